This design comes from an exercise in tuning for small area and a short achievable clock period on the open sky130 flow, not from production work.
At most, simulation tests tie the RTL to the original design; equivalence was not proved.
Runs are listed by start time; runs that overlapped did not see each other's results, and the first one shown may already differ from the original design.
The series may have gaps, and a smaller design here may also do less where the tests do not look.
For runs 3 to 6 and 8, only the layout was checked, not whether the RTL still works.
Power and IR drop assume default switching activity.

### design/flow/design.v
module jizin_rx (
    input  wire        clk,
    input  wire        rst,
    input  wire        in_valid,
    input  wire [1:0]  in_hdr,        
    input  wire [63:0] in_data,       
    output reg         dat_valid,
    output reg  [63:0] dat_data,
    output reg         frm_valid,
    output reg  [1:0]  frm_status,    
    output reg         frm_crc_err,
    output reg  [11:0] frm_seq,
    output reg  [1:0]  frm_vc,
    output reg         frm_sot,
    output reg         frm_eot,
    output reg  [7:0]  frm_len_m1,
    output reg         lc_valid,
    output reg  [7:0]  lc_type,
    output reg  [39:0] lc_fields,     
    output reg         mk_valid,
    output reg         mk_stripe,
    output reg  [7:0]  mk_lane,
    output reg  [7:0]  mk_epoch,
    output reg  [7:0]  mk_mask,
    output reg  [11:0] next_rx,
    output reg  [15:0] blk_errs,
    output reg  [15:0] crc_errs,
    output reg  [15:0] frames_rx
);
    localparam [7:0] T_IDLE   = 8'h1E;
    localparam [7:0] T_AM     = 8'h2D;
    localparam [7:0] T_STRIPE = 8'h33;
    localparam [7:0] T_LC     = 8'h4B;
    localparam [7:0] T_SOF    = 8'h78;
    localparam [7:0] T_EOF    = 8'h87;
    localparam [1:0] ST_ACCEPT = 2'd0;
    localparam [1:0] ST_DUP    = 2'd1;
    localparam [1:0] ST_BAD    = 2'd2;
    localparam [1:0] ST_LOST   = 2'd3;
    function [31:0] crc32_byte;
        input [31:0] crc;
        input [7:0]  b;
        integer k;
        reg [31:0] c;
        begin
            c = crc ^ {24'd0, b};
            for (k = 0; k < 8; k = k + 1)
                c = c[0] ? ((c >> 1) ^ 32'hEDB88320) : (c >> 1);
            crc32_byte = c;
        end
    endfunction
    function [7:0] crc8_block;
        input [63:0] blk;
        integer bi, k;
        reg [7:0] c;
        begin
            c = 8'h00;
            for (bi = 1; bi <= 6; bi = bi + 1) begin
                c = c ^ blk[8*bi +: 8];
                for (k = 0; k < 8; k = k + 1)
                    c = c[7] ? ((c << 1) ^ 8'h07) : (c << 1);
            end
            crc8_block = c;
        end
    endfunction
    reg  [57:0] scr;
    reg  [121:0] ext;
    reg  [63:0]  pay;
    integer i;
    always @(*) begin
        ext = {in_data, scr};             
        for (i = 0; i < 64; i = i + 1)
            pay[i] = ext[58 + i] ^ ext[58 + i - 39] ^ ext[58 + i - 58];
    end
    always @(posedge clk) begin
        if (rst)
            scr <= {58{1'b1}};
        else if (in_valid)
            scr <= in_data[63:6];
    end
    wire        is_data = (in_hdr == 2'b01);
    wire        is_ctrl = (in_hdr == 2'b10);
    wire [7:0]  btype   = pay[7:0];
    wire        crc8_ok = (crc8_block(pay) == pay[63:56]);
    wire c_idle   = is_ctrl && btype == T_IDLE;
    wire c_am     = is_ctrl && btype == T_AM;
    wire c_stripe = is_ctrl && btype == T_STRIPE;
    wire c_lc     = is_ctrl && btype == T_LC;
    wire c_sof    = is_ctrl && btype == T_SOF;
    wire c_eof    = is_ctrl && btype == T_EOF;
    wire c_known  = c_idle | c_am | c_stripe | c_lc | c_sof | c_eof;
    wire blk_err  = !(is_data || is_ctrl)
                  || (is_ctrl && !c_known)
                  || ((c_am || c_stripe || c_lc) && !crc8_ok);
    reg         in_frame;
    reg         f_bad;           
    reg  [11:0] f_seq;
    reg  [1:0]  f_vc;
    reg         f_sot, f_eot;
    reg  [7:0]  f_len_m1;
    reg         f_rsvd_bad;
    reg  [5:0]  f_blocks;        
    reg  [31:0] f_crc;
    reg  [31:0] crc_data;
    integer b;
    always @(*) begin
        crc_data = f_crc;
        for (b = 0; b < 8; b = b + 1)
            if ({f_blocks, b[2:0]} <= {1'b0, f_len_m1})
                crc_data = crc32_byte(crc_data, pay[8*b +: 8]);
    end
    reg  [31:0] crc_sof;
    always @(*) begin
        crc_sof = 32'hFFFFFFFF;
        for (b = 1; b < 8; b = b + 1)
            crc_sof = crc32_byte(crc_sof, pay[8*b +: 8]);
    end
    wire [5:0]  need_blocks = {1'b0, f_len_m1[7:3]} + 6'd1;
    wire        count_ok    = (f_blocks == need_blocks);
    wire [31:0] rx_crc      = pay[39:8];
    wire        crc_fail    = count_ok && ((~f_crc) != rx_crc);
    wire        eof_bad     = f_bad || f_rsvd_bad || !count_ok || crc_fail;
    wire [11:0] seq_diff    = next_rx - f_seq;
    wire        seq_dup     = (seq_diff != 12'd0) && (seq_diff <= 12'd256);
    wire        brk         = in_frame && (c_idle || c_sof);
    wire        close_eof   = in_frame && c_eof;
    always @(posedge clk) begin
        if (rst) begin
            in_frame    <= 1'b0;
            f_bad       <= 1'b0;
            f_seq       <= 12'd0;
            f_vc        <= 2'd0;
            f_sot       <= 1'b0;
            f_eot       <= 1'b0;
            f_len_m1    <= 8'd0;
            f_rsvd_bad  <= 1'b0;
            f_blocks    <= 6'd0;
            f_crc       <= 32'd0;
            dat_valid   <= 1'b0;
            dat_data    <= 64'd0;
            frm_valid   <= 1'b0;
            frm_status  <= 2'd0;
            frm_crc_err <= 1'b0;
            frm_seq     <= 12'd0;
            frm_vc      <= 2'd0;
            frm_sot     <= 1'b0;
            frm_eot     <= 1'b0;
            frm_len_m1  <= 8'd0;
            lc_valid    <= 1'b0;
            lc_type     <= 8'd0;
            lc_fields   <= 40'd0;
            mk_valid    <= 1'b0;
            mk_stripe   <= 1'b0;
            mk_lane     <= 8'd0;
            mk_epoch    <= 8'd0;
            mk_mask     <= 8'd0;
            next_rx     <= 12'd0;
            blk_errs    <= 16'd0;
            crc_errs    <= 16'd0;
            frames_rx   <= 16'd0;
        end else begin
            dat_valid <= 1'b0;
            frm_valid <= 1'b0;
            lc_valid  <= 1'b0;
            mk_valid  <= 1'b0;
            if (in_valid) begin
                if (blk_err)
                    blk_errs <= blk_errs + 16'd1;
                if (in_frame && is_data) begin
                    dat_valid <= 1'b1;
                    dat_data  <= pay;
                    f_crc     <= crc_data;
                    if (f_blocks != 6'd63)
                        f_blocks <= f_blocks + 6'd1;
                end
                if (in_frame && blk_err)
                    f_bad <= 1'b1;
                if (c_lc && crc8_ok) begin
                    lc_valid  <= 1'b1;
                    lc_type   <= pay[15:8];
                    lc_fields <= pay[55:16];
                end
                if ((c_am || c_stripe) && crc8_ok) begin
                    mk_valid  <= 1'b1;
                    mk_stripe <= c_stripe;
                    mk_lane   <= pay[15:8];
                    mk_epoch  <= pay[23:16];
                    mk_mask   <= pay[31:24];
                end
                if (brk || close_eof) begin
                    frm_valid   <= 1'b1;
                    frm_seq     <= f_seq;
                    frm_vc      <= f_vc;
                    frm_sot     <= f_sot;
                    frm_eot     <= f_eot;
                    frm_len_m1  <= f_len_m1;
                    frm_crc_err <= close_eof && crc_fail;
                    if (close_eof && crc_fail)
                        crc_errs <= crc_errs + 16'd1;
                    if (brk || eof_bad)
                        frm_status <= ST_BAD;
                    else if (f_seq == next_rx) begin
                        frm_status <= ST_ACCEPT;
                        next_rx    <= next_rx + 12'd1;
                        frames_rx  <= frames_rx + 16'd1;
                    end else if (seq_dup)
                        frm_status <= ST_DUP;
                    else
                        frm_status <= ST_LOST;
                    in_frame <= 1'b0;
                end
                if (c_sof) begin
                    in_frame   <= 1'b1;
                    f_bad      <= 1'b0;
                    f_seq      <= pay[19:8];
                    f_vc       <= pay[21:20];
                    f_sot      <= pay[22];
                    f_eot      <= pay[23];
                    f_len_m1   <= pay[31:24];
                    f_rsvd_bad <= (pay[63:32] != 32'd0);
                    f_blocks   <= 6'd0;
                    f_crc      <= crc_sof;
                end
            end
        end
    end
endmodule
### design/flow/run.sh
#!/bin/bash
# synth_recipe.tcl (not shown) runs the flow's synth.tcl, then flattens the netlist and writes it again
# the make line also repeats each setting of config.mk as NAME=value (left out here)
make -C /OpenROAD-flow-scripts/flow DESIGN_CONFIG=/design/flow/config.mk WORK_HOME=/design/flow/orfs CLKGATE_MAP_FILE= SYNTH_SCRIPT=/design/flow/synth_recipe.tcl finish
### design/flow/config.mk
export PLATFORM = sky130hd
export DESIGN_NAME = jizin_rx
export DESIGN_NICKNAME = jizin_rx
export VERILOG_FILES = /design/flow/design.v
export SDC_FILE = /design/flow/constraint.sdc
export NUM_CORES = 4
export LEC_CHECK = 0
export CAP_MARGIN = 20
export CORE_MARGIN = 2
export CORE_UTILIZATION = 40
export SLEW_MARGIN = 20
### design/flow/constraint.sdc
create_clock -name core_clock -period 11.5 [get_ports {clk}]
set_input_delay 2.3000 -clock core_clock [delete_from_list [all_inputs] [get_ports {clk}]]
set_output_delay 2.3000 -clock core_clock [all_outputs]
set_load 0.01 [all_outputs]
==> flow_summary.yaml, run 1 <==
grt:
  grt_pass1_vias: 27900
  grt_usage: 0.307
  overflow: 0
  grt_max_degree: 106
  grt_pass1_wl_um: 187000
  antenna_found_initial: 2
yosys:
  yosys.area.top_type_share: 0.244
  synth_nets: 3862
  syn_avg_cell_area_um2: 8.40
  yosysTopAreaCell: "xnor2_1"
  synth-edff-count: 0
  synth.distinct_cells: 98
  yosysWarnings: 1
  netlist_instances: 3770
  syn_area_um2: 31700
  synth_area_leaders: "xnor2_1 (24%), dfxtp_1 (22%), xor2_1 (8.1%), nor2_1 (6.3%), xnor3_1 (5.5%)"
  seq_area_frac_synth: 0.222
  synth-async-reset-ratio: 0
  yosys_most_used_dff: "dfxtp_1"
  synth-seq-cells: 351
floorplanning:
  start_util: 0.402
  core_area_um2: 78700
  io_pins: 297
  die_w_um: 285
  dieArea_um2: 81500
  rows: 103
  fp.dieH_um: 285
worst_setup_path:
  crit_fanout: 5
  reg2reg_to: "f_crc[24]"
  rrSetupSlack_ns: 0.99
  reg2reg_from: "f_len_m1[6]"
  crit_required_ns: 12.02
  end_kind: "flop"
  crit_type: "in2reg"
  slowest_stage: "or4_4"
  crit_path_max_incr_delay_ns: 0.55
  cp.arrival_ns: 11.61
  rr_worst_depth: 38
  start_kind: "input port"
timing:
  holdWs_ns: 0.453
  hold_viol: 0
  setup_viol: 0
  rsz0062_at_grt: "no"
  tightestPinTransition_ns: 1.12
  period_needed_ns: 11.09
  slew_headroom: 0.251
  skew_ns: 0.0566
  clock.fmax_ghz: 0.0902
  finalMaxSlewViolations: 0
  fin_crit_sh: 0.964
worst_hold_path:
  whs_endpoint: "frm_status[0]"
  hold_depth: 2
  hold_path.class: "reg2reg"
  min_from: "frm_status[0]"
clock_tree:
  ctsHoldBuffers: 0
  cts.sinks: 351
  cts_root_buffer: "clkbuf_16"
  cts_made_buffers: 42
  clk_pin_slew_ns: 0.07
  cts_max_level: 2
  worstSkewPairLatency_ns: 0.60
  clk_path_buf_depth: 3
  cts_tree: "built"
detailed_routing:
  drc_errors: 0
  wirelength_um: 128000
  viasPerCell: 5.30
  drt_iter0_markers: 2630
  routed-via-count: 29000
  drtAntennaViolNets: 0
  drtPass1Iterations: 6
  routedWlPerCell_um: 23.4
job:
  cap_violations: 0
layout:
  syn_to_final_growth_pct: 28.4
  nNetsFinal: 4486
  final_layout_size_suffix_gt1_frac: 0.159
  fillers: 7462
place:
  io_buffers: 296
  place_congestion: 0.992
  hpwlAfterDp_um: 99400
status:
  outcome: "no timing/DRC/antenna violations"
metal layers:
metal | global-route usage | up-vias | routed length, um
met5 | 0 | - | 0
met1 | 0.406 | 13800 | 54600
met3 | 0.0626 | 277 | 10800
met2 | 0.493 | 1100 | 57400
li1 | - | 13800 | -
met4 | 0.113 | 0 | 5640
placed cells by master, fill, tap and decap left out, types with 42 or more instances in the layout:
master and n:
mux2i_1 137, nand3_1 48, buf_4 471, nand4_1 43, o21ai_0 98, clkdlybuf4s50_1 294, nor2_1 528, xnor3_1 77
xnor2_2 55, clkbuf_16 42, inv_1 43, nand2_1 284, a21oi_1 309, nor3_1 50, xnor2_1 852, dfxtp_1 351
xor2_1 290
stage by stage:
stage               setup slack, ns  instance area (um^2)  TNS, ns  cells   util
floorplan                   -0.0260                 31700  -0.0260   3770      -
global placement             -0.136                 39100   -0.936   5400  0.497
detailed placement           -0.210                 39100    -1.53   5400  0.497
CTS                           0.419                 40600        0   5475  0.516
global route                0.00350                 40700        0   5475  0.517
finish                        0.409                 40700        0   5477  0.517
kinds of logic after synthesis:
family / share of synthesized area
AOI/OAI and AO/OA: 0.115
xor gates and xnor gates: 0.427
adders and majority gates: 0.00908
buffers and inverters: 0.0279
DFF: 0.222
muxes: 0.0519
and+or+nand+nor: 0.147
how the worst max path moves through the flow:
stage	cells after the start	from	slack [ns]	endpoint
finish	35	in_data[6]	0.41	f_crc[24]
global route	35	in_data[6]	0.003	f_crc[21]
CTS	35	in_data[6]	0.42	f_crc[24]
detailed placement	35	in_data[6]	-0.21	f_crc[24]
global placement	36	in_data[7]	-0.14	f_crc[22]
floorplan	31	in_data[6]	-0.03	f_crc[18]
worst max-delay path: cells and delay by family:
family | cells | cell delay, ns
XOR/XNOR | 16 | 4.49
buffers and inverters | 4 | 1.11
AO/OA/AOI/OAI | 7 | 1.65
AND/OR/NAND/NOR | 5 | 1.24
multiplexers | 3 | 0.77
Yosys cell counts, types with 6 or more instances:
cell type  count
a211o_1        7
a211oi_1      24
a21o_1        12
a21oi_1      311
a221oi_1       7
a22oi_1        6
a31oi_1       13
and2_1        15
and3_1        16
buf_1         25
clkbuf_1     157
dfxtp_1      351
ha_1          23
inv_1         43
mux2_2        10
mux2i_1      137
nand2_1      286
nand2b_1       6
nand3_1       49
nand4_1       43
nor2_1       530
nor2b_1        9
nor3_1        50
nor4_1        17
o211a_1        9
o211ai_1      16
o21a_1        13
o21ai_0      100
o21ai_1        7
o221ai_1       9
o22ai_1        6
or3_1         24
xnor2_1      883
xnor2_2       24
xnor2_4       12
xnor3_1       77
xor2_1       293
xor2_2        17
xor3_1        12
area by class of cell:
type,count,area [um^2],area share
tap,1050,1310,0.0323
clock inverter,18,302,0.00741
inverter,46,173,0.00424
antenna,2,5.00,0.000123
clock buffer,57,1190,0.0292
multi-input combinational,3186,24200,0.594
timing repair buffer,767,6510,0.160
sequential,351,7030,0.173
registers in the layout, indices dropped and copies added, names as in the netlist, 2 cells and up:
register	count
frm_seq	12
dat_data	64
frm_len_m1	8
f_seq	12
f_len_m1	8
frm_status	2
mk_mask	8
frames_rx	16
scr	58
lc_fields	40
blk_errs	16
mk_epoch	8
f_vc	2
f_crc	32
crc_errs	16
frm_vc	2
lc_type	8
mk_lane	8
next_rx	12
f_blocks	6
timing repair:
action                     in CTS  in global routing
setup buffers                   0                  0
setup endpoints to repair       0                 18
gates resized for setup         0                 13
Power of run 1 is not shown: default switching activity piles up to over one toggle a cycle in this logic, so the estimate is an artifact.
==> run 2, diff against run 1 <==
==> design/flow/design.v (replaced) <==
module jizin_rx (
    input  wire        clk,
    input  wire        rst,
    input  wire        in_valid,
    input  wire [1:0]  in_hdr,
    input  wire [63:0] in_data,
    output reg         dat_valid,
    output wire [63:0] dat_data,
    output reg         frm_valid,
    output reg  [1:0]  frm_status,
    output reg         frm_crc_err,
    output wire [11:0] frm_seq,
    output wire [1:0]  frm_vc,
    output wire        frm_sot,
    output wire        frm_eot,
    output wire [7:0]  frm_len_m1,
    output reg         lc_valid,
    output wire [7:0]  lc_type,
    output wire [39:0] lc_fields,
    output reg         mk_valid,
    output reg         mk_stripe,
    output wire [7:0]  mk_lane,
    output wire [7:0]  mk_epoch,
    output wire [7:0]  mk_mask,
    output wire [11:0] next_rx,
    output reg  [15:0] blk_errs,
    output reg  [15:0] crc_errs,
    output reg  [15:0] frames_rx
);
    localparam [31:0] C_SOF = 32'hF0958FA1;    
    localparam [31:0] K_EOF = 32'h9ADD2096;    
    reg  [57:0]  scr;
    wire [121:0] ext = {in_data, scr};
    wire [63:0]  pay;
    genvar gi;
    generate
        for (gi = 0; gi < 64; gi = gi + 1) begin : g_ds
            assign pay[gi] = ext[58 + gi] ^ ext[19 + gi] ^ ext[gi];
        end
    endgenerate
    always @(posedge clk) begin
        if (rst)
            scr <= {58{1'b1}};
        else if (in_valid)
            scr <= in_data[63:6];
    end
    reg  [63:0] p1;
    reg         v1, h1d, h1c;
    reg  [47:0] p2;
    wire        in_frame_nx;
    always @(posedge clk) begin
        p1        <= pay;
        v1        <= in_valid & ~rst;
        h1d       <= (in_hdr == 2'b01);
        h1c       <= (in_hdr == 2'b10);
        dat_valid <= in_valid & ~rst & (in_hdr == 2'b01) & in_frame_nx;
        p2        <= p1[55:8];
    end
    assign dat_data = p1;
    wire [7:0] bt = p1[7:0];
    wire t_idle   = (bt == 8'h1E);
    wire t_am     = (bt == 8'h2D);
    wire t_stripe = (bt == 8'h33);
    wire t_lc     = (bt == 8'h4B);
    wire t_sof    = (bt == 8'h78);
    wire t_eof    = (bt == 8'h87);
    wire is_data  = v1 & h1d;
    wire is_ctrl  = v1 & h1c;
    wire c_idle   = is_ctrl & t_idle;
    wire c_sof    = is_ctrl & t_sof;
    wire c_eof    = is_ctrl & t_eof;
    wire c_lc     = is_ctrl & t_lc;
    wire c_mk     = is_ctrl & (t_am | t_stripe);
    wire t_known  = t_idle | t_am | t_stripe | t_lc | t_sof | t_eof;
    wire [7:0] syn8;
    wire crc8_ok  = ~|syn8;
    wire blk_err  = v1 & (~(h1d | h1c) | (h1c & ~t_known) |
                          (h1c & (t_am | t_stripe | t_lc) & ~crc8_ok));
    reg         in_frame;
    reg         f_bad, f_rsvd;
    reg  [4:0]  f_rem;           
    reg         f_got;           
    reg         f_over;          
    reg  [2:0]  f_l3;            
    reg  [31:0] f_crc;
    reg         sof_d;
    reg  [23:0] f_hdr;           
    wire in_dat   = in_frame & is_data;
    wire brk      = in_frame & (c_idle | c_sof);
    wire close    = in_frame & c_eof;
    assign in_frame_nx = c_sof | (in_frame & ~(c_idle | c_eof));
    wire last     = ~f_got & (f_rem == 5'd0);
    wire        e_blk = h1c & t_eof;
    wire [7:0]  lmask;
    wire [3:0]  psel;
    generate
        for (gi = 0; gi < 8; gi = gi + 1) begin : g_lm
            assign lmask[gi] = (gi <= f_l3);
        end
        for (gi = 0; gi < 4; gi = gi + 1) begin : g_ps
            assign psel[gi] = e_blk & (f_l3[1:0] == (2'd3 - gi));
        end
    endgenerate
    wire [63:0] d_msk;
    wire [63:0] x_sh;
    generate
        for (gi = 0; gi < 8; gi = gi + 1) begin : g_dm
            assign d_msk[8*gi +: 8] = p1[8*gi +: 8] & {8{~e_blk & (h1c | ~last | lmask[gi])}};
        end
    endgenerate
    assign x_sh = ({32'd0, f_crc}       & {64{psel[0]}})
                | ({24'd0, f_crc,  8'd0} & {64{psel[1]}})
                | ({16'd0, f_crc, 16'd0} & {64{psel[2]}})
                | ({ 8'd0, f_crc, 24'd0} & {64{psel[3]}});
    wire [63:0] crc_d = d_msk | x_sh;
    wire [31:0] crc_s = ~h1c ? f_crc : (e_blk ? p1[39:8] : C_SOF);
    wire [31:0] crc_q = crc_s ^ crc_d[31:0];
    wire [31:0] crc_mid;
    wire [31:0] crc_r = crc_mid ^ crc_d[63:32];
    wire [31:0] crc_out;
    wire ma_t0 = crc_q[0] ^ crc_q[22];
    wire ma_t1 = crc_q[2] ^ crc_q[7];
    wire ma_t2 = crc_q[1] ^ crc_q[23];
    wire ma_t3 = crc_q[3] ^ crc_q[5];
    wire ma_t4 = crc_q[4] ^ ma_t0;
    wire ma_t5 = crc_q[6] ^ crc_q[9];
    wire ma_t6 = crc_q[10] ^ crc_q[24];
    wire ma_t7 = crc_q[11] ^ crc_q[25];
    wire ma_t8 = crc_q[12] ^ crc_q[28];
    wire ma_t9 = crc_q[13] ^ crc_q[29];
    wire ma_t10 = crc_q[14] ^ crc_q[30];
    wire ma_t11 = crc_q[15] ^ crc_q[31];
    wire ma_t12 = crc_q[18] ^ crc_q[26];
    wire ma_t13 = crc_q[19] ^ crc_q[27];
    wire ma_t14 = crc_q[8] ^ crc_q[20];
    wire ma_t15 = crc_q[3] ^ crc_q[21];
    wire ma_t16 = crc_q[8] ^ ma_t3;
    wire ma_t17 = crc_q[16] ^ crc_q[23];
    wire ma_t18 = crc_q[17] ^ crc_q[24];
    wire ma_t19 = crc_q[0] ^ ma_t8;
    wire ma_t20 = crc_q[4] ^ crc_q[11];
    wire ma_t21 = crc_q[5] ^ crc_q[12];
    wire ma_t22 = crc_q[6] ^ ma_t1;
    wire ma_t23 = crc_q[7] ^ crc_q[16];
    wire ma_t24 = crc_q[26] ^ ma_t2;
    wire ma_t25 = crc_q[27] ^ ma_t7;
    wire ma_t26 = crc_q[30] ^ ma_t12;
    wire ma_t27 = crc_q[31] ^ ma_t13;
    wire ma_t28 = ma_t4 ^ ma_t10;
    wire ma_t29 = crc_q[2] ^ crc_q[29];
    wire ma_t30 = crc_q[9] ^ crc_q[14];
    wire ma_t31 = crc_q[13] ^ ma_t4;
    wire ma_t32 = crc_q[15] ^ ma_t20;
    wire ma_t33 = crc_q[17] ^ ma_t6;
    wire ma_t34 = crc_q[17] ^ ma_t11;
    wire ma_t35 = crc_q[18] ^ crc_q[25];
    wire ma_t36 = crc_q[21] ^ ma_t16;
    wire ma_t37 = crc_q[22] ^ ma_t13;
    wire ma_t38 = crc_q[28] ^ ma_t5;
    wire ma_t39 = ma_t9 ^ ma_t18;
    wire ma_t40 = crc_q[1] ^ crc_q[25];
    wire ma_t41 = crc_q[3] ^ crc_q[20];
    wire ma_t42 = crc_q[4] ^ crc_q[7];
    wire ma_t43 = crc_q[6] ^ ma_t28;
    wire ma_t44 = crc_q[10] ^ ma_t2;
    wire ma_t45 = crc_q[10] ^ ma_t9;
    wire ma_t46 = crc_q[16] ^ ma_t7;
    wire ma_t47 = crc_q[19] ^ ma_t3;
    wire ma_t48 = crc_q[26] ^ ma_t6;
    wire ma_t49 = crc_q[28] ^ ma_t23;
    wire ma_t50 = crc_q[31] ^ ma_t25;
    wire ma_t51 = ma_t0 ^ ma_t11;
    wire ma_t52 = ma_t1 ^ ma_t12;
    wire ma_t53 = ma_t1 ^ ma_t14;
    wire ma_t54 = ma_t1 ^ ma_t15;
    wire ma_t55 = ma_t3 ^ ma_t34;
    wire ma_t56 = ma_t5 ^ ma_t7;
    wire ma_t57 = ma_t5 ^ ma_t19;
    wire ma_t58 = ma_t8 ^ ma_t17;
    wire ma_t59 = ma_t10 ^ ma_t15;
    wire ma_t60 = ma_t10 ^ ma_t35;
    wire ma_t61 = ma_t14 ^ ma_t22;
    wire ma_t62 = ma_t17 ^ ma_t38;
    wire ma_t63 = ma_t25 ^ ma_t29;
    wire ma_t64 = ma_t30 ^ ma_t52;
    wire ma_u0 = crc_q[16] ^ crc_q[3];
    wire ma_u1 = ma_u0 ^ ma_t24;
    wire ma_u2 = ma_t4 ^ ma_t61;
    assign crc_mid[0] = ma_u1 ^ ma_u2;
    wire ma_u3 = crc_q[27] ^ crc_q[4];
    wire ma_u4 = crc_q[9] ^ ma_t1;
    wire ma_u5 = ma_t18 ^ ma_t2;
    wire ma_u6 = ma_u3 ^ ma_u4;
    wire ma_u7 = ma_u5 ^ ma_t36;
    assign crc_mid[1] = ma_u6 ^ ma_u7;
    wire ma_u8 = crc_q[2] ^ ma_t35;
    wire ma_u9 = ma_t6 ^ ma_t16;
    wire ma_u10 = ma_t38 ^ ma_t4;
    wire ma_u11 = ma_u8 ^ ma_u10;
    assign crc_mid[2] = ma_u9 ^ ma_u11;
    wire ma_u12 = crc_q[10] ^ crc_q[29];
    wire ma_u13 = ma_t42 ^ ma_u12;
    wire ma_u14 = ma_t24 ^ ma_t47;
    wire ma_u15 = ma_t56 ^ ma_u13;
    assign crc_mid[3] = ma_u14 ^ ma_u15;
    wire ma_u16 = crc_q[27] ^ crc_q[30];
    wire ma_u17 = ma_t20 ^ ma_t21;
    wire ma_u18 = ma_u16 ^ ma_t48;
    wire ma_u19 = ma_u17 ^ ma_t61;
    assign crc_mid[4] = ma_u18 ^ ma_u19;
    wire ma_u20 = crc_q[13] ^ crc_q[7];
    wire ma_u21 = ma_u20 ^ ma_t36;
    wire ma_u22 = ma_t50 ^ ma_t57;
    assign crc_mid[5] = ma_u21 ^ ma_u22;
    wire ma_u23 = crc_q[2] ^ ma_t17;
    wire ma_u24 = ma_t30 ^ ma_t41;
    wire ma_u25 = ma_t19 ^ ma_t45;
    wire ma_u26 = ma_u23 ^ ma_u24;
    assign crc_mid[6] = ma_u25 ^ ma_u26;
    wire ma_u27 = crc_q[1] ^ ma_t9;
    wire ma_u28 = ma_t32 ^ ma_t33;
    wire ma_u29 = ma_t59 ^ ma_u27;
    assign crc_mid[7] = ma_u28 ^ ma_u29;
    wire ma_u30 = crc_q[18] ^ crc_q[2];
    wire ma_u31 = ma_t11 ^ ma_t21;
    wire ma_u32 = ma_u30 ^ ma_t46;
    wire ma_u33 = ma_u31 ^ ma_t28;
    assign crc_mid[8] = ma_u32 ^ ma_u33;
    wire ma_u34 = crc_q[19] ^ ma_t21;
    wire ma_u35 = ma_t34 ^ ma_t53;
    wire ma_u36 = ma_u34 ^ ma_t31;
    assign crc_mid[9] = ma_u35 ^ ma_u36;
    wire ma_u37 = crc_q[21] ^ crc_q[5];
    wire ma_u38 = ma_u37 ^ ma_t31;
    assign crc_mid[10] = ma_t64 ^ ma_u38;
    wire ma_u39 = crc_q[14] ^ crc_q[15];
    wire ma_u40 = crc_q[6] ^ ma_u39;
    wire ma_u41 = ma_t16 ^ ma_t37;
    wire ma_u42 = ma_t44 ^ ma_u40;
    assign crc_mid[11] = ma_u41 ^ ma_u42;
    wire ma_u43 = crc_q[20] ^ crc_q[24];
    wire ma_u44 = ma_t1 ^ ma_u43;
    wire ma_u45 = ma_t32 ^ ma_u44;
    assign crc_mid[12] = ma_t62 ^ ma_u45;
    wire ma_u46 = crc_q[0] ^ crc_q[12];
    wire ma_u47 = crc_q[25] ^ crc_q[29];
    wire ma_u48 = ma_t23 ^ ma_u46;
    wire ma_u49 = ma_u47 ^ ma_t33;
    wire ma_u50 = ma_u48 ^ ma_t36;
    assign crc_mid[13] = ma_u49 ^ ma_u50;
    wire ma_u51 = crc_q[17] ^ crc_q[1];
    wire ma_u52 = crc_q[8] ^ ma_u51;
    wire ma_u53 = ma_t26 ^ ma_t56;
    wire ma_u54 = ma_u52 ^ ma_t31;
    assign crc_mid[14] = ma_u53 ^ ma_u54;
    wire ma_u55 = ma_t21 ^ ma_t27;
    wire ma_u56 = ma_t44 ^ ma_t64;
    assign crc_mid[15] = ma_u55 ^ ma_u56;
    wire ma_u57 = crc_q[13] ^ ma_t6;
    wire ma_u58 = ma_t24 ^ ma_t32;
    wire ma_u59 = ma_t37 ^ ma_t49;
    wire ma_u60 = ma_u57 ^ ma_u58;
    assign crc_mid[16] = ma_u59 ^ ma_u60;
    wire ma_u61 = crc_q[14] ^ crc_q[5];
    wire ma_u62 = ma_t14 ^ ma_t18;
    wire ma_u63 = ma_u61 ^ ma_t58;
    wire ma_u64 = ma_u62 ^ ma_t63;
    assign crc_mid[17] = ma_u63 ^ ma_u64;
    wire ma_u65 = crc_q[15] ^ crc_q[25];
    wire ma_u66 = ma_t15 ^ ma_u65;
    wire ma_u67 = ma_t26 ^ ma_t39;
    wire ma_u68 = ma_u66 ^ ma_t57;
    assign crc_mid[18] = ma_u67 ^ ma_u68;
    wire ma_u69 = ma_t12 ^ ma_t23;
    wire ma_u70 = ma_t40 ^ ma_t27;
    wire ma_u71 = ma_t45 ^ ma_u69;
    wire ma_u72 = ma_t28 ^ ma_u70;
    assign crc_mid[19] = ma_u71 ^ ma_u72;
    wire ma_u73 = crc_q[11] ^ ma_t13;
    wire ma_u74 = ma_t49 ^ ma_u73;
    wire ma_u75 = ma_t55 ^ ma_u74;
    assign crc_mid[20] = ma_t43 ^ ma_u75;
    wire ma_u76 = ma_t0 ^ ma_t12;
    wire ma_u77 = ma_t29 ^ ma_t8;
    wire ma_u78 = ma_u76 ^ ma_u77;
    assign crc_mid[21] = ma_t55 ^ ma_u78;
    wire ma_u79 = ma_t9 ^ ma_t26;
    wire ma_u80 = ma_t37 ^ ma_t53;
    assign crc_mid[22] = ma_u79 ^ ma_u80;
    wire ma_u81 = crc_q[0] ^ crc_q[23];
    wire ma_u82 = crc_q[28] ^ crc_q[9];
    wire ma_u83 = ma_t14 ^ ma_u81;
    wire ma_u84 = ma_u82 ^ ma_t27;
    wire ma_u85 = ma_t59 ^ ma_u83;
    assign crc_mid[23] = ma_u84 ^ ma_u85;
    wire ma_u86 = crc_q[29] ^ crc_q[8];
    wire ma_u87 = ma_t11 ^ ma_u86;
    wire ma_u88 = ma_t48 ^ ma_t54;
    wire ma_u89 = ma_u87 ^ ma_t62;
    assign crc_mid[24] = ma_u88 ^ ma_u89;
    wire ma_u90 = crc_q[20] ^ crc_q[30];
    wire ma_u91 = ma_t5 ^ ma_u90;
    wire ma_u92 = ma_t24 ^ ma_t33;
    wire ma_u93 = ma_u91 ^ ma_t63;
    assign crc_mid[25] = ma_u92 ^ ma_u93;
    wire ma_u94 = ma_t6 ^ ma_t8;
    wire ma_u95 = ma_t26 ^ ma_t54;
    wire ma_u96 = ma_u94 ^ ma_t50;
    assign crc_mid[26] = ma_u95 ^ ma_u96;
    wire ma_u97 = crc_q[20] ^ ma_t2;
    wire ma_u98 = ma_t9 ^ ma_t19;
    wire ma_u99 = ma_t22 ^ ma_t27;
    wire ma_u100 = ma_t46 ^ ma_u97;
    wire ma_u101 = ma_u100 ^ ma_u98;
    assign crc_mid[27] = ma_u99 ^ ma_u101;
    wire ma_u102 = crc_q[21] ^ ma_t39;
    wire ma_u103 = ma_t58 ^ ma_u102;
    assign crc_mid[28] = ma_t43 ^ ma_u103;
    wire ma_u104 = crc_q[5] ^ crc_q[7];
    wire ma_u105 = ma_t2 ^ ma_u104;
    wire ma_u106 = ma_t39 ^ ma_t51;
    wire ma_u107 = ma_t60 ^ ma_u105;
    assign crc_mid[29] = ma_u106 ^ ma_u107;
    wire ma_u108 = crc_q[19] ^ crc_q[22];
    wire ma_u109 = crc_q[24] ^ ma_t11;
    wire ma_u110 = ma_t41 ^ ma_t42;
    wire ma_u111 = ma_u108 ^ ma_t60;
    wire ma_u112 = ma_u109 ^ ma_u110;
    assign crc_mid[30] = ma_u111 ^ ma_u112;
    wire ma_u113 = crc_q[21] ^ ma_t40;
    wire ma_u114 = ma_t22 ^ ma_t47;
    wire ma_u115 = ma_t51 ^ ma_u113;
    assign crc_mid[31] = ma_u114 ^ ma_u115;
    wire mb_t0 = crc_r[0] ^ crc_r[22];
    wire mb_t1 = crc_r[2] ^ crc_r[7];
    wire mb_t2 = crc_r[1] ^ crc_r[23];
    wire mb_t3 = crc_r[3] ^ crc_r[5];
    wire mb_t4 = crc_r[4] ^ mb_t0;
    wire mb_t5 = crc_r[6] ^ crc_r[9];
    wire mb_t6 = crc_r[10] ^ crc_r[24];
    wire mb_t7 = crc_r[11] ^ crc_r[25];
    wire mb_t8 = crc_r[12] ^ crc_r[28];
    wire mb_t9 = crc_r[13] ^ crc_r[29];
    wire mb_t10 = crc_r[14] ^ crc_r[30];
    wire mb_t11 = crc_r[15] ^ crc_r[31];
    wire mb_t12 = crc_r[18] ^ crc_r[26];
    wire mb_t13 = crc_r[19] ^ crc_r[27];
    wire mb_t14 = crc_r[8] ^ crc_r[20];
    wire mb_t15 = crc_r[3] ^ crc_r[21];
    wire mb_t16 = crc_r[8] ^ mb_t3;
    wire mb_t17 = crc_r[16] ^ crc_r[23];
    wire mb_t18 = crc_r[17] ^ crc_r[24];
    wire mb_t19 = crc_r[0] ^ mb_t8;
    wire mb_t20 = crc_r[4] ^ crc_r[11];
    wire mb_t21 = crc_r[5] ^ crc_r[12];
    wire mb_t22 = crc_r[6] ^ mb_t1;
    wire mb_t23 = crc_r[7] ^ crc_r[16];
    wire mb_t24 = crc_r[26] ^ mb_t2;
    wire mb_t25 = crc_r[27] ^ mb_t7;
    wire mb_t26 = crc_r[30] ^ mb_t12;
    wire mb_t27 = crc_r[31] ^ mb_t13;
    wire mb_t28 = mb_t4 ^ mb_t10;
    wire mb_t29 = crc_r[2] ^ crc_r[29];
    wire mb_t30 = crc_r[9] ^ crc_r[14];
    wire mb_t31 = crc_r[13] ^ mb_t4;
    wire mb_t32 = crc_r[15] ^ mb_t20;
    wire mb_t33 = crc_r[17] ^ mb_t6;
    wire mb_t34 = crc_r[17] ^ mb_t11;
    wire mb_t35 = crc_r[18] ^ crc_r[25];
    wire mb_t36 = crc_r[21] ^ mb_t16;
    wire mb_t37 = crc_r[22] ^ mb_t13;
    wire mb_t38 = crc_r[28] ^ mb_t5;
    wire mb_t39 = mb_t9 ^ mb_t18;
    wire mb_t40 = crc_r[1] ^ crc_r[25];
    wire mb_t41 = crc_r[3] ^ crc_r[20];
    wire mb_t42 = crc_r[4] ^ crc_r[7];
    wire mb_t43 = crc_r[6] ^ mb_t28;
    wire mb_t44 = crc_r[10] ^ mb_t2;
    wire mb_t45 = crc_r[10] ^ mb_t9;
    wire mb_t46 = crc_r[16] ^ mb_t7;
    wire mb_t47 = crc_r[19] ^ mb_t3;
    wire mb_t48 = crc_r[26] ^ mb_t6;
    wire mb_t49 = crc_r[28] ^ mb_t23;
    wire mb_t50 = crc_r[31] ^ mb_t25;
    wire mb_t51 = mb_t0 ^ mb_t11;
    wire mb_t52 = mb_t1 ^ mb_t12;
    wire mb_t53 = mb_t1 ^ mb_t14;
    wire mb_t54 = mb_t1 ^ mb_t15;
    wire mb_t55 = mb_t3 ^ mb_t34;
    wire mb_t56 = mb_t5 ^ mb_t7;
    wire mb_t57 = mb_t5 ^ mb_t19;
    wire mb_t58 = mb_t8 ^ mb_t17;
    wire mb_t59 = mb_t10 ^ mb_t15;
    wire mb_t60 = mb_t10 ^ mb_t35;
    wire mb_t61 = mb_t14 ^ mb_t22;
    wire mb_t62 = mb_t17 ^ mb_t38;
    wire mb_t63 = mb_t25 ^ mb_t29;
    wire mb_t64 = mb_t30 ^ mb_t52;
    wire mb_u0 = crc_r[16] ^ crc_r[3];
    wire mb_u1 = mb_u0 ^ mb_t24;
    wire mb_u2 = mb_t4 ^ mb_t61;
    assign crc_out[0] = mb_u1 ^ mb_u2;
    wire mb_u3 = crc_r[27] ^ crc_r[4];
    wire mb_u4 = crc_r[9] ^ mb_t1;
    wire mb_u5 = mb_t18 ^ mb_t2;
    wire mb_u6 = mb_u3 ^ mb_u4;
    wire mb_u7 = mb_u5 ^ mb_t36;
    assign crc_out[1] = mb_u6 ^ mb_u7;
    wire mb_u8 = crc_r[2] ^ mb_t35;
    wire mb_u9 = mb_t6 ^ mb_t16;
    wire mb_u10 = mb_t38 ^ mb_t4;
    wire mb_u11 = mb_u8 ^ mb_u10;
    assign crc_out[2] = mb_u9 ^ mb_u11;
    wire mb_u12 = crc_r[10] ^ crc_r[29];
    wire mb_u13 = mb_t42 ^ mb_u12;
    wire mb_u14 = mb_t24 ^ mb_t47;
    wire mb_u15 = mb_t56 ^ mb_u13;
    assign crc_out[3] = mb_u14 ^ mb_u15;
    wire mb_u16 = crc_r[27] ^ crc_r[30];
    wire mb_u17 = mb_t20 ^ mb_t21;
    wire mb_u18 = mb_u16 ^ mb_t48;
    wire mb_u19 = mb_u17 ^ mb_t61;
    assign crc_out[4] = mb_u18 ^ mb_u19;
    wire mb_u20 = crc_r[13] ^ crc_r[7];
    wire mb_u21 = mb_u20 ^ mb_t36;
    wire mb_u22 = mb_t50 ^ mb_t57;
    assign crc_out[5] = mb_u21 ^ mb_u22;
    wire mb_u23 = crc_r[2] ^ mb_t17;
    wire mb_u24 = mb_t30 ^ mb_t41;
    wire mb_u25 = mb_t19 ^ mb_t45;
    wire mb_u26 = mb_u23 ^ mb_u24;
    assign crc_out[6] = mb_u25 ^ mb_u26;
    wire mb_u27 = crc_r[1] ^ mb_t9;
    wire mb_u28 = mb_t32 ^ mb_t33;
    wire mb_u29 = mb_t59 ^ mb_u27;
    assign crc_out[7] = mb_u28 ^ mb_u29;
    wire mb_u30 = crc_r[18] ^ crc_r[2];
    wire mb_u31 = mb_t11 ^ mb_t21;
    wire mb_u32 = mb_u30 ^ mb_t46;
    wire mb_u33 = mb_u31 ^ mb_t28;
    assign crc_out[8] = mb_u32 ^ mb_u33;
    wire mb_u34 = crc_r[19] ^ mb_t21;
    wire mb_u35 = mb_t34 ^ mb_t53;
    wire mb_u36 = mb_u34 ^ mb_t31;
    assign crc_out[9] = mb_u35 ^ mb_u36;
    wire mb_u37 = crc_r[21] ^ crc_r[5];
    wire mb_u38 = mb_u37 ^ mb_t31;
    assign crc_out[10] = mb_t64 ^ mb_u38;
    wire mb_u39 = crc_r[14] ^ crc_r[15];
    wire mb_u40 = crc_r[6] ^ mb_u39;
    wire mb_u41 = mb_t16 ^ mb_t37;
    wire mb_u42 = mb_t44 ^ mb_u40;
    assign crc_out[11] = mb_u41 ^ mb_u42;
    wire mb_u43 = crc_r[20] ^ crc_r[24];
    wire mb_u44 = mb_t1 ^ mb_u43;
    wire mb_u45 = mb_t32 ^ mb_u44;
    assign crc_out[12] = mb_t62 ^ mb_u45;
    wire mb_u46 = crc_r[0] ^ crc_r[12];
    wire mb_u47 = crc_r[25] ^ crc_r[29];
    wire mb_u48 = mb_t23 ^ mb_u46;
    wire mb_u49 = mb_u47 ^ mb_t33;
    wire mb_u50 = mb_u48 ^ mb_t36;
    assign crc_out[13] = mb_u49 ^ mb_u50;
    wire mb_u51 = crc_r[17] ^ crc_r[1];
    wire mb_u52 = crc_r[8] ^ mb_u51;
    wire mb_u53 = mb_t26 ^ mb_t56;
    wire mb_u54 = mb_u52 ^ mb_t31;
    assign crc_out[14] = mb_u53 ^ mb_u54;
    wire mb_u55 = mb_t21 ^ mb_t27;
    wire mb_u56 = mb_t44 ^ mb_t64;
    assign crc_out[15] = mb_u55 ^ mb_u56;
    wire mb_u57 = crc_r[13] ^ mb_t6;
    wire mb_u58 = mb_t24 ^ mb_t32;
    wire mb_u59 = mb_t37 ^ mb_t49;
    wire mb_u60 = mb_u57 ^ mb_u58;
    assign crc_out[16] = mb_u59 ^ mb_u60;
    wire mb_u61 = crc_r[14] ^ crc_r[5];
    wire mb_u62 = mb_t14 ^ mb_t18;
    wire mb_u63 = mb_u61 ^ mb_t58;
    wire mb_u64 = mb_u62 ^ mb_t63;
    assign crc_out[17] = mb_u63 ^ mb_u64;
    wire mb_u65 = crc_r[15] ^ crc_r[25];
    wire mb_u66 = mb_t15 ^ mb_u65;
    wire mb_u67 = mb_t26 ^ mb_t39;
    wire mb_u68 = mb_u66 ^ mb_t57;
    assign crc_out[18] = mb_u67 ^ mb_u68;
    wire mb_u69 = mb_t12 ^ mb_t23;
    wire mb_u70 = mb_t40 ^ mb_t27;
    wire mb_u71 = mb_t45 ^ mb_u69;
    wire mb_u72 = mb_t28 ^ mb_u70;
    assign crc_out[19] = mb_u71 ^ mb_u72;
    wire mb_u73 = crc_r[11] ^ mb_t13;
    wire mb_u74 = mb_t49 ^ mb_u73;
    wire mb_u75 = mb_t55 ^ mb_u74;
    assign crc_out[20] = mb_t43 ^ mb_u75;
    wire mb_u76 = mb_t0 ^ mb_t12;
    wire mb_u77 = mb_t29 ^ mb_t8;
    wire mb_u78 = mb_u76 ^ mb_u77;
    assign crc_out[21] = mb_t55 ^ mb_u78;
    wire mb_u79 = mb_t9 ^ mb_t26;
    wire mb_u80 = mb_t37 ^ mb_t53;
    assign crc_out[22] = mb_u79 ^ mb_u80;
    wire mb_u81 = crc_r[0] ^ crc_r[23];
    wire mb_u82 = crc_r[28] ^ crc_r[9];
    wire mb_u83 = mb_t14 ^ mb_u81;
    wire mb_u84 = mb_u82 ^ mb_t27;
    wire mb_u85 = mb_t59 ^ mb_u83;
    assign crc_out[23] = mb_u84 ^ mb_u85;
    wire mb_u86 = crc_r[29] ^ crc_r[8];
    wire mb_u87 = mb_t11 ^ mb_u86;
    wire mb_u88 = mb_t48 ^ mb_t54;
    wire mb_u89 = mb_u87 ^ mb_t62;
    assign crc_out[24] = mb_u88 ^ mb_u89;
    wire mb_u90 = crc_r[20] ^ crc_r[30];
    wire mb_u91 = mb_t5 ^ mb_u90;
    wire mb_u92 = mb_t24 ^ mb_t33;
    wire mb_u93 = mb_u91 ^ mb_t63;
    assign crc_out[25] = mb_u92 ^ mb_u93;
    wire mb_u94 = mb_t6 ^ mb_t8;
    wire mb_u95 = mb_t26 ^ mb_t54;
    wire mb_u96 = mb_u94 ^ mb_t50;
    assign crc_out[26] = mb_u95 ^ mb_u96;
    wire mb_u97 = crc_r[20] ^ mb_t2;
    wire mb_u98 = mb_t9 ^ mb_t19;
    wire mb_u99 = mb_t22 ^ mb_t27;
    wire mb_u100 = mb_t46 ^ mb_u97;
    wire mb_u101 = mb_u100 ^ mb_u98;
    assign crc_out[27] = mb_u99 ^ mb_u101;
    wire mb_u102 = crc_r[21] ^ mb_t39;
    wire mb_u103 = mb_t58 ^ mb_u102;
    assign crc_out[28] = mb_t43 ^ mb_u103;
    wire mb_u104 = crc_r[5] ^ crc_r[7];
    wire mb_u105 = mb_t2 ^ mb_u104;
    wire mb_u106 = mb_t39 ^ mb_t51;
    wire mb_u107 = mb_t60 ^ mb_u105;
    assign crc_out[29] = mb_u106 ^ mb_u107;
    wire mb_u108 = crc_r[19] ^ crc_r[22];
    wire mb_u109 = crc_r[24] ^ mb_t11;
    wire mb_u110 = mb_t41 ^ mb_t42;
    wire mb_u111 = mb_u108 ^ mb_t60;
    wire mb_u112 = mb_u109 ^ mb_u110;
    assign crc_out[30] = mb_u111 ^ mb_u112;
    wire mb_u113 = crc_r[21] ^ mb_t40;
    wire mb_u114 = mb_t22 ^ mb_t47;
    wire mb_u115 = mb_t51 ^ mb_u113;
    assign crc_out[31] = mb_u114 ^ mb_u115;
    wire c8_t0 = p1[11] ^ p1[18];
    wire c8_t1 = p1[12] ^ p1[23];
    wire c8_t2 = p1[13] ^ p1[30];
    wire c8_t3 = p1[14] ^ p1[28];
    wire c8_t4 = p1[15] ^ p1[29];
    wire c8_t5 = p1[32] ^ p1[34];
    wire c8_t6 = p1[33] ^ p1[44];
    wire c8_t7 = p1[45] ^ p1[47];
    wire c8_t8 = p1[46] ^ c8_t2;
    wire c8_t9 = p1[8] ^ c8_t5;
    wire c8_t10 = p1[9] ^ c8_t6;
    wire c8_t11 = p1[10] ^ c8_t7;
    wire c8_t12 = p1[16] ^ c8_t3;
    wire c8_t13 = p1[17] ^ p1[54];
    wire c8_t14 = p1[19] ^ c8_t8;
    wire c8_t15 = p1[22] ^ c8_t4;
    wire c8_t16 = p1[24] ^ c8_t1;
    wire c8_t17 = p1[39] ^ c8_t0;
    wire c8_t18 = p1[20] ^ p1[27];
    wire c8_t19 = p1[21] ^ p1[25];
    wire c8_t20 = p1[26] ^ p1[35];
    wire c8_t21 = p1[31] ^ p1[40];
    wire c8_t22 = p1[36] ^ p1[38];
    wire c8_t23 = p1[37] ^ p1[48];
    wire c8_t24 = p1[41] ^ p1[43];
    wire c8_t25 = p1[42] ^ p1[50];
    wire c8_t26 = p1[49] ^ c8_t16;
    wire c8_t27 = p1[51] ^ p1[52];
    wire c8_t28 = p1[53] ^ c8_t11;
    wire c8_t29 = p1[54] ^ c8_t17;
    wire c8_t30 = p1[55] ^ c8_t9;
    wire c8_t31 = c8_t10 ^ c8_t12;
    wire c8_t32 = c8_t13 ^ c8_t15;
    wire c8_t33 = c8_t14 ^ c8_t21;
    wire c8_t34 = c8_t18 ^ c8_t27;
    wire c8_t35 = c8_t23 ^ c8_t29;
    wire c8_u0 = p1[23] ^ p1[28];
    wire c8_u1 = p1[35] ^ p1[44];
    wire c8_u2 = p1[56] ^ c8_u0;
    wire c8_u3 = c8_u1 ^ c8_u2;
    wire c8_u4 = c8_t30 ^ c8_u3;
    wire c8_u5 = c8_t33 ^ c8_t35;
    assign syn8[0] = c8_u4 ^ c8_u5;
    wire c8_u6 = p1[20] ^ p1[29];
    wire c8_u7 = p1[41] ^ p1[57];
    wire c8_u8 = c8_t22 ^ c8_t5;
    wire c8_u9 = c8_t7 ^ c8_u6;
    wire c8_u10 = c8_u7 ^ c8_t8;
    wire c8_u11 = c8_u8 ^ c8_u9;
    wire c8_u12 = c8_t26 ^ c8_t31;
    wire c8_u13 = c8_u10 ^ c8_u11;
    wire c8_u14 = c8_t35 ^ c8_u12;
    assign syn8[1] = c8_u13 ^ c8_u14;
    wire c8_u15 = p1[38] ^ p1[40];
    wire c8_u16 = p1[48] ^ p1[58];
    wire c8_u17 = c8_t0 ^ c8_t13;
    wire c8_u18 = c8_t19 ^ c8_t25;
    wire c8_u19 = c8_t3 ^ c8_t4;
    wire c8_u20 = c8_t6 ^ c8_u15;
    wire c8_u21 = c8_u16 ^ c8_t11;
    wire c8_u22 = c8_u17 ^ c8_u18;
    wire c8_u23 = c8_u19 ^ c8_u20;
    wire c8_u24 = c8_t26 ^ c8_u21;
    wire c8_u25 = c8_u22 ^ c8_u23;
    assign syn8[2] = c8_u24 ^ c8_u25;
    wire c8_u26 = p1[12] ^ p1[25];
    wire c8_u27 = p1[26] ^ p1[45];
    wire c8_u28 = p1[49] ^ p1[50];
    wire c8_u29 = p1[51] ^ p1[59];
    wire c8_u30 = c8_t24 ^ c8_u26;
    wire c8_u31 = c8_u27 ^ c8_u28;
    wire c8_u32 = c8_u29 ^ c8_t15;
    wire c8_u33 = c8_t17 ^ c8_u30;
    wire c8_u34 = c8_u31 ^ c8_t14;
    wire c8_u35 = c8_t30 ^ c8_u32;
    wire c8_u36 = c8_u33 ^ c8_u34;
    assign syn8[3] = c8_u35 ^ c8_u36;
    wire c8_u37 = p1[14] ^ p1[47];
    wire c8_u38 = p1[60] ^ c8_t20;
    wire c8_u39 = c8_t25 ^ c8_u37;
    wire c8_u40 = c8_t10 ^ c8_t16;
    wire c8_u41 = c8_t34 ^ c8_u38;
    wire c8_u42 = c8_u39 ^ c8_u40;
    wire c8_u43 = c8_u41 ^ c8_t33;
    assign syn8[4] = c8_u42 ^ c8_u43;
    wire c8_u44 = p1[13] ^ p1[15];
    wire c8_u45 = p1[31] ^ p1[36];
    wire c8_u46 = p1[61] ^ c8_t19;
    wire c8_u47 = c8_t24 ^ c8_u44;
    wire c8_u48 = c8_u45 ^ c8_t12;
    wire c8_u49 = c8_t34 ^ c8_t9;
    wire c8_u50 = c8_u46 ^ c8_u47;
    wire c8_u51 = c8_t28 ^ c8_u48;
    wire c8_u52 = c8_u49 ^ c8_u50;
    assign syn8[5] = c8_u51 ^ c8_u52;
    wire c8_u53 = p1[11] ^ p1[21];
    wire c8_u54 = p1[32] ^ p1[37];
    wire c8_u55 = p1[42] ^ p1[46];
    wire c8_u56 = p1[52] ^ p1[53];
    wire c8_u57 = p1[62] ^ c8_t20;
    wire c8_u58 = c8_u53 ^ c8_u54;
    wire c8_u59 = c8_u55 ^ c8_u56;
    wire c8_u60 = c8_u57 ^ c8_u58;
    wire c8_u61 = c8_u59 ^ c8_t31;
    wire c8_u62 = c8_t32 ^ c8_u60;
    assign syn8[6] = c8_u61 ^ c8_u62;
    wire c8_u63 = p1[18] ^ p1[27];
    wire c8_u64 = p1[30] ^ p1[33];
    wire c8_u65 = p1[34] ^ p1[43];
    wire c8_u66 = p1[55] ^ p1[63];
    wire c8_u67 = c8_t1 ^ c8_t22;
    wire c8_u68 = c8_u63 ^ c8_u64;
    wire c8_u69 = c8_u65 ^ c8_u66;
    wire c8_u70 = c8_u67 ^ c8_u68;
    wire c8_u71 = c8_u69 ^ c8_t28;
    wire c8_u72 = c8_t32 ^ c8_u70;
    assign syn8[7] = c8_u71 ^ c8_u72;
    wire use_mid = h1d & last & ~f_l3[2];
    wire ld_crc  = c_sof | close | (in_dat & ~f_got);
    always @(posedge clk) begin
        if (rst)
            in_frame <= 1'b0;
        else
            in_frame <= in_frame_nx;
        sof_d <= c_sof;
        if (sof_d)
            f_hdr <= p2[23:0];
        if (ld_crc)
            f_crc <= use_mid ? crc_mid : crc_out;
        if (c_sof) begin
            f_bad  <= 1'b0;
            f_rsvd <= |p1[63:32];
            f_rem  <= p1[31:27];
            f_l3   <= p1[26:24];
            f_got  <= 1'b0;
            f_over <= 1'b0;
        end else begin
            if (in_frame & blk_err)
                f_bad <= 1'b1;
            if (in_dat) begin
                if (f_got)
                    f_over <= 1'b1;
                else if (f_rem == 5'd0)
                    f_got <= 1'b1;
                else
                    f_rem <= f_rem - 5'd1;
            end
        end
    end
    assign frm_seq    = f_hdr[11:0];
    assign frm_vc     = f_hdr[13:12];
    assign frm_sot    = f_hdr[14];
    assign frm_eot    = f_hdr[15];
    assign frm_len_m1 = f_hdr[23:16];
    always @(posedge clk) begin
        lc_valid  <= ~rst & c_lc & crc8_ok;
        mk_valid  <= ~rst & c_mk & crc8_ok;
        mk_stripe <= p1[1];
    end
    assign lc_type   = p2[7:0];
    assign lc_fields = p2[47:8];
    assign mk_lane   = p2[7:0];
    assign mk_epoch  = p2[15:8];
    assign mk_mask   = p2[23:16];
    reg chk;
    reg be_d;
    wire        count_ok = f_got & ~f_over;
    wire        crc_fail = count_ok & (f_crc != K_EOF);
    wire        bad      = f_bad | f_rsvd | ~count_ok | crc_fail;
    wire [11:0] sq       = frames_rx[11:0] + ~f_hdr[11:0];    
    wire        seq_eq   = &sq;
    wire        seq_dup  = ~|sq[11:8];
    always @(posedge clk) begin
        chk  <= ~rst & close;
        be_d <= ~rst & blk_err;
        frm_valid   <= ~rst & (brk | chk);
        frm_status  <= (brk | bad) ? 2'd2 : seq_eq ? 2'd0 : seq_dup ? 2'd1 : 2'd3;
        frm_crc_err <= ~brk & crc_fail;
        if (rst) begin
            blk_errs  <= 16'd0;
            crc_errs  <= 16'd0;
            frames_rx <= 16'd0;
        end else begin
            blk_errs  <= blk_errs + {15'd0, be_d};
            crc_errs  <= crc_errs + {15'd0, frm_valid & frm_crc_err};
            frames_rx <= frames_rx + {15'd0, frm_valid & (frm_status == 2'd0)};
        end
    end
    assign next_rx = frames_rx[11:0];
endmodule
==> run 2 against run 1 <==
Effect of this change: critical endpoint is now f_crc[25]; critical path type is now reg2reg; global-route usage down 3.0 points; worst hold slack better by 0.0019 ns; largest cell class unchanged; still clean; clock skew down 0.041 ns.
==> flow_summary.yaml, run 2 <==
timing:
  fin_crit_sh: 0.590
  clock.fmax_ghz: 0.147
  rsz0062_at_grt: "no"
  tightestPinTransition_ns: 1.17
  setup_viol: 0
  slew_headroom: 0.213
  finalMaxSlewViolations: 0
  skew_ns: 0.0151
  period_needed_ns: 6.79
  hold_viol: 0
  setup_tns_ns: 0
clock_tree:
  worstSkewPairLatency_ns: 0.56
  cts_root_buffer: "clkbuf_16"
  cts.sinks: 301
  cts_setup_buffers: 0
  ctsHoldBuffers: 0
  clk_path_buf_depth: 3
  cts_tree: "built"
  cts_max_level: 2
  cts_resized: 0
  cts_made_buffers: 36
  clk_pin_slew_ns: 0.06
detailed_routing:
  viasPerCell: 5.39
  drc_errors: 0
  routed-via-count: 15300
  drtPass1Iterations: 12
  drtAntennaViolNets: 0
  wirelength_um: 74200
  drt_iter0_markers: 1427
  routedWlPerCell_um: 26.2
grt:
  grt_usage: 0.276
  overflow: 0
  antenna_found_initial: 4
  grt_pass1_wl_um: 106000
  grt_max_degree: 99
  grt_pass1_vias: 15100
yosys:
  seq_area_frac_synth: 0.328
  yosys.cell_count.top_type: "xnor2_1"
  yosys_most_used_dff: "dfxtp_1"
  synth_nets: 1974
  synth_area_leaders: "dfxtp_1 (23%), xnor2_1 (20%), edfxtp_1 (9.6%), xnor3_1 (7.1%), xor2_1 (5.7%)"
  synth-seq-cells: 301
  netlist_instances: 1884
  synth.distinct_cells: 94
  synth_common_cells: "xnor2_1 (460), dfxtp_1 (236), xor2_1 (133)"
  yosys.area.top_type_share: 0.232
  syn_avg_cell_area_um2: 10.8
  synth-edff-count: 65
  synth-async-reset-ratio: 0
  yosysTopAreaCell: "dfxtp_1"
  yosysWarnings: 1
  syn_area_um2: 20400
floorplanning:
  start_util: 0.406
  core_area_um2: 50200
  io_pins: 297
  die_w_um: 230
  dieArea_um2: 52700
  fp.dieH_um: 230
  rows: 82
place:
  io_buffers: 296
  hpwlAfterDp_um: 57400
  place_congestion: 0.952
layout:
  final_layout_size_suffix_gt1_frac: 0.0902
  syn_to_final_growth_pct: 22.7
  fillers: 4602
  final_common_cell: "xnor2_1"
  regMostFlops: "p1"
  largest_reg_flops: 64
  mostFrequentLayoutCells: "xnor2_1 (460), clkdlybuf4s50_1 (294), dfxtp_1 (236), xor2_1 (133), nor2_1 (103)"
  top_regs: "p1: 64 flops, scr: 58 flops, p2: 48 flops"
  diodes: 0
  nNetsFinal: 2229
worst_setup_path:
  crit_required_ns: 11.77
  crit_fanout: 53
  crit_type: "reg2reg"
  start_kind: "flop"
  cp.arrival_ns: 7.06
  end_kind: "flop"
job:
  cap_violations: 0
status:
  outcome: "no timing/DRC/antenna violations"
worst_hold_path:
  hold_path.class: "reg2reg"
## run 2: cell type report
class | count | area, um^2 | share of cell area
clock buffer | 48 | 1060 | 0.0424
tap | 672 | 841 | 0.0337
inverter | 31 | 116 | 0.00466
sequential | 301 | 6680 | 0.267
clock inverter | 14 | 155 | 0.00621
multi-input combinational | 1446 | 13000 | 0.519
timing repair buffer | 323 | 3160 | 0.126
## run 2: worst max-delay path: stages (launching register included)
cell,delay [ns]
dfxtp_1,0.31
buf_4,0.45
nand3b_1,0.24
nor3_4,0.70
a21oi_1,0.27
a222oi_1,0.73
xnor2_4,0.26
xor2_1,0.49
xnor3_1,0.41
xor2_1,0.55
xnor2_1,0.39
xnor2_1,0.69
xor2_1,0.25
xnor2_1,0.48
xnor2_1,0.18
mux2i_1,0.09
## run 2: worst paths after layout
path         cells past startpoint        end  slack, ns  from
max reg2reg                     15  f_crc[25]       4.71   h1c
max                             15  f_crc[25]       4.71   h1c
min                              2  frm_valid       0.45   chk
min reg2reg                      2  frm_valid       0.45   chk
## run 2: kinds of logic after synthesis
logic type,after synthesis,share of synthesized area
adder cells (fa/ha/maj),21,0.0133
multiplexers,38,0.0219
buffers and inverters,137,0.0355
AO/OA/AOI/OAI,258,0.0978
flip-flops,301,0.328
XOR/XNOR,728,0.397
AND/OR/NAND/NOR,401,0.107
## run 2: through the flow
stage | setup WS [ns] | hold WS (ns) | area, um^2 | utilization | std cells
2_1_floorplan | 6.31 | 0.392 | 20400 | - | 1884
3_3_place_gp | 4.45 | 0.432 | 23800 | 0.474 | 2773
4_1_cts | 4.55 | 0.463 | 25000 | 0.498 | 2835
6_report | 4.71 | 0.455 | 25000 | 0.498 | 2835
5_1_grt | 4.46 | 0.479 | 25000 | 0.498 | 2835
3_5_place_dp | 4.61 | 0.448 | 23800 | 0.474 | 2773
## run 2: metal layers
layer,up-vias,GRT usage,share of wire,wire (um)
met2,758,0.436,0.45,33400
li1,6953,-,-,-
met1,7403,0.370,0.42,31500
met5,-,0,0,0
met3,164,0.0568,0.084,6240
met4,0,0.110,0.042,3130
Power of run 2 is left out for the same reason.
==> run 3, diff against run 2 <==
--- a/design/flow/design.v
+++ b/design/flow/design.v
@@ -45,37 +45,36 @@
             scr <= in_data[63:6];
     end
     reg  [63:0] p1;
-    reg         v1, h1d, h1c;
     reg  [47:0] p2;
     wire        in_frame_nx;
+    wire       i_ok   = in_valid & ~rst;
+    wire       i_data = (in_hdr == 2'b01);
+    wire       i_ctrl = (in_hdr == 2'b10);
+    wire [7:0] i_bt   = pay[7:0];
+    wire       i_idle = (i_bt == 8'h1E);
+    wire       i_mk   = (i_bt == 8'h2D) | (i_bt == 8'h33);
+    wire       i_lc   = (i_bt == 8'h4B);
+    wire       i_sof  = (i_bt == 8'h78);
+    wire       i_eof  = (i_bt == 8'h87);
+    reg  is_data, c_idle, c_sof, c_eof, c_lc, c_mk, c_err, h1c, e_blk;
     always @(posedge clk) begin
         p1        <= pay;
-        v1        <= in_valid & ~rst;
-        h1d       <= (in_hdr == 2'b01);
-        h1c       <= (in_hdr == 2'b10);
-        dat_valid <= in_valid & ~rst & (in_hdr == 2'b01) & in_frame_nx;
+        h1c       <= i_ctrl;
+        is_data   <= i_ok & i_data;
+        c_idle    <= i_ok & i_ctrl & i_idle;
+        c_sof     <= i_ok & i_ctrl & i_sof;
+        c_eof     <= i_ok & i_ctrl & i_eof;
+        e_blk     <= i_ctrl & i_eof;
+        c_lc      <= i_ok & i_ctrl & i_lc;
+        c_mk      <= i_ok & i_ctrl & i_mk;
+        c_err     <= i_ok & ~i_data & ~(i_ctrl & (i_idle | i_mk | i_lc | i_sof | i_eof));
+        dat_valid <= i_ok & i_data & in_frame_nx;
         p2        <= p1[55:8];
     end
     assign dat_data = p1;
-    wire [7:0] bt = p1[7:0];
-    wire t_idle   = (bt == 8'h1E);
-    wire t_am     = (bt == 8'h2D);
-    wire t_stripe = (bt == 8'h33);
-    wire t_lc     = (bt == 8'h4B);
-    wire t_sof    = (bt == 8'h78);
-    wire t_eof    = (bt == 8'h87);
-    wire is_data  = v1 & h1d;
-    wire is_ctrl  = v1 & h1c;
-    wire c_idle   = is_ctrl & t_idle;
-    wire c_sof    = is_ctrl & t_sof;
-    wire c_eof    = is_ctrl & t_eof;
-    wire c_lc     = is_ctrl & t_lc;
-    wire c_mk     = is_ctrl & (t_am | t_stripe);
-    wire t_known  = t_idle | t_am | t_stripe | t_lc | t_sof | t_eof;
     wire [7:0] syn8;
     wire crc8_ok  = ~|syn8;
-    wire blk_err  = v1 & (~(h1d | h1c) | (h1c & ~t_known) |
-                          (h1c & (t_am | t_stripe | t_lc) & ~crc8_ok));
+    wire blk_err  = c_err | ((c_lc | c_mk) & ~crc8_ok);
     reg         in_frame;
     reg         f_bad, f_rsvd;
     reg  [4:0]  f_rem;           
@@ -90,7 +89,6 @@
     wire close    = in_frame & c_eof;
     assign in_frame_nx = c_sof | (in_frame & ~(c_idle | c_eof));
     wire last     = ~f_got & (f_rem == 5'd0);
-    wire        e_blk = h1c & t_eof;
     wire [7:0]  lmask;
     wire [3:0]  psel;
     generate
@@ -661,7 +659,7 @@
     wire c8_u71 = c8_u69 ^ c8_t28;
     wire c8_u72 = c8_t32 ^ c8_u70;
     assign syn8[7] = c8_u71 ^ c8_u72;
-    wire use_mid = h1d & last & ~f_l3[2];
+    wire use_mid = ~h1c & last & ~f_l3[2];
     wire ld_crc  = c_sof | close | (in_dat & ~f_got);
     always @(posedge clk) begin
         if (rst)
--- a/design/flow/config.mk
+++ b/design/flow/config.mk
@@ -5,6 +5,7 @@
 export SDC_FILE = /design/flow/constraint.sdc
 export NUM_CORES = 4
 export LEC_CHECK = 0
+export ABC_CLOCK_PERIOD_IN_PS = 3000
 export CAP_MARGIN = 20
 export CORE_MARGIN = 2
 export CORE_UTILIZATION = 40
==> run 3 against run 2 <==
Effect of this change: critical path depth fell by 3; first-iteration DRC count rose by 26%; routed wire length fell by 3.1%; still clean; synthesized cell count rose by 0.69%; cell count rose by 0.67%; worst setup slack got worse by 0.12 ns; critical path type unchanged; die area fell by 1.3%; area after synthesis fell by 1.3%; clock-buffer cell count did not move; final area fell by 0.90%; non-clock buffer count rose by 5; register-to-register slack got worse by 0.12 ns.
==> flow_summary.yaml, run 3 <==
status:
  outcome: "no timing/DRC/antenna violations"
timing:
  tightestPinTransition_ns: 1.11
  fin_crit_sh: 0.601
  setup_tns_ns: 0
  clock.fmax_ghz: 0.145
  setup_viol: 0
  hold_viol: 0
  slew_headroom: 0.257
  holdWs_ns: 0.435
  period_needed_ns: 6.91
  skew_ns: 0.0217
  finalMaxSlewViolations: 0
  rsz0062_at_grt: "no"
place:
  place_congestion: 0.967
  io_buffers: 296
  placed_cell_area_um2: 23500
  hpwlAfterDp_um: 55300
floorplanning:
  fp.dieH_um: 228
  rows: 82
  dieArea_um2: 52000
  io_pins: 297
  start_util: 0.403
  die_w_um: 228
  core_area_um2: 49900
layout:
  nNetsFinal: 2243
  syn_to_final_growth_pct: 23.3
  mostFrequentLayoutCells: "xnor2_1 (459), clkdlybuf4s50_1 (294), dfxtp_1 (241), xor2_1 (124), nor2_1 (88)"
  largest_reg_flops: 64
  fillers: 4644
  final_layout_size_suffix_gt1_frac: 0.0716
  top_regs: "p1: 64 flops, scr: 58 flops, p2: 48 flops"
  final_common_cell: "xnor2_1"
  regMostFlops: "p1"
  final_cell_area_um2: 24800
worst_setup_path:
  crit_required_ns: 11.79
  start_kind: "flop"
  worstPathBufferInverterCount: 0
  crit_chain: "nand2_1 -> and3_1 -> a221oi_1 -> xnor2_1 -> xnor2_1 -> xnor3_1 -> xnor2_1 -> xor3_1 -> xnor2_1 -> xnor2_1 -> xnor2_1 -> mux2i_1"
  cp.arrival_ns: 7.20
  crit_type: "reg2reg"
  end_kind: "flop"
  slowest_stage: "edfxtp_1"
  crit_path_max_incr_delay_ns: 1.05
  path_delay_family: "XOR/XNOR gates"
  crit_fanout: 29
  crit_top_cell: "xnor2_1"
yosys:
  synth-async-reset-ratio: 0
  synth_common_cells: "xnor2_1 (459), dfxtp_1 (242), xor2_1 (124)"
  seq_area_frac_synth: 0.338
  synth_fa_ha_area_frac: 0.0135
  yosys.area.top_type_share: 0.241
  synth.distinct_cells: 75
  synth_comb_area_leader: "XOR/XNOR gates"
  synth-edff-count: 65
  synth_compound_gate_area_share: 0.0889
  synth_area_leaders: "dfxtp_1 (24%), xnor2_1 (20%), edfxtp_1 (9.7%), xnor3_1 (8.6%), xor2_1 (5.4%)"
  netlist_instances: 1897
  syn_avg_cell_area_um2: 10.6
  synth-seq-cells: 307
  yosys_most_used_dff: "dfxtp_1"
  synth.area.mux_share: 0.0247
  yosysWarnings: 1
  yosys.cell_count.top_type: "xnor2_1"
  synth-xor-area-share: 0.391
  synth-simple-area-share: 0.106
  syn_area_um2: 20100
  yosysTopAreaCell: "dfxtp_1"
  synth_nets: 1987
detailed_routing:
  wirelength_um: 71900
  drtAntennaViolNets: 0
  routed-via-count: 15500
  viasPerCell: 5.43
  drc_errors: 0
  routedWlPerCell_um: 25.2
  drt_iter0_markers: 1802
  drtPass1Iterations: 7
clock_tree:
  cts_root_buffer: "clkbuf_16"
  cts_setup_buffers: 0
  cts_max_level: 2
  cts.sinks: 307
  clk_pin_slew_ns: 0.07
  worstSkewPairLatency_ns: 0.56
  clk_path_buf_depth: 3
  ctsHoldBuffers: 0
  cts_resized: 0
  cts_made_buffers: 36
  cts_tree: "built"
worst_hold_path:
  hold_path.class: "reg2reg"
grt:
  antenna_found_initial: 4
  grt_pass1_vias: 15000
  overflow: 0
  grt_pass1_wl_um: 104000
  grt_usage: 0.270
  grt_max_degree: 92
job:
  cap_violations: 0
-- run 3: changes by cell type after synthesis, sizes merged, moves of 7 or more --
| cell | delta |
|---|---|
| a222oi | -19 |
| xnor3 | +11 |
| nand2b | +8 |
| mux2i | +9 |
| a21oi | -13 |
| o22ai | +17 |
| or3 | -10 |
| nand2 | +14 |
| xor2 | -21 |
| nor2 | -16 |
| nand3b | +7 |
| inv | +14 |
| mux2 | -7 |
| o21ai | +22 |
-- run 3: area by class of cell --
class | count | area (um^2) | share of cell area
clock inverters | 15 | 139 | 0.00561
flip-flops and latches | 307 | 6800 | 0.275
inverters | 43 | 161 | 0.00652
repair buffers | 328 | 3200 | 0.129
diodes | 4 | 10.0 | 0.000404
clock buffers | 48 | 1070 | 0.0432
multi-input cells | 1437 | 12500 | 0.507
well taps | 672 | 841 | 0.0340
-- run 3: per-stage QoR --
| step | util | instances | setup WS, ns |
|---|---|---|---|
| final | 0.497 | 2854 | 4.59 |
| after global placement | 0.472 | 2786 | 4.77 |
| after floorplan | - | 1897 | 6.40 |
| after CTS | 0.496 | 2850 | 4.77 |
| after detailed placement | 0.472 | 2787 | 4.79 |
| after global routing | 0.496 | 2851 | 4.30 |
-- run 3: cells by family (layout without fill, tap and decap cells) --
group / after synthesis / in the layout
other: 0 / 4
DFF: 307 / 307
and+or+nand+nor: 406 / 406
xor gates and xnor gates: 710 / 710
AOI/OAI and AO/OA: 257 / 257
buffers and inverters: 153 / 434
adders and majority gates: 21 / 21
muxes: 43 / 43
-- run 3: final timing paths --
kind	startpoint	to	slack, ns	depth (start not counted)
setup reg to reg	f_l3[1]	f_crc[5]	4.59	12
hold / removal	p1[1]	mk_stripe	0.43	0
hold reg to reg	p1[1]	mk_stripe	0.43	0
setup / recovery	f_l3[1]	f_crc[5]	4.59	12
-- run 3: per-layer routing --
layer,up-vias,routed length [um],global-route usage
met3,159,6520,0.0585
li1,6970,-,-
met2,807,32100,0.420
met1,7551,30600,0.366
met5,-,0,0
met4,0,2740,0.104
Power of run 3 is left out for the same reason.
==> run 4, diff against run 3 <==
--- a/design/flow/config.mk
+++ b/design/flow/config.mk
@@ -5,8 +5,8 @@
 export SDC_FILE = /design/flow/constraint.sdc
 export NUM_CORES = 4
 export LEC_CHECK = 0
-export ABC_CLOCK_PERIOD_IN_PS = 3000
 export CAP_MARGIN = 20
 export CORE_MARGIN = 2
 export CORE_UTILIZATION = 40
+export SETUP_SLACK_MARGIN = 5
 export SLEW_MARGIN = 20
==> run 4 against run 3 <==
Effect of this change: sequential share of layout area decreased by 0.075 points; routed wire length hardly changed; fmax is 10% higher; worst setup slack improved by 0.63 ns; die area unchanged; worst hold slack is essentially flat; core utilization rose by 0.14 points; first-iteration DRC count decreased by 7.4%; global-route usage about the same; critical path depth up 1; synthesized cell count unchanged; critical path type unchanged.
==> flow_summary.yaml, run 4 <==
status:
  outcome: "no timing/DRC/antenna violations"
detailed_routing:
  viasPerCell: 5.38
  drtAntennaViolNets: 0
  wl_met3_um: 6010
  wirelength_um: 71900
  routedWlPerCell_um: 25.2
  drt-met1-wl_um: 31000
  dr_wl_met2_um: 32200
  routed.top_layer: "met5"
  routed-via-count: 15400
  drt_iter0_markers: 1669
  drc_errors: 0
  drtPass1Iterations: 5
timing:
  hold_viol: 0
  period_needed_ns: 6.28
  setup_tns_ns: 0
  setup_viol: 0
  slew_headroom: 0.257
  fin_crit_sh: 0.546
  rsz0062_at_grt: "no"
  tightestPinTransition_ns: 1.11
  clock.fmax_ghz: 0.159
  finalMaxSlewViolations: 0
  skew_ns: 0.0187
job:
  cap_violations: 0
yosys:
  synth-seq-cells: 307
  netlist_instances: 1897
  yosysTopAreaCell: "dfxtp_1"
  yosys.area.top_type_share: 0.241
  syn_avg_cell_area_um2: 10.6
  yosysWarnings: 1
  yosys.cell_count.top_type: "xnor2_1"
  yosys_most_used_dff: "dfxtp_1"
  synth-edff-count: 65
  synth.distinct_cells: 75
  synth-async-reset-ratio: 0
  syn_area_um2: 20100
  synth_area_leaders: "dfxtp_1 (24%), xnor2_1 (20%), edfxtp_1 (9.7%), xnor3_1 (8.6%), xor2_1 (5.4%)"
  seq_area_frac_synth: 0.338
  synth_nets: 1987
  synth_common_cells: "xnor2_1 (459), dfxtp_1 (242), xor2_1 (124)"
worst_setup_path:
  cp_num_cells: 13
  start_kind: "flop"
  path_delay_family: "XOR/XNOR gates"
  crit_path_max_incr_delay_ns: 0.81
  crit_fanout: 16
  reg2reg_to: "f_crc[5]"
  crit_path_end: "f_crc[5]"
  crit_top_cell: "xnor2_1"
  crit_required_ns: 11.79
  worstPathBufferInverterCount: 1
  crit_type: "reg2reg"
  rr_worst_depth: 13
  crit_chain: "inv_1 -> a31oi_1 -> a21oi_1 -> xnor2_1 -> xnor3_1 -> xnor3_1 -> xnor2_1 -> xnor2_1 -> xnor2_2 -> xnor2_1 -> xnor2_1 -> xnor2_1 -> mux2i_1"
  slowest_stage: "edfxtp_1"
  setup.worst_path.start: "f_l3[1]"
  rrSetupSlack_ns: 5.22
  end_kind: "flop"
  reg2reg_from: "f_l3[1]"
  cp.arrival_ns: 6.57
layout:
  nNetsFinal: 2244
  syn_to_final_growth_pct: 23.6
  largest_reg_flops: 64
  regMostFlops: "p1"
  final_common_cell: "xnor2_1"
  mostFrequentLayoutCells: "xnor2_1 (456), clkdlybuf4s50_1 (294), dfxtp_1 (241), xor2_1 (122), nor2_1 (88)"
  final_layout_size_suffix_gt1_frac: 0.0753
  top_regs: "p1: 64 flops, scr: 58 flops, p2: 48 flops"
clock_tree:
  worstSkewPairLatency_ns: 0.56
  ctsHoldBuffers: 0
  cts_made_buffers: 36
  cts_root_buffer: "clkbuf_16"
  cts.sinks: 307
  clk_path_buf_depth: 3
  cts_tree: "built"
  cts_max_level: 2
  clk_pin_slew_ns: 0.07
floorplanning:
  die_w_um: 228
  dieArea_um2: 52000
  io_pins: 297
  rows: 82
  core_area_um2: 49900
  start_util: 0.403
  fp.dieH_um: 228
grt:
  grt_max_degree: 92
  grt_pass1_vias: 14900
  antenna_found_initial: 4
  grt_usage: 0.270
  grt_pass1_wl_um: 104000
  overflow: 0
place:
  io_buffers: 296
  place_congestion: 0.967
  hpwlAfterDp_um: 55300
worst_hold_path:
  hold_path.class: "reg2reg"
run 4: cells by family (layout without fill, tap and decap cells):
group                    after synthesis  after routing  synth area share
XOR/XNOR                             710            710             0.391
AND/OR/NAND/NOR                      406            406             0.106
flip-flops                           307            307             0.338
AO/OA/AOI/OAI                        257            257            0.0889
buffers and inverters                153            435            0.0373
multiplexers                          43             43            0.0247
adder cells (fa/ha/maj)               21             21            0.0135
other                                  0              2                 0
run 4: timing repair:
item,CTS,global route
endpoints found under the setup margin,12,19
resized for setup,1,9
pin swaps,0,1
setup buffers,1,0
run 4: cell type report:
cell class                 instances  area (um^2)
clock inverter                    15          139
fill                            4641        25000
antenna                            2         5.00
multi-input combinational       1437        12600
clock buffer                      48         1070
inverter                          43          161
tap                              672          841
timing repair buffer             329         3210
sequential                       307         6800
run 4: tightest hold or removal path, delay by kind of cell, from the launching register on:
kind	cells	cell delay, ns
compound gates	1	0.05
buf+inv	1	0.04
flops	1	0.30
run 4: routing by layer:
metal,global-route usage,vias to the layer above
li1,-,6962
met1,0.366,7526
met2,0.421,717
met3,0.0588,154
met4,0.102,2
met5,0,-
run 4: how the worst min path moves through the flow:
| stage | startpoint | endpoint | slack (ns) | depth (start not counted) |
|---|---|---|---|---|
| 6_report | chk | frm_valid | 0.44 | 2 |
| 3_3_place_gp | chk | frm_valid | 0.42 | 2 |
| 2_1_floorplan | p1[23] | p2[15] | 0.39 | 0 |
| 5_1_grt | chk | frm_valid | 0.45 | 2 |
| 3_5_place_dp | p1[1] | mk_stripe | 0.43 | 0 |
| 4_1_cts | chk | frm_valid | 0.44 | 2 |
run 4: metrics by stage:
step                      hold WS (ns)  cells  cell area, um^2  worst slack, ns  utilization
after floorplan                  0.392   1897            20100             6.40            -
after global placement           0.417   2786            23500             4.77        0.472
after detailed placement         0.428   2787            23500             4.79        0.472
after CTS                        0.441   2851            24800             5.03        0.497
after global routing             0.451   2852            24800             5.01        0.498
final                            0.435   2853            24800             5.22        0.498
Power of run 4 is left out for the same reason.
==> run 5, diff against run 4 <==
==> design/flow/design.v (replaced) <==
module jizin_rx (
    input  wire        clk,
    input  wire        rst,
    input  wire        in_valid,
    input  wire [1:0]  in_hdr,
    input  wire [63:0] in_data,
    output reg         dat_valid,
    output wire [63:0] dat_data,
    output reg         frm_valid,
    output reg  [1:0]  frm_status,
    output reg         frm_crc_err,
    output wire [11:0] frm_seq,
    output wire [1:0]  frm_vc,
    output wire        frm_sot,
    output wire        frm_eot,
    output wire [7:0]  frm_len_m1,
    output reg         lc_valid,
    output wire [7:0]  lc_type,
    output wire [39:0] lc_fields,
    output reg         mk_valid,
    output reg         mk_stripe,
    output wire [7:0]  mk_lane,
    output wire [7:0]  mk_epoch,
    output wire [7:0]  mk_mask,
    output wire [11:0] next_rx,
    output reg  [15:0] blk_errs,
    output reg  [15:0] crc_errs,
    output reg  [15:0] frames_rx
);
    localparam [31:0] C_SOF = 32'hF0958FA1;    
    localparam [31:0] K_EOF = 32'h9ADD2096;    
    reg  [57:0]  scr;
    wire [121:0] ext = {in_data, scr};
    wire [63:0]  pay;
    genvar gi;
    generate
        for (gi = 0; gi < 64; gi = gi + 1) begin : g_ds
            assign pay[gi] = ext[58 + gi] ^ ext[19 + gi] ^ ext[gi];
        end
    endgenerate
    always @(posedge clk) begin
        if (rst)
            scr <= {58{1'b1}};
        else if (in_valid)
            scr <= in_data[63:6];
    end
    reg  [63:0] p1;
    reg  [47:0] p2;
    wire        in_frame_nx;
    wire       i_ok   = in_valid & ~rst;
    wire       i_data = (in_hdr == 2'b01);
    wire       i_ctrl = (in_hdr == 2'b10);
    wire [7:0] i_bt   = pay[7:0];
    wire       i_idle = (i_bt == 8'h1E);
    wire       i_mk   = (i_bt == 8'h2D) | (i_bt == 8'h33);
    wire       i_lc   = (i_bt == 8'h4B);
    wire       i_sof  = (i_bt == 8'h78);
    wire       i_eof  = (i_bt == 8'h87);
    reg  is_data, c_idle, c_sof, c_eof, c_lc, c_mk, c_err, h1c, e_blk;
    always @(posedge clk) begin
        p1        <= pay;
        h1c       <= i_ctrl;
        is_data   <= i_ok & i_data;
        c_idle    <= i_ok & i_ctrl & i_idle;
        c_sof     <= i_ok & i_ctrl & i_sof;
        c_eof     <= i_ok & i_ctrl & i_eof;
        e_blk     <= i_ctrl & i_eof;
        c_lc      <= i_ok & i_ctrl & i_lc;
        c_mk      <= i_ok & i_ctrl & i_mk;
        c_err     <= i_ok & ~i_data & ~(i_ctrl & (i_idle | i_mk | i_lc | i_sof | i_eof));
        dat_valid <= i_ok & i_data & in_frame_nx;
        p2        <= p1[55:8];
    end
    assign dat_data = p1;
    wire [7:0] syn8;
    wire crc8_ok  = ~|syn8;
    wire blk_err  = c_err | ((c_lc | c_mk) & ~crc8_ok);
    reg         in_frame;
    reg         f_bad, f_rsvd;
    reg  [4:0]  f_rem;           
    reg         f_got;           
    reg         f_over;          
    reg  [2:0]  f_l3;            
    reg  [31:0] f_crc;
    reg         sof_d;
    reg  [23:0] f_hdr;           
    wire in_dat   = in_frame & is_data;
    wire brk      = in_frame & (c_idle | c_sof);
    wire close    = in_frame & c_eof;
    assign in_frame_nx = c_sof | (in_frame & ~(c_idle | c_eof));
    wire last     = ~f_got & (f_rem == 5'd0);
    wire [7:0]  lmask;
    wire [3:0]  psel;
    generate
        for (gi = 0; gi < 8; gi = gi + 1) begin : g_lm
            assign lmask[gi] = (gi <= f_l3);
        end
        for (gi = 0; gi < 4; gi = gi + 1) begin : g_ps
            assign psel[gi] = e_blk & (f_l3[1:0] == (2'd3 - gi));
        end
    endgenerate
    wire [63:0] d_msk;
    wire [63:0] x_sh;
    generate
        for (gi = 0; gi < 8; gi = gi + 1) begin : g_dm
            assign d_msk[8*gi +: 8] = p1[8*gi +: 8] & {8{~e_blk & (h1c | ~last | lmask[gi])}};
        end
    endgenerate
    assign x_sh = ({32'd0, f_crc}       & {64{psel[0]}})
                | ({24'd0, f_crc,  8'd0} & {64{psel[1]}})
                | ({16'd0, f_crc, 16'd0} & {64{psel[2]}})
                | ({ 8'd0, f_crc, 24'd0} & {64{psel[3]}});
    wire [63:0] crc_d = d_msk | x_sh;
    wire [31:0] crc_s = ~h1c ? f_crc : (e_blk ? p1[39:8] : C_SOF);
    wire [31:0] crc_q = crc_s ^ crc_d[31:0];
    wire        inj   = ~h1c & last & ~f_l3[2];
    wire [31:0] crc_a = crc_q & {32{~inj}};
    wire [31:0] crc_b = inj ? crc_q : crc_d[63:32];
    wire [31:0] crc_out;             
    wire mc_t0 = crc_a[3] ^ crc_a[13];
    wire mc_t1 = crc_a[4] ^ crc_b[7];
    wire mc_t2 = crc_a[11] ^ crc_a[12];
    wire mc_t3 = crc_a[5] ^ crc_b[0];
    wire mc_t4 = crc_a[6] ^ crc_a[16];
    wire mc_t5 = crc_a[7] ^ crc_b[4];
    wire mc_t6 = crc_a[8] ^ crc_b[5];
    wire mc_t7 = crc_a[9] ^ crc_b[6];
    wire mc_t8 = crc_a[10] ^ crc_b[24];
    wire mc_t9 = crc_a[19] ^ crc_b[2];
    wire mc_t10 = crc_a[27] ^ crc_b[22];
    wire mc_t11 = crc_a[30] ^ crc_b[23];
    wire mc_t12 = crc_b[15] ^ mc_t0;
    wire mc_t13 = crc_a[0] ^ crc_b[3];
    wire mc_t14 = crc_a[1] ^ crc_a[14];
    wire mc_t15 = crc_a[2] ^ crc_a[15];
    wire mc_t16 = crc_a[31] ^ crc_b[29];
    wire mc_t17 = crc_a[17] ^ crc_b[31];
    wire mc_t18 = crc_a[20] ^ crc_b[8];
    wire mc_t19 = crc_a[21] ^ crc_b[9];
    wire mc_t20 = crc_a[22] ^ crc_b[10];
    wire mc_t21 = crc_a[23] ^ crc_b[11];
    wire mc_t22 = crc_a[24] ^ crc_b[12];
    wire mc_t23 = crc_a[25] ^ crc_b[13];
    wire mc_t24 = crc_a[26] ^ crc_b[14];
    wire mc_t25 = crc_b[16] ^ crc_b[28];
    wire mc_t26 = crc_b[17] ^ mc_t3;
    wire mc_t27 = crc_b[18] ^ crc_b[25];
    wire mc_t28 = crc_b[19] ^ crc_b[27];
    wire mc_t29 = crc_b[1] ^ crc_b[26];
    wire mc_t30 = crc_b[30] ^ mc_t5;
    wire mc_t31 = mc_t2 ^ mc_t19;
    wire mc_t32 = crc_a[13] ^ mc_t1;
    wire mc_t33 = crc_a[18] ^ crc_a[29];
    wire mc_t34 = crc_a[28] ^ mc_t24;
    wire mc_t35 = crc_b[20] ^ mc_t9;
    wire mc_t36 = crc_b[31] ^ mc_t6;
    wire mc_t37 = mc_t10 ^ mc_t26;
    wire mc_t38 = mc_t11 ^ mc_t25;
    wire mc_t39 = crc_a[5] ^ mc_t18;
    wire mc_t40 = crc_a[12] ^ mc_t21;
    wire mc_t41 = crc_a[15] ^ mc_t4;
    wire mc_t42 = crc_b[3] ^ mc_t7;
    wire mc_t43 = crc_b[21] ^ mc_t8;
    wire mc_t44 = crc_a[3] ^ crc_a[11];
    wire mc_t45 = crc_a[8] ^ crc_b[30];
    wire mc_t46 = crc_a[9] ^ mc_t17;
    wire mc_t47 = crc_a[16] ^ crc_a[25];
    wire mc_t48 = crc_a[19] ^ mc_t1;
    wire mc_t49 = crc_a[21] ^ mc_t22;
    wire mc_t50 = crc_a[22] ^ mc_t23;
    wire mc_t51 = crc_a[24] ^ mc_t16;
    wire mc_t52 = crc_a[28] ^ crc_b[2];
    wire mc_t53 = crc_b[0] ^ mc_t14;
    wire mc_t54 = crc_b[1] ^ mc_t15;
    wire mc_t55 = crc_b[7] ^ crc_b[26];
    wire mc_t56 = crc_b[28] ^ mc_t13;
    wire mc_t57 = crc_b[29] ^ mc_t20;
    wire mc_t58 = mc_t36 ^ mc_t37;
    wire mc_t59 = crc_a[1] ^ mc_t31;
    wire mc_t60 = crc_a[2] ^ crc_a[10];
    wire mc_t61 = crc_a[4] ^ crc_a[23];
    wire mc_t62 = crc_a[6] ^ mc_t14;
    wire mc_t63 = crc_a[7] ^ crc_b[12];
    wire mc_t64 = crc_a[14] ^ mc_t27;
    wire mc_t65 = crc_a[17] ^ crc_b[5];
    wire mc_t66 = crc_a[18] ^ crc_b[6];
    wire mc_t67 = crc_a[20] ^ mc_t40;
    wire mc_t68 = crc_a[26] ^ mc_t33;
    wire mc_t69 = crc_a[29] ^ mc_t10;
    wire mc_t70 = crc_a[31] ^ crc_b[20];
    wire mc_t71 = crc_b[2] ^ mc_t55;
    wire mc_t72 = crc_b[4] ^ mc_t4;
    wire mc_t73 = crc_b[9] ^ mc_t29;
    wire mc_t74 = crc_b[13] ^ crc_b[22];
    wire mc_t75 = crc_b[14] ^ mc_t2;
    wire mc_t76 = crc_b[15] ^ mc_t58;
    wire mc_t77 = crc_b[17] ^ crc_b[27];
    wire mc_t78 = crc_b[19] ^ mc_t13;
    wire mc_t79 = crc_b[21] ^ mc_t4;
    wire mc_t80 = crc_b[24] ^ mc_t12;
    wire mc_t81 = crc_b[25] ^ mc_t7;
    wire mc_t82 = crc_b[25] ^ mc_t22;
    wire mc_t83 = mc_t8 ^ mc_t48;
    wire mc_t84 = mc_t12 ^ mc_t27;
    wire mc_t85 = mc_t15 ^ mc_t35;
    wire mc_t86 = mc_t16 ^ mc_t43;
    wire mc_t87 = mc_t28 ^ mc_t32;
    wire mc_t88 = crc_a[0] ^ mc_t6;
    wire mc_t89 = crc_a[0] ^ mc_t87;
    wire mc_t90 = crc_a[2] ^ mc_t32;
    wire mc_t91 = crc_a[4] ^ crc_b[11];
    wire mc_t92 = crc_a[6] ^ crc_b[30];
    wire mc_t93 = crc_a[7] ^ crc_b[23];
    wire mc_t94 = crc_a[8] ^ crc_b[10];
    wire mc_t95 = crc_a[9] ^ mc_t38;
    wire mc_t96 = crc_a[11] ^ crc_a[30];
    wire mc_t97 = crc_a[12] ^ mc_t17;
    wire mc_t98 = crc_a[17] ^ mc_t35;
    wire mc_t99 = crc_a[18] ^ mc_t30;
    wire mc_t100 = crc_a[18] ^ mc_t77;
    wire mc_t101 = crc_a[19] ^ mc_t67;
    wire mc_t102 = crc_a[20] ^ mc_t45;
    wire mc_t103 = crc_a[28] ^ mc_t50;
    wire mc_t104 = crc_a[29] ^ mc_t34;
    wire mc_t105 = crc_a[31] ^ crc_b[7];
    wire mc_t106 = crc_b[0] ^ mc_t46;
    wire mc_t107 = crc_b[3] ^ crc_b[8];
    wire mc_t108 = crc_b[5] ^ crc_b[18];
    wire mc_t109 = crc_b[6] ^ mc_t6;
    wire mc_t110 = crc_b[8] ^ crc_b[11];
    wire mc_t111 = crc_b[9] ^ mc_t38;
    wire mc_t112 = crc_b[16] ^ mc_t29;
    wire mc_t113 = crc_b[20] ^ mc_t47;
    wire mc_t114 = crc_b[21] ^ mc_t31;
    wire mc_t115 = crc_b[22] ^ mc_t3;
    wire mc_t116 = crc_b[23] ^ mc_t34;
    wire mc_t117 = crc_b[24] ^ mc_t0;
    wire mc_t118 = crc_b[26] ^ mc_t49;
    wire mc_t119 = crc_b[27] ^ mc_t15;
    wire mc_t120 = crc_b[28] ^ mc_t42;
    wire mc_t121 = mc_t0 ^ mc_t70;
    wire mc_t122 = mc_t1 ^ mc_t52;
    wire mc_t123 = mc_t2 ^ mc_t23;
    wire mc_t124 = mc_t5 ^ mc_t62;
    wire mc_t125 = mc_t8 ^ mc_t39;
    wire mc_t126 = mc_t9 ^ mc_t20;
    wire mc_t127 = mc_t9 ^ mc_t105;
    wire mc_t128 = mc_t11 ^ mc_t18;
    wire mc_t129 = mc_t12 ^ mc_t28;
    wire mc_t130 = mc_t13 ^ mc_t54;
    wire mc_t131 = mc_t14 ^ mc_t30;
    wire mc_t132 = mc_t21 ^ mc_t66;
    wire mc_t133 = mc_t23 ^ mc_t37;
    wire mc_t134 = mc_t25 ^ mc_t42;
    wire mc_t135 = mc_t26 ^ mc_t86;
    wire mc_t136 = mc_t31 ^ mc_t39;
    wire mc_t137 = mc_t33 ^ mc_t56;
    wire mc_t138 = mc_t41 ^ mc_t73;
    wire mc_t139 = mc_t44 ^ mc_t53;
    wire mc_t140 = mc_t50 ^ mc_t82;
    wire mc_t141 = mc_t51 ^ mc_t79;
    wire mc_t142 = mc_t56 ^ mc_t118;
    wire mc_t143 = mc_t57 ^ mc_t81;
    wire mc_t144 = mc_t59 ^ mc_t102;
    wire mc_t145 = mc_t60 ^ mc_t74;
    wire mc_t146 = mc_t63 ^ mc_t85;
    wire mc_t147 = mc_t80 ^ mc_t141;
    wire mc_t148 = mc_t88 ^ mc_t125;
    wire mc_u0 = crc_a[10] ^ mc_t1;
    wire mc_u1 = mc_t10 ^ mc_t112;
    wire mc_u2 = mc_t128 ^ mc_t42;
    wire mc_u3 = mc_t72 ^ mc_u0;
    wire mc_u4 = mc_t139 ^ mc_t98;
    wire mc_u5 = mc_u1 ^ mc_u2;
    wire mc_u6 = mc_u3 ^ mc_u4;
    assign crc_out[0] = mc_u5 ^ mc_u6;
    wire mc_u7 = crc_a[31] ^ crc_b[23];
    wire mc_u8 = mc_t5 ^ mc_t65;
    wire mc_u9 = mc_u7 ^ mc_t100;
    wire mc_u10 = mc_t122 ^ mc_t43;
    wire mc_u11 = mc_u8 ^ mc_t130;
    wire mc_u12 = mc_t136 ^ mc_u10;
    wire mc_u13 = mc_u9 ^ mc_u11;
    assign crc_out[1] = mc_u12 ^ mc_u13;
    wire mc_u14 = crc_b[8] ^ mc_t27;
    wire mc_u15 = mc_t109 ^ mc_t115;
    wire mc_u16 = mc_t117 ^ mc_t126;
    wire mc_u17 = mc_t72 ^ mc_u14;
    wire mc_u18 = mc_t137 ^ mc_t59;
    wire mc_u19 = mc_u15 ^ mc_u16;
    wire mc_u20 = mc_u17 ^ mc_u18;
    assign crc_out[2] = mc_u19 ^ mc_u20;
    wire mc_u21 = mc_t11 ^ mc_t65;
    wire mc_u22 = mc_t73 ^ mc_t78;
    wire mc_u23 = mc_u21 ^ mc_t124;
    wire mc_u24 = mc_t143 ^ mc_t90;
    wire mc_u25 = mc_u22 ^ mc_t101;
    wire mc_u26 = mc_u23 ^ mc_u24;
    assign crc_out[3] = mc_u25 ^ mc_u26;
    wire mc_u27 = crc_b[10] ^ mc_t119;
    wire mc_u28 = mc_t121 ^ mc_t132;
    wire mc_u29 = mc_t49 ^ mc_t71;
    wire mc_u30 = mc_t131 ^ mc_u27;
    wire mc_u31 = mc_u28 ^ mc_u29;
    wire mc_u32 = mc_t148 ^ mc_u30;
    assign crc_out[4] = mc_u31 ^ mc_u32;
    wire mc_u33 = mc_t110 ^ mc_t19;
    wire mc_u34 = mc_t119 ^ mc_t36;
    wire mc_u35 = mc_t48 ^ mc_t79;
    wire mc_u36 = mc_u33 ^ mc_t120;
    wire mc_u37 = mc_t139 ^ mc_t140;
    wire mc_u38 = mc_u34 ^ mc_u35;
    wire mc_u39 = mc_u36 ^ mc_u37;
    assign crc_out[5] = mc_u38 ^ mc_u39;
    wire mc_u40 = crc_a[23] ^ crc_a[27];
    wire mc_u41 = crc_b[3] ^ mc_t24;
    wire mc_u42 = mc_t3 ^ mc_u40;
    wire mc_u43 = mc_t123 ^ mc_t57;
    wire mc_u44 = mc_t62 ^ mc_u41;
    wire mc_u45 = mc_u42 ^ mc_t111;
    wire mc_u46 = mc_u43 ^ mc_u44;
    wire mc_u47 = mc_t146 ^ mc_u45;
    assign crc_out[6] = mc_u46 ^ mc_u47;
    wire mc_u48 = crc_a[27] ^ crc_b[13];
    wire mc_u49 = crc_b[17] ^ mc_t94;
    wire mc_u50 = mc_u48 ^ mc_t30;
    wire mc_u51 = mc_t34 ^ mc_u49;
    wire mc_u52 = mc_t130 ^ mc_t67;
    wire mc_u53 = mc_u50 ^ mc_u51;
    wire mc_u54 = mc_t147 ^ mc_u52;
    assign crc_out[7] = mc_u53 ^ mc_u54;
    wire mc_u55 = crc_b[14] ^ crc_b[16];
    wire mc_u56 = mc_t47 ^ mc_t52;
    wire mc_u57 = mc_t6 ^ mc_t91;
    wire mc_u58 = mc_u55 ^ mc_t30;
    wire mc_u59 = mc_t46 ^ mc_t49;
    wire mc_u60 = mc_t53 ^ mc_t69;
    wire mc_u61 = mc_u56 ^ mc_u57;
    wire mc_u62 = mc_t84 ^ mc_u58;
    wire mc_u63 = mc_u59 ^ mc_u60;
    wire mc_u64 = mc_u61 ^ mc_u62;
    assign crc_out[8] = mc_u63 ^ mc_u64;
    wire mc_u65 = crc_a[1] ^ crc_b[12];
    wire mc_u66 = crc_b[19] ^ crc_b[7];
    wire mc_u67 = mc_t18 ^ mc_t44;
    wire mc_u68 = mc_u65 ^ mc_u66;
    wire mc_u69 = mc_t68 ^ mc_t72;
    wire mc_u70 = mc_u67 ^ mc_u68;
    wire mc_u71 = mc_t103 ^ mc_t85;
    wire mc_u72 = mc_u69 ^ mc_u70;
    wire mc_u73 = mc_u71 ^ mc_u72;
    assign crc_out[9] = mc_t76 ^ mc_u73;
    wire mc_u74 = crc_a[23] ^ mc_t108;
    wire mc_u75 = mc_t5 ^ mc_t145;
    wire mc_u76 = mc_t53 ^ mc_t71;
    wire mc_u77 = mc_u74 ^ mc_t104;
    wire mc_u78 = mc_t114 ^ mc_u75;
    wire mc_u79 = mc_u76 ^ mc_u77;
    assign crc_out[10] = mc_u78 ^ mc_u79;
    wire mc_u80 = crc_a[24] ^ mc_t107;
    wire mc_u81 = mc_t11 ^ mc_t20;
    wire mc_u82 = mc_t109 ^ mc_t54;
    wire mc_u83 = mc_t69 ^ mc_t75;
    wire mc_u84 = mc_u80 ^ mc_u81;
    wire mc_u85 = mc_t129 ^ mc_u82;
    wire mc_u86 = mc_u83 ^ mc_u84;
    assign crc_out[11] = mc_u85 ^ mc_u86;
    wire mc_u87 = crc_a[14] ^ crc_b[4];
    wire mc_u88 = mc_t47 ^ mc_t7;
    wire mc_u89 = mc_t70 ^ mc_u87;
    wire mc_u90 = mc_t122 ^ mc_t40;
    wire mc_u91 = mc_u88 ^ mc_u89;
    wire mc_u92 = mc_t111 ^ mc_t80;
    wire mc_u93 = mc_u90 ^ mc_u91;
    assign crc_out[12] = mc_u92 ^ mc_u93;
    wire mc_u94 = crc_a[14] ^ crc_a[15];
    wire mc_u95 = crc_a[26] ^ crc_a[29];
    wire mc_u96 = crc_b[10] ^ crc_b[16];
    wire mc_u97 = mc_t107 ^ mc_t65;
    wire mc_u98 = mc_u94 ^ mc_u95;
    wire mc_u99 = mc_u96 ^ mc_t32;
    wire mc_u100 = mc_t82 ^ mc_u97;
    wire mc_u101 = mc_u98 ^ mc_u100;
    wire mc_u102 = mc_u99 ^ mc_t135;
    assign crc_out[13] = mc_u101 ^ mc_u102;
    wire mc_u103 = crc_b[30] ^ crc_b[4];
    wire mc_u104 = mc_t110 ^ mc_t66;
    wire mc_u105 = mc_t96 ^ mc_u103;
    wire mc_u106 = mc_t64 ^ mc_u104;
    wire mc_u107 = mc_u105 ^ mc_t138;
    wire mc_u108 = mc_u106 ^ mc_t133;
    assign crc_out[14] = mc_u107 ^ mc_u108;
    wire mc_u109 = crc_b[10] ^ mc_t108;
    wire mc_u110 = mc_t28 ^ mc_t63;
    wire mc_u111 = mc_t127 ^ mc_t97;
    wire mc_u112 = mc_u109 ^ mc_u110;
    wire mc_u113 = mc_t116 ^ mc_t138;
    wire mc_u114 = mc_u111 ^ mc_u112;
    assign crc_out[15] = mc_u113 ^ mc_u114;
    wire mc_u115 = crc_a[11] ^ crc_b[11];
    wire mc_u116 = mc_t29 ^ mc_t33;
    wire mc_u117 = mc_t74 ^ mc_t94;
    wire mc_u118 = mc_u115 ^ mc_u116;
    wire mc_u119 = mc_u117 ^ mc_t124;
    wire mc_u120 = mc_t129 ^ mc_t83;
    wire mc_u121 = mc_t95 ^ mc_u118;
    wire mc_u122 = mc_u119 ^ mc_u120;
    assign crc_out[16] = mc_u121 ^ mc_u122;
    wire mc_u123 = crc_a[14] ^ crc_b[25];
    wire mc_u124 = mc_t16 ^ mc_t77;
    wire mc_u125 = mc_t91 ^ mc_u123;
    wire mc_u126 = mc_t75 ^ mc_u124;
    wire mc_u127 = mc_u125 ^ mc_t95;
    wire mc_u128 = mc_u126 ^ mc_t146;
    wire mc_u129 = mc_t148 ^ mc_u127;
    assign crc_out[17] = mc_u128 ^ mc_u129;
    wire mc_u130 = crc_b[12] ^ crc_b[13];
    wire mc_u131 = crc_b[26] ^ mc_u130;
    wire mc_u132 = mc_t41 ^ mc_u131;
    wire mc_u133 = mc_t120 ^ mc_t84;
    wire mc_u134 = mc_u132 ^ mc_t135;
    wire mc_u135 = mc_t144 ^ mc_u133;
    assign crc_out[18] = mc_u134 ^ mc_u135;
    wire mc_u136 = crc_a[21] ^ mc_t4;
    wire mc_u137 = mc_t112 ^ mc_t145;
    wire mc_u138 = mc_t30 ^ mc_t57;
    wire mc_u139 = mc_t64 ^ mc_t75;
    wire mc_u140 = mc_u136 ^ mc_t106;
    wire mc_u141 = mc_u137 ^ mc_u138;
    wire mc_u142 = mc_u139 ^ mc_t89;
    wire mc_u143 = mc_u140 ^ mc_u141;
    assign crc_out[19] = mc_u142 ^ mc_u143;
    wire mc_u144 = crc_a[22] ^ crc_a[30];
    wire mc_u145 = crc_b[14] ^ mc_u144;
    wire mc_u146 = mc_t41 ^ mc_u145;
    wire mc_u147 = mc_t134 ^ mc_t87;
    wire mc_u148 = mc_t99 ^ mc_u146;
    wire mc_u149 = mc_t101 ^ mc_u147;
    wire mc_u150 = mc_u148 ^ mc_t76;
    assign crc_out[20] = mc_u149 ^ mc_u150;
    wire mc_u151 = crc_a[1] ^ crc_a[7];
    wire mc_u152 = crc_b[18] ^ mc_t16;
    wire mc_u153 = mc_t52 ^ mc_t61;
    wire mc_u154 = mc_t96 ^ mc_u151;
    wire mc_u155 = mc_t12 ^ mc_u152;
    wire mc_u156 = mc_u153 ^ mc_u154;
    wire mc_u157 = mc_u155 ^ mc_u156;
    wire mc_u158 = mc_t142 ^ mc_t58;
    assign crc_out[21] = mc_u157 ^ mc_u158;
    wire mc_u159 = crc_a[16] ^ crc_a[30];
    wire mc_u160 = crc_a[3] ^ crc_b[18];
    wire mc_u161 = mc_t2 ^ mc_t28;
    wire mc_u162 = mc_t45 ^ mc_t55;
    wire mc_u163 = mc_t60 ^ mc_u159;
    wire mc_u164 = mc_u160 ^ mc_t39;
    wire mc_u165 = mc_t51 ^ mc_t69;
    wire mc_u166 = mc_u161 ^ mc_u162;
    wire mc_u167 = mc_u163 ^ mc_t103;
    wire mc_u168 = mc_t98 ^ mc_u164;
    wire mc_u169 = mc_u165 ^ mc_u166;
    wire mc_u170 = mc_u167 ^ mc_u168;
    assign crc_out[22] = mc_u169 ^ mc_u170;
    wire mc_u171 = crc_a[25] ^ mc_t28;
    wire mc_u172 = mc_t61 ^ mc_t92;
    wire mc_u173 = mc_t121 ^ mc_t128;
    wire mc_u174 = mc_t34 ^ mc_u171;
    wire mc_u175 = mc_u172 ^ mc_t106;
    wire mc_u176 = mc_t114 ^ mc_t137;
    wire mc_u177 = mc_u173 ^ mc_u174;
    wire mc_u178 = mc_u175 ^ mc_u176;
    assign crc_out[23] = mc_u177 ^ mc_u178;
    wire mc_u179 = mc_t17 ^ mc_t20;
    wire mc_u180 = mc_t93 ^ mc_t68;
    wire mc_u181 = mc_t71 ^ mc_u179;
    wire mc_u182 = mc_t134 ^ mc_t136;
    wire mc_u183 = mc_u180 ^ mc_u181;
    wire mc_u184 = mc_t147 ^ mc_u182;
    assign crc_out[24] = mc_u183 ^ mc_u184;
    wire mc_u185 = crc_b[2] ^ mc_t21;
    wire mc_u186 = mc_t29 ^ mc_t93;
    wire mc_u187 = mc_t100 ^ mc_t113;
    wire mc_u188 = mc_t117 ^ mc_u185;
    wire mc_u189 = mc_u186 ^ mc_t143;
    wire mc_u190 = mc_u187 ^ mc_u188;
    wire mc_u191 = mc_t144 ^ mc_u189;
    assign crc_out[25] = mc_u190 ^ mc_u191;
    wire mc_u192 = crc_a[26] ^ crc_b[27];
    wire mc_u193 = mc_t45 ^ mc_u192;
    wire mc_u194 = mc_t126 ^ mc_t40;
    wire mc_u195 = mc_t43 ^ mc_t46;
    wire mc_u196 = mc_t64 ^ mc_u193;
    wire mc_u197 = mc_t90 ^ mc_u194;
    wire mc_u198 = mc_u195 ^ mc_u196;
    wire mc_u199 = mc_t142 ^ mc_u197;
    assign crc_out[26] = mc_u198 ^ mc_u199;
    wire mc_u200 = crc_b[1] ^ crc_b[29];
    wire mc_u201 = mc_t17 ^ mc_t3;
    wire mc_u202 = mc_u200 ^ mc_t132;
    wire mc_u203 = mc_t35 ^ mc_t38;
    wire mc_u204 = mc_t41 ^ mc_u201;
    wire mc_u205 = mc_t140 ^ mc_u202;
    wire mc_u206 = mc_u203 ^ mc_u204;
    wire mc_u207 = mc_t89 ^ mc_u205;
    assign crc_out[27] = mc_u206 ^ mc_u207;
    wire mc_u208 = mc_t22 ^ mc_t24;
    wire mc_u209 = mc_t44 ^ mc_t61;
    wire mc_u210 = mc_t7 ^ mc_t38;
    wire mc_u211 = mc_u208 ^ mc_u209;
    wire mc_u212 = mc_t86 ^ mc_t99;
    wire mc_u213 = mc_u210 ^ mc_u211;
    wire mc_u214 = mc_t133 ^ mc_u212;
    assign crc_out[28] = mc_u213 ^ mc_u214;
    wire mc_u215 = crc_b[1] ^ mc_t27;
    wire mc_u216 = mc_t92 ^ mc_t123;
    wire mc_u217 = mc_t51 ^ mc_u215;
    wire mc_u218 = mc_t116 ^ mc_t83;
    wire mc_u219 = mc_u216 ^ mc_u217;
    wire mc_u220 = mc_u218 ^ mc_u219;
    assign crc_out[29] = mc_t76 ^ mc_u220;
    wire mc_u221 = crc_a[30] ^ crc_a[5];
    wire mc_u222 = crc_b[22] ^ mc_u221;
    wire mc_u223 = mc_t113 ^ mc_t78;
    wire mc_u224 = mc_t97 ^ mc_u222;
    wire mc_u225 = mc_t104 ^ mc_t131;
    wire mc_u226 = mc_t83 ^ mc_t84;
    wire mc_u227 = mc_u223 ^ mc_u224;
    wire mc_u228 = mc_u225 ^ mc_u226;
    assign crc_out[30] = mc_u227 ^ mc_u228;
    wire mc_u229 = crc_a[10] ^ crc_a[16];
    wire mc_u230 = crc_b[21] ^ mc_u229;
    wire mc_u231 = mc_t115 ^ mc_t12;
    wire mc_u232 = mc_t127 ^ mc_t36;
    wire mc_u233 = mc_t54 ^ mc_t68;
    wire mc_u234 = mc_t78 ^ mc_t81;
    wire mc_u235 = mc_u230 ^ mc_u231;
    wire mc_u236 = mc_u232 ^ mc_u233;
    wire mc_u237 = mc_u234 ^ mc_u235;
    assign crc_out[31] = mc_u236 ^ mc_u237;
    wire c8_t0 = p1[11] ^ p1[18];
    wire c8_t1 = p1[12] ^ p1[23];
    wire c8_t2 = p1[13] ^ p1[30];
    wire c8_t3 = p1[14] ^ p1[28];
    wire c8_t4 = p1[15] ^ p1[29];
    wire c8_t5 = p1[32] ^ p1[34];
    wire c8_t6 = p1[33] ^ p1[44];
    wire c8_t7 = p1[45] ^ p1[47];
    wire c8_t8 = p1[46] ^ c8_t2;
    wire c8_t9 = p1[8] ^ c8_t5;
    wire c8_t10 = p1[9] ^ c8_t6;
    wire c8_t11 = p1[10] ^ c8_t7;
    wire c8_t12 = p1[16] ^ c8_t3;
    wire c8_t13 = p1[17] ^ p1[54];
    wire c8_t14 = p1[19] ^ c8_t8;
    wire c8_t15 = p1[22] ^ c8_t4;
    wire c8_t16 = p1[24] ^ c8_t1;
    wire c8_t17 = p1[39] ^ c8_t0;
    wire c8_t18 = p1[20] ^ p1[27];
    wire c8_t19 = p1[21] ^ p1[25];
    wire c8_t20 = p1[26] ^ p1[35];
    wire c8_t21 = p1[31] ^ p1[40];
    wire c8_t22 = p1[36] ^ p1[38];
    wire c8_t23 = p1[37] ^ p1[48];
    wire c8_t24 = p1[41] ^ p1[43];
    wire c8_t25 = p1[42] ^ p1[50];
    wire c8_t26 = p1[49] ^ c8_t16;
    wire c8_t27 = p1[51] ^ p1[52];
    wire c8_t28 = p1[53] ^ c8_t11;
    wire c8_t29 = p1[54] ^ c8_t17;
    wire c8_t30 = p1[55] ^ c8_t9;
    wire c8_t31 = c8_t10 ^ c8_t12;
    wire c8_t32 = c8_t13 ^ c8_t15;
    wire c8_t33 = c8_t14 ^ c8_t21;
    wire c8_t34 = c8_t18 ^ c8_t27;
    wire c8_t35 = c8_t23 ^ c8_t29;
    wire c8_u0 = p1[23] ^ p1[28];
    wire c8_u1 = p1[35] ^ p1[44];
    wire c8_u2 = p1[56] ^ c8_u0;
    wire c8_u3 = c8_u1 ^ c8_u2;
    wire c8_u4 = c8_t30 ^ c8_u3;
    wire c8_u5 = c8_t33 ^ c8_t35;
    assign syn8[0] = c8_u4 ^ c8_u5;
    wire c8_u6 = p1[20] ^ p1[29];
    wire c8_u7 = p1[41] ^ p1[57];
    wire c8_u8 = c8_t22 ^ c8_t5;
    wire c8_u9 = c8_t7 ^ c8_u6;
    wire c8_u10 = c8_u7 ^ c8_t8;
    wire c8_u11 = c8_u8 ^ c8_u9;
    wire c8_u12 = c8_t26 ^ c8_t31;
    wire c8_u13 = c8_u10 ^ c8_u11;
    wire c8_u14 = c8_t35 ^ c8_u12;
    assign syn8[1] = c8_u13 ^ c8_u14;
    wire c8_u15 = p1[38] ^ p1[40];
    wire c8_u16 = p1[48] ^ p1[58];
    wire c8_u17 = c8_t0 ^ c8_t13;
    wire c8_u18 = c8_t19 ^ c8_t25;
    wire c8_u19 = c8_t3 ^ c8_t4;
    wire c8_u20 = c8_t6 ^ c8_u15;
    wire c8_u21 = c8_u16 ^ c8_t11;
    wire c8_u22 = c8_u17 ^ c8_u18;
    wire c8_u23 = c8_u19 ^ c8_u20;
    wire c8_u24 = c8_t26 ^ c8_u21;
    wire c8_u25 = c8_u22 ^ c8_u23;
    assign syn8[2] = c8_u24 ^ c8_u25;
    wire c8_u26 = p1[12] ^ p1[25];
    wire c8_u27 = p1[26] ^ p1[45];
    wire c8_u28 = p1[49] ^ p1[50];
    wire c8_u29 = p1[51] ^ p1[59];
    wire c8_u30 = c8_t24 ^ c8_u26;
    wire c8_u31 = c8_u27 ^ c8_u28;
    wire c8_u32 = c8_u29 ^ c8_t15;
    wire c8_u33 = c8_t17 ^ c8_u30;
    wire c8_u34 = c8_u31 ^ c8_t14;
    wire c8_u35 = c8_t30 ^ c8_u32;
    wire c8_u36 = c8_u33 ^ c8_u34;
    assign syn8[3] = c8_u35 ^ c8_u36;
    wire c8_u37 = p1[14] ^ p1[47];
    wire c8_u38 = p1[60] ^ c8_t20;
    wire c8_u39 = c8_t25 ^ c8_u37;
    wire c8_u40 = c8_t10 ^ c8_t16;
    wire c8_u41 = c8_t34 ^ c8_u38;
    wire c8_u42 = c8_u39 ^ c8_u40;
    wire c8_u43 = c8_u41 ^ c8_t33;
    assign syn8[4] = c8_u42 ^ c8_u43;
    wire c8_u44 = p1[13] ^ p1[15];
    wire c8_u45 = p1[31] ^ p1[36];
    wire c8_u46 = p1[61] ^ c8_t19;
    wire c8_u47 = c8_t24 ^ c8_u44;
    wire c8_u48 = c8_u45 ^ c8_t12;
    wire c8_u49 = c8_t34 ^ c8_t9;
    wire c8_u50 = c8_u46 ^ c8_u47;
    wire c8_u51 = c8_t28 ^ c8_u48;
    wire c8_u52 = c8_u49 ^ c8_u50;
    assign syn8[5] = c8_u51 ^ c8_u52;
    wire c8_u53 = p1[11] ^ p1[21];
    wire c8_u54 = p1[32] ^ p1[37];
    wire c8_u55 = p1[42] ^ p1[46];
    wire c8_u56 = p1[52] ^ p1[53];
    wire c8_u57 = p1[62] ^ c8_t20;
    wire c8_u58 = c8_u53 ^ c8_u54;
    wire c8_u59 = c8_u55 ^ c8_u56;
    wire c8_u60 = c8_u57 ^ c8_u58;
    wire c8_u61 = c8_u59 ^ c8_t31;
    wire c8_u62 = c8_t32 ^ c8_u60;
    assign syn8[6] = c8_u61 ^ c8_u62;
    wire c8_u63 = p1[18] ^ p1[27];
    wire c8_u64 = p1[30] ^ p1[33];
    wire c8_u65 = p1[34] ^ p1[43];
    wire c8_u66 = p1[55] ^ p1[63];
    wire c8_u67 = c8_t1 ^ c8_t22;
    wire c8_u68 = c8_u63 ^ c8_u64;
    wire c8_u69 = c8_u65 ^ c8_u66;
    wire c8_u70 = c8_u67 ^ c8_u68;
    wire c8_u71 = c8_u69 ^ c8_t28;
    wire c8_u72 = c8_t32 ^ c8_u70;
    assign syn8[7] = c8_u71 ^ c8_u72;
    wire ld_crc  = c_sof | close | (in_dat & ~f_got);
    always @(posedge clk) begin
        if (rst)
            in_frame <= 1'b0;
        else
            in_frame <= in_frame_nx;
        sof_d <= c_sof;
        if (sof_d)
            f_hdr <= p2[23:0];
        if (ld_crc)
            f_crc <= crc_out;
        if (c_sof) begin
            f_bad  <= 1'b0;
            f_rsvd <= |p1[63:32];
            f_rem  <= p1[31:27];
            f_l3   <= p1[26:24];
            f_got  <= 1'b0;
            f_over <= 1'b0;
        end else begin
            if (in_frame & blk_err)
                f_bad <= 1'b1;
            if (in_dat) begin
                if (f_got)
                    f_over <= 1'b1;
                else if (f_rem == 5'd0)
                    f_got <= 1'b1;
                else
                    f_rem <= f_rem - 5'd1;
            end
        end
    end
    assign frm_seq    = f_hdr[11:0];
    assign frm_vc     = f_hdr[13:12];
    assign frm_sot    = f_hdr[14];
    assign frm_eot    = f_hdr[15];
    assign frm_len_m1 = f_hdr[23:16];
    always @(posedge clk) begin
        lc_valid  <= ~rst & c_lc & crc8_ok;
        mk_valid  <= ~rst & c_mk & crc8_ok;
        mk_stripe <= p1[1];
    end
    assign lc_type   = p2[7:0];
    assign lc_fields = p2[47:8];
    assign mk_lane   = p2[7:0];
    assign mk_epoch  = p2[15:8];
    assign mk_mask   = p2[23:16];
    reg chk;
    reg be_d;
    wire        count_ok = f_got & ~f_over;
    wire        crc_fail = count_ok & (f_crc != K_EOF);
    wire        bad      = f_bad | f_rsvd | ~count_ok | crc_fail;
    wire [11:0] sq       = frames_rx[11:0] + ~f_hdr[11:0];    
    wire        seq_eq   = &sq;
    wire        seq_dup  = ~|sq[11:8];
    always @(posedge clk) begin
        chk  <= ~rst & close;
        be_d <= ~rst & blk_err;
        frm_valid   <= ~rst & (brk | chk);
        frm_status  <= (brk | bad) ? 2'd2 : seq_eq ? 2'd0 : seq_dup ? 2'd1 : 2'd3;
        frm_crc_err <= ~brk & crc_fail;
        if (rst) begin
            blk_errs  <= 16'd0;
            crc_errs  <= 16'd0;
            frames_rx <= 16'd0;
        end else begin
            blk_errs  <= blk_errs + {15'd0, be_d};
            crc_errs  <= crc_errs + {15'd0, frm_valid & frm_crc_err};
            frames_rx <= frames_rx + {15'd0, frm_valid & (frm_status == 2'd0)};
        end
    end
    assign next_rx = frames_rx[11:0];
endmodule
==> design/flow/flow/run.sh (new file) <==
#!/bin/bash
# Standard ORFS layout (standard.sh), with timing repair aimed at a setup
# margin, small port buffers and small clock buffers. ORFS writes each step's
# log under orfs/logs; make's own output goes to standard.log.
bash standard.sh \
  SETUP_SLACK_MARGIN=8.3 \
  "BUFFER_PORTS_ARGS=-buffer_cell sky130_fd_sc_hd__buf_1" \
  "CTS_BUF_LIST=sky130_fd_sc_hd__clkbuf_4" \
  finish > standard.log 2>&1
==> design/flow/standard.sh (new file) <==
#!/bin/bash
# synth_recipe.tcl (not shown) runs the flow's synth.tcl, then flattens the netlist and writes it again
# the make line also repeats each setting of config.mk as NAME=value (left out here)
make -C /OpenROAD-flow-scripts/flow DESIGN_CONFIG=/design/flow/config.mk WORK_HOME=/design/flow/orfs CLKGATE_MAP_FILE= SYNTH_SCRIPT=/design/flow/synth_recipe.tcl "${@:-finish}"
--- a/design/flow/config.mk
+++ b/design/flow/config.mk
@@ -8,5 +8,4 @@
 export CAP_MARGIN = 20
 export CORE_MARGIN = 2
 export CORE_UTILIZATION = 40
-export SETUP_SLACK_MARGIN = 5
 export SLEW_MARGIN = 20
removed: design/flow/run.sh
==> run 5 against run 4 <==
Effect of this change: final area increased by 30%; worst setup slack improved by 2.5 ns; largest cell class unchanged; area after synthesis increased by 1.3%; critical endpoint is now f_crc[22]; still clean.
==> flow_summary.yaml, run 5 <==
worst_setup_path:
  end_kind: "flop"
  start_kind: "flop"
  crit_required_ns: 12.07
  crit_type: "reg2reg"
  setup.worst_path.start: "f_l3[0]"
  cp.arrival_ns: 4.38
  crit_fanout: 8
  reg2reg_from: "f_l3[0]"
grt:
  grt_usage: 0.351
  overflow: 0
  grt_pass1_vias: 19500
  antenna_found_initial: 4
  grt_pass1_wl_um: 135000
  grt_max_degree: 106
yosys:
  yosys.cell_count.top_type: "xnor2_1"
  syn_area_um2: 20400
  synth_nets: 2165
  yosys.area.top_type_share: 0.238
  synth-async-reset-ratio: 0
  synth-seq-cells: 307
  yosysTopAreaCell: "dfxtp_1"
  seq_area_frac_synth: 0.334
  netlist_instances: 2075
  synth_common_cells: "xnor2_1 (487), dfxtp_1 (242), xor2_1 (152)"
  synth-edff-count: 65
  synth_area_leaders: "dfxtp_1 (24%), xnor2_1 (21%), edfxtp_1 (9.6%), xor2_1 (6.5%), xnor3_1 (4.5%)"
  yosys_most_used_dff: "dfxtp_1"
  synth.distinct_cells: 87
  yosysWarnings: 1
  syn_avg_cell_area_um2: 9.81
clock_tree:
  cts_tree: "built"
  cts_max_level: 3
  worstSkewPairLatency_ns: 0.88
  cts_made_buffers: 85
  clk_path_buf_depth: 3
  cts_root_buffer: "clkbuf_4"
  clk_pin_slew_ns: 0.08
  cts.sinks: 307
  ctsHoldBuffers: 0
place:
  placedCellCount: 2949
  pre_cts_slack_ns: 6.51
  hpwlAfterDp_um: 62400
  io_buffers: 296
  place_congestion: 1.05
floorplanning:
  rows: 82
  dieArea_um2: 52700
  core_area_um2: 50200
  start_util: 0.406
  fp.dieH_um: 230
  io_pins: 297
  die_w_um: 230
timing:
  worst_slack_ns: 7.68
  slew_headroom: 0.392
  fin_crit_sh: 0.332
  setup_viol: 0
  hold_viol: 0
  skew_ns: 0.101
  clock.fmax_ghz: 0.262
  rsz0062_at_grt: "yes"
  finalMaxSlewViolations: 0
  period_needed_ns: 3.82
  tightestPinTransition_ns: 0.903
  setup_tns_ns: 0
power:
  peakVddDrop_mv: 0.141
  power_density_nw_per_um2: 258
  p_leak_uw: 0.0132
layout:
  mostFrequentLayoutCells: "xnor2_1 (352), buf_4 (327), buf_6 (258), clkbuf_4 (132)"
  largest_reg_flops: 64
  regMostFlops: "p1"
  fin_cells: 3506
  nNetsFinal: 2854
  final_layout_size_suffix_gt1_frac: 0.488
  top_regs: "p1: 64 flops, scr: 58 flops, p2: 48 flops"
  syn_to_final_growth_pct: 58.0
  final_common_cell: "xnor2_1"
status:
  outcome: "no timing/DRC/antenna violations"
detailed_routing:
  routed-via-count: 20100
  drtPass1Iterations: 8
  wirelength_um: 97800
  drtAntennaViolNets: 0
  viasPerCell: 5.72
  drc_errors: 0
  routedWlPerCell_um: 27.9
  drt_iter0_markers: 2202
worst_hold_path:
  min_from: "p2[19]"
  hold_path.class: "reg2reg"
job:
  cap_violations: 0
## run 5: cell types whose count changed after synthesis, moves of 20 or more
cell,before,now
xnor3_1,77,41
xor2_1,124,152
nor2_1,88,108
a21oi_1,54,83
xnor2_1,459,487
## run 5: layout make-up
type / instances / area [um^2]
clock buffer: 130 / 976
timing repair buffer: 728 / 6820
multi-input combinational: 1601 / 16000
inverter: 40 / 154
timing repair inverter: 1 / 7.51
sequential: 307 / 7220
tap: 672 / 841
antenna: 3 / 7.51
fill: 3831 / 18000
clock inverter: 24 / 140
## run 5: path summary, 6_finish.rpt
check,cells past startpoint,endpoint,slack (ns)
worst max-delay path,17,f_crc[22],7.68
worst min-delay path,0,f_hdr[19],0.41
worst max register to register,17,f_crc[22],7.68
worst min register to register,0,f_hdr[19],0.41
## run 5: report_power, final
part	switching (uW)	leakage [uW]	internal (uW)	total, uW
combinational	2720	0.00985	3010	5730
sequential	103	0.00265	1410	1510
clock	522	0.000667	540	1060
total	3340	0.0132	4960	8300
## run 5: routing by layer
layer  track usage  up-vias  routed length (um)
li1              -     8521                   -
met1         0.449     9842               37500
met2         0.537     1297               42600
met3        0.0971      408               11400
met4         0.190        0                6260
met5             0        -                   0
## run 5: cells by family (layout without fill, tap and decap cells)
family	after synthesis	in the layout	share of synthesized area
AOI/OAI and AO/OA	346	346	0.123
xor gates and xnor gates	694	694	0.334
other	0	3	0
and+or+nand+nor	479	483	0.123
DFF	307	307	0.334
muxes	57	57	0.0317
adders and majority gates	21	21	0.0133
buffers and inverters	171	923	0.0415
## run 5: critical path: stages, from the launching register on
cell and delay [ns]:
edfxtp_1 0.40, buf_6 0.15, buf_6 0.12, clkbuf_16 0.16, nor2b_2 0.34, a32o_1 0.28, a21oi_4 0.06, xor2_4 0.18
buf_12 0.16, buf_12 0.13, o21ai_4 0.19, buf_12 0.15, xnor2_4 0.08, buf_4 0.16, xnor2_2 0.29, xnor2_2 0.18
xnor2_2 0.16, xnor3_1 0.33
## run 5: stage by stage
stage	instance area [um^2]	utilization	power (uW)	hold slack [ns]
2_1_floorplan	20900	-	4530	0.392
5_1_grt	32100	0.641	8590	0.423
4_1_cts	30300	0.604	7720	0.431
3_5_place_dp	22400	0.446	5530	0.433
3_3_place_gp	22400	0.446	5530	0.428
6_report	32200	0.641	8300	0.410
## run 5: repair_timing
action	in CTS	in global routing
resized for setup	1016	194
endpoints found under the setup margin	265	266
cloned	12	5
pin swaps	129	116
setup buffers	290	93
==> run 6, diff against run 5 <==
==> design/flow/run.sh (new file) <==
#!/bin/bash
# synth_recipe.tcl (not shown) runs the flow's synth.tcl, then flattens the netlist and writes it again
# the make line also repeats each setting of config.mk as NAME=value (left out here)
make -C /OpenROAD-flow-scripts/flow DESIGN_CONFIG=/design/flow/config.mk WORK_HOME=/design/flow/orfs CLKGATE_MAP_FILE= SYNTH_SCRIPT=/design/flow/synth_recipe.tcl finish
--- a/design/flow/config.mk
+++ b/design/flow/config.mk
@@ -8,4 +8,5 @@
 export CAP_MARGIN = 20
 export CORE_MARGIN = 2
 export CORE_UTILIZATION = 40
+export SETUP_SLACK_MARGIN = 5
 export SLEW_MARGIN = 20
removed: design/flow/flow/run.sh
removed: design/flow/standard.sh
==> run 6 against run 5 <==
Effect of this change: largest power group unchanged; largest cell class unchanged; via count is 16% lower; core utilization is 14 points lower; clock-buffer cell count is 84 lower; critical path type unchanged; register-to-register slack got worse by 1.4 ns; worst hold slack improved by 0.026 ns; non-clock buffer count down 399; highest routed layer unchanged; sequential power up 3%; die area stayed put.
==> flow_summary.yaml, run 6 <==
power:
  p_leak_uw: 0.00931
  switching_share: 0.404
  p_int_uw: 4110
  power_frac_seq: 0.227
  p_comb_frac: 0.603
  power.switching_uw: 2780
  power_density_nw_per_um2: 276
  p_clk_frac: 0.170
  peakVddDrop_mv: 0.152
yosys:
  synth_common_cells: "xnor2_1 (487), dfxtp_1 (242), xor2_1 (152)"
  synth.distinct_cells: 87
  synth_nets: 2165
  yosys.cell_count.top_type: "xnor2_1"
  synth-seq-cells: 307
  synth-edff-count: 65
  yosysWarnings: 1
  syn_avg_cell_area_um2: 9.81
  yosys_most_used_dff: "dfxtp_1"
  synth-async-reset-ratio: 0
  yosys.area.top_type_share: 0.238
  seq_area_frac_synth: 0.334
  yosysTopAreaCell: "dfxtp_1"
  syn_area_um2: 20400
  netlist_instances: 2075
  synth_area_leaders: "dfxtp_1 (24%), xnor2_1 (21%), edfxtp_1 (9.6%), xor2_1 (6.5%), xnor3_1 (4.5%)"
worst_setup_path:
  end_kind: "flop"
  rr_worst_depth: 13
  crit_path_end: "f_crc[25]"
  crit_required_ns: 11.79
  setup.worst_path.start: "h1c"
  crit_fanout: 51
  rrSetupSlack_ns: 6.26
  reg2reg_from: "h1c"
  start_kind: "flop"
  crit_type: "reg2reg"
  cp.arrival_ns: 5.54
  reg2reg_to: "f_crc[25]"
place:
  placedCellCount: 2945
  pre_cts_slack_ns: 6.41
  place_congestion: 1.07
  io_buffers: 296
  hpwlAfterDp_um: 63100
detailed_routing:
  drtPass1Iterations: 6
  wirelength_um: 81900
  drc_errors: 0
  routed-via-count: 16900
  viasPerCell: 5.62
  drt_iter0_markers: 2047
  routedWlPerCell_um: 27.2
  drtAntennaViolNets: 0
timing:
  rsz0062_at_grt: "no"
  worst_slack_ns: 6.26
  hold_viol: 0
  slew_headroom: 0.150
  period_needed_ns: 5.24
  clock.fmax_ghz: 0.191
  fin_crit_sh: 0.456
  finalMaxSlewViolations: 0
  setup_viol: 0
  tightestPinTransition_ns: 1.26
  skew_ns: 0.0232
  setup_tns_ns: 0
  holdWs_ns: 0.436
grt:
  overflow: 0
  grt_pass1_vias: 16500
  grt_usage: 0.303
  grt_max_degree: 94
  grt_pass1_wl_um: 117000
  antenna_found_initial: 3
clock_tree:
  ctsHoldBuffers: 0
  clk_pin_slew_ns: 0.06
  cts_root_buffer: "clkbuf_16"
  worstSkewPairLatency_ns: 0.56
  cts.sinks: 307
  cts_max_level: 2
  cts_resized: 0
  cts_setup_buffers: 0
  clk_path_buf_depth: 3
  cts_made_buffers: 36
  cts_tree: "built"
layout:
  nNetsFinal: 2401
  top_regs: "p1: 64 flops, scr: 58 flops, p2: 48 flops"
  mostFrequentLayoutCells: "xnor2_1 (486), clkdlybuf4s50_1 (294), dfxtp_1 (240), xor2_1 (152), nor2_1 (108)"
  largest_reg_flops: 64
  final_common_cell: "xnor2_1"
  syn_to_final_growth_pct: 22.5
  fin_cells: 3010
  final_layout_size_suffix_gt1_frac: 0.0693
  regMostFlops: "p1"
  fillers: 4639
job:
  cap_violations: 0
status:
  outcome: "no timing/DRC/antenna violations"
floorplanning:
  io_pins: 297
  die_w_um: 230
  start_util: 0.406
  dieArea_um2: 52700
  core_area_um2: 50200
  rows: 82
  fp.dieH_um: 230
worst_hold_path:
  hold_path.class: "reg2reg"
-- run 6: cell types whose count changed in the layout (fill, tap and decap cells not counted), moves of 39 or more --
cell | before | now
a21oi_1 | 44 | 83
buf_1 | 65 | 0
buf_4 | 327 | 35
buf_6 | 258 | 0
clkbuf_4 | 132 | 0
clkdlybuf4s50_1 | 0 | 294
dfxtp_1 | 77 | 240
dfxtp_2 | 79 | 2
dfxtp_4 | 86 | 0
xnor2_1 | 352 | 486
xnor2_2 | 104 | 6
xor2_1 | 104 | 152
-- run 6: how the worst min path moves through the flow --
stage                      start  slack, ns         to  cells past startpoint
after detailed placement     chk       0.42  frm_valid                      2
final                       c_mk       0.44   mk_valid                      1
after global placement       chk       0.42  frm_valid                      2
after global routing      p2[19]       0.48  f_hdr[19]                      0
after CTS                   c_mk       0.44   mk_valid                      1
after floorplan            p1[8]       0.39      p2[0]                      0
-- run 6: cell type report --
cell class,instances,area [um^2],share of cell area
repair buffers,329,3210,0.129
flip-flops and latches,307,6800,0.273
multi-input cells,1597,12700,0.510
diodes,1,2.50,0.000100
clock inverters,18,206,0.00828
inverters,40,150,0.00602
well taps,672,841,0.0337
clock buffers,46,1000,0.0401
-- run 6: routing by layer --
layer	vias to the layer above	routed length [um]	track usage
met5	-	0	0
met3	215	8210	0.0710
met1	8174	35300	0.418
met4	0	4090	0.139
li1	7552	-	-
met2	973	34300	0.448
-- run 6: kinds of logic after synthesis --
family                   count (synthesis)  share of synthesized area
XOR/XNOR                               694                      0.334
AND/OR/NAND/NOR                        479                      0.123
AO/OA/AOI/OAI                          346                      0.123
buffers and inverters                  171                     0.0415
flip-flops                             307                      0.334
multiplexers                            57                     0.0317
adder cells (fa/ha/maj)                 21                     0.0133
-- run 6: power groups by stage --
stage | combinational [uW] | sequential, uW | clock, uW
finish | 4150 | 1560 | 1170
global route | 4360 | 1570 | 1230
CTS | 4060 | 1560 | 1190
detailed placement | 4040 | 1580 | 0
global placement | 4050 | 1580 | 0
floorplan | 2940 | 1520 | 0
-- run 6: metrics by stage --
stage | power [uW] | utilization | area [um^2]
after floorplan | 4470 | - | 20400
after global placement | 5630 | 0.473 | 23700
after detailed placement | 5620 | 0.473 | 23700
after CTS | 6820 | 0.497 | 24900
after global routing | 7160 | 0.497 | 24900
final | 6890 | 0.497 | 24900
-- run 6: worst max-delay path: stages, from the launching register on --
cell and delay, ns:
dfxtp_1 0.31, buf_4 0.43, nor3_1 0.10, buf_4 0.21
nand2_2 0.67, buf_4 0.62, nor2_1 0.10, mux2i_1 0.24
a21boi_0 0.75, xor2_1 0.24, xnor2_1 0.60, xnor2_1 0.23
xnor3_1 0.27, xnor2_1 0.15
==> run 7, diff against run 6 <==
--- a/design/flow/design.v
+++ b/design/flow/design.v
@@ -56,15 +56,13 @@
     wire       i_lc   = (i_bt == 8'h4B);
     wire       i_sof  = (i_bt == 8'h78);
     wire       i_eof  = (i_bt == 8'h87);
-    reg  is_data, c_idle, c_sof, c_eof, c_lc, c_mk, c_err, h1c, e_blk;
+    reg  is_data, c_idle, c_sof, c_eof, c_lc, c_mk, c_err;
     always @(posedge clk) begin
         p1        <= pay;
-        h1c       <= i_ctrl;
         is_data   <= i_ok & i_data;
         c_idle    <= i_ok & i_ctrl & i_idle;
         c_sof     <= i_ok & i_ctrl & i_sof;
         c_eof     <= i_ok & i_ctrl & i_eof;
-        e_blk     <= i_ctrl & i_eof;
         c_lc      <= i_ok & i_ctrl & i_lc;
         c_mk      <= i_ok & i_ctrl & i_mk;
         c_err     <= i_ok & ~i_data & ~(i_ctrl & (i_idle | i_mk | i_lc | i_sof | i_eof));
@@ -89,21 +87,31 @@
     wire close    = in_frame & c_eof;
     assign in_frame_nx = c_sof | (in_frame & ~(c_idle | c_eof));
     wire last     = ~f_got & (f_rem == 5'd0);
-    wire [7:0]  lmask;
-    wire [3:0]  psel;
+    wire       rem0     = (f_rem == 5'd0);
+    wire [4:0] f_rem_nx = c_sof ? p1[31:27] : (in_dat & ~f_got & ~rem0) ? f_rem - 5'd1 : f_rem;
+    wire       f_got_nx = ~c_sof & (f_got | (in_dat & rem0));
+    wire [2:0] f_l3_nx  = c_sof ? p1[26:24] : f_l3;
+    wire       last_nx  = ~f_got_nx & (f_rem_nx == 5'd0);
+    reg  [7:0] m_r;                  
+    reg  [3:0] psel;                 
+    reg        inj;                  
     generate
-        for (gi = 0; gi < 8; gi = gi + 1) begin : g_lm
-            assign lmask[gi] = (gi <= f_l3);
+        for (gi = 0; gi < 8; gi = gi + 1) begin : g_mr
+            always @(posedge clk)
+                m_r[gi] <= ~(i_ctrl & i_eof) & ((i_ctrl & i_sof) | ~last_nx | (gi <= f_l3_nx));
         end
         for (gi = 0; gi < 4; gi = gi + 1) begin : g_ps
-            assign psel[gi] = e_blk & (f_l3[1:0] == (2'd3 - gi));
+            always @(posedge clk)
+                psel[gi] <= i_ctrl & i_eof & (f_l3_nx[1:0] == (2'd3 - gi));
         end
     endgenerate
+    always @(posedge clk)
+        inj <= i_data & last_nx & ~f_l3_nx[2];
     wire [63:0] d_msk;
     wire [63:0] x_sh;
     generate
         for (gi = 0; gi < 8; gi = gi + 1) begin : g_dm
-            assign d_msk[8*gi +: 8] = p1[8*gi +: 8] & {8{~e_blk & (h1c | ~last | lmask[gi])}};
+            assign d_msk[8*gi +: 8] = p1[8*gi +: 8] & {8{m_r[gi]}};
         end
     endgenerate
     assign x_sh = ({32'd0, f_crc}       & {64{psel[0]}})
@@ -111,9 +119,8 @@
                 | ({16'd0, f_crc, 16'd0} & {64{psel[2]}})
                 | ({ 8'd0, f_crc, 24'd0} & {64{psel[3]}});
     wire [63:0] crc_d = d_msk | x_sh;
-    wire [31:0] crc_s = ~h1c ? f_crc : (e_blk ? p1[39:8] : C_SOF);
+    wire [31:0] crc_s = ({32{is_data}} & f_crc) | ({32{c_eof}} & p1[39:8]) | ({32{c_sof}} & C_SOF);
     wire [31:0] crc_q = crc_s ^ crc_d[31:0];
-    wire        inj   = ~h1c & last & ~f_l3[2];
     wire [31:0] crc_a = crc_q & {32{~inj}};
     wire [31:0] crc_b = inj ? crc_q : crc_d[63:32];
     wire [31:0] crc_out;             
@@ -667,22 +674,16 @@
         if (c_sof) begin
             f_bad  <= 1'b0;
             f_rsvd <= |p1[63:32];
-            f_rem  <= p1[31:27];
-            f_l3   <= p1[26:24];
-            f_got  <= 1'b0;
             f_over <= 1'b0;
         end else begin
             if (in_frame & blk_err)
                 f_bad <= 1'b1;
-            if (in_dat) begin
-                if (f_got)
-                    f_over <= 1'b1;
-                else if (f_rem == 5'd0)
-                    f_got <= 1'b1;
-                else
-                    f_rem <= f_rem - 5'd1;
-            end
+            if (in_dat & f_got)
+                f_over <= 1'b1;
         end
+        f_rem <= f_rem_nx;
+        f_got <= f_got_nx;
+        f_l3  <= f_l3_nx;
     end
     assign frm_seq    = f_hdr[11:0];
     assign frm_vc     = f_hdr[13:12];
==> design/flow/flow/run.sh (new file) <==
#!/bin/bash
# Standard ORFS layout (standard.sh) with timing repair aimed at a setup
# margin and small port buffers. ORFS writes each step's log under
# orfs/logs; make's own output goes to standard.log.
bash standard.sh \
  SETUP_SLACK_MARGIN=8.1 \
  "BUFFER_PORTS_ARGS=-buffer_cell sky130_fd_sc_hd__buf_1" \
  finish > standard.log 2>&1
==> design/flow/standard.sh (new file) <==
#!/bin/bash
# synth_recipe.tcl (not shown) runs the flow's synth.tcl, then flattens the netlist and writes it again
# the make line also repeats each setting of config.mk as NAME=value (left out here)
make -C /OpenROAD-flow-scripts/flow DESIGN_CONFIG=/design/flow/config.mk WORK_HOME=/design/flow/orfs CLKGATE_MAP_FILE= SYNTH_SCRIPT=/design/flow/synth_recipe.tcl "${@:-finish}"
--- a/design/flow/config.mk
+++ b/design/flow/config.mk
@@ -8,5 +8,4 @@
 export CAP_MARGIN = 20
 export CORE_MARGIN = 2
 export CORE_UTILIZATION = 40
-export SETUP_SLACK_MARGIN = 5
 export SLEW_MARGIN = 20
removed: design/flow/run.sh
==> run 7 against run 6 <==
Effect of this change: still clean; sequential share of layout area increased by 0.47 points; synthesized cell count decreased by 3.5%; register-to-register slack improved by 1.8 ns; cell count increased by 3.8%; clock skew decreased by 0.0063 ns; final area increased by 5.5%; first-iteration DRC count increased by 0.20%.
==> flow_summary.yaml, run 7 <==
detailed_routing:
  viasPerCell: 5.55
  drc_errors: 0
  drt_iter0_markers: 2051
  routed-via-count: 17300
  drtPass1Iterations: 9
  routedWlPerCell_um: 25.0
  drtAntennaViolNets: 0
  wirelength_um: 78000
timing:
  fin_crit_sh: 0.298
  clock.fmax_ghz: 0.292
  rsz0062_at_grt: "yes"
  tightestPinTransition_ns: 1.11
  setup_viol: 0
  slew_headroom: 0.258
  finalMaxSlewViolations: 0
  period_needed_ns: 3.43
  holdWs_ns: 0.410
  skew_ns: 0.0169
  setup_tns_ns: 0
  hold_viol: 0
yosys:
  synth-seq-cells: 318
  synth-simple-area-share: 0.108
  synth_nets: 2091
  seq_area_frac_synth: 0.345
  synth.area.mux_share: 0.0174
  yosys_most_used_dff: "dfxtp_1"
  synth_comb_area_leader: "XOR/XNOR gates"
  synth_compound_gate_area_share: 0.134
  synth-edff-count: 57
  synth-xor-area-share: 0.339
  synth_fa_ha_area_frac: 0.0128
  synth_area_leaders: "dfxtp_1 (26%), xnor2_1 (23%), edfxtp_1 (8.5%), xor2_1 (6.3%), a211o_1 (2.7%)"
  yosysTopAreaCell: "dfxtp_1"
  synth_common_cells: "xnor2_1 (523), dfxtp_1 (261), xor2_1 (145)"
  yosys.cell_count.top_type: "xnor2_1"
  synth-async-reset-ratio: 0
  yosysWarnings: 1
  synth.distinct_cells: 92
  netlist_instances: 2002
  syn_area_um2: 20100
  yosys.area.top_type_share: 0.260
  syn_avg_cell_area_um2: 10.0
floorplanning:
  dieArea_um2: 52000
  die_w_um: 228
  core_area_um2: 49900
  start_util: 0.403
  fp.dieH_um: 228
  rows: 82
  io_pins: 297
place:
  place_congestion: 1.03
  hpwlAfterDp_um: 54900
  placedCellCount: 2868
  io_buffers: 296
grt:
  grt_pass1_wl_um: 111000
  grt_max_degree: 70
  antenna_found_initial: 4
  overflow: 0
  grt_pass1_vias: 16300
  grt_usage: 0.286
layout:
  regMostFlops: "p1"
  fin_util: 0.528
  nNetsFinal: 2511
  mostFrequentLayoutCells: "xnor2_1 (469), buf_4 (190), dfxtp_1 (138), buf_1 (131), xor2_1 (123)"
  top_regs: "p1: 64 flops, scr: 58 flops, p2: 48 flops"
  largest_reg_flops: 64
  final_common_cell: "xnor2_1"
  final_layout_size_suffix_gt1_frac: 0.317
  syn_to_final_growth_pct: 31.0
  fin_cells: 3123
worst_hold_path:
  hold_depth: 0
  min_from: "p1[53]"
  hold_path.class: "reg2reg"
  whs_endpoint: "p2[45]"
clock_tree:
  cts_tree: "built"
  cts_root_buffer: "clkbuf_16"
  ctsHoldBuffers: 0
  cts.sinks: 318
  clk_pin_slew_ns: 0.07
  cts_made_buffers: 36
  cts_max_level: 2
  clk_path_buf_depth: 3
  worstSkewPairLatency_ns: 0.56
job:
  cap_violations: 0
worst_setup_path:
  crit_type: "reg2out"
  slowest_stage: "edfxtp_1"
  rrSetupSlack_ns: 8.09
  cp.arrival_ns: 1.13
  rr_worst_depth: 11
  setup.worst_path.start: "f_hdr[15]"
  reg2reg_to: "f_crc[8]"
  crit_chain: "clkbuf_2"
  reg2reg_from: "f_crc[20]"
  worstPathBufferInverterCount: 1
  crit_required_ns: 9.20
  path_delay_family: "flip-flops"
  start_kind: "flop"
  crit_path_max_incr_delay_ns: 0.41
  end_kind: "output port"
  crit_fanout: 1
power:
  power_density_nw_per_um2: 286
  p_total_uw: 7530
  peakVddDrop_mv: 0.149
  p_leak_uw: 0.0103
status:
  outcome: "no timing/DRC/antenna violations"
-- run 7: cell types whose count changed in the layout (fill, tap and decap cells not counted), sizes merged, moves of 12 or more --
cell	change
a21oi	-45
dfxtp	+19
nand2b	-12
a221oi	+21
o21ai	-19
mux2i	-23
a22oi	+17
clkbuf	+58
clkdlybuf4s50	-294
nand2	-12
a222oi	+30
xnor3	-32
xnor2	+59
buf	+421
-- run 7: repair_timing --
item	CTS	global route
cloned	0	2
setup endpoints to repair	193	145
setup buffers	120	66
pin swaps	20	51
gates resized for setup	356	208
-- run 7: worst max path at each step --
stage | end | slack (ns) | depth (start not counted)
finish | frm_eot | 8.07 | 1
global route | frm_eot | 8.04 | 1
floorplan | m_r[6] | 7.92 | 9
detailed placement | m_r[6] | 7.41 | 8
global placement | f_crc[2] | 7.40 | 10
CTS | f_crc[2] | 7.99 | 9
-- run 7: power by group --
part / internal, uW / total [uW] / switching [uW] / leakage, uW
combinational: 2240 / 4790 / 2540 / 0.00697
sequential: 1440 / 1530 / 88.7 / 0.00273
clock: 726 / 1220 / 497 / 0.000596
total: 4400 / 7530 / 3130 / 0.0103
-- run 7: layout make-up --
cell class                 count  area (um^2)
sequential                   318         7300
multi-input combinational   1513        13300
tap                          672          841
clock inverter                19          273
fill                        4440        23600
antenna                        1         2.50
clock buffer                  47          983
inverter                      40          151
timing repair buffer         513         3440
-- run 7: logic make-up (layout without fill, tap and decap cells) --
kind of cell / count (synthesis) / count (layout)
AO/OA/AOI/OAI: 332 / 332
XOR/XNOR: 718 / 718
multiplexers: 25 / 25
flip-flops: 318 / 318
buffers and inverters: 171 / 619
AND/OR/NAND/NOR: 418 / 418
adder cells (fa/ha/maj): 20 / 20
other: 0 / 1
-- run 7: metal layers --
metal | wire length, um | global-route usage | vias up
li1 | - | - | 7674
met3 | 8030 | 0.0741 | 268
met4 | 4650 | 0.146 | 0
met5 | 0 | 0 | -
met1 | 30400 | 0.364 | 8369
met2 | 35000 | 0.448 | 1030
-- run 7: per-stage QoR --
step / setup slack, ns / cell area, um^2
finish: 8.07 / 26300
global route: 8.04 / 26300
CTS: 7.99 / 24800
detailed placement: 7.41 / 21600
global placement: 7.40 / 21600
floorplan: 7.92 / 20200
==> run 8, diff against run 7 <==
==> design/flow/design.v (replaced) <==
module jizin_rx (
    input  wire        clk,
    input  wire        rst,
    input  wire        in_valid,
    input  wire [1:0]  in_hdr,
    input  wire [63:0] in_data,
    output reg         dat_valid,
    output wire [63:0] dat_data,
    output reg         frm_valid,
    output reg  [1:0]  frm_status,
    output reg         frm_crc_err,
    output wire [11:0] frm_seq,
    output wire [1:0]  frm_vc,
    output wire        frm_sot,
    output wire        frm_eot,
    output wire [7:0]  frm_len_m1,
    output reg         lc_valid,
    output wire [7:0]  lc_type,
    output wire [39:0] lc_fields,
    output reg         mk_valid,
    output reg         mk_stripe,
    output wire [7:0]  mk_lane,
    output wire [7:0]  mk_epoch,
    output wire [7:0]  mk_mask,
    output wire [11:0] next_rx,
    output reg  [15:0] blk_errs,
    output reg  [15:0] crc_errs,
    output reg  [15:0] frames_rx
);
    localparam [31:0] C_SOF = 32'hF0958FA1;    
    localparam [31:0] K_EOF = 32'h9ADD2096;    
    reg  [57:0]  scr;
    wire [121:0] ext = {in_data, scr};
    wire [63:0]  pay;
    genvar gi;
    generate
        for (gi = 0; gi < 64; gi = gi + 1) begin : g_ds
            assign pay[gi] = ext[58 + gi] ^ ext[19 + gi] ^ ext[gi];
        end
    endgenerate
    always @(posedge clk) begin
        if (rst)
            scr <= {58{1'b1}};
        else if (in_valid)
            scr <= in_data[63:6];
    end
    reg  [63:0] p1;
    reg  [47:0] p2;
    wire        in_frame_nx;
    wire       i_ok   = in_valid & ~rst;
    wire       i_data = (in_hdr == 2'b01);
    wire       i_ctrl = (in_hdr == 2'b10);
    wire [7:0] i_bt   = pay[7:0];
    wire       i_idle = (i_bt == 8'h1E);
    wire       i_mk   = (i_bt == 8'h2D) | (i_bt == 8'h33);
    wire       i_lc   = (i_bt == 8'h4B);
    wire       i_sof  = (i_bt == 8'h78);
    wire       i_eof  = (i_bt == 8'h87);
    reg  is_data, c_idle, c_sof, c_eof, c_lc, c_mk, c_err;
    always @(posedge clk) begin
        p1        <= pay;
        is_data   <= i_ok & i_data;
        c_idle    <= i_ok & i_ctrl & i_idle;
        c_sof     <= i_ok & i_ctrl & i_sof;
        c_eof     <= i_ok & i_ctrl & i_eof;
        c_lc      <= i_ok & i_ctrl & i_lc;
        c_mk      <= i_ok & i_ctrl & i_mk;
        c_err     <= i_ok & ~i_data & ~(i_ctrl & (i_idle | i_mk | i_lc | i_sof | i_eof));
        dat_valid <= i_ok & i_data & in_frame_nx;
        p2        <= p1[55:8];
    end
    assign dat_data = p1;
    wire [7:0] syn8;
    wire crc8_ok  = ~|syn8;
    wire blk_err  = c_err | ((c_lc | c_mk) & ~crc8_ok);
    reg         in_frame;
    reg         f_bad, f_rsvd;
    reg  [4:0]  f_rem;           
    reg         f_got;           
    reg         f_over;          
    reg  [2:0]  f_l3;            
    reg  [31:0] f_crc;
    reg         sof_d;
    reg  [23:0] f_hdr;           
    wire in_dat   = in_frame & is_data;
    wire brk      = in_frame & (c_idle | c_sof);
    wire close    = in_frame & c_eof;
    assign in_frame_nx = c_sof | (in_frame & ~(c_idle | c_eof));
    wire last     = ~f_got & (f_rem == 5'd0);
    wire       rem0     = (f_rem == 5'd0);
    wire [4:0] f_rem_nx = c_sof ? p1[31:27] : (in_dat & ~f_got & ~rem0) ? f_rem - 5'd1 : f_rem;
    wire       f_got_nx = ~c_sof & (f_got | (in_dat & rem0));
    wire [2:0] f_l3_nx  = c_sof ? p1[26:24] : f_l3;
    wire       last_nx  = ~f_got_nx & (f_rem_nx == 5'd0);
    reg  [7:0] m_r;                  
    reg  [3:0] psel;                 
    reg        inj;                  
    generate
        for (gi = 0; gi < 8; gi = gi + 1) begin : g_mr
            always @(posedge clk)
                m_r[gi] <= ~(i_ctrl & i_eof) & ((i_ctrl & i_sof) | ~last_nx | (gi <= f_l3_nx));
        end
        for (gi = 0; gi < 4; gi = gi + 1) begin : g_ps
            always @(posedge clk)
                psel[gi] <= i_ctrl & i_eof & (f_l3_nx[1:0] == (2'd3 - gi));
        end
    endgenerate
    always @(posedge clk)
        inj <= i_data & last_nx & ~f_l3_nx[2];
    wire [63:0] d_msk;
    wire [63:0] x_sh;
    generate
        for (gi = 0; gi < 8; gi = gi + 1) begin : g_dm
            assign d_msk[8*gi +: 8] = p1[8*gi +: 8] & {8{m_r[gi]}};
        end
    endgenerate
    assign x_sh = ({32'd0, f_crc}       & {64{psel[0]}})
                | ({24'd0, f_crc,  8'd0} & {64{psel[1]}})
                | ({16'd0, f_crc, 16'd0} & {64{psel[2]}})
                | ({ 8'd0, f_crc, 24'd0} & {64{psel[3]}});
    wire [63:0] crc_d = d_msk | x_sh;
    wire [31:0] crc_s = ({32{is_data}} & f_crc) | ({32{c_eof}} & p1[39:8]) | ({32{c_sof}} & C_SOF);
    wire [31:0] crc_q = crc_s ^ crc_d[31:0];
    wire [31:0] crc_a = crc_q & {32{~inj}};
    wire [31:0] crc_b = inj ? crc_q : crc_d[63:32];
    wire [31:0] crc_out;             
    wire mc_t0 = crc_a[3] ^ crc_a[13];
    wire mc_t1 = crc_a[19] ^ crc_b[7];
    wire mc_t2 = crc_a[11] ^ crc_b[0];
    wire mc_t3 = crc_a[6] ^ crc_a[16];
    wire mc_t4 = crc_a[12] ^ crc_b[3];
    wire mc_t5 = crc_a[4] ^ crc_a[9];
    wire mc_t6 = crc_a[5] ^ crc_a[15];
    wire mc_t7 = crc_a[8] ^ crc_b[5];
    wire mc_t8 = crc_b[4] ^ crc_b[22];
    wire mc_t9 = crc_a[7] ^ crc_b[2];
    wire mc_t10 = crc_a[30] ^ crc_b[23];
    wire mc_t11 = crc_b[15] ^ mc_t0;
    wire mc_t12 = crc_a[10] ^ crc_b[24];
    wire mc_t13 = crc_a[14] ^ crc_b[25];
    wire mc_t14 = crc_a[18] ^ crc_b[6];
    wire mc_t15 = crc_a[31] ^ crc_b[29];
    wire mc_t16 = crc_b[19] ^ mc_t1;
    wire mc_t17 = crc_b[13] ^ mc_t2;
    wire mc_t18 = crc_a[2] ^ crc_a[22];
    wire mc_t19 = crc_a[1] ^ crc_a[21];
    wire mc_t20 = crc_a[23] ^ crc_b[11];
    wire mc_t21 = crc_b[16] ^ crc_b[28];
    wire mc_t22 = crc_a[17] ^ crc_b[31];
    wire mc_t23 = crc_b[14] ^ crc_b[30];
    wire mc_t24 = crc_b[10] ^ crc_b[26];
    wire mc_t25 = crc_a[25] ^ crc_b[20];
    wire mc_t26 = crc_a[24] ^ crc_b[12];
    wire mc_t27 = crc_a[20] ^ crc_b[8];
    wire mc_t28 = crc_a[26] ^ crc_b[21];
    wire mc_t29 = crc_b[17] ^ mc_t15;
    wire mc_t30 = crc_b[9] ^ mc_t4;
    wire mc_t31 = crc_b[27] ^ mc_t5;
    wire mc_t32 = crc_a[28] ^ crc_b[18];
    wire mc_t33 = mc_t10 ^ mc_t21;
    wire mc_t34 = crc_b[31] ^ mc_t7;
    wire mc_t35 = crc_a[29] ^ mc_t11;
    wire mc_t36 = crc_a[27] ^ mc_t8;
    wire mc_t37 = crc_a[0] ^ crc_b[1];
    wire mc_t38 = mc_t9 ^ mc_t19;
    wire mc_t39 = mc_t12 ^ mc_t29;
    wire mc_t40 = crc_a[7] ^ mc_t23;
    wire mc_t41 = mc_t3 ^ mc_t6;
    wire mc_t42 = crc_a[22] ^ mc_t14;
    wire mc_t43 = mc_t13 ^ mc_t31;
    wire mc_t44 = crc_a[21] ^ mc_t22;
    wire mc_t45 = mc_t16 ^ mc_t25;
    wire mc_t46 = crc_a[20] ^ mc_t20;
    wire mc_t47 = crc_a[25] ^ mc_t17;
    wire mc_t48 = crc_a[0] ^ crc_b[28];
    wire mc_t49 = crc_a[11] ^ mc_t27;
    wire mc_t50 = crc_a[27] ^ crc_b[22];
    wire mc_t51 = crc_a[12] ^ mc_t32;
    wire mc_t52 = crc_a[8] ^ crc_b[30];
    wire mc_t53 = crc_a[2] ^ mc_t6;
    wire mc_t54 = crc_b[12] ^ mc_t9;
    wire mc_t55 = crc_a[13] ^ mc_t37;
    wire mc_t56 = crc_a[4] ^ crc_a[5];
    wire mc_t57 = crc_a[14] ^ crc_b[7];
    wire mc_t58 = crc_b[17] ^ mc_t36;
    wire mc_t59 = crc_b[2] ^ crc_b[25];
    wire mc_t60 = crc_a[1] ^ crc_a[26];
    wire mc_t61 = crc_b[3] ^ mc_t34;
    wire mc_t62 = crc_b[0] ^ mc_t26;
    wire mc_t63 = crc_b[24] ^ mc_t42;
    wire mc_t64 = crc_a[11] ^ crc_b[1];
    wire mc_t65 = crc_a[6] ^ mc_t30;
    wire mc_t66 = crc_b[23] ^ crc_b[27];
    wire mc_t67 = crc_b[14] ^ mc_t54;
    wire mc_t68 = crc_a[28] ^ crc_b[4];
    wire mc_t69 = mc_t5 ^ mc_t36;
    wire mc_t70 = mc_t12 ^ mc_t24;
    wire mc_t71 = crc_a[23] ^ mc_t28;
    wire mc_t72 = crc_a[24] ^ mc_t50;
    wire mc_t73 = mc_t17 ^ mc_t18;
    wire mc_t74 = crc_a[16] ^ mc_t35;
    wire mc_t75 = crc_a[3] ^ crc_b[2];
    wire mc_t76 = crc_b[15] ^ mc_t34;
    wire mc_t77 = crc_b[6] ^ mc_t18;
    wire mc_t78 = crc_a[10] ^ crc_b[26];
    wire mc_t79 = mc_t2 ^ mc_t48;
    wire mc_t80 = crc_b[8] ^ crc_b[10];
    wire mc_t81 = mc_t3 ^ mc_t24;
    wire mc_t82 = mc_t4 ^ mc_t40;
    wire mc_t83 = crc_b[29] ^ mc_t55;
    wire mc_t84 = crc_a[17] ^ crc_b[5];
    wire mc_t85 = mc_t41 ^ mc_t58;
    wire mc_t86 = crc_a[31] ^ mc_t53;
    wire mc_t87 = crc_a[5] ^ mc_t15;
    wire mc_t88 = crc_a[27] ^ crc_b[10];
    wire mc_t89 = crc_b[27] ^ mc_t7;
    wire mc_t90 = crc_a[30] ^ mc_t56;
    wire mc_t91 = crc_a[9] ^ crc_b[25];
    wire mc_t92 = crc_b[11] ^ mc_t7;
    wire mc_t93 = crc_a[31] ^ mc_t25;
    wire mc_t94 = crc_a[9] ^ mc_t28;
    wire mc_t95 = mc_t19 ^ mc_t30;
    wire mc_t96 = crc_b[27] ^ mc_t45;
    wire mc_t97 = crc_b[9] ^ crc_b[11];
    wire mc_t98 = crc_a[18] ^ mc_t31;
    wire mc_t99 = crc_a[15] ^ mc_t3;
    wire mc_t100 = mc_t75 ^ mc_t78;
    wire mc_t101 = crc_a[4] ^ mc_t84;
    wire mc_t102 = crc_b[9] ^ mc_t57;
    wire mc_t103 = mc_t22 ^ mc_t62;
    wire mc_t104 = crc_a[26] ^ crc_b[1];
    wire mc_t105 = crc_a[28] ^ mc_t27;
    wire mc_t106 = crc_b[8] ^ mc_t97;
    wire mc_t107 = mc_t0 ^ mc_t79;
    wire mc_t108 = crc_a[3] ^ mc_t26;
    wire mc_t109 = mc_t10 ^ mc_t65;
    wire mc_t110 = crc_a[1] ^ mc_t16;
    wire mc_t111 = mc_t18 ^ mc_t52;
    wire mc_t112 = crc_a[12] ^ mc_t43;
    wire mc_t113 = crc_a[29] ^ mc_t8;
    wire mc_t114 = mc_t47 ^ mc_t106;
    wire mc_t115 = mc_t20 ^ mc_t26;
    wire mc_t116 = crc_b[17] ^ mc_t66;
    wire mc_t117 = mc_t33 ^ mc_t39;
    wire mc_t118 = crc_b[7] ^ mc_t9;
    wire mc_t119 = mc_t46 ^ mc_t82;
    wire mc_t120 = crc_b[0] ^ mc_t16;
    wire mc_t121 = crc_b[29] ^ mc_t25;
    wire mc_t122 = crc_b[7] ^ crc_b[16];
    wire mc_t123 = mc_t37 ^ mc_t68;
    wire mc_t124 = mc_t20 ^ mc_t33;
    wire mc_t125 = crc_a[17] ^ mc_t100;
    wire mc_t126 = crc_a[0] ^ crc_b[20];
    wire mc_t127 = mc_t13 ^ mc_t32;
    wire mc_t128 = crc_b[30] ^ mc_t14;
    wire mc_t129 = crc_a[30] ^ mc_t85;
    wire mc_t130 = mc_t45 ^ mc_t60;
    wire mc_t131 = crc_a[29] ^ mc_t105;
    wire mc_t132 = crc_b[18] ^ mc_t95;
    wire mc_t133 = mc_t74 ^ mc_t127;
    wire mc_t134 = mc_t35 ^ mc_t64;
    wire mc_t135 = crc_a[19] ^ mc_t67;
    wire mc_t136 = mc_t51 ^ mc_t72;
    wire mc_t137 = mc_t30 ^ mc_t49;
    wire mc_t138 = crc_b[16] ^ mc_t69;
    wire mc_t139 = mc_t11 ^ mc_t29;
    wire mc_t140 = crc_a[12] ^ crc_a[16];
    wire mc_t141 = mc_t70 ^ mc_t115;
    wire mc_t142 = crc_b[13] ^ mc_t96;
    wire mc_t143 = crc_b[5] ^ mc_t51;
    wire mc_t144 = crc_b[6] ^ mc_t11;
    wire mc_t145 = crc_a[13] ^ mc_t28;
    wire mc_t146 = crc_a[8] ^ crc_b[13];
    wire mc_t147 = mc_t0 ^ mc_t38;
    wire mc_t148 = crc_b[21] ^ crc_b[28];
    wire mc_t149 = crc_a[14] ^ mc_t33;
    wire mc_t150 = mc_t118 ^ mc_t137;
    wire mc_t151 = mc_t52 ^ mc_t91;
    wire mc_t152 = crc_b[19] ^ mc_t44;
    wire mc_t153 = mc_t1 ^ mc_t43;
    wire mc_t154 = crc_a[7] ^ mc_t110;
    wire mc_t155 = mc_t24 ^ mc_t46;
    wire mc_u0 = crc_a[14] ^ crc_a[1];
    wire mc_u1 = crc_b[1] ^ crc_b[20];
    wire mc_u2 = crc_b[3] ^ crc_b[6];
    wire mc_u3 = mc_t1 ^ mc_t10;
    wire mc_u4 = mc_t2 ^ mc_t27;
    wire mc_u5 = mc_t3 ^ mc_u0;
    wire mc_u6 = mc_u1 ^ mc_u2;
    wire mc_u7 = mc_u3 ^ mc_u4;
    wire mc_u8 = mc_u5 ^ mc_u6;
    wire mc_u9 = mc_t125 ^ mc_u7;
    wire mc_u10 = mc_u8 ^ mc_t138;
    assign crc_out[0] = mc_u9 ^ mc_u10;
    wire mc_u11 = crc_a[18] ^ crc_a[21];
    wire mc_u12 = crc_b[21] ^ mc_t12;
    wire mc_u13 = mc_u11 ^ mc_t101;
    wire mc_u14 = mc_t116 ^ mc_t123;
    wire mc_u15 = mc_u12 ^ mc_t86;
    wire mc_u16 = mc_u13 ^ mc_u14;
    wire mc_u17 = mc_t150 ^ mc_u15;
    assign crc_out[1] = mc_u16 ^ mc_u17;
    wire mc_u18 = crc_a[19] ^ crc_a[5];
    wire mc_u19 = mc_t3 ^ mc_t59;
    wire mc_u20 = mc_t7 ^ mc_t80;
    wire mc_u21 = mc_u18 ^ mc_t113;
    wire mc_u22 = mc_u19 ^ mc_u20;
    wire mc_u23 = mc_t107 ^ mc_t63;
    wire mc_u24 = mc_u21 ^ mc_u22;
    wire mc_u25 = mc_t132 ^ mc_u23;
    assign crc_out[2] = mc_u24 ^ mc_u25;
    wire mc_u26 = crc_b[4] ^ mc_t13;
    wire mc_u27 = mc_t5 ^ mc_t84;
    wire mc_u28 = mc_t77 ^ mc_u26;
    wire mc_u29 = mc_u27 ^ mc_t155;
    wire mc_u30 = mc_t83 ^ mc_u28;
    wire mc_u31 = mc_t109 ^ mc_t154;
    wire mc_u32 = mc_u29 ^ mc_u30;
    assign crc_out[3] = mc_u31 ^ mc_u32;
    wire mc_u33 = crc_b[4] ^ mc_t126;
    wire mc_u34 = mc_t27 ^ mc_t57;
    wire mc_u35 = mc_t128 ^ mc_t89;
    wire mc_u36 = mc_u33 ^ mc_u34;
    wire mc_u37 = mc_t141 ^ mc_t147;
    wire mc_u38 = mc_t86 ^ mc_u35;
    wire mc_u39 = mc_u36 ^ mc_u37;
    assign crc_out[4] = mc_u38 ^ mc_u39;
    wire mc_u40 = mc_t148 ^ mc_t19;
    wire mc_u41 = mc_t108 ^ mc_t77;
    wire mc_u42 = mc_t99 ^ mc_u40;
    wire mc_u43 = mc_t61 ^ mc_u41;
    wire mc_u44 = mc_u42 ^ mc_t114;
    wire mc_u45 = mc_t153 ^ mc_u43;
    assign crc_out[5] = mc_u44 ^ mc_u45;
    wire mc_u46 = crc_a[23] ^ mc_t6;
    wire mc_u47 = mc_t60 ^ mc_t88;
    wire mc_u48 = mc_t121 ^ mc_u46;
    wire mc_u49 = mc_u47 ^ mc_t149;
    wire mc_u50 = mc_t65 ^ mc_t73;
    wire mc_u51 = mc_u48 ^ mc_t135;
    wire mc_u52 = mc_u49 ^ mc_u50;
    assign crc_out[6] = mc_u51 ^ mc_u52;
    wire mc_u53 = crc_a[24] ^ crc_a[2];
    wire mc_u54 = crc_b[24] ^ mc_t146;
    wire mc_u55 = mc_t28 ^ mc_t88;
    wire mc_u56 = mc_u53 ^ mc_t123;
    wire mc_u57 = mc_t99 ^ mc_u54;
    wire mc_u58 = mc_u55 ^ mc_t139;
    wire mc_u59 = mc_u56 ^ mc_u57;
    wire mc_u60 = mc_t119 ^ mc_u58;
    assign crc_out[7] = mc_u59 ^ mc_u60;
    wire mc_u61 = crc_a[25] ^ mc_t23;
    wire mc_u62 = mc_t38 ^ mc_t92;
    wire mc_u63 = mc_u61 ^ mc_t103;
    wire mc_u64 = mc_u62 ^ mc_t138;
    wire mc_u65 = mc_u63 ^ mc_t133;
    assign crc_out[8] = mc_u64 ^ mc_u65;
    wire mc_u66 = crc_a[18] ^ crc_b[12];
    wire mc_u67 = mc_t75 ^ mc_u66;
    wire mc_u68 = mc_u67 ^ mc_t131;
    wire mc_u69 = mc_t73 ^ mc_t76;
    wire mc_u70 = mc_t130 ^ mc_t85;
    wire mc_u71 = mc_u68 ^ mc_u69;
    assign crc_out[9] = mc_u70 ^ mc_u71;
    wire mc_u72 = crc_a[2] ^ crc_b[14];
    wire mc_u73 = mc_t78 ^ mc_u72;
    wire mc_u74 = mc_t102 ^ mc_t113;
    wire mc_u75 = mc_t17 ^ mc_t38;
    wire mc_u76 = mc_t71 ^ mc_u73;
    wire mc_u77 = mc_t143 ^ mc_u74;
    wire mc_u78 = mc_u75 ^ mc_u76;
    assign crc_out[10] = mc_u77 ^ mc_u78;
    wire mc_u79 = crc_a[15] ^ crc_b[14];
    wire mc_u80 = crc_b[19] ^ mc_t10;
    wire mc_u81 = mc_t4 ^ mc_t80;
    wire mc_u82 = mc_u79 ^ mc_t72;
    wire mc_u83 = mc_t77 ^ mc_t89;
    wire mc_u84 = mc_u80 ^ mc_u81;
    wire mc_u85 = mc_u82 ^ mc_u83;
    wire mc_u86 = mc_u84 ^ mc_t134;
    assign crc_out[11] = mc_u85 ^ mc_u86;
    wire mc_u87 = crc_b[24] ^ crc_b[2];
    wire mc_u88 = mc_t140 ^ mc_t5;
    wire mc_u89 = mc_t68 ^ mc_u87;
    wire mc_u90 = mc_t102 ^ mc_t93;
    wire mc_u91 = mc_u88 ^ mc_u89;
    wire mc_u92 = mc_t124 ^ mc_t144;
    wire mc_u93 = mc_u90 ^ mc_u91;
    assign crc_out[12] = mc_u92 ^ mc_u93;
    wire mc_u94 = crc_a[29] ^ crc_b[3];
    wire mc_u95 = mc_t122 ^ mc_t13;
    wire mc_u96 = mc_t6 ^ mc_t80;
    wire mc_u97 = mc_u94 ^ mc_t101;
    wire mc_u98 = mc_t145 ^ mc_t62;
    wire mc_u99 = mc_u95 ^ mc_u96;
    wire mc_u100 = mc_t39 ^ mc_u97;
    wire mc_u101 = mc_u98 ^ mc_u99;
    assign crc_out[13] = mc_u100 ^ mc_u101;
    wire mc_u102 = crc_b[18] ^ crc_b[1];
    wire mc_u103 = crc_b[26] ^ mc_t13;
    wire mc_u104 = mc_u102 ^ mc_t128;
    wire mc_u105 = mc_u103 ^ mc_u104;
    wire mc_u106 = mc_t114 ^ mc_u105;
    assign crc_out[14] = mc_t129 ^ mc_u106;
    wire mc_u107 = crc_a[15] ^ crc_a[31];
    wire mc_u108 = crc_b[9] ^ mc_t104;
    wire mc_u109 = mc_t22 ^ mc_t66;
    wire mc_u110 = mc_u107 ^ mc_t16;
    wire mc_u111 = mc_t81 ^ mc_u108;
    wire mc_u112 = mc_u109 ^ mc_t143;
    wire mc_u113 = mc_t67 ^ mc_u110;
    wire mc_u114 = mc_u111 ^ mc_u112;
    assign crc_out[15] = mc_u113 ^ mc_u114;
    wire mc_u115 = crc_a[6] ^ crc_b[11];
    wire mc_u116 = mc_t146 ^ mc_t8;
    wire mc_u117 = mc_u115 ^ mc_t70;
    wire mc_u118 = mc_u116 ^ mc_t149;
    wire mc_u119 = mc_t98 ^ mc_u117;
    wire mc_u120 = mc_t134 ^ mc_t154;
    wire mc_u121 = mc_u118 ^ mc_u119;
    assign crc_out[16] = mc_u120 ^ mc_u121;
    wire mc_u122 = mc_t126 ^ mc_t49;
    wire mc_u123 = mc_t53 ^ mc_t92;
    wire mc_u124 = mc_u122 ^ mc_u123;
    wire mc_u125 = mc_t112 ^ mc_t117;
    wire mc_u126 = mc_t135 ^ mc_u124;
    assign crc_out[17] = mc_u125 ^ mc_u126;
    wire mc_u127 = crc_a[20] ^ crc_b[12];
    wire mc_u128 = crc_b[26] ^ mc_t148;
    wire mc_u129 = mc_u127 ^ mc_t151;
    wire mc_u130 = mc_t17 ^ mc_t41;
    wire mc_u131 = mc_u128 ^ mc_t144;
    wire mc_u132 = mc_t39 ^ mc_u129;
    wire mc_u133 = mc_u130 ^ mc_t132;
    wire mc_u134 = mc_u131 ^ mc_u132;
    assign crc_out[18] = mc_u133 ^ mc_u134;
    wire mc_u135 = crc_a[10] ^ crc_b[18];
    wire mc_u136 = mc_t122 ^ mc_t8;
    wire mc_u137 = mc_u135 ^ mc_t40;
    wire mc_u138 = mc_t81 ^ mc_u136;
    wire mc_u139 = mc_t152 ^ mc_t73;
    wire mc_u140 = mc_t83 ^ mc_u137;
    wire mc_u141 = mc_u138 ^ mc_t112;
    wire mc_u142 = mc_u139 ^ mc_u140;
    assign crc_out[19] = mc_u141 ^ mc_u142;
    wire mc_u143 = crc_a[13] ^ mc_t21;
    wire mc_u144 = mc_t31 ^ mc_t42;
    wire mc_u145 = mc_u143 ^ mc_t120;
    wire mc_u146 = mc_t76 ^ mc_u144;
    wire mc_u147 = mc_t119 ^ mc_u145;
    wire mc_u148 = mc_u146 ^ mc_t129;
    assign crc_out[20] = mc_u147 ^ mc_u148;
    wire mc_u149 = crc_a[23] ^ crc_b[26];
    wire mc_u150 = mc_t26 ^ mc_t32;
    wire mc_u151 = mc_t50 ^ mc_u149;
    wire mc_u152 = mc_t38 ^ mc_t79;
    wire mc_u153 = mc_t90 ^ mc_u150;
    wire mc_u154 = mc_u151 ^ mc_t139;
    wire mc_u155 = mc_t61 ^ mc_u152;
    wire mc_u156 = mc_u153 ^ mc_u154;
    assign crc_out[21] = mc_u155 ^ mc_u156;
    wire mc_u157 = crc_a[16] ^ crc_a[29];
    wire mc_u158 = crc_a[30] ^ mc_u157;
    wire mc_u159 = mc_t111 ^ mc_t49;
    wire mc_u160 = mc_t87 ^ mc_u158;
    wire mc_u161 = mc_t125 ^ mc_t136;
    wire mc_u162 = mc_u159 ^ mc_u160;
    wire mc_u163 = mc_u161 ^ mc_u162;
    assign crc_out[22] = mc_t142 ^ mc_u163;
    wire mc_u164 = mc_t23 ^ mc_t71;
    wire mc_u165 = mc_t93 ^ mc_t107;
    wire mc_u166 = mc_t131 ^ mc_t152;
    wire mc_u167 = mc_t98 ^ mc_u164;
    wire mc_u168 = mc_t109 ^ mc_u165;
    wire mc_u169 = mc_u166 ^ mc_u167;
    assign crc_out[23] = mc_u168 ^ mc_u169;
    wire mc_u170 = crc_a[24] ^ crc_b[23];
    wire mc_u171 = mc_t21 ^ mc_u170;
    wire mc_u172 = mc_t44 ^ mc_t81;
    wire mc_u173 = mc_t87 ^ mc_t94;
    wire mc_u174 = mc_u171 ^ mc_t35;
    wire mc_u175 = mc_t63 ^ mc_u172;
    wire mc_u176 = mc_u173 ^ mc_t150;
    wire mc_u177 = mc_u174 ^ mc_u175;
    assign crc_out[24] = mc_u176 ^ mc_u177;
    wire mc_u178 = crc_b[9] ^ mc_t140;
    wire mc_u179 = mc_t64 ^ mc_t116;
    wire mc_u180 = mc_t121 ^ mc_t151;
    wire mc_u181 = mc_u178 ^ mc_t147;
    wire mc_u182 = mc_t155 ^ mc_t63;
    wire mc_u183 = mc_u179 ^ mc_u180;
    wire mc_u184 = mc_u181 ^ mc_u182;
    assign crc_out[25] = mc_u183 ^ mc_u184;
    wire mc_u185 = crc_b[18] ^ crc_b[2];
    wire mc_u186 = mc_t4 ^ mc_t48;
    wire mc_u187 = mc_u185 ^ mc_t111;
    wire mc_u188 = mc_t145 ^ mc_t44;
    wire mc_u189 = mc_u186 ^ mc_t141;
    wire mc_u190 = mc_u187 ^ mc_u188;
    wire mc_u191 = mc_t153 ^ mc_u189;
    assign crc_out[26] = mc_u190 ^ mc_u191;
    wire mc_u192 = crc_a[4] ^ mc_t59;
    wire mc_u193 = mc_t41 ^ mc_t42;
    wire mc_u194 = mc_u192 ^ mc_t103;
    wire mc_u195 = mc_t124 ^ mc_t83;
    wire mc_u196 = mc_u193 ^ mc_u194;
    wire mc_u197 = mc_u195 ^ mc_t142;
    assign crc_out[27] = mc_u196 ^ mc_u197;
    wire mc_u198 = crc_a[5] ^ mc_t14;
    wire mc_u199 = mc_t108 ^ mc_t40;
    wire mc_u200 = mc_t71 ^ mc_u198;
    wire mc_u201 = mc_t47 ^ mc_t69;
    wire mc_u202 = mc_u199 ^ mc_u200;
    wire mc_u203 = mc_t117 ^ mc_u201;
    assign crc_out[28] = mc_u202 ^ mc_u203;
    wire mc_u204 = crc_a[6] ^ crc_b[23];
    wire mc_u205 = crc_b[25] ^ mc_t1;
    wire mc_u206 = mc_t104 ^ mc_t23;
    wire mc_u207 = mc_t56 ^ mc_u204;
    wire mc_u208 = mc_u205 ^ mc_u206;
    wire mc_u209 = mc_u207 ^ mc_t136;
    wire mc_u210 = mc_t39 ^ mc_t47;
    wire mc_u211 = mc_t76 ^ mc_u208;
    wire mc_u212 = mc_u209 ^ mc_u210;
    assign crc_out[29] = mc_u211 ^ mc_u212;
    wire mc_u213 = crc_a[0] ^ mc_t12;
    wire mc_u214 = mc_t22 ^ mc_t8;
    wire mc_u215 = mc_t90 ^ mc_u213;
    wire mc_u216 = mc_u214 ^ mc_t82;
    wire mc_u217 = mc_u215 ^ mc_t130;
    wire mc_u218 = mc_u216 ^ mc_t133;
    assign crc_out[30] = mc_u217 ^ mc_u218;
    wire mc_u219 = crc_a[10] ^ crc_b[22];
    wire mc_u220 = mc_t14 ^ mc_t37;
    wire mc_u221 = mc_t59 ^ mc_u219;
    wire mc_u222 = mc_t94 ^ mc_u220;
    wire mc_u223 = mc_u221 ^ mc_t120;
    wire mc_u224 = mc_t61 ^ mc_t86;
    wire mc_u225 = mc_u222 ^ mc_t74;
    wire mc_u226 = mc_u223 ^ mc_u224;
    assign crc_out[31] = mc_u225 ^ mc_u226;
    wire c8_t0 = p1[11] ^ p1[44];
    wire c8_t1 = p1[18] ^ p1[30];
    wire c8_t2 = p1[13] ^ p1[46];
    wire c8_t3 = p1[12] ^ p1[47];
    wire c8_t4 = p1[34] ^ c8_t1;
    wire c8_t5 = p1[29] ^ p1[33];
    wire c8_t6 = p1[54] ^ c8_t0;
    wire c8_t7 = p1[15] ^ p1[45];
    wire c8_t8 = p1[28] ^ c8_t6;
    wire c8_t9 = p1[23] ^ c8_t3;
    wire c8_t10 = p1[48] ^ c8_t8;
    wire c8_t11 = p1[14] ^ p1[24];
    wire c8_t12 = p1[38] ^ c8_t5;
    wire c8_t13 = p1[43] ^ c8_t7;
    wire c8_t14 = p1[32] ^ c8_t4;
    wire c8_t15 = c8_t9 ^ c8_t11;
    wire c8_t16 = c8_t2 ^ c8_t14;
    wire c8_t17 = p1[39] ^ c8_t16;
    wire c8_t18 = p1[27] ^ p1[53];
    wire c8_t19 = p1[19] ^ p1[31];
    wire c8_t20 = p1[35] ^ p1[40];
    wire c8_t21 = p1[8] ^ p1[51];
    wire c8_t22 = p1[42] ^ p1[52];
    wire c8_t23 = p1[22] ^ c8_t13;
    wire c8_t24 = c8_t10 ^ c8_t12;
    wire c8_t25 = p1[25] ^ p1[50];
    wire c8_t26 = p1[14] ^ p1[21];
    wire c8_t27 = p1[16] ^ p1[41];
    wire c8_t28 = p1[9] ^ p1[26];
    wire c8_t29 = p1[20] ^ c8_t27;
    wire c8_t30 = c8_t15 ^ c8_t24;
    wire c8_t31 = p1[36] ^ c8_t29;
    wire c8_t32 = p1[37] ^ c8_t17;
    wire c8_t33 = p1[10] ^ p1[17];
    wire c8_t34 = p1[49] ^ c8_t25;
    wire c8_t35 = p1[55] ^ c8_t23;
    wire c8_t36 = c8_t19 ^ c8_t20;
    wire c8_t37 = p1[32] ^ c8_t26;
    wire c8_t38 = c8_t22 ^ c8_t28;
    wire c8_u0 = p1[23] ^ p1[55];
    wire c8_u1 = p1[56] ^ p1[8];
    wire c8_u2 = c8_u0 ^ c8_u1;
    wire c8_u3 = c8_t36 ^ c8_u2;
    wire c8_u4 = c8_u3 ^ c8_t10;
    assign syn8[0] = c8_u4 ^ c8_t32;
    wire c8_u5 = p1[45] ^ p1[49];
    wire c8_u6 = p1[57] ^ p1[9];
    wire c8_u7 = c8_u5 ^ c8_u6;
    wire c8_u8 = c8_u7 ^ c8_t31;
    wire c8_u9 = c8_u8 ^ c8_t30;
    assign syn8[1] = c8_t32 ^ c8_u9;
    wire c8_u10 = p1[18] ^ p1[21];
    wire c8_u11 = p1[40] ^ p1[42];
    wire c8_u12 = p1[58] ^ c8_t33;
    wire c8_u13 = c8_t7 ^ c8_u10;
    wire c8_u14 = c8_u11 ^ c8_t34;
    wire c8_u15 = c8_u12 ^ c8_u13;
    wire c8_u16 = c8_u14 ^ c8_u15;
    assign syn8[2] = c8_u16 ^ c8_t30;
    wire c8_u17 = p1[11] ^ p1[12];
    wire c8_u18 = p1[19] ^ p1[26];
    wire c8_u19 = p1[29] ^ p1[41];
    wire c8_u20 = p1[59] ^ c8_t21;
    wire c8_u21 = c8_u17 ^ c8_u18;
    wire c8_u22 = c8_u19 ^ c8_t34;
    wire c8_u23 = c8_u20 ^ c8_u21;
    wire c8_u24 = c8_u22 ^ c8_u23;
    wire c8_u25 = c8_t35 ^ c8_u24;
    assign syn8[3] = c8_t17 ^ c8_u25;
    wire c8_u26 = p1[20] ^ p1[27];
    wire c8_u27 = p1[30] ^ p1[33];
    wire c8_u28 = p1[44] ^ p1[50];
    wire c8_u29 = p1[51] ^ p1[60];
    wire c8_u30 = c8_t2 ^ c8_u26;
    wire c8_u31 = c8_u27 ^ c8_u28;
    wire c8_u32 = c8_u29 ^ c8_t36;
    wire c8_u33 = c8_t38 ^ c8_u30;
    wire c8_u34 = c8_u31 ^ c8_t15;
    wire c8_u35 = c8_u32 ^ c8_u33;
    assign syn8[4] = c8_u34 ^ c8_u35;
    wire c8_u36 = p1[10] ^ p1[13];
    wire c8_u37 = p1[25] ^ p1[28];
    wire c8_u38 = p1[31] ^ p1[34];
    wire c8_u39 = p1[47] ^ p1[52];
    wire c8_u40 = p1[61] ^ c8_t18;
    wire c8_u41 = c8_t21 ^ c8_u36;
    wire c8_u42 = c8_u37 ^ c8_u38;
    wire c8_u43 = c8_u39 ^ c8_t13;
    wire c8_u44 = c8_t37 ^ c8_u40;
    wire c8_u45 = c8_u41 ^ c8_u42;
    wire c8_u46 = c8_t31 ^ c8_u43;
    wire c8_u47 = c8_u44 ^ c8_u45;
    assign syn8[5] = c8_u46 ^ c8_u47;
    wire c8_u48 = p1[15] ^ p1[16];
    wire c8_u49 = p1[17] ^ p1[22];
    wire c8_u50 = p1[35] ^ p1[37];
    wire c8_u51 = p1[46] ^ p1[53];
    wire c8_u52 = p1[62] ^ c8_t5;
    wire c8_u53 = c8_u48 ^ c8_u49;
    wire c8_u54 = c8_u50 ^ c8_u51;
    wire c8_u55 = c8_t37 ^ c8_t38;
    wire c8_u56 = c8_u52 ^ c8_u53;
    wire c8_u57 = c8_u54 ^ c8_t8;
    wire c8_u58 = c8_u55 ^ c8_u56;
    assign syn8[6] = c8_u57 ^ c8_u58;
    wire c8_u59 = p1[36] ^ p1[54];
    wire c8_u60 = p1[63] ^ c8_t18;
    wire c8_u61 = c8_t33 ^ c8_u59;
    wire c8_u62 = c8_t12 ^ c8_t4;
    wire c8_u63 = c8_t9 ^ c8_u60;
    wire c8_u64 = c8_u61 ^ c8_u62;
    wire c8_u65 = c8_u63 ^ c8_t35;
    assign syn8[7] = c8_u64 ^ c8_u65;
    wire ld_crc  = c_sof | close | (in_dat & ~f_got);
    always @(posedge clk) begin
        if (rst)
            in_frame <= 1'b0;
        else
            in_frame <= in_frame_nx;
        sof_d <= c_sof;
        if (sof_d)
            f_hdr <= p2[23:0];
        if (ld_crc)
            f_crc <= crc_out;
        if (c_sof) begin
            f_bad  <= 1'b0;
            f_rsvd <= |p1[63:32];
            f_over <= 1'b0;
        end else begin
            if (in_frame & blk_err)
                f_bad <= 1'b1;
            if (in_dat & f_got)
                f_over <= 1'b1;
        end
        f_rem <= f_rem_nx;
        f_got <= f_got_nx;
        f_l3  <= f_l3_nx;
    end
    assign frm_seq    = f_hdr[11:0];
    assign frm_vc     = f_hdr[13:12];
    assign frm_sot    = f_hdr[14];
    assign frm_eot    = f_hdr[15];
    assign frm_len_m1 = f_hdr[23:16];
    always @(posedge clk) begin
        lc_valid  <= ~rst & c_lc & crc8_ok;
        mk_valid  <= ~rst & c_mk & crc8_ok;
        mk_stripe <= p1[1];
    end
    assign lc_type   = p2[7:0];
    assign lc_fields = p2[47:8];
    assign mk_lane   = p2[7:0];
    assign mk_epoch  = p2[15:8];
    assign mk_mask   = p2[23:16];
    reg chk;
    reg be_d;
    wire        count_ok = f_got & ~f_over;
    wire        crc_fail = count_ok & (f_crc != K_EOF);
    wire        bad      = f_bad | f_rsvd | ~count_ok | crc_fail;
    wire [11:0] sq       = frames_rx[11:0] + ~f_hdr[11:0];    
    wire        seq_eq   = &sq;
    wire        seq_dup  = ~|sq[11:8];
    always @(posedge clk) begin
        chk  <= ~rst & close;
        be_d <= ~rst & blk_err;
        frm_valid   <= ~rst & (brk | chk);
        frm_status  <= (brk | bad) ? 2'd2 : seq_eq ? 2'd0 : seq_dup ? 2'd1 : 2'd3;
        frm_crc_err <= ~brk & crc_fail;
        if (rst) begin
            blk_errs  <= 16'd0;
            crc_errs  <= 16'd0;
            frames_rx <= 16'd0;
        end else begin
            blk_errs  <= blk_errs + {15'd0, be_d};
            crc_errs  <= crc_errs + {15'd0, frm_valid & frm_crc_err};
            frames_rx <= frames_rx + {15'd0, frm_valid & (frm_status == 2'd0)};
        end
    end
    assign next_rx = frames_rx[11:0];
endmodule
==> design/flow/flow/run.sh (replaced) <==
#!/bin/bash
# Standard ORFS layout (standard.sh) with timing repair aimed at a setup
# margin, small port buffers, larger clock-sink clusters and a lower
# placement density. ORFS writes each step's log under orfs/logs; make's own
# output goes to standard.log.
bash standard.sh \
  SETUP_SLACK_MARGIN=8.1 \
  PLACE_DENSITY=0.5 \
  "BUFFER_PORTS_ARGS=-buffer_cell sky130_fd_sc_hd__buf_1" \
  CTS_CLUSTER_SIZE=26 CTS_CLUSTER_DIAMETER=100 \
  finish > standard.log 2>&1
==> run 8 against run 7 <==
Effect of this change: routed wire length is 9.8% higher; sequential power is 5% lower; critical path depth is 9 higher; fmax is 2.9% lower; register-to-register slack worse by 0.12 ns; final area is 0.98% higher; worst hold slack better by 0.021 ns; global-route usage is 2.7 points higher; clock-buffer cell count is 24 lower; via count is 1.9% higher.
==> flow_summary.yaml, run 8 <==
status:
  outcome: "no timing/DRC/antenna violations"
layout:
  mostFrequentLayoutCells: "xnor2_1 (432), buf_4 (230), dfxtp_1 (127), nor2_1 (126), xor2_1 (124)"
  final_common_cell: "xnor2_1"
  multi_input_area_um2: 13500
  regMostFlops: "p1"
  syn_to_final_growth_pct: 30.9
  fillers: 4582
  diodes: 0
  seq_area_um2: 7310
  largest_reg_flops: 64
  final_layout_size_suffix_gt1_frac: 0.331
  fin_cells: 3131
  top_regs: "p1: 64 flops, scr: 58 flops, p2: 48 flops"
  nNetsFinal: 2538
place:
  placedCellCount: 2870
  hpwlAfterDp_um: 60400
  place_congestion: 1.03
  io_buffers: 296
timing:
  fin_crit_sh: 0.307
  setup_viol: 0
  tightestPinTransition_ns: 1.10
  rsz0062_at_grt: "yes"
  skew_ns: 0.0427
  period_needed_ns: 3.53
  hold_viol: 0
  clock.fmax_ghz: 0.283
  setup_tns_ns: 0
  slew_headroom: 0.263
  finalMaxSlewViolations: 0
detailed_routing:
  drt-met1-wl_um: 36800
  drc_errors: 0
  drtPass1Iterations: 11
  viasPerCell: 5.65
  routed.top_layer: "met5"
  drt_iter0_markers: 2254
  drtAntennaViolNets: 0
  dr_wl_met2_um: 36200
  routed-via-count: 17700
  routedWlPerCell_um: 27.4
  wl_met3_um: 9720
  wirelength_um: 85600
worst_setup_path:
  crit_type: "reg2reg"
  crit_required_ns: 11.78
  crit_fanout: 5
  start_kind: "flop"
  end_kind: "flop"
  reg2reg_from: "f_crc[22]"
  rr_worst_depth: 10
  rrSetupSlack_ns: 7.97
  setup.worst_path.start: "f_crc[22]"
  crit_path_end: "f_crc[16]"
  reg2reg_to: "f_crc[16]"
  cp.arrival_ns: 3.81
yosys:
  netlist_instances: 1997
  seq_area_frac_synth: 0.342
  synth.distinct_cells: 93
  syn_avg_cell_area_um2: 10.2
  yosys_most_used_dff: "dfxtp_1"
  syn_area_um2: 20300
  synth_common_cells: "xnor2_1 (470), dfxtp_1 (261), xor2_1 (148)"
  yosys.cell_count.top_type: "xnor2_1"
  yosysWarnings: 1
  synth-async-reset-ratio: 0
  yosys.area.top_type_share: 0.257
  synth-edff-count: 57
  yosysTopAreaCell: "dfxtp_1"
  synth_nets: 2085
  synth_area_leaders: "dfxtp_1 (26%), xnor2_1 (20%), edfxtp_1 (8.4%), xor2_1 (6.4%), xnor3_1 (4.9%)"
  synth-seq-cells: 318
grt:
  grt_usage: 0.313
  grt_max_degree: 83
  antenna_found_initial: 4
  grt_pass1_vias: 16300
  grt_pass1_wl_um: 119000
  overflow: 0
clock_tree:
  cts_made_buffers: 18
  cts_max_level: 1
  cts_tree: "built"
  cts_root_buffer: "clkbuf_16"
  cts.sinks: 318
  clk_pin_slew_ns: 0.10
  worstSkewPairLatency_ns: 0.57
  clk_path_buf_depth: 3
floorplanning:
  io_pins: 297
  fp.dieH_um: 229
  start_util: 0.405
  dieArea_um2: 52600
  rows: 82
  core_area_um2: 50200
  die_w_um: 229
power:
  peakVddDrop_mv: 0.0938
  p_leak_uw: 0.0107
  power_density_nw_per_um2: 206
worst_hold_path:
  hold_path.class: "reg2reg"
job:
  cap_violations: 0
[run 8: changes by cell type in the layout (fill, tap and decap cells not counted), moves of 20 or more]
cell	change
buf_1	-20
xnor2_2	-23
xnor3_1	+33
buf_6	+57
xnor2_1	-37
buf_4	+40
nor2_1	+20
[run 8: stage by stage]
step	instance area (um^2)	hold slack, ns	worst slack (ns)	util	power, uW
floorplan	20400	0.392	7.96	-	3440
global placement	21900	0.420	7.27	0.436	4190
detailed placement	21900	0.424	7.23	0.436	4190
CTS	25200	0.429	7.97	0.503	5260
global route	26600	0.423	7.88	0.530	5660
finish	26600	0.431	7.97	0.530	5460
[run 8: final cells by class]
| type | instances | share of cell area |
|---|---|---|
| clock buffer | 23 | 0.0185 |
| timing repair buffer | 566 | 0.157 |
| inverter | 35 | 0.00494 |
| tap | 672 | 0.0316 |
| sequential | 318 | 0.275 |
| clock inverter | 6 | 0.00400 |
| multi-input combinational | 1511 | 0.509 |
[run 8: power by group]
part	internal, uW	switching, uW
logic	1590	1680
clock network	322	424
registers	1340	111
total	3250	2210
[run 8: critical path: stages, from the launching register on]
cell and delay, ns:
edfxtp_1 0.56, buf_4 0.21, a22oi_1 0.16, nand2_1 0.20, xor2_4 0.21, buf_4 0.19, xnor2_2 0.17, o221ai_1 0.79
xnor2_1 0.21, xnor2_1 0.21, xnor3_1 0.32
[run 8: kinds of logic after synthesis]
group                    after synthesis  synth area share
buffers and inverters                168            0.0473
multiplexers                          23            0.0148
adder cells (fa/ha/maj)               19            0.0121
AND/OR/NAND/NOR                      447             0.110
AO/OA/AOI/OAI                        321             0.125
flip-flops                           318             0.342
XOR/XNOR                             701             0.349
[run 8: how the worst min path moves through the flow]
stage | end | startpoint | slack (ns) | cells past startpoint
after floorplan | p2[3] | p1[11] | 0.39 | 0
after global placement | frm_valid | chk | 0.42 | 2
after detailed placement | frm_valid | chk | 0.42 | 2
after CTS | p2[9] | p1[17] | 0.43 | 0
after global routing | p2[9] | p1[17] | 0.42 | 0
final | frm_valid | chk | 0.43 | 2
[run 8: per-layer routing]
layer  vias up  track usage
li1       7702            -
met1      8695        0.454
met2      1100        0.465
met3       180       0.0701
met4         2       0.0875
met5         -            0
[run 8: what timing repair did]
item                                    CTS  global route
setup buffers                           152            79
gates cloned                              0             1
hold buffers                              0             0
endpoints found under the setup margin  235           157
pin swaps                                22            42
gates resized for setup                 514           163
==> run 9, diff against run 8 <==
==> design/flow/design.v: back to that of run 7 <==
--- a/design/flow/flow/run.sh
+++ b/design/flow/flow/run.sh
@@ -7,5 +7,5 @@
   SETUP_SLACK_MARGIN=8.1 \
   PLACE_DENSITY=0.5 \
   "BUFFER_PORTS_ARGS=-buffer_cell sky130_fd_sc_hd__buf_1" \
-  CTS_CLUSTER_SIZE=26 CTS_CLUSTER_DIAMETER=100 \
+  CTS_CLUSTER_SIZE=32 CTS_CLUSTER_DIAMETER=120 \
   finish > standard.log 2>&1
==> run 9 against run 8 <==
Effect of this change: cell count fell by 1.3%; sequential cell count did not move; still clean on timing, DRC and antenna; largest cell class unchanged; combinational power rose by 42%; area after synthesis fell by 1.0%; routed wire length fell by 6.8%.
==> flow_summary.yaml, run 9 <==
yosys:
  yosysTopAreaCell: "dfxtp_1"
  seq_area_frac_synth: 0.345
  yosys_most_used_dff: "dfxtp_1"
  synth-seq-cells: 318
  synth_nets: 2091
  synth-edff-count: 57
  yosys.cell_count.top_type: "xnor2_1"
  netlist_instances: 2002
  yosys.area.top_type_share: 0.260
  syn_avg_cell_area_um2: 10.0
  synth-async-reset-ratio: 0
  syn_area_um2: 20100
  yosysWarnings: 1
  synth.distinct_cells: 92
  synth_area_leaders: "dfxtp_1 (26%), xnor2_1 (23%), edfxtp_1 (8.5%), xor2_1 (6.3%), a211o_1 (2.7%)"
  synth_common_cells: "xnor2_1 (523), dfxtp_1 (261), xor2_1 (145)"
grt:
  overflow: 0
  grt_pass1_wl_um: 113000
  antenna_found_initial: 2
  grt_usage: 0.293
  grt_max_degree: 109
  grt_pass1_vias: 15800
clock_tree:
  cts_max_level: 1
  cts_tree: "built"
  cts_root_buffer: "clkbuf_16"
  clk_path_buf_depth: 3
  worstSkewPairLatency_ns: 0.53
  cts.sinks: 318
  clk_pin_slew_ns: 0.12
  cts_made_buffers: 14
timing:
  hold_viol: 0
  rsz0062_at_grt: "yes"
  setup_tns_ns: 0
  slew_headroom: 0.295
  finalMaxSlewViolations: 0
  fin_crit_sh: 0.300
  period_needed_ns: 3.45
  tightestPinTransition_ns: 1.06
  clock.fmax_ghz: 0.290
  skew_ns: 0.0150
  setup_viol: 0
  worst_slack_ns: 8.05
worst_setup_path:
  cp.arrival_ns: 3.73
  reg2reg_from: "f_crc[13]"
  crit_path_max_incr_delay_ns: 0.71
  crit_type: "reg2reg"
  crit_chain: "a222oi_1 -> xnor2_4 -> nand2b_4 -> o21ai_2 -> mux2_4 -> xor2_4 -> xnor2_2 -> xnor2_1 -> xnor2_1 -> xnor2_1"
  end_kind: "flop"
  crit_fanout: 6
  crit_top_cell: "xnor2_1"
  crit_required_ns: 11.78
  slowest_stage: "a222oi_1"
  setup.worst_path.start: "f_crc[13]"
  start_kind: "flop"
detailed_routing:
  viasPerCell: 5.52
  drt_iter0_markers: 2039
  drc_errors: 0
  wirelength_um: 79800
  drtAntennaViolNets: 0
  routedWlPerCell_um: 25.8
  routed-via-count: 17100
  drtPass1Iterations: 8
layout:
  regMostFlops: "p1"
  diodes: 0
  final_common_cell: "xnor2_1"
  mostFrequentLayoutCells: "xnor2_1 (475), buf_4 (202), buf_1 (147), xor2_1 (130), dfxtp_1 (128)"
  nNetsFinal: 2498
  seq_area_um2: 7310
  multi_input_area_um2: 13200
  largest_reg_flops: 64
  final_layout_size_suffix_gt1_frac: 0.302
  fillers: 4672
  syn_to_final_growth_pct: 26.2
  top_regs: "p1: 64 flops, scr: 58 flops, p2: 48 flops"
floorplanning:
  io_pins: 297
  fp.dieH_um: 228
  start_util: 0.403
  die_w_um: 228
  rows: 82
  core_area_um2: 49900
  dieArea_um2: 52000
worst_hold_path:
  hold_path.class: "reg2reg"
  min_from: "chk"
place:
  place_congestion: 0.981
  hpwlAfterDp_um: 57100
  pre_cts_slack_ns: 7.40
  io_buffers: 296
status:
  outcome: "no timing/DRC/antenna violations"
power:
  p_leak_uw: 0.00987
  peakVddDrop_mv: 0.153
  power_density_nw_per_um2: 268
job:
  cap_violations: 0
run 9: changes by cell type in the layout (fill, tap and decap cells not counted), moves of 8 or more:
cell	delta
a22oi_1	-10
buf_1	+36
buf_2	-16
buf_4	-28
buf_6	-56
clkbuf_2	+26
nand2_1	-11
nand3_1	-8
nor2_1	-19
xnor2_1	+43
xnor2_2	+13
xnor3_1	-34
run 9: per-layer routing:
metal | global-route usage | routed length, um | vias up | part of all wire
met2 | 0.461 | 35700 | 891 | 0.45
met3 | 0.0449 | 6690 | 149 | 0.084
met4 | 0.0944 | 2910 | 0 | 0.036
met1 | 0.413 | 34500 | 8392 | 0.43
li1 | - | - | 7629 | -
met5 | 0 | 0 | - | 0
run 9: cell type report:
class                      instances  share of cell area
timing repair buffer             522               0.134
inverter                          40             0.00607
tap                              672              0.0332
multi-input combinational       1513               0.520
clock buffer                      21              0.0161
clock inverter                     3             0.00163
sequential                       318               0.288
run 9: worst paths after layout:
check	endpoint	slack (ns)	cells past startpoint
worst max-delay path	f_crc[6]	8.05	10
worst max register to register	f_crc[6]	8.05	10
worst min-delay path	frm_valid	0.43	2
worst min register to register	frm_valid	0.43	2
run 9: report_power, final:
| group | total, uW | switching (uW) | internal [uW] |
|---|---|---|---|
| clock | 640 | 380 | 260 |
| sequential | 1530 | 92.5 | 1430 |
| combinational | 4630 | 2440 | 2190 |
run 9: cell families (layout without fill, tap and decap cells):
kind of cell	count (synthesis)	in the layout	synth area share
AO/OA/AOI/OAI	332	332	0.134
multiplexers	25	25	0.0174
AND/OR/NAND/NOR	418	418	0.108
XOR/XNOR	718	718	0.339
buffers and inverters	171	586	0.0439
flip-flops	318	318	0.345
adder cells (fa/ha/maj)	20	20	0.0128
run 9: stage by stage:
| step | power (uW) | std cells | utilization | cell area [um^2] | hold WS [ns] |
|---|---|---|---|---|---|
| CTS | 6480 | 3006 | 0.481 | 24000 | 0.428 |
| floorplan | 4550 | 2002 | - | 20200 | 0.392 |
| detailed placement | 5560 | 2871 | 0.434 | 21600 | 0.423 |
| global placement | 5560 | 2871 | 0.434 | 21600 | 0.418 |
| global route | 7080 | 3089 | 0.508 | 25400 | 0.426 |
| finish | 6800 | 3089 | 0.508 | 25400 | 0.432 |
run 9: worst max-delay path: cells and delay by family, from the launching register on:
| family | cells | cell delay [ns] |
|---|---|---|
| flops | 1 | 0.53 |
| mux | 1 | 0.38 |
| simple gates | 1 | 0.23 |
| compound gates | 2 | 0.77 |
| xor+xnor | 6 | 1.26 |
run 9: repair_timing:
action,4_1_cts,5_1_grt
setup endpoints to repair,201,162
cloned,0,1
hold buffers,0,0
pin swaps,31,47
setup buffers,111,81
gates resized for setup,356,180
==> run 10, diff against run 9 <==
==> design/flow/flow/run.sh (replaced) <==
#!/bin/bash
# Standard ORFS layout (standard.sh) with timing repair aimed at a setup
# margin, small port buffers, larger clock-sink clusters and a smaller die.
# ORFS writes each step's log under orfs/logs; make's own output goes to
# standard.log.
bash standard.sh \
  SETUP_SLACK_MARGIN=8.1 \
  CORE_UTILIZATION=50 PLACE_DENSITY=0.58 \
  "BUFFER_PORTS_ARGS=-buffer_cell sky130_fd_sc_hd__buf_1" \
  CTS_CLUSTER_SIZE=30 CTS_CLUSTER_DIAMETER=100 \
  finish > standard.log 2>&1
==> run 10 against run 9 <==
Effect of this change: die area decreased by 20%; clock power increased by 8.6%; still clean on timing, DRC and antenna; global-route usage increased by 6.2 points; worst hold slack improved by 0.0015 ns; fmax decreased by 0.19%; critical path type unchanged; synthesized cell count unchanged; clock skew increased by 0.0074 ns.
==> flow_summary.yaml, run 10 <==
status:
  outcome: "no timing/DRC/antenna violations"
yosys:
  synth_common_cells: "xnor2_1 (523), dfxtp_1 (261), xor2_1 (145)"
  synth-async-reset-ratio: 0
  seq_area_frac_synth: 0.345
  yosys.cell_count.top_type: "xnor2_1"
  synth_nets: 2091
  yosysTopAreaCell: "dfxtp_1"
  yosysWarnings: 1
  yosys.area.top_type_share: 0.260
  synth_compound_gate_area_share: 0.134
  synth-edff-count: 57
  syn_area_um2: 20100
  syn_avg_cell_area_um2: 10.0
  synth-simple-area-share: 0.108
  yosys_most_used_dff: "dfxtp_1"
  synth-xor-area-share: 0.339
  synth_area_leaders: "dfxtp_1 (26%), xnor2_1 (23%), edfxtp_1 (8.5%), xor2_1 (6.3%), a211o_1 (2.7%)"
  synth-seq-cells: 318
  synth.distinct_cells: 92
  synth.area.mux_share: 0.0174
  netlist_instances: 2002
  synth_comb_area_leader: "XOR/XNOR gates"
  synth_fa_ha_area_frac: 0.0128
place:
  placedCellCount: 2716
  io_buffers: 296
  hpwlAfterDp_um: 54100
  place_congestion: 1.03
worst_setup_path:
  crit_fanout: 8
  end_kind: "flop"
  cp.arrival_ns: 3.75
  start_kind: "flop"
  crit_required_ns: 11.80
  crit_type: "reg2reg"
worst_hold_path:
  hold_path.class: "reg2reg"
floorplanning:
  rows: 73
  io_pins: 297
  start_util: 0.506
  die_w_um: 204
  dieArea_um2: 41800
  fp.dieH_um: 204
  core_area_um2: 39700
clock_tree:
  cts.sinks: 318
  clk_path_buf_depth: 3
  clk_pin_slew_ns: 0.11
  cts_tree: "built"
  cts_made_buffers: 15
  cts_max_level: 1
  worstSkewPairLatency_ns: 0.54
  cts_root_buffer: "clkbuf_16"
layout:
  mostFrequentLayoutCells: "xnor2_1 (475), buf_4 (183), buf_1 (164), dfxtp_1 (145), xor2_1 (132)"
  final_layout_size_suffix_gt1_frac: 0.281
  nNetsFinal: 2480
  largest_reg_flops: 64
  syn_to_final_growth_pct: 24.7
  regMostFlops: "p1"
  diodes: 0
  top_regs: "p1: 64 flops, scr: 58 flops, p2: 48 flops"
  final_common_cell: "xnor2_1"
  fin_cells: 2924
  fin_util: 0.630
power:
  p_total_uw: 6850
  power_density_nw_per_um2: 273
  p_leak_uw: 0.00973
  peakVddDrop_mv: 0.234
timing:
  clock.fmax_ghz: 0.289
  finalMaxSlewViolations: 0
  fin_crit_sh: 0.300
  rsz0062_at_grt: "yes"
  skew_ns: 0.0224
  hold_viol: 0
  setup_tns_ns: 0
  tightestPinTransition_ns: 0.832
  setup_viol: 0
  period_needed_ns: 3.46
  slew_headroom: 0.445
grt:
  overflow: 0
  grt_pass1_wl_um: 108000
  antenna_found_initial: 2
  grt_usage: 0.355
  grt_max_degree: 100
  grt_pass1_vias: 15800
detailed_routing:
  routedWlPerCell_um: 26.2
  drt_iter0_markers: 2390
  drc_errors: 0
  wirelength_um: 76600
  viasPerCell: 5.84
  routed-via-count: 17100
  drtAntennaViolNets: 0
  drtPass1Iterations: 10
job:
  cap_violations: 0
[run 10: cell counts after synthesis]
Identical to the previous run, type by type.
[run 10: area by class of cell]
cell class              count  area, um^2
clock buffers              21         450
well taps                 525         657
clock inverters             4        77.6
repair buffers            503        3190
fillers                  3393       14700
flip-flops and latches    318        7280
multi-input cells        1513       13200
inverters                  40         154
[run 10: metrics by stage]
| stage | cell area [um^2] | hold WS, ns | setup slack [ns] |
|---|---|---|---|
| 6_report | 25000 | 0.433 | 8.04 |
| 5_1_grt | 25000 | 0.430 | 7.99 |
| 4_1_cts | 23600 | 0.429 | 7.96 |
| 3_5_place_dp | 21400 | 0.421 | 7.38 |
| 3_3_place_gp | 21400 | 0.421 | 7.38 |
| 2_1_floorplan | 20200 | 0.392 | 7.92 |
[run 10: final timing paths]
kind	from	endpoint	slack (ns)	cells past startpoint
worst max-delay path	f_crc[19]	f_crc[29]	8.04	9
worst min-delay path	p1[53]	p2[45]	0.43	0
worst max register to register	f_crc[19]	f_crc[29]	8.04	9
worst min register to register	p1[53]	p2[45]	0.43	0
[run 10: where the power goes]
| part | internal (uW) | leakage, uW | switching (uW) |
|---|---|---|---|
| Clock | 309 | 0.000254 | 386 |
| Sequential | 1430 | 0.00273 | 93.3 |
| Combinational | 2190 | 0.00675 | 2440 |
[run 10: worst max-delay path, cell delays in order (launching register included)]
cell	delay [ns]
edfxtp_1	0.58
a22o_1	0.30
a221oi_4	0.28
xor2_4	0.42
o21ai_0	0.19
a221oi_2	0.45
xnor2_1	0.23
xnor3_1	0.46
xnor2_1	0.15
xnor2_1	0.15
[run 10: cell families after synthesis]
family | count (synthesis)
mux | 25
fa+ha+maj | 20
buf+inv | 171
simple gates | 418
flops | 318
xor+xnor | 718
compound gates | 332
[run 10: repair_timing]
item,4_1_cts,5_1_grt
gates resized for setup,326,164
pin swaps,15,56
setup endpoints to repair,184,168
setup buffers,92,90
hold buffers,0,0
[run 10: metal layers]
metal | up-vias | track usage | wire length (um)
li1 | 7593 | - | -
met1 | 8230 | 0.496 | 32100
met5 | - | 0 | 0
met2 | 1053 | 0.546 | 33200
met3 | 193 | 0.0711 | 8100
met4 | 0 | 0.123 | 3200
==> run 11, diff against run 10 <==
==> design/flow/flow/run.sh (replaced) <==
#!/bin/bash
# Standard ORFS layout (standard.sh) with timing repair aimed at a setup
# margin, small port buffers, larger clock-sink clusters and a lower
# placement density. ORFS writes each step's log under orfs/logs; make's own
# output goes to standard.log.
bash standard.sh \
  SETUP_SLACK_MARGIN=7.8 \
  PLACE_DENSITY=0.5 \
  "BUFFER_PORTS_ARGS=-buffer_cell sky130_fd_sc_hd__buf_1" \
  CTS_CLUSTER_SIZE=28 CTS_CLUSTER_DIAMETER=100 \
  finish > standard.log 2>&1
==> run 11 against run 10 <==
Effect of this change: sequential share of layout area is 1.8 points higher; register-to-register slack worse by 0.28 ns; core utilization decreased by 18 points; routed wire length decreased by 0.91%; global-route usage decreased by 7.5 points; final area fell by 9.5%; largest power group unchanged.
==> flow_summary.yaml, run 11 <==
clock_tree:
  worstSkewPairLatency_ns: 0.55
  cts_made_buffers: 16
  clk_pin_slew_ns: 0.11
  cts_tree: "built"
  clk_path_buf_depth: 3
  cts.sinks: 318
  cts_max_level: 1
  cts_root_buffer: "clkbuf_16"
place:
  placed_cell_area_um2: 21600
  place_congestion: 1.00
  hpwlAfterDp_um: 57200
  io_buffers: 296
yosys:
  synth-seq-cells: 318
  netlist_instances: 2002
  synth_nets: 2091
  seq_area_frac_synth: 0.345
  synth-async-reset-ratio: 0
  synth-edff-count: 57
  syn_avg_cell_area_um2: 10.0
  yosysTopAreaCell: "dfxtp_1"
  yosys.cell_count.top_type: "xnor2_1"
  yosysWarnings: 1
  yosys.area.top_type_share: 0.260
  syn_area_um2: 20100
  synth.distinct_cells: 92
  synth_area_leaders: "dfxtp_1 (26%), xnor2_1 (23%), edfxtp_1 (8.5%), xor2_1 (6.3%), a211o_1 (2.7%)"
  yosys_most_used_dff: "dfxtp_1"
  synth_common_cells: "xnor2_1 (523), dfxtp_1 (261), xor2_1 (145)"
worst_setup_path:
  rrSetupSlack_ns: 7.76
  cp.arrival_ns: 4.00
  crit_required_ns: 11.76
  crit_top_cell: "xnor2_1"
  crit_type: "reg2reg"
  slowest_stage: "edfxtp_1"
  crit_fanout: 6
  crit_path_max_incr_delay_ns: 0.57
  end_kind: "flop"
  start_kind: "flop"
  crit_chain: "a222oi_1 -> nand2_1 -> xnor2_4 -> a21o_2 -> xnor2_4 -> xor2_1 -> xnor2_1 -> xnor2_1 -> xnor2_1"
grt:
  grt_pass1_vias: 15400
  grt_max_degree: 111
  overflow: 0
  grt_usage: 0.281
  busiest_layer: "met2"
  grt_pass1_wl_um: 108000
  use_met1: 0.393
  use_met2: 0.444
  use_met3: 0.0466
  antenna_found_initial: 2
detailed_routing:
  drt_iter0_markers: 1978
  drtAntennaViolNets: 0
  wirelength_um: 75900
  drtPass1Iterations: 9
  drc_errors: 0
  routed-via-count: 16200
  routedWlPerCell_um: 25.9
  viasPerCell: 5.52
floorplanning:
  rows: 82
  dieArea_um2: 52000
  io_pins: 297
  core_area_um2: 49900
  fp.dieH_um: 228
  start_util: 0.403
  die_w_um: 228
timing:
  tightestPinTransition_ns: 1.07
  clock.fmax_ghz: 0.268
  skew_ns: 0.0294
  slew_headroom: 0.287
  holdWs_ns: 0.436
  period_needed_ns: 3.74
  setup_tns_ns: 0
  rsz0062_at_grt: "no"
  fin_crit_sh: 0.325
  hold_viol: 0
  finalMaxSlewViolations: 0
  setup_viol: 0
power:
  p_int_uw: 3600
  p_total_uw: 6480
  power.switching_uw: 2880
  p_clk_frac: 0.106
  switching_share: 0.444
  peakVddDrop_mv: 0.132
  power_density_nw_per_um2: 286
  p_comb_frac: 0.646
  p_leak_uw: 0.00816
  power_frac_seq: 0.248
layout:
  final_layout_size_suffix_gt1_frac: 0.112
  mostFrequentLayoutCells: "xnor2_1 (510), buf_1 (291), dfxtp_1 (226), xor2_1 (139), nor2_1 (110)"
  fillers: 4869
  final_common_cell: "xnor2_1"
  top_regs: "p1: 64 flops, scr: 58 flops, p2: 48 flops"
  fin_util: 0.454
  nNetsFinal: 2336
  final_cell_area_um2: 22700
  syn_to_final_growth_pct: 12.8
  largest_reg_flops: 64
  regMostFlops: "p1"
job:
  cap_violations: 0
status:
  outcome: "no timing/DRC/antenna violations"
worst_hold_path:
  hold_path.class: "reg2reg"
-- run 11: cell types whose count changed in the layout (fill, tap and decap cells not counted), sizes merged --
cell	delta
bufinv	-1
buf	-93
clkbuf	-50
clkinvlp	-1
inv	+2
diode	+1
-- run 11: worst max-delay path: cells and delay by family (launching register included) --
family | cells | cell delay, ns
AOI/OAI and AO/OA | 2 | 0.81
and+or+nand+nor | 1 | 0.19
xor gates and xnor gates | 6 | 1.88
DFF | 1 | 0.57
-- run 11: final timing paths --
check | from | to | cells past startpoint
max | f_crc[26] | f_crc[0] | 9
min reg2reg | chk | frm_valid | 2
min | chk | frm_valid | 2
max reg2reg | f_crc[26] | f_crc[0] | 9
-- run 11: final cells by class --
class                      instances  area, um^2  area share
multi-input combinational       1513       12500       0.552
sequential                       318        6990       0.308
timing repair buffer             358        1670      0.0736
tap                              672         841      0.0371
clock buffer                      23         448      0.0198
inverter                          40         150     0.00663
clock inverter                     4        53.8     0.00237
antenna                            1        2.50    0.000110
-- run 11: cells by family (layout without fill, tap and decap cells) --
family	after synthesis	after routing	synth area share
buffers and inverters	171	425	0.0439
and+or+nand+nor	418	418	0.108
xor gates and xnor gates	718	718	0.339
DFF	318	318	0.345
adders and majority gates	20	20	0.0128
other	0	1	0
AOI/OAI and AO/OA	332	332	0.134
muxes	25	25	0.0174
-- run 11: metrics by stage --
step | cells | setup WS [ns]
4_1_cts | 2909 | 7.80
3_3_place_gp | 2872 | 7.23
5_1_grt | 2928 | 7.79
2_1_floorplan | 2002 | 7.88
6_report | 2929 | 7.76
3_5_place_dp | 2874 | 7.16
-- run 11: power by group through the flow --
stage          Sequential, uW  Clock (uW)  Combinational [uW]
2_1_floorplan            1560           0                2990
3_3_place_gp             1620           0                4040
3_5_place_dp             1620           0                4030
4_1_cts                  1600         710                4080
5_1_grt                  1610         748                4380
6_report                 1600         687                4180
-- run 11: timing repair --
action / 4_1_cts / 5_1_grt
hold buffers: 0 / 0
resized for setup: 49 / 26
pin swaps: 4 / 8
setup buffers: 8 / 19
endpoints found under the setup margin: 54 / 31
-- run 11: per-layer routing --
metal  routed length, um  part of all wire
met1               33200              0.44
met5                   0                 0
met2               33800              0.44
met4                2590             0.034
met3                6330             0.083
==> run 12, diff against run 11 <==
==> design/flow/flow/run.sh (replaced) <==
#!/bin/bash
# Standard ORFS layout (standard.sh) with timing repair aimed at a setup
# margin, small port buffers, larger clock-sink clusters and a smaller die.
# ORFS writes each step's log under orfs/logs; make's own output goes to
# standard.log.
bash standard.sh \
  SETUP_SLACK_MARGIN=7.8 \
  CORE_UTILIZATION=50 PLACE_DENSITY=0.58 \
  "BUFFER_PORTS_ARGS=-buffer_cell sky130_fd_sc_hd__buf_1" \
  CTS_CLUSTER_SIZE=30 CTS_CLUSTER_DIAMETER=100 \
  finish > standard.log 2>&1
==> run 12 against run 11 <==
Effect of this change: via count increased by 0.36%; first-iteration DRC count increased by 12%; clock skew decreased by 0.0032 ns; core utilization increased by 11 points; synthesized cell count unchanged; combinational power decreased by 2%; clock-buffer cell count decreased by 2; sequential power about the same; non-clock buffer count unchanged; clock power decreased by 6.7%; register-to-register slack improved by 0.08 ns; die area decreased by 20%.
==> flow_summary.yaml, run 12 <==
grt:
  use_met2: 0.513
  overflow: 0
  grt_pass1_wl_um: 103000
  grt_max_degree: 119
  busiest_layer: "met2"
  grt_usage: 0.336
  antenna_found_initial: 4
  use_met3: 0.0643
  use_met1: 0.478
  grt_pass1_vias: 15000
timing:
  hold_viol: 0
  period_needed_ns: 3.70
  setup_tns_ns: 0
  fin_crit_sh: 0.322
  clock.fmax_ghz: 0.270
  slew_headroom: 0.282
  setup_viol: 0
  worst_slack_ns: 7.80
  finalMaxSlewViolations: 0
  skew_ns: 0.0262
  rsz0062_at_grt: "yes"
  tightestPinTransition_ns: 1.08
worst_setup_path:
  crit_type: "reg2out"
  reg2reg_to: "f_crc[2]"
  crit_chain: "buf_1"
  rrSetupSlack_ns: 7.84
  crit_path_max_incr_delay_ns: 0.66
  crit_required_ns: 9.20
  reg2reg_from: "f_crc[22]"
  start_kind: "flop"
  crit_fanout: 5
  slowest_stage: "dfxtp_1"
  end_kind: "output port"
  cp.arrival_ns: 1.40
  worstPathBufferInverterCount: 1
  rr_worst_depth: 9
  path_delay_family: "flip-flops"
yosys:
  netlist_instances: 2002
  synth_nets: 2091
  synth-seq-cells: 318
  synth-edff-count: 57
  yosys.area.top_type_share: 0.260
  synth-async-reset-ratio: 0
  synth_area_leaders: "dfxtp_1 (26%), xnor2_1 (23%), edfxtp_1 (8.5%), xor2_1 (6.3%), a211o_1 (2.7%)"
  seq_area_frac_synth: 0.345
  syn_area_um2: 20100
  yosysWarnings: 1
  yosys_most_used_dff: "dfxtp_1"
  yosysTopAreaCell: "dfxtp_1"
  yosys.cell_count.top_type: "xnor2_1"
  synth.distinct_cells: 92
  synth_common_cells: "xnor2_1 (523), dfxtp_1 (261), xor2_1 (145)"
  syn_avg_cell_area_um2: 10.0
detailed_routing:
  drtAntennaViolNets: 0
  routed-via-count: 16200
  viasPerCell: 5.84
  drt_iter0_markers: 2220
  drc_errors: 0
  drtPass1Iterations: 9
  routedWlPerCell_um: 26.0
  wirelength_um: 72100
place:
  pre_cts_slack_ns: 7.25
  place_congestion: 1.01
  placedCellCount: 2716
  hpwlAfterDp_um: 54200
  io_buffers: 296
layout:
  final_common_cell: "xnor2_1"
  fin_cells: 2778
  top_regs: "p1: 64 flops, scr: 58 flops, p2: 48 flops"
  largest_reg_flops: 64
  syn_to_final_growth_pct: 11.9
  regMostFlops: "p1"
  mostFrequentLayoutCells: "xnor2_1 (509), buf_1 (292), dfxtp_1 (234), xor2_1 (139), nor2_1 (111)"
  nNetsFinal: 2335
  diodes: 0
  final_layout_size_suffix_gt1_frac: 0.107
  fin_util: 0.566
power:
  power_density_nw_per_um2: 283
  power.switching_uw: 2770
  p_int_uw: 3590
  power_frac_seq: 0.251
  p_leak_uw: 0.00816
  switching_share: 0.435
  peakVddDrop_mv: 0.174
  p_comb_frac: 0.648
  p_clk_frac: 0.101
floorplanning:
  start_util: 0.506
  core_area_um2: 39700
  dieArea_um2: 41800
  io_pins: 297
  fp.dieH_um: 204
  rows: 73
  die_w_um: 204
clock_tree:
  cts_root_buffer: "clkbuf_16"
  worstSkewPairLatency_ns: 0.53
  clk_pin_slew_ns: 0.12
  cts_max_level: 1
  clk_path_buf_depth: 3
  cts_tree: "built"
  cts_made_buffers: 15
  cts.sinks: 318
worst_hold_path:
  whs_endpoint: "frm_valid"
  min_from: "chk"
  hold_depth: 2
  hold_path.class: "reg2reg"
job:
  cap_violations: 0
status:
  outcome: "no timing/DRC/antenna violations"
==> run 12: through the flow <==
step                instance area, um^2  hold slack [ns]  total power (uW)
floorplan                         20100            0.392              4550
global placement                  21300            0.421              5490
detailed placement                21300            0.431              5520
CTS                               22100            0.451              6210
global route                      22500            0.466              6610
finish                            22500            0.442              6350
==> run 12: how the worst max path moves through the flow <==
stage	startpoint	to	slack (ns)	depth (start not counted)
after global placement	in_data[3]	m_r[6]	7.26	9
final	p1[63]	dat_data[63]	7.80	1
after detailed placement	in_data[3]	m_r[7]	7.25	9
after global routing	is_data	f_crc[13]	7.73	11
after CTS	inj	f_crc[0]	7.78	9
after floorplan	in_data[1]	m_r[6]	7.88	7
==> run 12: timing repair <==
action | 4_1_cts | 5_1_grt
setup buffers | 15 | 22
gates resized for setup | 37 | 35
endpoints found under the setup margin | 52 | 37
hold buffers | 0 | 0
pin swaps | 7 | 8
gates cloned | 0 | 0
==> run 12: cell type report <==
class | instances | area [um^2]
clock inverter | 3 | 55.1
tap | 525 | 657
inverter | 40 | 150
timing repair buffer | 358 | 1680
fill | 3633 | 17300
multi-input combinational | 1513 | 12500
sequential | 318 | 6970
clock buffer | 21 | 408
==> run 12: layer usage <==
layer  part of all wire  vias up
met5                  0        -
met4              0.035        0
met3               0.10      153
met2               0.43      876
met1               0.43     7887
li1                   -     7301
==> run 12: logic make-up (layout without fill, tap and decap cells) <==
| family | count (synthesis) | in the layout | synth area share |
|---|---|---|---|
| xor+xnor | 718 | 718 | 0.339 |
| simple gates | 418 | 418 | 0.108 |
| compound gates | 332 | 332 | 0.134 |
| buf+inv | 171 | 422 | 0.0439 |
| fa+ha+maj | 20 | 20 | 0.0128 |
| flops | 318 | 318 | 0.345 |
| mux | 25 | 25 | 0.0174 |
==> run 12: power groups by stage <==
stage | logic (uW) | registers [uW] | clock network [uW]
2_1_floorplan | 2990 | 1560 | 0
3_5_place_dp | 3900 | 1610 | 0
5_1_grt | 4330 | 1600 | 685
3_3_place_gp | 3880 | 1610 | 0
4_1_cts | 3970 | 1590 | 655
6_report | 4110 | 1600 | 641
==> run 13, diff against run 12 <==
--- a/design/flow/flow/run.sh
+++ b/design/flow/flow/run.sh
@@ -5,7 +5,7 @@
 # standard.log.
 bash standard.sh \
   SETUP_SLACK_MARGIN=7.8 \
-  CORE_UTILIZATION=50 PLACE_DENSITY=0.58 \
+  CORE_UTILIZATION=60 PLACE_DENSITY=0.66 \
   "BUFFER_PORTS_ARGS=-buffer_cell sky130_fd_sc_hd__buf_1" \
   CTS_CLUSTER_SIZE=30 CTS_CLUSTER_DIAMETER=100 \
   finish > standard.log 2>&1
==> run 13 against run 12 <==
Effect of this change: critical path depth stayed put; total power about the same; worst hold slack lost 0.0039 ns; area after synthesis unchanged; still clean.
==> flow_summary.yaml, run 13 <==
status:
  outcome: "no timing/DRC/antenna violations"
yosys:
  synth_area_leaders: "dfxtp_1 (26%), xnor2_1 (23%), edfxtp_1 (8.5%), xor2_1 (6.3%), a211o_1 (2.7%)"
  seq_area_frac_synth: 0.345
  synth_nets: 2091
  netlist_instances: 2002
  yosys.area.top_type_share: 0.260
  synth.distinct_cells: 92
  synth-seq-cells: 318
  yosys.cell_count.top_type: "xnor2_1"
  synth-async-reset-ratio: 0
  syn_avg_cell_area_um2: 10.0
  yosysTopAreaCell: "dfxtp_1"
  synth_common_cells: "xnor2_1 (523), dfxtp_1 (261), xor2_1 (145)"
  yosys_most_used_dff: "dfxtp_1"
  synth-edff-count: 57
  yosysWarnings: 1
  syn_area_um2: 20100
clock_tree:
  clk_path_buf_depth: 3
  cts_made_buffers: 15
  cts_max_level: 1
  cts.sinks: 318
  cts_tree: "built"
  clk_pin_slew_ns: 0.12
  worstSkewPairLatency_ns: 0.54
  ctsHoldBuffers: 0
  cts_root_buffer: "clkbuf_16"
layout:
  regMostFlops: "p1"
  mostFrequentLayoutCells: "xnor2_1 (506), buf_1 (293), dfxtp_1 (230), xor2_1 (141), nor2_1 (110)"
  diodes: 0
  final_layout_size_suffix_gt1_frac: 0.101
  fillers: 2790
  final_common_cell: "xnor2_1"
  seq_area_um2: 6980
  largest_reg_flops: 64
  syn_to_final_growth_pct: 10.3
  multi_input_area_um2: 12500
  top_regs: "p1: 64 flops, scr: 58 flops, p2: 48 flops"
  fin_cells: 2681
  nNetsFinal: 2315
timing:
  setup_tns_ns: 0
  rsz0062_at_grt: "yes"
  fin_crit_sh: 0.320
  finalMaxSlewViolations: 0
  skew_ns: 0.0423
  setup_viol: 0
  hold_viol: 0
  clock.fmax_ghz: 0.271
  tightestPinTransition_ns: 1.06
  slew_headroom: 0.294
  period_needed_ns: 3.68
worst_setup_path:
  crit_type: "reg2out"
  path_delay_family: "flip-flops"
  start_kind: "flop"
  crit_chain: "buf_1"
  crit_fanout: 6
  end_kind: "output port"
  crit_required_ns: 9.20
  cp.arrival_ns: 1.38
  slowest_stage: "dfxtp_1"
  worstPathBufferInverterCount: 1
  crit_path_max_incr_delay_ns: 0.65
place:
  hpwlAfterDp_um: 50700
  place_congestion: 1.06
  io_buffers: 296
  placedCellCount: 2638
power:
  power_density_nw_per_um2: 286
  peakVddDrop_mv: 0.289
  p_leak_uw: 0.00805
job:
  cap_violations: 0
floorplanning:
  core_area_um2: 33300
  die_w_um: 187
  start_util: 0.604
  rows: 67
  io_pins: 297
  fp.dieH_um: 187
  dieArea_um2: 35000
worst_hold_path:
  hold_path.class: "reg2reg"
detailed_routing:
  routedWlPerCell_um: 24.7
  viasPerCell: 6.04
  drtAntennaViolNets: 0
  drt_iter0_markers: 2380
  routed-via-count: 16200
  wirelength_um: 66300
  drtPass1Iterations: 9
  drc_errors: 0
grt:
  antenna_found_initial: 0
  grt_usage: 0.366
  grt_pass1_wl_um: 96200
  grt_pass1_vias: 15200
  grt_max_degree: 107
  overflow: 0
## run 13: cell counts after synthesis
Identical to the previous run, type by type.
## run 13: kinds of logic (layout without fill, tap and decap cells)
logic type                 count (synthesis)  in the layout  synth area share
and+or+nand+nor                          418            418             0.108
xor gates and xnor gates                 718            718             0.339
AOI/OAI and AO/OA                        332            332             0.134
buffers and inverters                    171            402            0.0439
DFF                                      318            318             0.345
adders and majority gates                 20             20            0.0128
muxes                                     25             25            0.0174
## run 13: routing by layer
layer	track usage	wire [um]	vias to the layer above
li1	-	-	7258
met1	0.507	27000	7675
met2	0.549	28100	1054
met3	0.0794	7840	216
met4	0.164	3390	0
met5	0	0	-
## run 13: area by class of cell
type	instances	share of cell area
sequential	318	0.315
tap	448	0.0253
multi-input combinational	1513	0.565
clock inverter	4	0.00288
inverter	40	0.00677
clock buffer	20	0.0178
timing repair buffer	338	0.0678
## run 13: final timing paths
kind,from,to,slack [ns],cells past startpoint
worst max-delay path,p1[39],dat_data[39],7.82,1
worst min-delay path,chk,frm_valid,0.44,2
worst max register to register,psel[2],f_crc[14],7.84,10
worst min register to register,chk,frm_valid,0.44,2
## run 13: stage by stage
step                hold WS, ns   util  cell area, um^2  worst slack (ns)  total power (uW)
floorplan                 0.392      -            20100              7.88              4550
global placement          0.417  0.637            21200              7.30              5470
detailed placement        0.426  0.637            21200              7.15              5530
CTS                       0.442  0.655            21800              7.77              6170
global route              0.476  0.666            22200              7.76              6590
finish                    0.438  0.666            22200              7.82              6350
## run 13: power breakdown
part | switching [uW] | internal (uW)
sequential | 178 | 1420
clock | 372 | 256
combinational | 2240 | 1880
total | 2790 | 3560
## run 13: what timing repair did
| action | 4_1_cts | 5_1_grt |
|---|---|---|
| setup endpoints to repair | 47 | 45 |
| setup buffers | 3 | 16 |
| gates resized for setup | 30 | 43 |
| pin swaps | 1 | 10 |

[port drivers added, routing unchanged]
Ports are ideal in the flow. The routed layouts listed here were re-timed in OpenROAD.
Step 1, drivers: a clkbuf_16 drives clk and a buf_2 each remaining input, both assumed.
Step 2, shift: input delay + t, output delay - t, t = (earliest + latest rising clock arrival at the registers) / 2. This alone moves slack from input paths to output paths.
a / b / c = no drivers / after step 1 / after step 2; a / b = the first two.
run	shift t [ns]	slack for setup (ns)	worst setup path after step 2	latest minus earliest clock arrival (ns)	worst register clock-pin slew, ns
run 1	0.645	0.409 / 0.455 / -0.190	input to register	0.057 / 0.056	0.07 / 0.07
run 2	0.601	4.710 / 4.710 / 4.710	register to register	0.016 / 0.015	0.07 / 0.07
run 3	0.606	4.593 / 4.593 / 4.593	register to register	0.022 / 0.022	0.07 / 0.07
run 4	0.611	5.225 / 5.225 / 5.225	register to register	0.019 / 0.019	0.07 / 0.07
run 5	0.883	7.685 / 7.685 / 7.496	input to register	0.103 / 0.102	0.08 / 0.08
run 6	0.609	6.257 / 6.257 / 6.257	register to register	0.024 / 0.023	0.07 / 0.07
run 7	0.614	8.074 / 8.009 / 7.559	input to register	0.019 / 0.020	0.07 / 0.07
run 8	0.610	7.971 / 7.945 / 7.620	input to register	0.042 / 0.042	0.11 / 0.11
run 9	0.585	8.051 / 7.998 / 7.589	input to register	0.017 / 0.017	0.12 / 0.12
run 10	0.587	8.044 / 7.998 / 7.545	input to register	0.024 / 0.024	0.12 / 0.12
run 11	0.595	7.764 / 7.746 / 7.337	input to register	0.030 / 0.031	0.11 / 0.11
run 12	0.572	7.800 / 7.742 / 7.436	input to register	0.029 / 0.029	0.12 / 0.12
run 13	0.571	7.816 / 7.760 / 7.332	input to register	0.043 / 0.043	0.12 / 0.12
With both steps, setup timing fails in run 1, where it was met with ideal ports. For run 1, which loses most, drivers alone change the setup slack by +0.046 ns; drivers and shift together by -0.599 ns.
